Context: an optimization exercise on an open-source flow, tuned for small area, a short achievable clock period and few clock cycles per item. The choices shown serve that exercise and are no tape-out recipe. At most, simulation tests tie the RTL to the original design; equivalence was not proved. Runs are listed by start time; runs that overlapped did not see each other's results, and the first one shown may already differ from the original design. Not every run is shown, and edits may drop behaviour that the tests do not exercise. For run 5, only the layout was checked, not whether the RTL still works. Power and IR drop assume default switching activity.

**flow/config.mk**
```make
export PLATFORM = sky130hd
export DESIGN_NAME = pfe_xw
export DESIGN_NICKNAME = pfe_xw
export VERILOG_FILES = /design/flow/design.v
export SDC_FILE = /design/flow/constraint.sdc
export NUM_CORES = 4
export LEC_CHECK = 0
export CAP_MARGIN = 20
export CORE_MARGIN = 2
export CORE_UTILIZATION = 40
export PLACE_DENSITY = 0.6
export SLEW_MARGIN = 20
```
**flow/constraint.sdc**
```tcl
create_clock -name core_clock -period 26.0 [get_ports {clk}]
set_input_delay 5.2000 -clock core_clock [delete_from_list [all_inputs] [get_ports {clk}]]
set_output_delay 5.2000 -clock core_clock [all_outputs]
set_load 0.01 [all_outputs]
```
**flow/design.v**
```verilog
module pfe_xw (
    input  wire         clk,
    input  wire         rst,
    input  wire         cmd_valid,
    output wire         cmd_ready,
    input  wire [1:0]   cmd_mode,      
    input  wire [31:0]  cmd_weight,    
    input  wire [7:0]   cmd_k,         
    input  wire [271:0] cmd_model,     
    input  wire [15:0]  cmd_len,       
    input  wire         s_valid,
    output wire         s_ready,
    input  wire [15:0]  s_value,
    input  wire [3:0]   s_flags,       
    input  wire         s_rok,         
    input  wire [2:0]   s_tap,         
    output reg          m_valid,
    input  wire         m_ready,
    output reg  [15:0]  m_value,
    output reg  [3:0]   m_flags,
    output reg          m_last
);
    reg         cmd_rdy;
    reg         s_rdy;
    reg         expect_s;      
    reg  [15:0] remain;        
    reg         cur_tag;       
    reg         s_v;           
    reg         iv;            
    assign cmd_ready = cmd_rdy;
    assign s_ready   = s_rdy;
    wire cmd_fire = cmd_valid && cmd_rdy;
    wire s_fire   = s_valid && s_rdy;
    wire adv      = !s_v;      
    reg [271:0] model;
    reg [7:0]   kk0, kk1;
    reg [31:0]  wt0, wt1;
    reg [1:0]   md0, md1;
    always @(posedge clk) begin
        if (cmd_rdy) begin
            model <= cmd_model;
            if (cur_tag) begin
                kk0 <= cmd_k;  wt0 <= cmd_weight;  md0 <= cmd_mode;
            end else begin
                kk1 <= cmd_k;  wt1 <= cmd_weight;  md1 <= cmd_mode;
            end
        end
    end
    reg [15:0] ix;
    reg [3:0]  ifl;
    reg        irok;
    reg [2:0]  itap;
    reg        ilast;
    always @(posedge clk) begin
        if (s_rdy) begin
            ix    <= s_value;
            ifl   <= s_flags;
            irok  <= s_rok;
            itap  <= s_tap;
            ilast <= (remain == 16'd1);
        end
    end
    reg [15:0] px0, px1, px2, px3, px4, px5, px6;
    reg [2:0]  pt0, pt1, pt2, pt3, pt4, pt5, pt6;      
    reg [6:0]  pok;                                    
    reg [6:0]  ptg;                                    
    reg [3:0]  prl;                                    
    reg [3:0]  pf0, pf1, pf2, pf3;                     
    reg [3:0]  pl;                                     
    reg [15:0] a_m0;              
    reg [16:0] a_dm;              
    reg [15:0] b_sig;             
    reg [15:0] c_lim, d_lim;      
    wire [3:0] fl;
    assign fl[0] = prl[0] && (!expect_s || ptg[0] != cur_tag);
    assign fl[1] = prl[1] && (!expect_s || ptg[1] != cur_tag);
    assign fl[2] = prl[2] && (!expect_s || ptg[2] != cur_tag);
    assign fl[3] = prl[3] && (!expect_s || ptg[3] != cur_tag);
    wire en0 = adv && (iv || fl[0]);
    wire en1 = adv && (iv || fl[0] || fl[1]);
    wire en2 = adv && (iv || fl[0] || fl[1] || fl[2]);
    wire en3 = adv && (iv || fl[0] || fl[1] || fl[2] || fl[3]);
    wire [3:0]  ki  = ix[15:12];
    wire [2:0]  ko  = ki[3:1];                
    wire [3:0]  ke  = {1'b0, ki[3:1]} + {3'd0, ki[0]};    
    reg  [15:0] m_odd, m_even;
    integer q;
    always @* begin
        m_odd  = 16'd0;
        m_even = 16'd0;
        for (q = 0; q < 8; q = q + 1)
            if (ko == q[2:0]) m_odd = model[32*q + 16 +: 16];
        for (q = 0; q < 9; q = q + 1)
            if (ke == q[3:0]) m_even = model[32*q +: 16];
    end
    wire [15:0] a_m0_n = ki[0] ? m_odd  : m_even;
    wire [15:0] a_m1_n = ki[0] ? m_even : m_odd;
    wire [16:0] a_dm_n = {1'b0, a_m1_n} - {1'b0, a_m0_n};
    wire signed [29:0] b_t = $signed({2'b00, a_m0, 12'd0})
                           + $signed(a_dm) * $signed({1'b0, px0[11:0]})
                           + 30'sd2048;
    wire [15:0] b_sig_n = b_t[27:12];
    wire [7:0]  c_k     = ptg[1] ? kk1 : kk0;
    wire [23:0] c_p     = c_k * b_sig;
    wire [15:0] c_lim_n = c_p[23:8];
    always @(posedge clk) begin
        if (rst) begin
            prl <= 4'd0;
            pok <= 7'd0;
        end else begin
            if (en0) begin
                prl[0] <= iv;
                pok[0] <= iv && irok && !ifl[0] && !ifl[2];
            end
            if (en1) begin
                prl[1] <= en0 && prl[0];
                pok[1] <= en0 && pok[0];
            end
            if (en2) begin
                prl[2] <= en1 && prl[1];
                pok[2] <= en1 && pok[1];
            end
            if (en3) begin
                prl[3] <= en2 && prl[2];
                pok[3] <= en2 && pok[2];
                pok[6:4] <= pok[5:3];
            end
        end
    end
    always @(posedge clk) begin
        if (en0) begin
            px0 <= ix;  pt0 <= itap;  pf0 <= ifl;  pl[0] <= ilast;
            ptg[0] <= cur_tag;
            a_m0 <= a_m0_n;  a_dm <= a_dm_n;
        end
        if (en1) begin
            px1 <= px0;  pt1 <= pt0;  pf1 <= pf0;  pl[1] <= pl[0];
            ptg[1] <= ptg[0];
            b_sig <= b_sig_n;
        end
        if (en2) begin
            px2 <= px1;  pt2 <= pt1;  pf2 <= pf1;  pl[2] <= pl[1];
            ptg[2] <= ptg[1];
            c_lim <= c_lim_n;
        end
        if (en3) begin
            px3 <= px2;  pt3 <= pt2;  pf3 <= pf2;  pl[3] <= pl[2];
            ptg[3] <= ptg[2];
            d_lim <= c_lim;
            px4 <= px3;  pt4 <= pt3;  ptg[4] <= ptg[3];
            px5 <= px4;  pt5 <= pt4;  ptg[5] <= ptg[4];
            px6 <= px5;  pt6 <= pt5;  ptg[6] <= ptg[5];
        end
    end
    wire [1:0]  e_md  = ptg[3] ? md1 : md0;
    wire [31:0] e_wt  = ptg[3] ? wt1 : wt0;
    wire        e_byp = (e_md == 2'd0) || pf3[0] || pf3[2];
    wire [16:0] e_lo = {1'b0, px3} - {1'b0, d_lim};
    wire [16:0] e_hi = {1'b0, px3} + {1'b0, d_lim};
    function adm_f;
        input [15:0] xj;
        input [2:0]  tj;
        input        okj;
        input        tgj;
        input [2:0]  tc;
        input        tgc;
        input [16:0] lo;
        input [16:0] hi;
        begin
            adm_f = okj && (tgj == tgc) && (tj == tc)
                    && (lo[16] || xj >= lo[15:0])
                    && (hi[16] || xj <= hi[15:0]);
        end
    endfunction
    wire a0 = !e_byp && e_md[1] && adm_f(px0, pt0, pok[0], ptg[0], pt3, ptg[3], e_lo, e_hi);
    wire a1 = !e_byp &&            adm_f(px1, pt1, pok[1], ptg[1], pt3, ptg[3], e_lo, e_hi);
    wire a2 = !e_byp &&            adm_f(px2, pt2, pok[2], ptg[2], pt3, ptg[3], e_lo, e_hi);
    wire a4 = !e_byp &&            adm_f(px4, pt4, pok[4], ptg[4], pt3, ptg[3], e_lo, e_hi);
    wire a5 = !e_byp &&            adm_f(px5, pt5, pok[5], ptg[5], pt3, ptg[3], e_lo, e_hi);
    wire a6 = !e_byp && e_md[1] && adm_f(px6, pt6, pok[6], ptg[6], pt3, ptg[3], e_lo, e_hi);
    wire [16:0] e_s1 = (a2 ? {1'b0, px2} : 17'd0) + (a4 ? {1'b0, px4} : 17'd0);
    wire [16:0] e_s2 = (a1 ? {1'b0, px1} : 17'd0) + (a5 ? {1'b0, px5} : 17'd0);
    wire [16:0] e_s3 = (a0 ? {1'b0, px0} : 17'd0) + (a6 ? {1'b0, px6} : 17'd0);
    wire [10:0] e_w  = {3'd0, e_wt[7:0]}
                     + (a2 ? {3'd0, e_wt[15:8]}  : 11'd0) + (a4 ? {3'd0, e_wt[15:8]}  : 11'd0)
                     + (a1 ? {3'd0, e_wt[23:16]} : 11'd0) + (a5 ? {3'd0, e_wt[23:16]} : 11'd0)
                     + (a0 ? {3'd0, e_wt[31:24]} : 11'd0) + (a6 ? {3'd0, e_wt[31:24]} : 11'd0);
    reg        w1_v;
    reg [15:0] w1_x;
    reg [16:0] w1_s1, w1_s2, w1_s3;
    reg [10:0] w1_w;
    reg [3:0]  w1_f;
    reg        w1_l, w1_tg;
    always @(posedge clk) begin
        if (rst)
            w1_v <= 1'b0;
        else if (adv)
            w1_v <= en3 && prl[3];
        if (adv) begin
            w1_x  <= px3;
            w1_s1 <= e_s1;  w1_s2 <= e_s2;  w1_s3 <= e_s3;
            w1_w  <= e_w;
            w1_f  <= pf3;   w1_l <= pl[3];  w1_tg <= ptg[3];
        end
    end
    wire [31:0] m_wt = w1_tg ? wt1 : wt0;
    wire [26:0] m_n  = m_wt[7:0] * w1_x + m_wt[15:8] * w1_s1
                     + m_wt[23:16] * w1_s2 + m_wt[31:24] * w1_s3
                     + {17'd0, w1_w[10:1]};
    reg        w2_v;
    reg [26:0] w2_n;
    reg [10:0] w2_w;
    reg [3:0]  w2_f;
    reg        w2_l;
    always @(posedge clk) begin
        if (rst)
            w2_v <= 1'b0;
        else if (adv)
            w2_v <= w1_v;
        if (adv) begin
            w2_n <= m_n;  w2_w <= w1_w;  w2_f <= w1_f;  w2_l <= w1_l;
        end
    end
    function [26:0] div4;       
        input [10:0] r_in;
        input [15:0] nq_in;
        input [10:0] d;
        reg   [11:0] t;
        reg   [10:0] r;
        reg   [15:0] nq;
        integer s;
        begin
            r  = r_in;
            nq = nq_in;
            for (s = 0; s < 4; s = s + 1) begin
                t = {r, nq[15]} - {1'b0, d};
                if (!t[11]) begin
                    r  = t[10:0];
                    nq = {nq[14:0], 1'b1};
                end else begin
                    r  = {r[9:0], nq[15]};
                    nq = {nq[14:0], 1'b0};
                end
            end
            div4 = {r, nq};
        end
    endfunction
    reg        d1_v, d2_v, d3_v;
    reg [10:0] d1_r, d2_r, d3_r;
    reg [15:0] d1_nq, d2_nq, d3_nq;
    reg [10:0] d1_d, d2_d, d3_d;
    reg [3:0]  d1_f, d2_f, d3_f;
    reg        d1_l, d2_l, d3_l;
    wire [26:0] dr1 = div4(w2_n[26:16], w2_n[15:0], w2_w);
    wire [26:0] dr2 = div4(d1_r, d1_nq, d1_d);
    wire [26:0] dr3 = div4(d2_r, d2_nq, d2_d);
    wire [26:0] dr4 = div4(d3_r, d3_nq, d3_d);
    always @(posedge clk) begin
        if (rst) begin
            d1_v <= 1'b0;
            d2_v <= 1'b0;
            d3_v <= 1'b0;
        end else if (adv) begin
            d1_v <= w2_v;
            d2_v <= d1_v;
            d3_v <= d2_v;
        end
        if (adv) begin
            d1_r <= dr1[26:16];  d1_nq <= dr1[15:0];  d1_d <= w2_w;
            d1_f <= w2_f;        d1_l  <= w2_l;
            d2_r <= dr2[26:16];  d2_nq <= dr2[15:0];  d2_d <= d1_d;
            d2_f <= d1_f;        d2_l  <= d1_l;
            d3_r <= dr3[26:16];  d3_nq <= dr3[15:0];  d3_d <= d2_d;
            d3_f <= d2_f;        d3_l  <= d2_l;
        end
    end
    reg [15:0] sk_value;
    reg [3:0]  sk_flags;
    reg        sk_last;
    wire push = adv && d3_v;
    wire pop  = m_valid && m_ready;
    always @(posedge clk) begin
        if (rst) begin
            m_valid <= 1'b0;
            s_v     <= 1'b0;
        end else begin
            if (s_v) begin
                if (pop) begin
                    s_v <= 1'b0;
                end
            end else if (push) begin
                if (m_valid && !pop) s_v <= 1'b1;
                else                 m_valid <= 1'b1;
            end else if (pop) begin
                m_valid <= 1'b0;
            end
        end
        if (!m_valid || m_ready) begin
            m_value <= s_v ? sk_value : dr4[15:0];
            m_flags <= s_v ? sk_flags : d3_f;
            m_last  <= s_v ? sk_last  : d3_l;
        end
        if (!s_v) begin
            sk_value <= dr4[15:0];
            sk_flags <= d3_f;
            sk_last  <= d3_l;
        end
    end
    wire s_v_n = s_v ? !pop : (push && m_valid && !pop);
    wire iv_n  = s_fire || (iv && !adv);
    wire exp_n = cmd_fire || (expect_s && !(s_fire && remain == 16'd1));
    wire old_busy = (prl[0] && ptg[0] != cur_tag) || (prl[1] && ptg[1] != cur_tag)
                 || (prl[2] && ptg[2] != cur_tag) || (prl[3] && ptg[3] != cur_tag)
                 || (w1_v && w1_tg != cur_tag);
    always @(posedge clk) begin
        if (rst) begin
            cmd_rdy  <= 1'b0;
            s_rdy    <= 1'b0;
            expect_s <= 1'b0;
            cur_tag  <= 1'b0;
            iv       <= 1'b0;
        end else begin
            expect_s <= exp_n;
            iv       <= iv_n;
            if (cmd_fire) cur_tag <= !cur_tag;
            s_rdy    <= exp_n && (!iv_n || !s_v_n);
            cmd_rdy  <= !exp_n && (!iv_n || !s_v_n) && !old_busy && !cmd_fire;
        end
        if (cmd_rdy)
            remain <= cmd_len;
        else if (s_fire)
            remain <= remain - 16'd1;
    end
endmodule
```
**flow/run.sh**
```bash
#!/bin/bash
# synth_recipe.tcl (not shown) runs the flow's synth.tcl, then flattens the netlist and writes it again
# the make line also repeats each setting of config.mk as NAME=value (left out here)
make -C /OpenROAD-flow-scripts/flow DESIGN_CONFIG=/design/flow/config.mk WORK_HOME=/design/flow/orfs CLKGATE_MAP_FILE= SYNTH_SCRIPT=/design/flow/synth_recipe.tcl finish
```
==> run_results.csv, run 1 <==
group,metric,value,unit
routing,drt-initial-drc-count,4082,
timing,fmax,74.5,MHz
timing,hold_viol_final,0,
floorplan,die_h,454,um
run_status,status,"no timing/DRC/antenna violations",
clocking,clkTransAtPathRegs,0.06,ns
floorplan,die_w,454,um
synthesis,synth_compound_area_share,8.39,%
timing,min_period,13.42,ns
critical_path,worstPathRequired,26.53,ns
clocking,cts-resized-gates,0,
synthesis,synth_comb_area_leader,"adder cells",
critical_path,crit_type,"reg2reg",
synthesis,syn-num-nets,9354,
floorplan,start_util,40.2,%
synthesis,synthAdderAreaFrac,31.6,%
synthesis,async_reset_ff_share,0,%
global_routing,overflow,0,
timing,finalClockSkew,0.106,ns
critical_path,critPathArrivalTime,13.95,ns
clocking,clkLatencyLatePin,0.83,ns
timing,slew_headroom,22.6,%
floorplan,design.core.area,0.202,mm2
synthesis,synth_mux_area_share,3.30,%
floorplan,ioPinCount,383,
final_layout,final_nets,9698,
critical_path,endpoint_kind,"flip-flop",
floorplan,row_count,165,
synthesis,synth-xor-area-share,3.45,%
synthesis,synth_area_per_cell,10.9,um2
clocking,cts_inserted_buffers,108,
critical_path,cp_slowest_cell,"nor4b_4",
synthesis,synth-main-ff-cell,"edfxtp_1",
hold_path,hold_class,"reg2reg",
clocking,cts.htree.levels,3,
synthesis,synthDistinctLibCells,102,
synthesis,syn_inst,7446,
clocking,clockBufferDepth,3,
synthesis,synth_area_leaders,"edfxtp_1 34%, fa_1 21%, ha_1 11%",
timing,fin_crit_sh,51.6,%
timing,rsz0062_at_grt,"no",
synthesis,ys_seq_elements,959,
synthesis,synth_edf_count,915,
synthesis,yosysWarnings,1,
routing,vias_per_cell,5.26,
routing,wl_per_cell,21.0,um
critical_path,path_max_fanout,22,
timing,setup_viol,0,
routing,drc,0,
critical_path,cp-start-kind,"flip-flop",
place,dp_hpwl,176000,um
place,port_buffers,382,
timing,drv_slew,0,
global_routing,grt_max_degree,185,
synthesis,synthSimpleGateAreaFrac,12.1,%
synthesis,synth_top_area_share,33.9,%
global_routing,antenna_found_initial,43,
final_layout,area_growth,13.3,%
timing,fin_tns_setup,0,ns
global_routing,grtUsageTotal,21.7,%
routing,vias,55662,
clocking,cts_tree,"done",
global_routing,grt_pass1_vias,57722,
synthesis,syn_area,0.0811,mm2
timing,tightest_slew,1.15,ns
run,max-cap-violations,0,
clocking,cts_setup_buffers,0,
routing,routed_wirelength,222000,um
place,routabilityCongestion,0.908,
synthesis,seq_area_frac_synth,35.0,%
floorplan,die-area,0.206,mm2
routing,drtPass1Iterations,5,
routing,ant_nets,0,
clocking,hold_buffers,0,
global_routing,grt_pass1_wl,342000,um
final_layout,drive_gt1_share,5.65,%
final_layout,num-fill-cells,18770,
critical_path,cp_slowest_stage_delay,0.69,ns
clocking,root_buffer,"clkbuf_16",
clocking,cts_sinks,959,
synthesis,synth_top_cell_by_area,"edfxtp_1",
==> worst max-delay path: cells and delay by family (launching register included) <==
family	cells	cell delay, ns
AOI/OAI and AO/OA	22	5.75
and+or+nand+nor	11	2.42
adders and majority gates	4	1.24
muxes	3	1.24
xor gates and xnor gates	2	1.15
buffers and inverters	3	0.93
DFF	1	0.37
==> sequential cells by signal, indices dropped and copies added (netlist names), 17 cells and up <==
| name | cells |
|---|---|
| w1_s2 | 17 |
| wt1 | 32 |
| w2_n | 27 |
| model | 272 |
| w1_s1 | 17 |
| a_dm | 17 |
| wt0 | 32 |
| w1_s3 | 17 |
==> cell usage after synthesis (all sizes together) (8+ instances only) <==
cell type  number
a211oi         21
a221o          17
nand3          57
nor2          378
o221ai         30
xnor2         221
or2            15
o22ai          19
a21oi         274
nor4           47
o21a           62
mux4           17
o211ai         20
buf            52
a21o           91
nor3          106
edfxtp        915
a31oi          27
o31ai          29
mux2i          86
and3           19
mux2          127
o21ai         213
fa            833
nand2b         72
a221oi         20
o21bai         27
ha            716
clkbuf        172
nand2         776
a22o           30
a22oi          24
dfxtp          44
xor2           94
o41ai          12
or3            19
nor2b         169
a211o           8
and2          334
nand4          32
a21boi         30
a2111oi         8
inv          1090
==> per-layer routing <==
layer  routed length (um)  global-route usage, %  up-vias
li1                     -                      -    25770
met1                92200                   27.8    27986
met2               110000                   37.4     1544
met3                11900                   3.00      344
met4                 7740                   7.62       18
met5                  124                      0        -
==> kinds of logic (layout without fill, tap and decap cells) <==
group                      after synthesis  in the layout
xor gates and xnor gates               315            315
AOI/OAI and AO/OA                     1025           1025
and+or+nand+nor                       2052           2052
DFF                                    959            959
adders and majority gates             1550           1550
other                                    0             20
buffers and inverters                 1315           1751
muxes                                  230            230
==> per-stage QoR <==
step                      worst slack [ns]  utilization [%]  instance area (um2)  hold WS, ns  cells
final                                12.58             45.5                91900        0.337  10574
after global routing                 11.56             45.5                91900        0.356  10570
after detailed placement             12.77             43.6                88000        0.405  10350
after CTS                            12.74             45.5                91800        0.342  10552
after floorplan                      13.46                -                81100        0.400   7446
after global placement               12.71             43.6                88000        0.401  10349
==> cell usage in the layout (no fill, tap or decap), types with 20 or more instances in the layout <==
cell type        count
o21ai_0            212
mux2i_1             84
buf_4               70
mux2_2             127
o221ai_1            30
nand3_1             57
fa_1               833
clkbuf_1            20
nor2_1             374
a21boi_0            28
edfxtp_1           915
a22oi_1             24
and2_1             332
o31ai_1             29
o21bai_1            27
nor4_1              46
dfxtp_1             41
a21oi_1            273
nor3_1             105
a22o_1              30
a21o_1              91
diode_2             20
inv_1             1082
nor2b_1            167
nand4_1             31
clkbuf_16          108
a31oi_1             27
clkinv_1            21
o21a_1              62
nand2b_1            72
clkdlybuf4s50_1    382
ha_1               715
xnor2_1            220
xor2_1              91
nand2_1            776
==> area by class of cell <==
class	count	area, um2	share of cell area [%]
multi-input combinational	5172	47800	52.0
clock inverter	74	988	1.08
clock buffer	128	2780	3.02
timing repair buffer	458	4440	4.83
antenna	20	50.0	0.0545
tap	2672	3340	3.64
sequential	959	28400	30.9
inverter	1091	4110	4.48
==> worst paths after layout <==
kind / start / end / slack (ns) / cells past startpoint
setup / recovery: d2_d[1]$_DFFE_PN_ / d3_r[2]$_DFFE_PN_ / 12.58 / 45
hold / removal: w2_f[1]$_DFFE_PN_ / d1_f[1]$_DFFE_PN_ / 0.34 / 0
setup reg to reg: d2_d[1]$_DFFE_PN_ / d3_r[2]$_DFFE_PN_ / 12.58 / 45
hold reg to reg: w2_f[1]$_DFFE_PN_ / d1_f[1]$_DFFE_PN_ / 0.34 / 0
Testbench counts, summed over its fixed seeds: cycles 53,116, samples 52,260.
Power of run 1 is left out: the tool's default activity adds up to more than one toggle a clock period on the data nets, which glitch-free logic cannot reach.
==> run 2: too many edits to list; what changed since run 1 <==
flow/design.v: 334 -> 1914 lines; modules unchanged: 0
  pfe_xw: edited, 334 -> 347 lines
  pfe_xw_sigma: new, 365 lines, not shown
  pfe_xw_lim: new, 190 lines
  pfe_xw_wsum: new, 1012 lines, shown in part
==> module pfe_xw as of run 2 <==
module pfe_xw (
    input  wire         clk,
    input  wire         rst,
    input  wire         cmd_valid,
    output wire         cmd_ready,
    input  wire [1:0]   cmd_mode,      
    input  wire [31:0]  cmd_weight,    
    input  wire [7:0]   cmd_k,         
    input  wire [271:0] cmd_model,     
    input  wire [15:0]  cmd_len,       
    input  wire         s_valid,
    output wire         s_ready,
    input  wire [15:0]  s_value,
    input  wire [3:0]   s_flags,       
    input  wire         s_rok,         
    input  wire [2:0]   s_tap,         
    output reg          m_valid,
    input  wire         m_ready,
    output reg  [15:0]  m_value,
    output reg  [3:0]   m_flags,
    output reg          m_last
);
    reg         cmd_rdy;
    reg         s_rdy;
    reg         expect_s;      
    reg  [15:0] remain;        
    reg         cur_tag;       
    reg         s_v;           
    reg         iv;            
    assign cmd_ready = cmd_rdy;
    assign s_ready   = s_rdy;
    wire cmd_fire = cmd_valid && cmd_rdy;
    wire s_fire   = s_valid && s_rdy;
    wire adv      = !s_v;      
    reg [271:0] model;
    reg [7:0]   kk0, kk1;
    reg [31:0]  wt0, wt1;
    reg [1:0]   md0, md1;
    reg  model_en;      
    wire old_busy;      
    wire cfg_en = model_en && !old_busy;
    always @(posedge clk) begin
        if (model_en)
            model <= cmd_model;
        if (cfg_en) begin
            if (cur_tag) begin
                kk0 <= cmd_k;  wt0 <= cmd_weight;  md0 <= cmd_mode;
            end else begin
                kk1 <= cmd_k;  wt1 <= cmd_weight;  md1 <= cmd_mode;
            end
        end
    end
    reg [15:0] ix;
    reg [3:0]  ifl;
    reg        irok;
    reg [2:0]  itap;
    reg        ilast;
    always @(posedge clk) begin
        if (s_rdy) begin
            ix    <= s_value;
            ifl   <= s_flags;
            irok  <= s_rok;
            itap  <= s_tap;
            ilast <= (remain == 16'd1);
        end
    end
    reg [15:0] px0, px1, px2, px3, px4, px5, px6;
    reg [2:0]  pt0, pt1, pt2, pt3, pt4, pt5, pt6;      
    reg [6:0]  pok;                                    
    reg [6:0]  ptg;                                    
    reg [3:0]  prl;                                    
    reg [3:0]  pf0, pf1, pf2, pf3;                     
    reg [3:0]  pl;                                     
    reg [15:0] a_m0;              
    reg [16:0] a_dm;              
    reg [15:0] b_sig;             
    reg [15:0] c_lim;             
    reg [16:0] d_lo, d_hi;        
    wire [3:0] fl;
    assign fl[0] = prl[0] && (!expect_s || ptg[0] != cur_tag);
    assign fl[1] = prl[1] && (!expect_s || ptg[1] != cur_tag);
    assign fl[2] = prl[2] && (!expect_s || ptg[2] != cur_tag);
    assign fl[3] = prl[3] && (!expect_s || ptg[3] != cur_tag);
    wire en0 = adv && (iv || fl[0]);
    wire en1 = adv && (iv || fl[0] || fl[1]);
    wire en2 = adv && (iv || fl[0] || fl[1] || fl[2]);
    wire en3 = adv && (iv || fl[0] || fl[1] || fl[2] || fl[3]);
    wire [3:0]  ki  = ix[15:12];
    wire [2:0]  ko  = ki[3:1];                
    wire [3:0]  ke  = {1'b0, ki[3:1]} + {3'd0, ki[0]};    
    reg  [15:0] m_odd, m_even;
    integer q;
    always @* begin
        m_odd  = 16'd0;
        m_even = 16'd0;
        for (q = 0; q < 8; q = q + 1)
            if (ko == q[2:0]) m_odd = model[32*q + 16 +: 16];
        for (q = 0; q < 9; q = q + 1)
            if (ke == q[3:0]) m_even = model[32*q +: 16];
    end
    wire [15:0] a_m0_n = ki[0] ? m_odd  : m_even;
    wire [15:0] a_m1_n = ki[0] ? m_even : m_odd;
    wire [16:0] a_dm_n = {1'b0, a_m1_n} - {1'b0, a_m0_n};
    wire [15:0] b_sig_n;
    pfe_xw_sigma u_sigma (.m0(a_m0), .dm(a_dm), .f(px0[11:0]), .sig(b_sig_n));
    wire [7:0]  c_k = ptg[1] ? kk1 : kk0;
    wire [15:0] c_lim_n;
    pfe_xw_lim u_lim (.k(c_k), .s(b_sig), .lim(c_lim_n));
    always @(posedge clk) begin
        if (rst) begin
            prl <= 4'd0;
            pok <= 7'd0;
        end else begin
            if (en0) begin
                prl[0] <= iv;
                pok[0] <= iv && irok && !ifl[0] && !ifl[2];
            end
            if (en1) begin
                prl[1] <= en0 && prl[0];
                pok[1] <= en0 && pok[0];
            end
            if (en2) begin
                prl[2] <= en1 && prl[1];
                pok[2] <= en1 && pok[1];
            end
            if (en3) begin
                prl[3] <= en2 && prl[2];
                pok[3] <= en2 && pok[2];
                pok[6:4] <= pok[5:3];
            end
        end
    end
    always @(posedge clk) begin
        if (en0) begin
            px0 <= ix;  pt0 <= itap;  pf0 <= ifl;  pl[0] <= ilast;
            ptg[0] <= cur_tag;
            a_m0 <= a_m0_n;  a_dm <= a_dm_n;
        end
        if (en1) begin
            px1 <= px0;  pt1 <= pt0;  pf1 <= pf0;  pl[1] <= pl[0];
            ptg[1] <= ptg[0];
            b_sig <= b_sig_n;
        end
        if (en2) begin
            px2 <= px1;  pt2 <= pt1;  pf2 <= pf1;  pl[2] <= pl[1];
            ptg[2] <= ptg[1];
            c_lim <= c_lim_n;
        end
        if (en3) begin
            px3 <= px2;  pt3 <= pt2;  pf3 <= pf2;  pl[3] <= pl[2];
            ptg[3] <= ptg[2];
            d_lo <= {1'b0, px2} - {1'b0, c_lim};
            d_hi <= {1'b0, px2} + {1'b0, c_lim};
            px4 <= px3;  pt4 <= pt3;  ptg[4] <= ptg[3];
            px5 <= px4;  pt5 <= pt4;  ptg[5] <= ptg[4];
            px6 <= px5;  pt6 <= pt5;  ptg[6] <= ptg[5];
        end
    end
    wire [1:0]  e_md  = ptg[3] ? md1 : md0;
    wire        e_byp = (e_md == 2'd0) || pf3[0] || pf3[2];
    function adm_f;
        input [15:0] xj;
        input [2:0]  tj;
        input        okj;
        input        tgj;
        input [2:0]  tc;
        input        tgc;
        input [16:0] lo;
        input [16:0] hi;
        begin
            adm_f = okj && (tgj == tgc) && (tj == tc)
                    && (lo[16] || xj >= lo[15:0])
                    && (hi[16] || xj <= hi[15:0]);
        end
    endfunction
    wire a0 = !e_byp && e_md[1] && adm_f(px0, pt0, pok[0], ptg[0], pt3, ptg[3], d_lo, d_hi);
    wire a1 = !e_byp &&            adm_f(px1, pt1, pok[1], ptg[1], pt3, ptg[3], d_lo, d_hi);
    wire a2 = !e_byp &&            adm_f(px2, pt2, pok[2], ptg[2], pt3, ptg[3], d_lo, d_hi);
    wire a4 = !e_byp &&            adm_f(px4, pt4, pok[4], ptg[4], pt3, ptg[3], d_lo, d_hi);
    wire a5 = !e_byp &&            adm_f(px5, pt5, pok[5], ptg[5], pt3, ptg[3], d_lo, d_hi);
    wire a6 = !e_byp && e_md[1] && adm_f(px6, pt6, pok[6], ptg[6], pt3, ptg[3], d_lo, d_hi);
    wire [16:0] e_s1 = (a2 ? {1'b0, px2} : 17'd0) + (a4 ? {1'b0, px4} : 17'd0);
    wire [16:0] e_s2 = (a1 ? {1'b0, px1} : 17'd0) + (a5 ? {1'b0, px5} : 17'd0);
    wire [16:0] e_s3 = (a0 ? {1'b0, px0} : 17'd0) + (a6 ? {1'b0, px6} : 17'd0);
    wire [1:0]  e_n1 = {1'b0, a2} + {1'b0, a4};
    wire [1:0]  e_n2 = {1'b0, a1} + {1'b0, a5};
    wire [1:0]  e_n3 = {1'b0, a0} + {1'b0, a6};
    reg        w1_v;
    reg [15:0] w1_x;
    reg [16:0] w1_s1, w1_s2, w1_s3;
    reg [1:0]  w1_n1, w1_n2, w1_n3;
    reg [3:0]  w1_f;
    reg        w1_l, w1_tg;
    always @(posedge clk) begin
        if (rst)
            w1_v <= 1'b0;
        else if (adv)
            w1_v <= en3 && prl[3];
        if (adv) begin
            w1_x  <= px3;
            w1_s1 <= e_s1;  w1_s2 <= e_s2;  w1_s3 <= e_s3;
            w1_n1 <= e_n1;  w1_n2 <= e_n2;  w1_n3 <= e_n3;
            w1_f  <= pf3;   w1_l <= pl[3];  w1_tg <= ptg[3];
        end
    end
    wire [31:0] m_wt = w1_tg ? wt1 : wt0;
    function [10:0] wmul;       
        input [1:0] n;
        input [7:0] w;
        begin
            wmul = (n[1] ? {2'b00, w, 1'b0} : 11'd0) | (n[0] ? {3'b000, w} : 11'd0);
        end
    endfunction
    wire [10:0] m_w  = {3'd0, m_wt[7:0]} + wmul(w1_n1, m_wt[15:8])
                     + wmul(w1_n2, m_wt[23:16]) + wmul(w1_n3, m_wt[31:24]);
    wire [12:0] m_w3 = {2'b00, m_w} + {1'b0, m_w, 1'b0};
    wire [26:0] m_a, m_b;
    pfe_xw_wsum u_wsum (.wt(m_wt), .x(w1_x), .s1(w1_s1), .s2(w1_s2), .s3(w1_s3),
                        .n_a(m_a), .n_b(m_b));
    reg        w2_v;
    reg [26:0] w2_a, w2_b;
    reg [10:0] w2_w;
    reg [12:0] w2_w3;
    reg [3:0]  w2_f;
    reg        w2_l;
    always @(posedge clk) begin
        if (rst)
            w2_v <= 1'b0;
        else if (adv)
            w2_v <= w1_v;
        if (adv) begin
            w2_a <= m_a;  w2_b <= m_b;  w2_w <= m_w;  w2_w3 <= m_w3;
            w2_f <= w1_f;  w2_l <= w1_l;
        end
    end
    wire [26:0] m2_n = w2_a + w2_b + {17'd0, w2_w[10:1]};
    function [26:0] div_step;   
        input [26:0] rq;
        input [10:0] d;
        input [12:0] d3;
        reg   [13:0] t1, t2, t3;
        reg   [12:0] rr;
        reg   [10:0] r;
        reg   [15:0] nq;
        begin
            r  = rq[26:16];
            nq = rq[15:0];
            rr = {r, nq[15:14]};
            t1 = {1'b0, rr} - {3'b000, d};
            t2 = {1'b0, rr} - {2'b00, d, 1'b0};
            t3 = {1'b0, rr} - {1'b0, d3};
            if (!t3[13])      div_step = {t3[10:0], nq[13:0], 2'd3};
            else if (!t2[13]) div_step = {t2[10:0], nq[13:0], 2'd2};
            else if (!t1[13]) div_step = {t1[10:0], nq[13:0], 2'd1};
            else              div_step = {rr[10:0], nq[13:0], 2'd0};
        end
    endfunction
    reg        d1_v, d2_v, d3_v, d4_v;
    reg [26:0] d1_rq, d2_rq, d3_rq, d4_rq;
    reg [10:0] d1_d, d2_d, d3_d, d4_d;
    reg [12:0] d1_d3, d2_d3, d3_d3, d4_d3;
    reg [3:0]  d1_f, d2_f, d3_f, d4_f;
    reg        d1_l, d2_l, d3_l, d4_l;
    wire [26:0] dr1 = div_step(m2_n, w2_w, w2_w3);
    wire [26:0] dr2 = div_step(div_step(d1_rq, d1_d, d1_d3), d1_d, d1_d3);
    wire [26:0] dr3 = div_step(div_step(d2_rq, d2_d, d2_d3), d2_d, d2_d3);
    wire [26:0] dr4 = div_step(div_step(d3_rq, d3_d, d3_d3), d3_d, d3_d3);
    wire [26:0] dr5 = div_step(d4_rq, d4_d, d4_d3);
    always @(posedge clk) begin
        if (rst) begin
            d1_v <= 1'b0;
            d2_v <= 1'b0;
            d3_v <= 1'b0;
            d4_v <= 1'b0;
        end else if (adv) begin
            d1_v <= w2_v;
            d2_v <= d1_v;
            d3_v <= d2_v;
            d4_v <= d3_v;
        end
        if (adv) begin
            d1_rq <= dr1;  d1_d <= w2_w;  d1_d3 <= w2_w3;  d1_f <= w2_f;  d1_l <= w2_l;
            d2_rq <= dr2;  d2_d <= d1_d;  d2_d3 <= d1_d3;  d2_f <= d1_f;  d2_l <= d1_l;
            d3_rq <= dr3;  d3_d <= d2_d;  d3_d3 <= d2_d3;  d3_f <= d2_f;  d3_l <= d2_l;
            d4_rq <= dr4;  d4_d <= d3_d;  d4_d3 <= d3_d3;  d4_f <= d3_f;  d4_l <= d3_l;
        end
    end
    reg [15:0] sk_value;
    reg [3:0]  sk_flags;
    reg        sk_last;
    wire push = adv && d4_v;
    wire pop  = m_valid && m_ready;
    always @(posedge clk) begin
        if (rst) begin
            m_valid <= 1'b0;
            s_v     <= 1'b0;
        end else begin
            if (s_v) begin
                if (pop) begin
                    s_v <= 1'b0;
                end
            end else if (push) begin
                if (m_valid && !pop) s_v <= 1'b1;
                else                 m_valid <= 1'b1;
            end else if (pop) begin
                m_valid <= 1'b0;
            end
        end
        if (!m_valid || m_ready) begin
            m_value <= s_v ? sk_value : dr5[15:0];
            m_flags <= s_v ? sk_flags : d4_f;
            m_last  <= s_v ? sk_last  : d4_l;
        end
        if (!s_v) begin
            sk_value <= dr5[15:0];
            sk_flags <= d4_f;
            sk_last  <= d4_l;
        end
    end
    wire s_v_n = s_v ? !pop : (push && m_valid && !pop);
    wire iv_n  = s_fire || (iv && !adv);
    wire exp_n = cmd_fire || (expect_s && !(s_fire && remain == 16'd1));
    assign old_busy = (prl[0] && ptg[0] != cur_tag) || (prl[1] && ptg[1] != cur_tag)
                 || (prl[2] && ptg[2] != cur_tag) || (prl[3] && ptg[3] != cur_tag)
                 || (w1_v && w1_tg != cur_tag);
    always @(posedge clk) begin
        if (rst) begin
            cmd_rdy  <= 1'b0;
            model_en <= 1'b0;
            s_rdy    <= 1'b0;
            expect_s <= 1'b0;
            cur_tag  <= 1'b0;
            iv       <= 1'b0;
        end else begin
            expect_s <= exp_n;
            iv       <= iv_n;
            if (cmd_fire) cur_tag <= !cur_tag;
            s_rdy    <= exp_n && (!iv_n || !s_v_n);
            cmd_rdy  <= !exp_n && (!iv_n || !s_v_n) && !old_busy;
            model_en <= !exp_n && (!iv_n || !s_v_n);
        end
        if (model_en)
            remain <= cmd_len;
        else if (s_fire)
            remain <= remain - 16'd1;
    end
endmodule
==> module pfe_xw_lim as of run 2 <==
module pfe_xw_lim (
    input  wire [7:0]  k,
    input  wire [15:0] s,
    output wire [15:0] lim
);
    wire lm_1 = (k[0] & s[6]) ^ (k[1] & s[5]);
    wire lm_2 = (k[0] & s[6]) & (k[1] & s[5]);
    wire lm_3 = (k[0] & s[7]) ^ (k[1] & s[6]) ^ (k[2] & s[5]);
    wire lm_4 = ((k[0] & s[7]) & (k[1] & s[6])) | ((k[0] & s[7]) & (k[2] & s[5])) | ((k[1] & s[6]) & (k[2] & s[5]));
    wire lm_5 = (k[3] & s[4]) ^ (k[4] & s[3]);
    wire lm_6 = (k[3] & s[4]) & (k[4] & s[3]);
    wire lm_7 = (k[0] & s[8]) ^ (k[1] & s[7]) ^ (k[2] & s[6]);
    wire lm_8 = ((k[0] & s[8]) & (k[1] & s[7])) | ((k[0] & s[8]) & (k[2] & s[6])) | ((k[1] & s[7]) & (k[2] & s[6]));
    wire lm_9 = (k[3] & s[5]) ^ (k[4] & s[4]) ^ (k[5] & s[3]);
    wire lm_10 = ((k[3] & s[5]) & (k[4] & s[4])) | ((k[3] & s[5]) & (k[5] & s[3])) | ((k[4] & s[4]) & (k[5] & s[3]));
    wire lm_11 = (k[0] & s[9]) ^ (k[1] & s[8]) ^ (k[2] & s[7]);
    wire lm_12 = ((k[0] & s[9]) & (k[1] & s[8])) | ((k[0] & s[9]) & (k[2] & s[7])) | ((k[1] & s[8]) & (k[2] & s[7]));
    wire lm_13 = (k[3] & s[6]) ^ (k[4] & s[5]) ^ (k[5] & s[4]);
    wire lm_14 = ((k[3] & s[6]) & (k[4] & s[5])) | ((k[3] & s[6]) & (k[5] & s[4])) | ((k[4] & s[5]) & (k[5] & s[4]));
    wire lm_15 = (k[0] & s[10]) ^ (k[1] & s[9]) ^ (k[2] & s[8]);
    wire lm_16 = ((k[0] & s[10]) & (k[1] & s[9])) | ((k[0] & s[10]) & (k[2] & s[8])) | ((k[1] & s[9]) & (k[2] & s[8]));
    wire lm_17 = (k[3] & s[7]) ^ (k[4] & s[6]) ^ (k[5] & s[5]);
    wire lm_18 = ((k[3] & s[7]) & (k[4] & s[6])) | ((k[3] & s[7]) & (k[5] & s[5])) | ((k[4] & s[6]) & (k[5] & s[5]));
    wire lm_19 = (k[0] & s[11]) ^ (k[1] & s[10]) ^ (k[2] & s[9]);
    wire lm_20 = ((k[0] & s[11]) & (k[1] & s[10])) | ((k[0] & s[11]) & (k[2] & s[9])) | ((k[1] & s[10]) & (k[2] & s[9]));
    wire lm_21 = (k[3] & s[8]) ^ (k[4] & s[7]) ^ (k[5] & s[6]);
    wire lm_22 = ((k[3] & s[8]) & (k[4] & s[7])) | ((k[3] & s[8]) & (k[5] & s[6])) | ((k[4] & s[7]) & (k[5] & s[6]));
    wire lm_23 = (k[0] & s[12]) ^ (k[1] & s[11]) ^ (k[2] & s[10]);
    wire lm_24 = ((k[0] & s[12]) & (k[1] & s[11])) | ((k[0] & s[12]) & (k[2] & s[10])) | ((k[1] & s[11]) & (k[2] & s[10]));
    wire lm_25 = (k[3] & s[9]) ^ (k[4] & s[8]) ^ (k[5] & s[7]);
    wire lm_26 = ((k[3] & s[9]) & (k[4] & s[8])) | ((k[3] & s[9]) & (k[5] & s[7])) | ((k[4] & s[8]) & (k[5] & s[7]));
    wire lm_27 = (k[0] & s[13]) ^ (k[1] & s[12]) ^ (k[2] & s[11]);
    wire lm_28 = ((k[0] & s[13]) & (k[1] & s[12])) | ((k[0] & s[13]) & (k[2] & s[11])) | ((k[1] & s[12]) & (k[2] & s[11]));
    wire lm_29 = (k[3] & s[10]) ^ (k[4] & s[9]) ^ (k[5] & s[8]);
    wire lm_30 = ((k[3] & s[10]) & (k[4] & s[9])) | ((k[3] & s[10]) & (k[5] & s[8])) | ((k[4] & s[9]) & (k[5] & s[8]));
    wire lm_31 = (k[0] & s[14]) ^ (k[1] & s[13]) ^ (k[2] & s[12]);
    wire lm_32 = ((k[0] & s[14]) & (k[1] & s[13])) | ((k[0] & s[14]) & (k[2] & s[12])) | ((k[1] & s[13]) & (k[2] & s[12]));
    wire lm_33 = (k[3] & s[11]) ^ (k[4] & s[10]) ^ (k[5] & s[9]);
    wire lm_34 = ((k[3] & s[11]) & (k[4] & s[10])) | ((k[3] & s[11]) & (k[5] & s[9])) | ((k[4] & s[10]) & (k[5] & s[9]));
    wire lm_35 = (k[0] & s[15]) ^ (k[1] & s[14]) ^ (k[2] & s[13]);
    wire lm_36 = ((k[0] & s[15]) & (k[1] & s[14])) | ((k[0] & s[15]) & (k[2] & s[13])) | ((k[1] & s[14]) & (k[2] & s[13]));
    wire lm_37 = (k[3] & s[12]) ^ (k[4] & s[11]) ^ (k[5] & s[10]);
    wire lm_38 = ((k[3] & s[12]) & (k[4] & s[11])) | ((k[3] & s[12]) & (k[5] & s[10])) | ((k[4] & s[11]) & (k[5] & s[10]));
    wire lm_39 = (k[1] & s[15]) ^ (k[2] & s[14]) ^ (k[3] & s[13]);
    wire lm_40 = ((k[1] & s[15]) & (k[2] & s[14])) | ((k[1] & s[15]) & (k[3] & s[13])) | ((k[2] & s[14]) & (k[3] & s[13]));
    wire lm_41 = (k[4] & s[12]) ^ (k[5] & s[11]);
    wire lm_42 = (k[4] & s[12]) & (k[5] & s[11]);
    wire lm_43 = (k[2] & s[15]) ^ (k[3] & s[14]) ^ (k[4] & s[13]);
    wire lm_44 = ((k[2] & s[15]) & (k[3] & s[14])) | ((k[2] & s[15]) & (k[4] & s[13])) | ((k[3] & s[14]) & (k[4] & s[13]));
    wire lm_45 = (k[0] & s[4]) ^ (k[1] & s[3]);
    wire lm_46 = (k[0] & s[4]) & (k[1] & s[3]);
    wire lm_47 = (k[0] & s[5]) ^ (k[1] & s[4]) ^ (k[2] & s[3]);
    wire lm_48 = ((k[0] & s[5]) & (k[1] & s[4])) | ((k[0] & s[5]) & (k[2] & s[3])) | ((k[1] & s[4]) & (k[2] & s[3]));
    wire lm_49 = (k[3] & s[2]) ^ (k[4] & s[1]);
    wire lm_50 = (k[3] & s[2]) & (k[4] & s[1]);
    wire lm_51 = lm_1 ^ (k[2] & s[4]) ^ (k[3] & s[3]);
    wire lm_52 = (lm_1 & (k[2] & s[4])) | (lm_1 & (k[3] & s[3])) | ((k[2] & s[4]) & (k[3] & s[3]));
    wire lm_53 = (k[4] & s[2]) ^ (k[5] & s[1]) ^ (k[6] & s[0]);
    wire lm_54 = ((k[4] & s[2]) & (k[5] & s[1])) | ((k[4] & s[2]) & (k[6] & s[0])) | ((k[5] & s[1]) & (k[6] & s[0]));
    wire lm_55 = lm_2 ^ lm_3 ^ lm_5;
    wire lm_56 = (lm_2 & lm_3) | (lm_2 & lm_5) | (lm_3 & lm_5);
    wire lm_57 = (k[5] & s[2]) ^ (k[6] & s[1]) ^ (k[7] & s[0]);
    wire lm_58 = ((k[5] & s[2]) & (k[6] & s[1])) | ((k[5] & s[2]) & (k[7] & s[0])) | ((k[6] & s[1]) & (k[7] & s[0]));
    wire lm_59 = lm_4 ^ lm_6 ^ lm_7;
    wire lm_60 = (lm_4 & lm_6) | (lm_4 & lm_7) | (lm_6 & lm_7);
    wire lm_61 = lm_9 ^ (k[6] & s[2]) ^ (k[7] & s[1]);
    wire lm_62 = (lm_9 & (k[6] & s[2])) | (lm_9 & (k[7] & s[1])) | ((k[6] & s[2]) & (k[7] & s[1]));
    wire lm_63 = lm_8 ^ lm_10 ^ lm_11;
    wire lm_64 = (lm_8 & lm_10) | (lm_8 & lm_11) | (lm_10 & lm_11);
    wire lm_65 = lm_13 ^ (k[6] & s[3]) ^ (k[7] & s[2]);
    wire lm_66 = (lm_13 & (k[6] & s[3])) | (lm_13 & (k[7] & s[2])) | ((k[6] & s[3]) & (k[7] & s[2]));
    wire lm_67 = lm_12 ^ lm_14 ^ lm_15;
    wire lm_68 = (lm_12 & lm_14) | (lm_12 & lm_15) | (lm_14 & lm_15);
    wire lm_69 = lm_17 ^ (k[6] & s[4]) ^ (k[7] & s[3]);
    wire lm_70 = (lm_17 & (k[6] & s[4])) | (lm_17 & (k[7] & s[3])) | ((k[6] & s[4]) & (k[7] & s[3]));
    wire lm_71 = lm_16 ^ lm_18 ^ lm_19;
    wire lm_72 = (lm_16 & lm_18) | (lm_16 & lm_19) | (lm_18 & lm_19);
    wire lm_73 = lm_21 ^ (k[6] & s[5]) ^ (k[7] & s[4]);
    wire lm_74 = (lm_21 & (k[6] & s[5])) | (lm_21 & (k[7] & s[4])) | ((k[6] & s[5]) & (k[7] & s[4]));
    wire lm_75 = lm_20 ^ lm_22 ^ lm_23;
    wire lm_76 = (lm_20 & lm_22) | (lm_20 & lm_23) | (lm_22 & lm_23);
    wire lm_77 = lm_25 ^ (k[6] & s[6]) ^ (k[7] & s[5]);
    wire lm_78 = (lm_25 & (k[6] & s[6])) | (lm_25 & (k[7] & s[5])) | ((k[6] & s[6]) & (k[7] & s[5]));
    wire lm_79 = lm_24 ^ lm_26 ^ lm_27;
    wire lm_80 = (lm_24 & lm_26) | (lm_24 & lm_27) | (lm_26 & lm_27);
    wire lm_81 = lm_29 ^ (k[6] & s[7]) ^ (k[7] & s[6]);
    wire lm_82 = (lm_29 & (k[6] & s[7])) | (lm_29 & (k[7] & s[6])) | ((k[6] & s[7]) & (k[7] & s[6]));
    wire lm_83 = lm_28 ^ lm_30 ^ lm_31;
    wire lm_84 = (lm_28 & lm_30) | (lm_28 & lm_31) | (lm_30 & lm_31);
    wire lm_85 = lm_33 ^ (k[6] & s[8]) ^ (k[7] & s[7]);
    wire lm_86 = (lm_33 & (k[6] & s[8])) | (lm_33 & (k[7] & s[7])) | ((k[6] & s[8]) & (k[7] & s[7]));
    wire lm_87 = lm_32 ^ lm_34 ^ lm_35;
    wire lm_88 = (lm_32 & lm_34) | (lm_32 & lm_35) | (lm_34 & lm_35);
    wire lm_89 = lm_37 ^ (k[6] & s[9]) ^ (k[7] & s[8]);
    wire lm_90 = (lm_37 & (k[6] & s[9])) | (lm_37 & (k[7] & s[8])) | ((k[6] & s[9]) & (k[7] & s[8]));
    wire lm_91 = lm_36 ^ lm_38 ^ lm_39;
    wire lm_92 = (lm_36 & lm_38) | (lm_36 & lm_39) | (lm_38 & lm_39);
    wire lm_93 = lm_41 ^ (k[6] & s[10]) ^ (k[7] & s[9]);
    wire lm_94 = (lm_41 & (k[6] & s[10])) | (lm_41 & (k[7] & s[9])) | ((k[6] & s[10]) & (k[7] & s[9]));
    wire lm_95 = lm_40 ^ lm_42 ^ lm_43;
    wire lm_96 = (lm_40 & lm_42) | (lm_40 & lm_43) | (lm_42 & lm_43);
    wire lm_97 = (k[5] & s[12]) ^ (k[6] & s[11]) ^ (k[7] & s[10]);
    wire lm_98 = ((k[5] & s[12]) & (k[6] & s[11])) | ((k[5] & s[12]) & (k[7] & s[10])) | ((k[6] & s[11]) & (k[7] & s[10]));
    wire lm_99 = lm_44 ^ (k[3] & s[15]) ^ (k[4] & s[14]);
    wire lm_100 = (lm_44 & (k[3] & s[15])) | (lm_44 & (k[4] & s[14])) | ((k[3] & s[15]) & (k[4] & s[14]));
    wire lm_101 = (k[5] & s[13]) ^ (k[6] & s[12]) ^ (k[7] & s[11]);
    wire lm_102 = ((k[5] & s[13]) & (k[6] & s[12])) | ((k[5] & s[13]) & (k[7] & s[11])) | ((k[6] & s[12]) & (k[7] & s[11]));
    wire lm_103 = (k[4] & s[15]) ^ (k[5] & s[14]) ^ (k[6] & s[13]);
    wire lm_104 = ((k[4] & s[15]) & (k[5] & s[14])) | ((k[4] & s[15]) & (k[6] & s[13])) | ((k[5] & s[14]) & (k[6] & s[13]));
    wire lm_105 = (k[0] & s[3]) ^ (k[1] & s[2]);
    wire lm_106 = (k[0] & s[3]) & (k[1] & s[2]);
    wire lm_107 = lm_45 ^ (k[2] & s[2]) ^ (k[3] & s[1]);
    wire lm_108 = (lm_45 & (k[2] & s[2])) | (lm_45 & (k[3] & s[1])) | ((k[2] & s[2]) & (k[3] & s[1]));
    wire lm_109 = lm_46 ^ lm_47 ^ lm_49;
    wire lm_110 = (lm_46 & lm_47) | (lm_46 & lm_49) | (lm_47 & lm_49);
    wire lm_111 = lm_48 ^ lm_50 ^ lm_51;
    wire lm_112 = (lm_48 & lm_50) | (lm_48 & lm_51) | (lm_50 & lm_51);
    wire lm_113 = lm_52 ^ lm_54 ^ lm_55;
    wire lm_114 = (lm_52 & lm_54) | (lm_52 & lm_55) | (lm_54 & lm_55);
    wire lm_115 = lm_56 ^ lm_58 ^ lm_59;
    wire lm_116 = (lm_56 & lm_58) | (lm_56 & lm_59) | (lm_58 & lm_59);
    wire lm_117 = lm_60 ^ lm_62 ^ lm_63;
    wire lm_118 = (lm_60 & lm_62) | (lm_60 & lm_63) | (lm_62 & lm_63);
    wire lm_119 = lm_64 ^ lm_66 ^ lm_67;
    wire lm_120 = (lm_64 & lm_66) | (lm_64 & lm_67) | (lm_66 & lm_67);
    wire lm_121 = lm_68 ^ lm_70 ^ lm_71;
    wire lm_122 = (lm_68 & lm_70) | (lm_68 & lm_71) | (lm_70 & lm_71);
    wire lm_123 = lm_72 ^ lm_74 ^ lm_75;
    wire lm_124 = (lm_72 & lm_74) | (lm_72 & lm_75) | (lm_74 & lm_75);
    wire lm_125 = lm_76 ^ lm_78 ^ lm_79;
    wire lm_126 = (lm_76 & lm_78) | (lm_76 & lm_79) | (lm_78 & lm_79);
    wire lm_127 = lm_80 ^ lm_82 ^ lm_83;
    wire lm_128 = (lm_80 & lm_82) | (lm_80 & lm_83) | (lm_82 & lm_83);
    wire lm_129 = lm_84 ^ lm_86 ^ lm_87;
    wire lm_130 = (lm_84 & lm_86) | (lm_84 & lm_87) | (lm_86 & lm_87);
    wire lm_131 = lm_88 ^ lm_90 ^ lm_91;
    wire lm_132 = (lm_88 & lm_90) | (lm_88 & lm_91) | (lm_90 & lm_91);
    wire lm_133 = lm_92 ^ lm_94 ^ lm_95;
    wire lm_134 = (lm_92 & lm_94) | (lm_92 & lm_95) | (lm_94 & lm_95);
    wire lm_135 = lm_96 ^ lm_98 ^ lm_99;
    wire lm_136 = (lm_96 & lm_98) | (lm_96 & lm_99) | (lm_98 & lm_99);
    wire lm_137 = lm_100 ^ lm_102 ^ lm_103;
    wire lm_138 = (lm_100 & lm_102) | (lm_100 & lm_103) | (lm_102 & lm_103);
    wire lm_139 = lm_104 ^ (k[5] & s[15]) ^ (k[6] & s[14]);
    wire lm_140 = (lm_104 & (k[5] & s[15])) | (lm_104 & (k[6] & s[14])) | ((k[5] & s[15]) & (k[6] & s[14]));
    wire lm_141 = (k[0] & s[2]) ^ (k[1] & s[1]);
    wire lm_142 = (k[0] & s[2]) & (k[1] & s[1]);
    wire lm_143 = lm_105 ^ (k[2] & s[1]) ^ (k[3] & s[0]);
    wire lm_144 = (lm_105 & (k[2] & s[1])) | (lm_105 & (k[3] & s[0])) | ((k[2] & s[1]) & (k[3] & s[0]));
    wire lm_145 = lm_106 ^ lm_107 ^ (k[4] & s[0]);
    wire lm_146 = (lm_106 & lm_107) | (lm_106 & (k[4] & s[0])) | (lm_107 & (k[4] & s[0]));
    wire lm_147 = lm_108 ^ lm_109 ^ (k[5] & s[0]);
    wire lm_148 = (lm_108 & lm_109) | (lm_108 & (k[5] & s[0])) | (lm_109 & (k[5] & s[0]));
    wire lm_149 = lm_110 ^ lm_111 ^ lm_53;
    wire lm_150 = (lm_110 & lm_111) | (lm_110 & lm_53) | (lm_111 & lm_53);
    wire lm_151 = lm_112 ^ lm_113 ^ lm_57;
    wire lm_152 = (lm_112 & lm_113) | (lm_112 & lm_57) | (lm_113 & lm_57);
    wire lm_153 = lm_114 ^ lm_115 ^ lm_61;
    wire lm_154 = (lm_114 & lm_115) | (lm_114 & lm_61) | (lm_115 & lm_61);
    wire lm_155 = lm_116 ^ lm_117 ^ lm_65;
    wire lm_156 = (lm_116 & lm_117) | (lm_116 & lm_65) | (lm_117 & lm_65);
    wire lm_157 = lm_118 ^ lm_119 ^ lm_69;
    wire lm_158 = (lm_118 & lm_119) | (lm_118 & lm_69) | (lm_119 & lm_69);
    wire lm_159 = lm_120 ^ lm_121 ^ lm_73;
    wire lm_160 = (lm_120 & lm_121) | (lm_120 & lm_73) | (lm_121 & lm_73);
    wire lm_161 = lm_122 ^ lm_123 ^ lm_77;
    wire lm_162 = (lm_122 & lm_123) | (lm_122 & lm_77) | (lm_123 & lm_77);
    wire lm_163 = lm_124 ^ lm_125 ^ lm_81;
    wire lm_164 = (lm_124 & lm_125) | (lm_124 & lm_81) | (lm_125 & lm_81);
    wire lm_165 = lm_126 ^ lm_127 ^ lm_85;
    wire lm_166 = (lm_126 & lm_127) | (lm_126 & lm_85) | (lm_127 & lm_85);
    wire lm_167 = lm_128 ^ lm_129 ^ lm_89;
    wire lm_168 = (lm_128 & lm_129) | (lm_128 & lm_89) | (lm_129 & lm_89);
    wire lm_169 = lm_130 ^ lm_131 ^ lm_93;
    wire lm_170 = (lm_130 & lm_131) | (lm_130 & lm_93) | (lm_131 & lm_93);
    wire lm_171 = lm_132 ^ lm_133 ^ lm_97;
    wire lm_172 = (lm_132 & lm_133) | (lm_132 & lm_97) | (lm_133 & lm_97);
    wire lm_173 = lm_134 ^ lm_135 ^ lm_101;
    wire lm_174 = (lm_134 & lm_135) | (lm_134 & lm_101) | (lm_135 & lm_101);
    wire lm_175 = lm_136 ^ lm_137 ^ (k[7] & s[12]);
    wire lm_176 = (lm_136 & lm_137) | (lm_136 & (k[7] & s[12])) | (lm_137 & (k[7] & s[12]));
    wire lm_177 = lm_138 ^ lm_139 ^ (k[7] & s[13]);
    wire lm_178 = (lm_138 & lm_139) | (lm_138 & (k[7] & s[13])) | (lm_139 & (k[7] & s[13]));
    wire lm_179 = lm_140 ^ (k[6] & s[15]) ^ (k[7] & s[14]);
    wire lm_180 = (lm_140 & (k[6] & s[15])) | (lm_140 & (k[7] & s[14])) | ((k[6] & s[15]) & (k[7] & s[14]));
    wire [23:0] p_a = {1'b0, lm_180, lm_178, lm_176, lm_174, lm_172, lm_170, lm_168, lm_166, lm_164, lm_162, lm_160, lm_158, lm_156, lm_154, lm_152, lm_150, lm_148, lm_146, lm_144, lm_142, lm_141, (k[0] & s[1]), (k[0] & s[0])};
    wire [23:0] p_b = {1'b0, (k[7] & s[15]), lm_179, lm_177, lm_175, lm_173, lm_171, lm_169, lm_167, lm_165, lm_163, lm_161, lm_159, lm_157, lm_155, lm_153, lm_151, lm_149, lm_147, lm_145, lm_143, (k[2] & s[0]), (k[1] & s[0]), 1'b0};
    wire [23:0] p = p_a + p_b;
    assign lim = p[23:8];
endmodule
==> module pfe_xw_wsum as of run 2, first 26 of 1012 lines <==
module pfe_xw_wsum (
    input  wire [31:0] wt,
    input  wire [15:0] x,
    input  wire [16:0] s1,
    input  wire [16:0] s2,
    input  wire [16:0] s3,
    output wire [26:0] n_a,
    output wire [26:0] n_b
);
    wire ws_1 = (wt[0] & x[7]) ^ (wt[1] & x[6]) ^ (wt[2] & x[5]);
    wire ws_2 = ((wt[0] & x[7]) & (wt[1] & x[6])) | ((wt[0] & x[7]) & (wt[2] & x[5])) | ((wt[1] & x[6]) & (wt[2] & x[5]));
    wire ws_3 = (wt[3] & x[4]) ^ (wt[4] & x[3]) ^ (wt[5] & x[2]);
    wire ws_4 = ((wt[3] & x[4]) & (wt[4] & x[3])) | ((wt[3] & x[4]) & (wt[5] & x[2])) | ((wt[4] & x[3]) & (wt[5] & x[2]));
    wire ws_5 = (wt[0] & x[8]) ^ (wt[1] & x[7]) ^ (wt[2] & x[6]);
    wire ws_6 = ((wt[0] & x[8]) & (wt[1] & x[7])) | ((wt[0] & x[8]) & (wt[2] & x[6])) | ((wt[1] & x[7]) & (wt[2] & x[6]));
    wire ws_7 = (wt[3] & x[5]) ^ (wt[4] & x[4]) ^ (wt[5] & x[3]);
    wire ws_8 = ((wt[3] & x[5]) & (wt[4] & x[4])) | ((wt[3] & x[5]) & (wt[5] & x[3])) | ((wt[4] & x[4]) & (wt[5] & x[3]));
    wire ws_9 = (wt[6] & x[2]) ^ (wt[7] & x[1]) ^ (wt[8] & s1[8]);
    wire ws_10 = ((wt[6] & x[2]) & (wt[7] & x[1])) | ((wt[6] & x[2]) & (wt[8] & s1[8])) | ((wt[7] & x[1]) & (wt[8] & s1[8]));
    wire ws_11 = (wt[0] & x[9]) ^ (wt[1] & x[8]) ^ (wt[2] & x[7]);
    wire ws_12 = ((wt[0] & x[9]) & (wt[1] & x[8])) | ((wt[0] & x[9]) & (wt[2] & x[7])) | ((wt[1] & x[8]) & (wt[2] & x[7]));
    wire ws_13 = (wt[3] & x[6]) ^ (wt[4] & x[5]) ^ (wt[5] & x[4]);
    wire ws_14 = ((wt[3] & x[6]) & (wt[4] & x[5])) | ((wt[3] & x[6]) & (wt[5] & x[4])) | ((wt[4] & x[5]) & (wt[5] & x[4]));
    wire ws_15 = (wt[6] & x[3]) ^ (wt[7] & x[2]) ^ (wt[8] & s1[9]);
    wire ws_16 = ((wt[6] & x[3]) & (wt[7] & x[2])) | ((wt[6] & x[3]) & (wt[8] & s1[9])) | ((wt[7] & x[2]) & (wt[8] & s1[9]));
    wire ws_17 = (wt[9] & s1[8]) ^ (wt[10] & s1[7]);
==> run_results.csv, run 2 <==
group,metric,value,unit
critical_path,r2r_start,"w2_a[1]$_DFFE_PN_",
floorplan,die_w,468,um
synthesis,ys_seq_elements,1101,
critical_path,endpoint_kind,"primary output",
critical_path,path_max_fanout,28,
critical_path,crit_type,"reg2out",
routing,drt-initial-drc-count,3962,
clocking,cts.htree.levels,4,
synthesis,synthDistinctLibCells,116,
synthesis,synth_top_cell_by_area,"edfxtp_1",
hold_path,hold_depth,0,
place,port_buffers,382,
routing,wl_per_cell,21.8,um
routing,drc,0,
synthesis,synth_most_common_cell,"inv_1",
routing,vias_per_cell,5.32,
floorplan,row_count,170,
floorplan,start_util,40.1,%
timing,finalClockSkew,0.0888,ns
final_layout,layout_commonest_cell,"inv_1",
place,placed_area,0.0931,mm2
final_layout,largest_reg_flops,272,
place,pre_cts_slack,19.19,ns
synthesis,syn_inst,7663,
timing,hold_viol_final,0,
floorplan,ioPinCount,383,
critical_path,worstPathRequired,20.80,ns
power,power_per_cell_area,105,mW/mm2
timing,fmax,135,MHz
global_routing,overflow,0,
global_routing,antenna_found_initial,22,
timing,fin_ws,18.60,ns
clocking,clockBufferDepth,3,
run,max-cap-violations,0,
critical_path,cp-start-kind,"flip-flop",
synthesis,syn_area,0.0859,mm2
clocking,cts_inserted_buffers,133,
synthesis,synth_area_leaders,"edfxtp_1 37%, fa_1 18%, ha_1 10%",
critical_path,rr_endpoint,"d1_rq[26]$_DFFE_PN_",
timing,setup_viol,0,
synthesis,syn-num-nets,9513,
timing,fin_crit_sh,28.5,%
global_routing,grtUsageTotal,22.0,%
global_routing,grt_pass1_vias,60561,
routing,routed_wirelength,240000,um
final_layout,top_regs,"model (272), wt0 (32), wt1 (32)",
final_layout,top_register,"model",
floorplan,design.core.area,0.214,mm2
power,irDropWorstVdd,0.000152,V
clocking,cts-resized-gates,0,
final_layout,layout_common_cells,"1107 x inv_1, 1055 x edfxtp_1, 785 x fa_1",
timing,slew_headroom,26.6,%
clocking,clkTransAtPathRegs,0.06,ns
synthesis,synth_top_area_share,36.9,%
timing,drv_slew,0,
timing,min_period,7.40,ns
clocking,cts_sinks,1101,
hold_path,hold_end,"pf3[1]$_DFFE_PP_",
final_layout,area_growth,13.6,%
clocking,root_buffer,"clkbuf_16",
power,p_total,10200,uW
synthesis,async_reset_ff_share,0,%
timing,fin_tns_setup,0,ns
critical_path,rrSetupSlack,19.24,ns
routing,ant_nets,0,
synthesis,synth-main-ff-cell,"edfxtp_1",
clocking,cts_setup_buffers,0,
clocking,cts_tree,"done",
routing,drtPass1Iterations,6,
critical_path,reg2regPathDepth,24,
global_routing,grt_pass1_wl,366000,um
place,dp_hpwl,189000,um
clocking,clkLatencyLatePin,0.84,ns
critical_path,critPathArrivalTime,2.20,ns
timing,rsz0062_at_grt,"no",
timing,tightest_slew,1.10,ns
hold_path,hold_class,"reg2reg",
power,cellLeakagePower,0.0404,uW
synthesis,synth_area_per_cell,11.2,um2
clocking,hold_buffers,0,
routing,vias,58579,
floorplan,die-area,0.219,mm2
place,routabilityCongestion,0.920,
run_status,status,"no timing/DRC/antenna violations",
global_routing,grt_max_degree,102,
final_layout,final_area,0.0977,mm2
synthesis,yosysWarnings,1,
hold_path,min_from,"pf2[1]$_DFFE_PP_",
synthesis,seq_area_frac_synth,37.9,%
synthesis,synth_common_cells,"1110 x inv_1, 1055 x edfxtp_1, 785 x fa_1, 706 x ha_1, 652 x nand2_1",
synthesis,synth_edf_count,1055,
critical_path,crit_start,"s_rdy$_SDFF_PP0_",
floorplan,die_h,468,um
final_layout,drive_gt1_share,5.60,%
final_layout,final_nets,9903,
[run 2: worst max-delay path, stage by stage (launching register included)]
cell	delay [ns]
dfxtp_2	0.31
buf_4	0.42
clkdlybuf4s50_1	0.64
[run 2: per-stage QoR]
stage	hold WS [ns]	util, %	std cells
finish	0.410	45.6	11006
global route	0.407	45.6	10997
CTS	0.404	45.6	10996
detailed placement	0.405	43.5	10755
global placement	0.400	43.5	10755
floorplan	0.400	-	7663
[run 2: cell families (layout without fill, tap and decap cells)]
group                    Yosys count  after routing  synth area share, %
XOR/XNOR                         308            308                 3.15
adder cells (fa/ha/maj)         1491           1491                 28.6
AO/OA/AOI/OAI                   1275           1275                 9.94
buffers and inverters           1294           1790                 5.70
flip-flops                      1101           1101                 37.9
other                              0              9                    0
multiplexers                     195            195                 2.89
AND/OR/NAND/NOR                 1999           1999                 11.8
[run 2: area by class of cell]
cell class                      instances  area [um2]
Fill cell                           19478      117000
Multi-Input combinational cell       5268       48500
Sequential cell                      1101       32600
Timing Repair Buffer                  436        4240
Inverter                             1113        4190
Tap cell                             2838        3550
Clock buffer                          149        3420
Clock inverter                         92        1120
Antenna cell                            9        22.5
[run 2: report_power, final]
group / switching, uW / total (uW) / internal (uW) / leakage [uW]
Combinational: 3340 / 5750 / 2420 / 0.0274
Clock: 824 / 1900 / 1080 / 0.00217
Sequential: 185 / 2550 / 2370 / 0.0109
[run 2: metal layers]
layer	vias up	track usage (%)	wire, um
met3	432	3.63	13700
li1	27032	-	-
met4	16	8.10	9140
met2	1739	38.2	119000
met5	-	0	115
met1	29360	27.6	98800
[run 2: worst max-delay path by stage]
stage	to	slack, ns	cells past startpoint
2_1_floorplan	d_hi[0]$_DFFE_PP_	10.89	6
3_3_place_gp	remain[0]$_DFFE_PP_	19.22	3
3_5_place_dp	remain[3]$_DFFE_PP_	19.19	3
4_1_cts	s_ready	18.45	2
5_1_grt	s_ready	18.45	2
6_report	s_ready	18.60	2
Testbench counts for the RTL of run 2, summed over its fixed seeds: cycles 53,124, samples 52,260.
==> run 3, diff against run 2 <==
--- a/flow/design.v
+++ b/flow/design.v
@@ -57,4 +57,5 @@
     reg        ilast;
+    wire i_load = !iv || adv;
     always @(posedge clk) begin
-        if (s_rdy) begin
+        if (i_load) begin
             ix    <= s_value;
==> flow/flow/run.sh (new file) <==
#!/bin/bash
# The standard layout, with every input and output port buffered by a
# sky130_fd_sc_hd__buf_2 instead of the default port buffer cell.
set -euo pipefail
echo 'export BUFFER_PORTS_ARGS = -buffer_cell sky130_fd_sc_hd__buf_2' >> config.mk
bash standard.sh > standard.log 2>&1
==> flow/standard.sh (new file) <==
#!/bin/bash
# synth_recipe.tcl (not shown) runs the flow's synth.tcl, then flattens the netlist and writes it again
# the make line also repeats each setting of config.mk as NAME=value (left out here)
make -C /OpenROAD-flow-scripts/flow DESIGN_CONFIG=/design/flow/config.mk WORK_HOME=/design/flow/orfs CLKGATE_MAP_FILE= SYNTH_SCRIPT=/design/flow/synth_recipe.tcl "${@:-finish}"
--- a/flow/config.mk
+++ b/flow/config.mk
@@ -9,4 +9,5 @@
 export CORE_MARGIN = 2
-export CORE_UTILIZATION = 40
-export PLACE_DENSITY = 0.6
+export CORE_UTILIZATION = 55
+export PLACE_DENSITY = 0.65
 export SLEW_MARGIN = 20
+export BUFFER_PORTS_ARGS = -buffer_cell sky130_fd_sc_hd__buf_2
removed: flow/run.sh
==> run_results.csv, run 3 <==
group,metric,value,unit
run_status,status,"no timing/DRC/antenna violations",
synthesis,ys_seq_elements,1101,
clocking,cts.htree.levels,3,
clocking,hold_buffers,0,
clocking,cts_tree,"done",
clocking,clkLatencyLatePin,0.78,ns
critical_path,worstPathRequired,26.51,ns
critical_path,crit_start,"w2_w[1]$_DFFE_PN_",
critical_path,rrSetupSlack,19.21,ns
timing,min_period,6.79,ns
timing,tightest_slew,1.12,ns
place,dp_cells,9903,
routing,vias_per_cell,5.79,
final_layout,final_nets,9830,
global_routing,grtUsageTotal,30.6,%
global_routing,grt_pass1_vias,60630,
synthesis,syn_inst,7605,
critical_path,path_max_fanout,19,
floorplan,ioPinCount,383,
synthesis,synthDistinctLibCells,96,
critical_path,cp-start-kind,"flip-flop",
critical_path,endpoint,"d1_rq[26]$_DFFE_PN_",
synthesis,synth_top_cell_by_area,"edfxtp_1",
routing,wl_per_cell,23.6,um
final_layout,ff_latch_area,0.0326,mm2
final_layout,drive_gt1_share,10.1,%
synthesis,synth_area_per_cell,11.3,um2
timing,finalClockSkew,0.0660,ns
global_routing,antenna_found_initial,36,
timing,fin_crit_sh,26.1,%
power,irDropWorstVdd,0.000154,V
floorplan,start_util,55.5,%
clocking,root_buffer,"clkbuf_16",
timing,rsz0062_at_grt,"no",
synthesis,syn_area,0.0858,mm2
critical_path,critPathArrivalTime,7.30,ns
final_layout,multiInputGateArea,0.0484,mm2
place,routabilityCongestion,0.915,
hold_path,hold_class,"reg2reg",
synthesis,synth_area_leaders,"edfxtp_1 37%, fa_1 18%, ha_1 10%",
critical_path,crit_type,"reg2reg",
routing,top_layer_used,"met5",
synthesis,syn-num-nets,9455,
floorplan,die_w,399,um
routing,wl_met2,115000,um
final_layout,final_cells,10150,
synthesis,synth_most_common_cell,"inv_1",
timing,slew_headroom,25.1,%
timing,fmax,147,MHz
routing,routed_wirelength,240000,um
timing,hold_viol_final,0,
place,port_buffers,382,
final_layout,largest_reg_flops,272,
run,max-cap-violations,0,
clocking,cts_inserted_buffers,119,
final_layout,layout_commonest_cell,"inv_1",
floorplan,row_count,144,
global_routing,grt_max_degree,91,
final_layout,top_regs,"model (272), wt0 (32), wt1 (32)",
routing,vias,58797,
routing,drt-initial-drc-count,4395,
place,dp_hpwl,187000,um
timing,fin_tns_setup,0,ns
final_layout,top_register,"model",
clocking,clockBufferDepth,3,
timing,drv_slew,0,
final_layout,layout_common_cells,"1108 x inv_1, 1055 x edfxtp_1, 785 x fa_1",
global_routing,grt_pass1_wl,365000,um
final_layout,area_growth,9.65,%
hold_path,hold_depth,0,
final_layout,num-fill-cells,12652,
synthesis,seq_area_frac_synth,38.0,%
synthesis,yosysWarnings,1,
synthesis,synth_edf_count,1055,
critical_path,r2r_start,"w2_w[1]$_DFFE_PN_",
critical_path,reg2regPathDepth,24,
clocking,cts-resized-gates,0,
synthesis,async_reset_ff_share,0,%
synthesis,synth-main-ff-cell,"edfxtp_1",
critical_path,endpoint_kind,"flip-flop",
timing,setup_viol,0,
routing,ant_nets,0,
routing,drc,0,
timing,whs,0.415,ns
clocking,cts_setup_buffers,0,
floorplan,die_h,399,um
clocking,cts_sinks,1101,
power,power_per_cell_area,107,mW/mm2
critical_path,rr_endpoint,"d1_rq[26]$_DFFE_PN_",
synthesis,synth_common_cells,"1110 x inv_1, 1055 x edfxtp_1, 785 x fa_1, 706 x ha_1, 618 x nand2_1",
synthesis,synth_top_area_share,36.9,%
routing,wl_met1,98400,um
power,cellLeakagePower,0.0403,uW
floorplan,design.core.area,0.154,mm2
routing,drtPass1Iterations,8,
floorplan,die-area,0.159,mm2
clocking,clkTransAtPathRegs,0.06,ns
routing,wl_met3,16800,um
global_routing,overflow,0,
run 3: how the worst min path moves through the flow:
stage | from | slack, ns | to
floorplan | w2_f[0]$_DFFE_PN_ | 0.40 | d1_f[0]$_DFFE_PN_
global placement | ix[8]$_DFFE_PN_ | 0.40 | px0[8]$_DFFE_PP_
detailed placement | w2_f[1]$_DFFE_PN_ | 0.40 | d1_f[1]$_DFFE_PN_
CTS | pf2[2]$_DFFE_PP_ | 0.41 | pf3[2]$_DFFE_PP_
global route | d3_f[2]$_DFFE_PN_ | 0.42 | d4_f[2]$_DFFE_PN_
finish | pf2[2]$_DFFE_PP_ | 0.41 | pf3[2]$_DFFE_PP_
run 3: cell type report:
cell class	instances	area share, %
multi-input cells	5216	51.4
inverters	1111	4.45
diodes	23	0.0612
clock inverters	87	0.969
well taps	2044	2.72
repair buffers	431	2.42
clock buffers	137	3.28
flip-flops and latches	1101	34.7
run 3: cell families (layout without fill, tap and decap cells):
family                   Yosys count  after routing  share of synthesized area (%)
multiplexers                     220            220                           3.38
flip-flops                      1101           1101                           38.0
AND/OR/NAND/NOR                 1946           1946                           11.5
adder cells (fa/ha/maj)         1491           1491                           28.6
other                              0             23                              0
AO/OA/AOI/OAI                   1253           1253                           9.66
buffers and inverters           1288           1766                           5.68
XOR/XNOR                         306            306                           3.13
run 3: critical path: stages (launching register included):
cell	delay, ns
edfxtp_1	0.44
inv_1	0.23
fa_1	0.22
inv_1	0.05
ha_1	0.25
fa_1	0.44
a211o_1	0.32
nand4_1	0.18
a41oi_1	0.16
o21a_1	0.21
o21ai_0	0.16
nand2b_1	0.09
xnor2_1	0.45
inv_1	0.20
ha_1	0.30
nor2b_1	0.13
o31a_1	0.28
o31ai_1	0.30
nand2_1	0.14
a31o_2	0.27
and4_1	0.22
a2111oi_4	0.95
inv_1	0.17
nor3_1	0.26
o41ai_2	0.10
run 3: where the power goes:
group | switching, uW | internal (uW)
logic | 3350 | 2420
registers | 201 | 2370
clock network | 759 | 962
run 3: layer usage:
| layer | global-route usage, % | vias up |
|---|---|---|
| met5 | 0 | - |
| met4 | 12.0 | 12 |
| li1 | - | 26817 |
| met3 | 5.07 | 426 |
| met1 | 40.3 | 29427 |
| met2 | 50.6 | 2115 |
run 3: per-stage QoR:
step / util, % / setup WS [ns] / cell area [um2] / power (uW)
after global placement: 58.3 / 19.23 / 90000 / 8210
after detailed placement: 58.3 / 19.21 / 90000 / 8310
final: 60.9 / 19.21 / 94000 / 10100
after floorplan: - / 10.53 / 85800 / 6830
after global routing: 60.9 / 18.74 / 94000 / 10800
after CTS: 60.9 / 19.24 / 94000 / 10100
Testbench counts for the RTL of run 3, summed over its fixed seeds: cycles 53,124, samples 52,260.
==> run 4, diff against run 3 <==
--- a/flow/config.mk
+++ b/flow/config.mk
@@ -10,2 +10,4 @@
 export CORE_UTILIZATION = 55
+export CTS_BUF_LIST = sky130_fd_sc_hd__clkbuf_4 sky130_fd_sc_hd__clkbuf_8
+export CTS_CLUSTER_SIZE = 24
 export PLACE_DENSITY = 0.65
==> run_results.csv, run 4 <==
group,metric,value,unit
global_routing,overflow,0,
routing,ant_nets,0,
clocking,cts_inserted_buffers,188,
timing,finalClockSkew,0.111,ns
critical_path,reg2regPathDepth,24,
clocking,cts_setup_buffers,0,
critical_path,path_max_fanout,19,
synthesis,async_reset_ff_share,0,%
final_layout,final_nets,9899,
final_layout,largest_reg_flops,272,
critical_path,cp_num_buf_inv,4,
global_routing,grtUsageTotal,30.7,%
routing,drc,0,
synthesis,synth_common_cells,"1110 x inv_1, 1055 x edfxtp_1, 785 x fa_1, 706 x ha_1, 618 x nand2_1",
final_layout,ff_latch_area,0.0326,mm2
synthesis,synth-main-ff-cell,"edfxtp_1",
synthesis,ys_seq_elements,1101,
power,cellLeakagePower,0.0404,uW
synthesis,syn-num-nets,9455,
routing,wl_per_cell,23.4,um
synthesis,syn_inst,7605,
critical_path,rrSetupSlack,19.16,ns
synthesis,synth_top_cell_by_area,"edfxtp_1",
routing,drtPass1Iterations,6,
timing,setup_viol,0,
hold_path,hold_class,"reg2reg",
power,power_per_cell_area,106,mW/mm2
hold_path,hold_end,"px0[4]$_DFFE_PP_",
critical_path,worstPathRequired,26.64,ns
global_routing,antenna_found_initial,35,
timing,fin_crit_sh,26.3,%
final_layout,drive_gt1_share,11.2,%
synthesis,synth-xor-area-share,3.13,%
timing,slew_headroom,25.9,%
timing,min_period,6.84,ns
synthesis,syn_area,0.0858,mm2
critical_path,crit_path_frequent_cell,"inv_1",
critical_path,cp-start-kind,"flip-flop",
clocking,cts-resized-gates,0,
run,max-cap-violations,0,
place,pre_cts_slack,19.21,ns
timing,hold_viol_final,0,
synthesis,synth_comb_area_leader,"adder cells",
routing,vias_per_cell,5.75,
critical_path,cp_slowest_stage_delay,0.95,ns
place,port_buffers,382,
synthesis,synth_edf_count,1055,
floorplan,ioPinCount,383,
critical_path,crit_type,"reg2reg",
synthesis,synth_top_area_share,36.9,%
final_layout,top_regs,"model (272), wt0 (32), wt1 (32)",
global_routing,grt_max_degree,91,
timing,tightest_slew,1.11,ns
synthesis,synth_area_leaders,"edfxtp_1 37%, fa_1 18%, ha_1 10%",
hold_path,min_from,"ix[4]$_DFFE_PN_",
critical_path,endpoint_kind,"flip-flop",
floorplan,start_util,55.5,%
routing,vias,59007,
floorplan,die_w,399,um
clocking,clockBufferDepth,3,
clocking,clkTransAtPathRegs,0.07,ns
timing,fin_tns_setup,0,ns
timing,drv_slew,0,
clocking,cts.htree.levels,4,
clocking,root_buffer,"clkbuf_8",
final_layout,num-fill-cells,12778,
run_status,status,"no timing/DRC/antenna violations",
critical_path,critPathArrivalTime,7.48,ns
routing,routed_wirelength,240000,um
floorplan,die_h,399,um
final_layout,layout_common_cells,"1108 x inv_1, 1055 x edfxtp_1, 785 x fa_1",
routing,drt-initial-drc-count,4647,
synthesis,synthAdderAreaFrac,28.6,%
clocking,hold_buffers,0,
synthesis,synth_mux_area_share,3.38,%
clocking,cts_tree,"done",
clocking,clkLatencyLatePin,1.00,ns
global_routing,grt_pass1_wl,367000,um
hold_path,hold_depth,0,
synthesis,seq_area_frac_synth,38.0,%
final_layout,multiInputGateArea,0.0484,mm2
synthesis,synth_area_per_cell,11.3,um2
final_layout,layout_commonest_cell,"inv_1",
final_layout,area_growth,9.56,%
floorplan,row_count,144,
clocking,cts_sinks,1101,
synthesis,yosysWarnings,1,
global_routing,grt_pass1_vias,61307,
synthesis,synthDistinctLibCells,96,
synthesis,synth_compound_area_share,9.66,%
power,irDropWorstVdd,0.000154,V
synthesis,synth_most_common_cell,"inv_1",
critical_path,rr_endpoint,"d1_rq[26]$_DFFE_PN_",
synthesis,synthSimpleGateAreaFrac,11.5,%
critical_path,r2r_start,"w2_w[1]$_DFFE_PN_",
timing,fin_ws,19.16,ns
timing,fmax,146,MHz
floorplan,die-area,0.159,mm2
final_layout,top_register,"model",
place,routabilityCongestion,0.915,
critical_path,crit_family,"compound AO/OA/AOI/OAI gates",
timing,rsz0062_at_grt,"no",
floorplan,design.core.area,0.154,mm2
critical_path,cp_cell_sequence,"inv_1 -> fa_1 -> inv_1 -> ha_1 -> fa_1 -> a211o_1 -> nand4_1 -> a41oi_1 -> o21a_1 -> o21ai_0 -> nand2b_1 -> xnor2_1 -> inv_1 -> ha_1 -> nor2b_1 -> o31a_1 -> o31ai_1 -> nand2_1 -> a31o_2 -> and4_1 -> a2111oi_4 -> inv_1 -> nor3_1 -> o41ai_2",
place,dp_hpwl,187000,um
critical_path,cp_slowest_cell,"a2111oi_4",
==> run 4: worst max path at each step <==
stage	startpoint	cells after the start	slack [ns]	end
floorplan	s_v$_SDFF_PP0_	6	10.53	d_hi[10]$_DFFE_PP_
global placement	s_valid	3	19.23	remain[5]$_DFFE_PP_
detailed placement	s_valid	3	19.21	remain[6]$_DFFE_PP_
CTS	m_valid$_SDFFE_PP0P_	1	19.23	m_valid
global route	w2_w[1]$_DFFE_PN_	24	18.74	d1_rq[26]$_DFFE_PN_
finish	w2_w[1]$_DFFE_PN_	24	19.16	d1_rq[26]$_DFFE_PN_
==> run 4: metal layers <==
layer / track usage, % / up-vias / routed length, um
li1: - / 26964 / -
met1: 40.1 / 29483 / 98800
met2: 50.8 / 2103 / 115000
met3: 5.60 / 443 / 16400
met4: 12.1 / 14 / 9640
met5: 0 / - / 95
==> run 4: stage by stage <==
step	cell area [um2]	instances	hold slack (ns)	utilization, %	total power [uW]
4_1_cts	93900	10242	0.386	60.8	9970
6_report	94000	10261	0.394	60.9	9970
3_3_place_gp	90000	9903	0.401	58.3	8210
5_1_grt	93900	10254	0.396	60.8	10800
3_5_place_dp	90000	9903	0.405	58.3	8310
2_1_floorplan	85800	7605	0.400	-	6830
==> run 4: power breakdown <==
group	leakage (uW)	total (uW)	switching (uW)	internal, uW
Clock	0.00204	1620	786	833
Combinational	0.0275	5770	3360	2420
Sequential	0.0109	2570	200	2370
Total	0.0404	9970	4340	5630
==> run 4: logic make-up after synthesis <==
group                      Yosys count
buffers and inverters             1288
muxes                              220
adders and majority gates         1491
and+or+nand+nor                   1946
DFF                               1101
xor gates and xnor gates           306
AOI/OAI and AO/OA                 1253
==> run 4: layout make-up <==
class	instances	share of cell area, %
antenna	19	0.0506
clock buffer	244	3.26
inverter	1111	4.45
tap	2044	2.72
multi-input combinational	5216	51.5
sequential	1101	34.7
clock inverter	95	0.928
timing repair buffer	431	2.43
--- run 5: outline of the changes from run 4 ---
flow/design.v: 1915 -> 1915 lines; modules unchanged: 1
  pfe_xw_sigma: edited, 365 -> 365 lines, not shown
  pfe_xw_lim: edited, 190 -> 190 lines
  pfe_xw_wsum: edited, 1012 -> 1012 lines, shown in part
==> module pfe_xw_lim as of run 5 <==
module pfe_xw_lim (
    input  wire [7:0]  k,
    input  wire [15:0] s,
    output wire [15:0] lim
);
    wire lm_1 = (k[0] & s[6]) ^ (k[1] & s[5]);
    wire lm_2 = (k[0] & s[6]) & (k[1] & s[5]);
    wire lm_3, lm_4;
    assign {lm_4, lm_3} = {1'b0, (k[0] & s[7])} + {1'b0, (k[1] & s[6])} + {1'b0, (k[2] & s[5])};
    wire lm_5 = (k[3] & s[4]) ^ (k[4] & s[3]);
    wire lm_6 = (k[3] & s[4]) & (k[4] & s[3]);
    wire lm_7, lm_8;
    assign {lm_8, lm_7} = {1'b0, (k[0] & s[8])} + {1'b0, (k[1] & s[7])} + {1'b0, (k[2] & s[6])};
    wire lm_9, lm_10;
    assign {lm_10, lm_9} = {1'b0, (k[3] & s[5])} + {1'b0, (k[4] & s[4])} + {1'b0, (k[5] & s[3])};
    wire lm_11, lm_12;
    assign {lm_12, lm_11} = {1'b0, (k[0] & s[9])} + {1'b0, (k[1] & s[8])} + {1'b0, (k[2] & s[7])};
    wire lm_13, lm_14;
    assign {lm_14, lm_13} = {1'b0, (k[3] & s[6])} + {1'b0, (k[4] & s[5])} + {1'b0, (k[5] & s[4])};
    wire lm_15, lm_16;
    assign {lm_16, lm_15} = {1'b0, (k[0] & s[10])} + {1'b0, (k[1] & s[9])} + {1'b0, (k[2] & s[8])};
    wire lm_17, lm_18;
    assign {lm_18, lm_17} = {1'b0, (k[3] & s[7])} + {1'b0, (k[4] & s[6])} + {1'b0, (k[5] & s[5])};
    wire lm_19, lm_20;
    assign {lm_20, lm_19} = {1'b0, (k[0] & s[11])} + {1'b0, (k[1] & s[10])} + {1'b0, (k[2] & s[9])};
    wire lm_21, lm_22;
    assign {lm_22, lm_21} = {1'b0, (k[3] & s[8])} + {1'b0, (k[4] & s[7])} + {1'b0, (k[5] & s[6])};
    wire lm_23, lm_24;
    assign {lm_24, lm_23} = {1'b0, (k[0] & s[12])} + {1'b0, (k[1] & s[11])} + {1'b0, (k[2] & s[10])};
    wire lm_25, lm_26;
    assign {lm_26, lm_25} = {1'b0, (k[3] & s[9])} + {1'b0, (k[4] & s[8])} + {1'b0, (k[5] & s[7])};
    wire lm_27, lm_28;
    assign {lm_28, lm_27} = {1'b0, (k[0] & s[13])} + {1'b0, (k[1] & s[12])} + {1'b0, (k[2] & s[11])};
    wire lm_29, lm_30;
    assign {lm_30, lm_29} = {1'b0, (k[3] & s[10])} + {1'b0, (k[4] & s[9])} + {1'b0, (k[5] & s[8])};
    wire lm_31, lm_32;
    assign {lm_32, lm_31} = {1'b0, (k[0] & s[14])} + {1'b0, (k[1] & s[13])} + {1'b0, (k[2] & s[12])};
    wire lm_33, lm_34;
    assign {lm_34, lm_33} = {1'b0, (k[3] & s[11])} + {1'b0, (k[4] & s[10])} + {1'b0, (k[5] & s[9])};
    wire lm_35, lm_36;
    assign {lm_36, lm_35} = {1'b0, (k[0] & s[15])} + {1'b0, (k[1] & s[14])} + {1'b0, (k[2] & s[13])};
    wire lm_37, lm_38;
    assign {lm_38, lm_37} = {1'b0, (k[3] & s[12])} + {1'b0, (k[4] & s[11])} + {1'b0, (k[5] & s[10])};
    wire lm_39, lm_40;
    assign {lm_40, lm_39} = {1'b0, (k[1] & s[15])} + {1'b0, (k[2] & s[14])} + {1'b0, (k[3] & s[13])};
    wire lm_41 = (k[4] & s[12]) ^ (k[5] & s[11]);
    wire lm_42 = (k[4] & s[12]) & (k[5] & s[11]);
    wire lm_43, lm_44;
    assign {lm_44, lm_43} = {1'b0, (k[2] & s[15])} + {1'b0, (k[3] & s[14])} + {1'b0, (k[4] & s[13])};
    wire lm_45 = (k[0] & s[4]) ^ (k[1] & s[3]);
    wire lm_46 = (k[0] & s[4]) & (k[1] & s[3]);
    wire lm_47, lm_48;
    assign {lm_48, lm_47} = {1'b0, (k[0] & s[5])} + {1'b0, (k[1] & s[4])} + {1'b0, (k[2] & s[3])};
    wire lm_49 = (k[3] & s[2]) ^ (k[4] & s[1]);
    wire lm_50 = (k[3] & s[2]) & (k[4] & s[1]);
    wire lm_51, lm_52;
    assign {lm_52, lm_51} = {1'b0, lm_1} + {1'b0, (k[2] & s[4])} + {1'b0, (k[3] & s[3])};
    wire lm_53, lm_54;
    assign {lm_54, lm_53} = {1'b0, (k[4] & s[2])} + {1'b0, (k[5] & s[1])} + {1'b0, (k[6] & s[0])};
    wire lm_55, lm_56;
    assign {lm_56, lm_55} = {1'b0, lm_2} + {1'b0, lm_3} + {1'b0, lm_5};
    wire lm_57, lm_58;
    assign {lm_58, lm_57} = {1'b0, (k[5] & s[2])} + {1'b0, (k[6] & s[1])} + {1'b0, (k[7] & s[0])};
    wire lm_59, lm_60;
    assign {lm_60, lm_59} = {1'b0, lm_4} + {1'b0, lm_6} + {1'b0, lm_7};
    wire lm_61, lm_62;
    assign {lm_62, lm_61} = {1'b0, lm_9} + {1'b0, (k[6] & s[2])} + {1'b0, (k[7] & s[1])};
    wire lm_63, lm_64;
    assign {lm_64, lm_63} = {1'b0, lm_8} + {1'b0, lm_10} + {1'b0, lm_11};
    wire lm_65, lm_66;
    assign {lm_66, lm_65} = {1'b0, lm_13} + {1'b0, (k[6] & s[3])} + {1'b0, (k[7] & s[2])};
    wire lm_67, lm_68;
    assign {lm_68, lm_67} = {1'b0, lm_12} + {1'b0, lm_14} + {1'b0, lm_15};
    wire lm_69, lm_70;
    assign {lm_70, lm_69} = {1'b0, lm_17} + {1'b0, (k[6] & s[4])} + {1'b0, (k[7] & s[3])};
    wire lm_71, lm_72;
    assign {lm_72, lm_71} = {1'b0, lm_16} + {1'b0, lm_18} + {1'b0, lm_19};
    wire lm_73, lm_74;
    assign {lm_74, lm_73} = {1'b0, lm_21} + {1'b0, (k[6] & s[5])} + {1'b0, (k[7] & s[4])};
    wire lm_75, lm_76;
    assign {lm_76, lm_75} = {1'b0, lm_20} + {1'b0, lm_22} + {1'b0, lm_23};
    wire lm_77, lm_78;
    assign {lm_78, lm_77} = {1'b0, lm_25} + {1'b0, (k[6] & s[6])} + {1'b0, (k[7] & s[5])};
    wire lm_79, lm_80;
    assign {lm_80, lm_79} = {1'b0, lm_24} + {1'b0, lm_26} + {1'b0, lm_27};
    wire lm_81, lm_82;
    assign {lm_82, lm_81} = {1'b0, lm_29} + {1'b0, (k[6] & s[7])} + {1'b0, (k[7] & s[6])};
    wire lm_83, lm_84;
    assign {lm_84, lm_83} = {1'b0, lm_28} + {1'b0, lm_30} + {1'b0, lm_31};
    wire lm_85, lm_86;
    assign {lm_86, lm_85} = {1'b0, lm_33} + {1'b0, (k[6] & s[8])} + {1'b0, (k[7] & s[7])};
    wire lm_87, lm_88;
    assign {lm_88, lm_87} = {1'b0, lm_32} + {1'b0, lm_34} + {1'b0, lm_35};
    wire lm_89, lm_90;
    assign {lm_90, lm_89} = {1'b0, lm_37} + {1'b0, (k[6] & s[9])} + {1'b0, (k[7] & s[8])};
    wire lm_91, lm_92;
    assign {lm_92, lm_91} = {1'b0, lm_36} + {1'b0, lm_38} + {1'b0, lm_39};
    wire lm_93, lm_94;
    assign {lm_94, lm_93} = {1'b0, lm_41} + {1'b0, (k[6] & s[10])} + {1'b0, (k[7] & s[9])};
    wire lm_95, lm_96;
    assign {lm_96, lm_95} = {1'b0, lm_40} + {1'b0, lm_42} + {1'b0, lm_43};
    wire lm_97, lm_98;
    assign {lm_98, lm_97} = {1'b0, (k[5] & s[12])} + {1'b0, (k[6] & s[11])} + {1'b0, (k[7] & s[10])};
    wire lm_99, lm_100;
    assign {lm_100, lm_99} = {1'b0, lm_44} + {1'b0, (k[3] & s[15])} + {1'b0, (k[4] & s[14])};
    wire lm_101, lm_102;
    assign {lm_102, lm_101} = {1'b0, (k[5] & s[13])} + {1'b0, (k[6] & s[12])} + {1'b0, (k[7] & s[11])};
    wire lm_103, lm_104;
    assign {lm_104, lm_103} = {1'b0, (k[4] & s[15])} + {1'b0, (k[5] & s[14])} + {1'b0, (k[6] & s[13])};
    wire lm_105 = (k[0] & s[3]) ^ (k[1] & s[2]);
    wire lm_106 = (k[0] & s[3]) & (k[1] & s[2]);
    wire lm_107, lm_108;
    assign {lm_108, lm_107} = {1'b0, lm_45} + {1'b0, (k[2] & s[2])} + {1'b0, (k[3] & s[1])};
    wire lm_109, lm_110;
    assign {lm_110, lm_109} = {1'b0, lm_46} + {1'b0, lm_47} + {1'b0, lm_49};
    wire lm_111, lm_112;
    assign {lm_112, lm_111} = {1'b0, lm_48} + {1'b0, lm_50} + {1'b0, lm_51};
    wire lm_113, lm_114;
    assign {lm_114, lm_113} = {1'b0, lm_52} + {1'b0, lm_54} + {1'b0, lm_55};
    wire lm_115, lm_116;
    assign {lm_116, lm_115} = {1'b0, lm_56} + {1'b0, lm_58} + {1'b0, lm_59};
    wire lm_117, lm_118;
    assign {lm_118, lm_117} = {1'b0, lm_60} + {1'b0, lm_62} + {1'b0, lm_63};
    wire lm_119, lm_120;
    assign {lm_120, lm_119} = {1'b0, lm_64} + {1'b0, lm_66} + {1'b0, lm_67};
    wire lm_121, lm_122;
    assign {lm_122, lm_121} = {1'b0, lm_68} + {1'b0, lm_70} + {1'b0, lm_71};
    wire lm_123, lm_124;
    assign {lm_124, lm_123} = {1'b0, lm_72} + {1'b0, lm_74} + {1'b0, lm_75};
    wire lm_125, lm_126;
    assign {lm_126, lm_125} = {1'b0, lm_76} + {1'b0, lm_78} + {1'b0, lm_79};
    wire lm_127, lm_128;
    assign {lm_128, lm_127} = {1'b0, lm_80} + {1'b0, lm_82} + {1'b0, lm_83};
    wire lm_129, lm_130;
    assign {lm_130, lm_129} = {1'b0, lm_84} + {1'b0, lm_86} + {1'b0, lm_87};
    wire lm_131, lm_132;
    assign {lm_132, lm_131} = {1'b0, lm_88} + {1'b0, lm_90} + {1'b0, lm_91};
    wire lm_133, lm_134;
    assign {lm_134, lm_133} = {1'b0, lm_92} + {1'b0, lm_94} + {1'b0, lm_95};
    wire lm_135, lm_136;
    assign {lm_136, lm_135} = {1'b0, lm_96} + {1'b0, lm_98} + {1'b0, lm_99};
    wire lm_137, lm_138;
    assign {lm_138, lm_137} = {1'b0, lm_100} + {1'b0, lm_102} + {1'b0, lm_103};
    wire lm_139, lm_140;
    assign {lm_140, lm_139} = {1'b0, lm_104} + {1'b0, (k[5] & s[15])} + {1'b0, (k[6] & s[14])};
    wire lm_141 = (k[0] & s[2]) ^ (k[1] & s[1]);
    wire lm_142 = (k[0] & s[2]) & (k[1] & s[1]);
    wire lm_143, lm_144;
    assign {lm_144, lm_143} = {1'b0, lm_105} + {1'b0, (k[2] & s[1])} + {1'b0, (k[3] & s[0])};
    wire lm_145, lm_146;
    assign {lm_146, lm_145} = {1'b0, lm_106} + {1'b0, lm_107} + {1'b0, (k[4] & s[0])};
    wire lm_147, lm_148;
    assign {lm_148, lm_147} = {1'b0, lm_108} + {1'b0, lm_109} + {1'b0, (k[5] & s[0])};
    wire lm_149, lm_150;
    assign {lm_150, lm_149} = {1'b0, lm_110} + {1'b0, lm_111} + {1'b0, lm_53};
    wire lm_151, lm_152;
    assign {lm_152, lm_151} = {1'b0, lm_112} + {1'b0, lm_113} + {1'b0, lm_57};
    wire lm_153, lm_154;
    assign {lm_154, lm_153} = {1'b0, lm_114} + {1'b0, lm_115} + {1'b0, lm_61};
    wire lm_155, lm_156;
    assign {lm_156, lm_155} = {1'b0, lm_116} + {1'b0, lm_117} + {1'b0, lm_65};
    wire lm_157, lm_158;
    assign {lm_158, lm_157} = {1'b0, lm_118} + {1'b0, lm_119} + {1'b0, lm_69};
    wire lm_159, lm_160;
    assign {lm_160, lm_159} = {1'b0, lm_120} + {1'b0, lm_121} + {1'b0, lm_73};
    wire lm_161, lm_162;
    assign {lm_162, lm_161} = {1'b0, lm_122} + {1'b0, lm_123} + {1'b0, lm_77};
    wire lm_163, lm_164;
    assign {lm_164, lm_163} = {1'b0, lm_124} + {1'b0, lm_125} + {1'b0, lm_81};
    wire lm_165, lm_166;
    assign {lm_166, lm_165} = {1'b0, lm_126} + {1'b0, lm_127} + {1'b0, lm_85};
    wire lm_167, lm_168;
    assign {lm_168, lm_167} = {1'b0, lm_128} + {1'b0, lm_129} + {1'b0, lm_89};
    wire lm_169, lm_170;
    assign {lm_170, lm_169} = {1'b0, lm_130} + {1'b0, lm_131} + {1'b0, lm_93};
    wire lm_171, lm_172;
    assign {lm_172, lm_171} = {1'b0, lm_132} + {1'b0, lm_133} + {1'b0, lm_97};
    wire lm_173, lm_174;
    assign {lm_174, lm_173} = {1'b0, lm_134} + {1'b0, lm_135} + {1'b0, lm_101};
    wire lm_175, lm_176;
    assign {lm_176, lm_175} = {1'b0, lm_136} + {1'b0, lm_137} + {1'b0, (k[7] & s[12])};
    wire lm_177, lm_178;
    assign {lm_178, lm_177} = {1'b0, lm_138} + {1'b0, lm_139} + {1'b0, (k[7] & s[13])};
    wire lm_179, lm_180;
    assign {lm_180, lm_179} = {1'b0, lm_140} + {1'b0, (k[6] & s[15])} + {1'b0, (k[7] & s[14])};
    wire [23:0] p_a = {1'b0, lm_180, lm_178, lm_176, lm_174, lm_172, lm_170, lm_168, lm_166, lm_164, lm_162, lm_160, lm_158, lm_156, lm_154, lm_152, lm_150, lm_148, lm_146, lm_144, lm_142, lm_141, (k[0] & s[1]), (k[0] & s[0])};
    wire [23:0] p_b = {1'b0, (k[7] & s[15]), lm_179, lm_177, lm_175, lm_173, lm_171, lm_169, lm_167, lm_165, lm_163, lm_161, lm_159, lm_157, lm_155, lm_153, lm_151, lm_149, lm_147, lm_145, lm_143, (k[2] & s[0]), (k[1] & s[0]), 1'b0};
    wire [23:0] p = p_a + p_b;
    assign lim = p[23:8];
endmodule
==> module pfe_xw_wsum, changes in run 5, first 21 of 1969 lines <==
@@ -9,78 +9,78 @@
 );
-    wire ws_1 = (wt[0] & x[7]) ^ (wt[1] & x[6]) ^ (wt[2] & x[5]);
-    wire ws_2 = ((wt[0] & x[7]) & (wt[1] & x[6])) | ((wt[0] & x[7]) & (wt[2] & x[5])) | ((wt[1] & x[6]) & (wt[2] & x[5]));
-    wire ws_3 = (wt[3] & x[4]) ^ (wt[4] & x[3]) ^ (wt[5] & x[2]);
-    wire ws_4 = ((wt[3] & x[4]) & (wt[4] & x[3])) | ((wt[3] & x[4]) & (wt[5] & x[2])) | ((wt[4] & x[3]) & (wt[5] & x[2]));
-    wire ws_5 = (wt[0] & x[8]) ^ (wt[1] & x[7]) ^ (wt[2] & x[6]);
-    wire ws_6 = ((wt[0] & x[8]) & (wt[1] & x[7])) | ((wt[0] & x[8]) & (wt[2] & x[6])) | ((wt[1] & x[7]) & (wt[2] & x[6]));
-    wire ws_7 = (wt[3] & x[5]) ^ (wt[4] & x[4]) ^ (wt[5] & x[3]);
-    wire ws_8 = ((wt[3] & x[5]) & (wt[4] & x[4])) | ((wt[3] & x[5]) & (wt[5] & x[3])) | ((wt[4] & x[4]) & (wt[5] & x[3]));
-    wire ws_9 = (wt[6] & x[2]) ^ (wt[7] & x[1]) ^ (wt[8] & s1[8]);
-    wire ws_10 = ((wt[6] & x[2]) & (wt[7] & x[1])) | ((wt[6] & x[2]) & (wt[8] & s1[8])) | ((wt[7] & x[1]) & (wt[8] & s1[8]));
-    wire ws_11 = (wt[0] & x[9]) ^ (wt[1] & x[8]) ^ (wt[2] & x[7]);
-    wire ws_12 = ((wt[0] & x[9]) & (wt[1] & x[8])) | ((wt[0] & x[9]) & (wt[2] & x[7])) | ((wt[1] & x[8]) & (wt[2] & x[7]));
-    wire ws_13 = (wt[3] & x[6]) ^ (wt[4] & x[5]) ^ (wt[5] & x[4]);
-    wire ws_14 = ((wt[3] & x[6]) & (wt[4] & x[5])) | ((wt[3] & x[6]) & (wt[5] & x[4])) | ((wt[4] & x[5]) & (wt[5] & x[4]));
-    wire ws_15 = (wt[6] & x[3]) ^ (wt[7] & x[2]) ^ (wt[8] & s1[9]);
-    wire ws_16 = ((wt[6] & x[3]) & (wt[7] & x[2])) | ((wt[6] & x[3]) & (wt[8] & s1[9])) | ((wt[7] & x[2]) & (wt[8] & s1[9]));
+    wire ws_1, ws_2;
+    assign {ws_2, ws_1} = {1'b0, (wt[0] & x[7])} + {1'b0, (wt[1] & x[6])} + {1'b0, (wt[2] & x[5])};
+    wire ws_3, ws_4;
==> flow/flow/run.sh (replaced) <==
#!/bin/bash
# The standard layout, with every input and output port buffered by a
# sky130_fd_sc_hd__buf_1 instead of the default port buffer cell.
set -euo pipefail
echo 'export BUFFER_PORTS_ARGS = -buffer_cell sky130_fd_sc_hd__buf_1' >> config.mk
bash standard.sh > standard.log 2>&1
==> flow/config.mk (replaced) <==
export PLATFORM = sky130hd
export DESIGN_NAME = pfe_xw
export DESIGN_NICKNAME = pfe_xw
export VERILOG_FILES = /design/flow/design.v
export SDC_FILE = /design/flow/constraint.sdc
export NUM_CORES = 4
export LEC_CHECK = 0
export CAP_MARGIN = 20
export CORE_MARGIN = 2
export CORE_UTILIZATION = 65
export PLACE_DENSITY = 0.72
export SLEW_MARGIN = 20
export BUFFER_PORTS_ARGS = -buffer_cell sky130_fd_sc_hd__buf_1
==> run_results.csv, run 5 <==
group,metric,value,unit
timing,finalClockSkew,0.109,ns
timing,setup_viol,0,
place,routabilityCongestion,0.954,
critical_path,cp_num_buf_inv,1,
final_layout,top_regs,"model (272), wt0 (32), wt1 (32)",
timing,whs,0.383,ns
timing,rsz0062_at_grt,"no",
routing,routed_wirelength,232000,um
clocking,cts.htree.levels,3,
timing,min_period,6.83,ns
critical_path,cp-start-kind,"flip-flop",
clocking,hold_buffers,0,
global_routing,grt_pass1_vias,61330,
clocking,clkLatencyLatePin,0.81,ns
timing,tightest_slew,1.26,ns
final_layout,largest_reg_flops,272,
synthesis,synth_area_per_cell,11.3,um2
critical_path,cp_slowest_cell,"dfxtp_1",
clocking,cts_inserted_buffers,114,
floorplan,die-area,0.134,mm2
global_routing,globalRouteMet2Util,60.0,%
place,port_buffers,382,
timing,fin_ws,19.17,ns
routing,ant_nets,0,
critical_path,critPathArrivalTime,1.63,ns
timing,fmax,146,MHz
clocking,cts_tree,"done",
clocking,clkTransAtPathRegs,0.07,ns
timing,hold_viol_final,0,
final_layout,fin_util,71.0,%
final_layout,final_nets,9777,
timing,drv_slew,0,
routing,drt-initial-drc-count,4825,
final_layout,num-fill-cells,9637,
routing,vias_per_cell,6.03,
power,irDropWorstVdd,0.000131,V
critical_path,crit_type,"reg2out",
synthesis,async_reset_ff_share,0,%
floorplan,ioPinCount,383,
synthesis,synth_top_cell_by_area,"edfxtp_1",
clocking,cts-resized-gates,0,
routing,drc,0,
floorplan,start_util,65.2,%
clocking,clockBufferDepth,3,
run,max-cap-violations,0,
clocking,cts_sinks,1101,
global_routing,grt_pass1_wl,357000,um
global_routing,met3_usage,5.24,%
synthesis,synthDistinctLibCells,90,
synthesis,synth_top_area_share,37.1,%
critical_path,crit_family,"flip-flops",
synthesis,ys_seq_elements,1101,
floorplan,row_count,133,
global_routing,overflow,0,
floorplan,die_h,366,um
timing,fin_tns_setup,0,ns
critical_path,cp_cell_sequence,"buf_1",
synthesis,synth_common_cells,"1055 x edfxtp_1, 958 x inv_1, 786 x fa_1, 705 x ha_1, 550 x and2_1",
final_layout,top_register,"model",
synthesis,syn_inst,7559,
final_layout,layout_commonest_cell,"edfxtp_1",
synthesis,syn-num-nets,9409,
place,pre_cts_slack,19.29,ns
critical_path,path_max_fanout,4,
global_routing,busiest_layer,"met2",
synthesis,yosysWarnings,1,
global_routing,grtUsageTotal,35.0,%
routing,drtPass1Iterations,6,
final_layout,area_growth,8.84,%
place,dp_cells,9565,
power,cellLeakagePower,0.0376,uW
global_routing,grtUsageMet1,43.0,%
timing,fin_crit_sh,26.3,%
global_routing,grt_max_degree,196,
critical_path,endpoint_kind,"primary output",
synthesis,synth_edf_count,1055,
synthesis,synth-main-ff-cell,"edfxtp_1",
final_layout,final_cells,9806,
routing,wl_per_cell,23.7,um
timing,slew_headroom,16.1,%
clocking,root_buffer,"clkbuf_16",
final_layout,layout_common_cells,"1055 x edfxtp_1, 956 x inv_1, 786 x fa_1",
hold_path,hold_class,"reg2reg",
run_status,status,"no timing/DRC/antenna violations",
floorplan,die_w,366,um
final_layout,drive_gt1_share,5.01,%
place,dp_hpwl,180000,um
routing,vias,59132,
critical_path,cp_slowest_stage_delay,0.65,ns
synthesis,syn_area,0.0854,mm2
synthesis,seq_area_frac_synth,38.2,%
synthesis,synth_area_leaders,"edfxtp_1 37%, fa_1 18%, ha_1 10%",
global_routing,antenna_found_initial,30,
critical_path,worstPathRequired,20.80,ns
clocking,cts_setup_buffers,0,
floorplan,design.core.area,0.131,mm2
synthesis,synth_most_common_cell,"edfxtp_1",
power,power_per_cell_area,105,mW/mm2
==> run 5: changes by cell type after synthesis, moves of 31 or more <==
cell     delta
inv_1     -152
and2_1     +43
nor2b_1    +51
nand2_1    -75
o21ai_0    +42
mux4_2     -31
==> run 5: area by class of cell <==
cell class,count,area [um2],share of cell area (%)
antenna,28,70.1,0.0754
clock buffer,125,2920,3.15
clock inverter,87,1140,1.23
inverter,960,3610,3.89
multi-input combinational,5318,48600,52.3
sequential,1101,32600,35.1
tap,1755,2200,2.36
timing repair buffer,432,1830,1.96
==> run 5: routing by layer <==
layer	wire [um]	up-vias	part of all wire (%)
met5	31	-	0.013
met2	116000	2304	50
met4	13700	4	5.9
met1	87100	29404	38
li1	-	26843	-
met3	15400	577	6.7
==> run 5: worst paths after layout <==
check,start,endpoint,slack [ns],depth (start not counted)
hold reg to reg,pf1[3]$_DFFE_PP_,pf2[3]$_DFFE_PP_,0.38,0
setup / recovery,s_rdy$_SDFF_PP0_,s_ready,19.17,1
setup reg to reg,w2_w[1]$_DFFE_PN_,d1_rq[21]$_DFFE_PN_,19.49,26
hold / removal,pf1[3]$_DFFE_PP_,pf2[3]$_DFFE_PP_,0.38,0
==> run 5: logic make-up (layout without fill, tap and decap cells) <==
group | after synthesis | in the layout | share of synthesized area (%)
AND/OR/NAND/NOR | 1998 | 1998 | 12.1
adder cells (fa/ha/maj) | 1491 | 1491 | 28.8
AO/OA/AOI/OAI | 1316 | 1316 | 10.0
buffers and inverters | 1140 | 1604 | 5.04
flip-flops | 1101 | 1101 | 38.2
XOR/XNOR | 320 | 320 | 3.28
multiplexers | 193 | 193 | 2.61
other | 0 | 28 | 0
==> run 5: power by group <==
| group | internal, uW | switching [uW] |
|---|---|---|
| sequential | 2370 | 171 |
| clock | 1020 | 751 |
| combinational | 2340 | 3110 |
==> run 5: worst register-to-register path, stage by stage, from the launching register on <==
cell and delay (ns):
edfxtp_1 0.43, inv_1 0.35, fa_1 0.26, inv_1 0.05, ha_1 0.20, inv_1 0.07, fa_1 0.22, nor2b_1 0.08
o31ai_1 0.40, a21oi_1 0.20, a41o_1 0.40, o21ai_0 0.20, nand2b_1 0.08, xor2_1 0.18, inv_1 0.18, ha_1 0.18
inv_1 0.06, fa_1 0.41, a211oi_1 0.24, nor2_1 0.11, o31ai_1 0.40, a21oi_1 0.16, o41ai_1 0.37, nand2_1 0.09
mux2_2 0.38, or2_2 0.38, o21ai_0 0.29
==> run 5: through the flow <==
| stage | cell area, um2 | total power [uW] |
|---|---|---|
| floorplan | 85400 | 6680 |
| global route | 92900 | 10500 |
| global placement | 88800 | 7800 |
| detailed placement | 88800 | 7960 |
| CTS | 92900 | 9760 |
| finish | 93000 | 9770 |
==> run 6, diff against run 5 <==
--- a/flow/design.v
+++ b/flow/design.v
@@ -161,2 +161,18 @@
     wire        e_byp = (e_md == 2'd0) || pf3[0] || pf3[2];
+    function ge16;
+        input [15:0] a;
+        input [15:0] b;
+        reg   [15:0] g, l;
+        integer i, w;
+        begin
+            g = a & ~b;
+            l = ~a & b;
+            for (w = 1; w < 16; w = w * 2)
+                for (i = 0; i < 16; i = i + 2 * w) begin
+                    g[i] = g[i + w] | (~l[i + w] & g[i]);
+                    l[i] = l[i + w] | (~g[i + w] & l[i]);
+                end
+            ge16 = ~l[0];
+        end
+    endfunction
     function adm_f;
@@ -172,4 +188,4 @@
             adm_f = okj && (tgj == tgc) && (tj == tc)
-                    && (lo[16] || xj >= lo[15:0])
-                    && (hi[16] || xj <= hi[15:0]);
+                    && (lo[16] || ge16(xj, lo[15:0]))
+                    && (hi[16] || ge16(hi[15:0], xj));
         end
==> flow/flow/run.sh (replaced) <==
#!/bin/bash
# The standard layout, with every input and output port buffered by a
# sky130_fd_sc_hd__buf_2 instead of the default port buffer cell.
set -euo pipefail
echo 'export BUFFER_PORTS_ARGS = -buffer_cell sky130_fd_sc_hd__buf_2' >> config.mk
bash standard.sh > standard.log 2>&1
--- a/flow/config.mk
+++ b/flow/config.mk
@@ -12,2 +12,2 @@
 export SLEW_MARGIN = 20
-export BUFFER_PORTS_ARGS = -buffer_cell sky130_fd_sc_hd__buf_1
+export BUFFER_PORTS_ARGS = -buffer_cell sky130_fd_sc_hd__buf_2
==> run_results.csv, run 6 <==
group,metric,value,unit
run_status,status,"no timing/DRC/antenna violations",
final_layout,final_cells,9854,
floorplan,die_h,364,um
clocking,cts-resized-gates,0,
clocking,cts_sinks,1101,
synthesis,synth_edf_count,1055,
clocking,clkTransAtPathRegs,0.07,ns
floorplan,design.core.area,0.129,mm2
floorplan,row_count,132,
timing,slew_headroom,14.4,%
place,dp_hpwl,187000,um
synthesis,synth_area_leaders,"edfxtp_1 38%, fa_1 19%, ha_1 7.7%",
final_layout,area_growth,9.54,%
synthesis,syn_area,0.0845,mm2
place,placed_area,0.0883,mm2
critical_path,crit_type,"reg2reg",
final_layout,top_register,"model",
place,dp_cells,9582,
final_layout,largest_reg_flops,272,
timing,finalClockSkew,0.0833,ns
synthesis,syn-num-nets,9274,
synthesis,synth_most_common_cell,"edfxtp_1",
synthesis,synth_top_area_share,37.5,%
synthesis,syn_inst,7610,
clocking,cts.htree.levels,3,
global_routing,grt_max_degree,207,
global_routing,overflow,0,
critical_path,endpoint_kind,"flip-flop",
timing,fin_crit_sh,26.4,%
critical_path,cp-start-kind,"flip-flop",
routing,wl_per_cell,24.7,um
global_routing,grtUsageTotal,37.1,%
clocking,cts_setup_buffers,0,
clocking,root_buffer,"clkbuf_16",
routing,ant_nets,0,
routing,vias,60380,
global_routing,grt_pass1_wl,369000,um
floorplan,die-area,0.133,mm2
floorplan,ioPinCount,383,
run,max-cap-violations,0,
final_layout,layout_commonest_cell,"edfxtp_1",
routing,drt-initial-drc-count,5861,
final_layout,layout_common_cells,"1055 x edfxtp_1, 979 x inv_1, 786 x fa_1",
clocking,hold_buffers,0,
timing,drv_slew,0,
timing,fin_tns_setup,0,ns
timing,min_period,6.87,ns
clocking,cts_tree,"done",
timing,whs,0.398,ns
floorplan,start_util,65.4,%
timing,setup_viol,0,
clocking,cts_inserted_buffers,116,
synthesis,seq_area_frac_synth,38.6,%
routing,vias_per_cell,6.13,
power,irDropWorstVdd,0.000122,V
power,cellLeakagePower,0.0372,uW
clocking,clkLatencyLatePin,0.80,ns
routing,drc,0,
place,routabilityCongestion,0.969,
clocking,clockBufferDepth,3,
critical_path,critPathArrivalTime,7.45,ns
final_layout,num-fill-cells,9307,
final_layout,final_nets,9622,
synthesis,synth_common_cells,"1055 x edfxtp_1, 981 x inv_1, 786 x fa_1, 622 x nand2_1, 519 x ha_1",
timing,rsz0062_at_grt,"no",
synthesis,async_reset_ff_share,0,%
timing,fmax,146,MHz
synthesis,yosysWarnings,1,
routing,routed_wirelength,243000,um
timing,tightest_slew,1.25,ns
routing,drtPass1Iterations,8,
global_routing,grt_pass1_vias,61135,
synthesis,synthDistinctLibCells,103,
synthesis,synth_area_per_cell,11.1,um2
hold_path,hold_class,"reg2reg",
final_layout,top_regs,"model (272), wt0 (32), wt1 (32)",
global_routing,antenna_found_initial,71,
critical_path,path_max_fanout,12,
timing,hold_viol_final,0,
floorplan,die_w,364,um
final_layout,final_area,0.0925,mm2
power,power_per_cell_area,110,mW/mm2
critical_path,worstPathRequired,26.58,ns
final_layout,drive_gt1_share,9.89,%
synthesis,synth-main-ff-cell,"edfxtp_1",
synthesis,synth_top_cell_by_area,"edfxtp_1",
synthesis,ys_seq_elements,1101,
place,port_buffers,382,
run 6: changes by cell type after synthesis, sizes merged, moves of 25 or more:
cell	previous run	this run
nor2	292	337
nand2	543	622
maj3	0	76
o21a	92	63
nand4	52	16
ha	705	519
a21o	173	109
inv	958	983
and2	550	519
a31oi	33	62
run 6: final timing paths:
path                                        startpoint             endpoint  slack, ns  cells after the start
worst max-delay path                 w2_w[1]$_DFFE_PN_  d1_rq[20]$_DFFE_PN_      19.13                     26
worst min-delay path            d3_rq[2]$_SDFFCE_PN1N_   d4_rq[6]$_DFFE_PN_       0.40                      0
worst max register to register       w2_w[1]$_DFFE_PN_  d1_rq[20]$_DFFE_PN_      19.13                     26
worst min register to register  d3_rq[2]$_SDFFCE_PN1N_   d4_rq[6]$_DFFE_PN_       0.40                      0
run 6: per-layer routing:
metal / wire length (um) / part of all wire, % / track usage [%]
met5: 206 / 0.085 / 0
met4: 13200 / 5.4 / 18.7
met3: 20200 / 8.3 / 7.58
met2: 118000 / 48 / 61.4
met1: 91700 / 38 / 46.7
run 6: kinds of logic after synthesis:
logic type,synth area share (%)
multiplexers,2.56
buffers and inverters,5.40
adder cells (fa/ha/maj),27.2
AO/OA/AOI/OAI,10.8
XOR/XNOR,3.10
flip-flops,38.6
AND/OR/NAND/NOR,12.3
run 6: layout make-up:
cell class,instances,area (um2),share of cell area (%)
repair buffers,441,2380,2.58
clock inverters,81,1100,1.18
multi-input cells,5310,47400,51.2
inverters,988,3720,4.02
diodes,53,133,0.143
well taps,1742,2180,2.36
flip-flops and latches,1101,32600,35.2
clock buffers,138,3020,3.26
run 6: power breakdown:
part	switching [uW]	total (uW)	internal (uW)
sequential	202	2580	2380
clock	772	1790	1020
combinational	3380	5780	2400
run 6: worst max-delay path, stage by stage (launching register included):
cell and delay [ns]:
edfxtp_1 0.49, inv_1 0.17, fa_1 0.38, inv_1 0.07, ha_1 0.17, inv_1 0.06, fa_1 0.39, nand2b_1 0.17
a21oi_1 0.22, o41ai_1 0.11, o221ai_1 0.37, o21a_1 0.19, nor2_1 0.05, xor2_1 0.57, ha_1 0.26, inv_1 0.06
fa_1 0.43, a21o_1 0.20, a21oi_1 0.21, nor2_1 0.08, o31a_1 0.25, o21a_1 0.18, o21a_1 0.19, nor4_1 0.21
o21bai_1 0.32, nand2b_1 0.44, o221ai_1 0.40
run 6: per-stage QoR:
step                      worst slack, ns  util, %  power, uW
after floorplan                     10.85        -       6790
after global placement              19.30     68.3       8140
after detailed placement            19.24     68.3       8240
after CTS                           19.20     71.5      10100
after global routing                18.78     71.6      10900
final                               19.13     71.6      10100
Testbench counts for the RTL of run 6, summed over its fixed seeds: cycles 53,124, samples 52,260.
==> run 7, diff against run 6 <==
--- a/flow/design.v
+++ b/flow/design.v
@@ -57,2 +57,3 @@
     reg        ilast;
+    reg [3:0]  ike;        
     wire i_load = !iv || adv;
@@ -65,2 +66,3 @@
             ilast <= (remain == 16'd1);
+            ike   <= {1'b0, s_value[15:13]} + {3'd0, s_value[12]};
         end
@@ -90,3 +92,3 @@
     wire [2:0]  ko  = ki[3:1];                
-    wire [3:0]  ke  = {1'b0, ki[3:1]} + {3'd0, ki[0]};    
+    wire [3:0]  ke  = ike;                    
     reg  [15:0] m_odd, m_even;
@@ -252,3 +254,3 @@
     end
-    wire [26:0] m2_n = w2_a + w2_b + {17'd0, w2_w[10:1]};
+    wire [26:0] m2_n = w2_a + w2_b;
     function [26:0] div_step;   
@@ -285,2 +287,4 @@
     wire [26:0] dr5 = div_step(d4_rq, d4_d, d4_d3);
+    wire [10:0] half_up = {1'b0, d4_d[10:1]} + {10'd0, d4_d[0]};
+    wire [15:0] quo = dr5[15:0] + {15'd0, (dr5[26:16] >= half_up)};
     always @(posedge clk) begin
@@ -326,3 +330,3 @@
         if (!m_valid || m_ready) begin
-            m_value <= s_v ? sk_value : dr5[15:0];
+            m_value <= s_v ? sk_value : quo;
             m_flags <= s_v ? sk_flags : d4_f;
@@ -331,3 +335,3 @@
         if (!s_v) begin
-            sk_value <= dr5[15:0];
+            sk_value <= quo;
             sk_flags <= d4_f;
==> run_results.csv, run 7 <==
group,metric,value,unit
run_status,status,"no timing/DRC/antenna violations",
final_layout,layout_commonest_cell,"edfxtp_1",
floorplan,row_count,132,
routing,drtPass1Iterations,9,
synthesis,synth_edf_count,1059,
floorplan,die_w,365,um
place,port_buffers,382,
power,irDropWorstVdd,0.000146,V
hold_path,hold_depth,0,
global_routing,overflow,0,
clocking,cts_inserted_buffers,113,
global_routing,grtUsageTotal,36.7,%
global_routing,grt_max_degree,213,
synthesis,synthDistinctLibCells,89,
timing,fmax,149,MHz
global_routing,grt_pass1_vias,62648,
synthesis,synth_area_per_cell,11.0,um2
synthesis,async_reset_ff_share,0,%
synthesis,synth_most_common_cell,"edfxtp_1",
clocking,cts-resized-gates,0,
clocking,root_buffer,"clkbuf_16",
critical_path,crit_type,"reg2reg",
synthesis,synth_common_cells,"1059 x edfxtp_1, 979 x inv_1, 779 x fa_1, 666 x nand2_1, 521 x ha_1",
final_layout,layout_common_cells,"1059 x edfxtp_1, 976 x inv_1, 779 x fa_1",
power,cellLeakagePower,0.0374,uW
timing,drv_slew,0,
synthesis,seq_area_frac_synth,38.6,%
critical_path,crit_start,"d1_rq[15]$_DFFE_PN_",
final_layout,fin_util,71.6,%
synthesis,synth_top_cell_by_area,"edfxtp_1",
critical_path,path_max_fanout,19,
timing,hold_viol_final,0,
hold_path,min_from,"d1_d3[4]$_DFFE_PN_",
clocking,hold_buffers,0,
synthesis,syn_inst,7699,
final_layout,top_regs,"model (272), wt0 (32), wt1 (32)",
critical_path,cp_slowest_stage_delay,0.99,ns
timing,slew_headroom,20.9,%
synthesis,yosysWarnings,1,
timing,fin_crit_sh,25.8,%
final_layout,area_growth,9.26,%
critical_path,critPathArrivalTime,7.19,ns
global_routing,antenna_found_initial,46,
floorplan,die-area,0.133,mm2
critical_path,cp-start-kind,"flip-flop",
clocking,cts_sinks,1105,
run,max-cap-violations,0,
power,power_per_cell_area,110,mW/mm2
timing,tightest_slew,1.19,ns
final_layout,drive_gt1_share,9.34,%
synthesis,syn_area,0.0849,mm2
final_layout,num-fill-cells,9517,
clocking,clkLatencyLatePin,0.78,ns
synthesis,synth-main-ff-cell,"edfxtp_1",
routing,vias,61044,
final_layout,largest_reg_flops,272,
final_layout,top_register,"model",
routing,ant_nets,0,
place,routabilityCongestion,0.966,
routing,routed_wirelength,242000,um
floorplan,start_util,65.5,%
critical_path,r2r_start,"d1_rq[15]$_DFFE_PN_",
timing,setup_viol,0,
routing,drc,0,
timing,finalClockSkew,0.0856,ns
routing,wl_per_cell,24.3,um
critical_path,rrSetupSlack,19.29,ns
critical_path,worstPathRequired,26.48,ns
clocking,clkTransAtPathRegs,0.06,ns
routing,drt-initial-drc-count,5718,
timing,min_period,6.71,ns
timing,fin_tns_setup,0,ns
floorplan,design.core.area,0.129,mm2
critical_path,crit_path_frequent_cell,"inv_1",
critical_path,cp_cell_sequence,"inv_1 -> ha_1 -> inv_1 -> fa_1 -> a21oi_1 -> o211ai_1 -> o41ai_1 -> o21bai_1 -> buf_4 -> inv_1 -> a21o_1 -> nor2_1 -> a21oi_1 -> ha_1 -> o21a_1 -> o31ai_1 -> a21boi_0 -> o21a_1 -> o21ai_0 -> o21ai_0 -> a21o_1 -> a2111oi_4 -> mux2i_1 -> o221a_2",
global_routing,grt_pass1_wl,366000,um
synthesis,syn-num-nets,9358,
floorplan,die_h,365,um
timing,whs,0.415,ns
critical_path,reg2regPathDepth,24,
clocking,clockBufferDepth,3,
clocking,cts_setup_buffers,0,
place,dp_hpwl,188000,um
synthesis,ys_seq_elements,1105,
critical_path,rr_endpoint,"d2_rq[17]$_DFFE_PN_",
clocking,cts_tree,"done",
timing,rsz0062_at_grt,"no",
final_layout,final_nets,9700,
synthesis,synth_top_area_share,37.5,%
critical_path,endpoint_kind,"flip-flop",
routing,vias_per_cell,6.15,
synthesis,synth_area_leaders,"edfxtp_1 37%, fa_1 18%, ha_1 7.7%",
hold_path,hold_class,"reg2reg",
critical_path,cp_slowest_cell,"a2111oi_4",
floorplan,ioPinCount,383,
hold_path,hold_end,"d2_d3[4]$_DFFE_PN_",
clocking,cts.htree.levels,3,
run 7: changes by cell type after synthesis, sizes merged, moves of 21 or more:
cell | before | now
a22o | 9 | 30
nand3 | 69 | 92
xnor2 | 181 | 236
a222oi | 6 | 33
o22a | 28 | 4
and2 | 519 | 483
nand2 | 622 | 666
run 7: metrics by stage:
stage	instance area (um2)	power (uW)	worst slack [ns]	cells
after floorplan	84900	7000	11.31	7699
after global placement	88700	8300	19.52	9668
after detailed placement	88700	8440	19.38	9668
after CTS	92600	10200	19.37	9881
after global routing	92700	11000	18.80	9912
final	92700	10200	19.29	9923
run 7: how the worst max path moves through the flow:
stage | cells past startpoint | to
2_1_floorplan | 6 | d_hi[10]$_DFFE_PP_
3_3_place_gp | 21 | d3_rq[17]$_DFFE_PN_
3_5_place_dp | 24 | d2_rq[17]$_DFFE_PN_
4_1_cts | 24 | d2_rq[17]$_DFFE_PN_
5_1_grt | 24 | d2_rq[19]$_DFFE_PN_
6_report | 24 | d2_rq[17]$_DFFE_PN_
run 7: kinds of logic (layout without fill, tap and decap cells):
family | Yosys count | after routing | synth area share [%]
and+or+nand+nor | 2087 | 2087 | 12.2
muxes | 167 | 167 | 2.09
DFF | 1105 | 1105 | 38.6
buffers and inverters | 1194 | 1634 | 5.30
other | 0 | 42 | 0
adders and majority gates | 1371 | 1371 | 26.9
xor gates and xnor gates | 369 | 369 | 3.81
AOI/OAI and AO/OA | 1406 | 1406 | 11.1
run 7: cell type report:
class | count | area, um2 | share of cell area [%]
sequential | 1105 | 32700 | 35.3
timing repair buffer | 436 | 2330 | 2.51
clock inverter | 73 | 923 | 0.996
multi-input combinational | 5400 | 47800 | 51.5
clock buffer | 140 | 2980 | 3.22
inverter | 985 | 3710 | 4.00
antenna | 42 | 105 | 0.113
tap | 1742 | 2180 | 2.35
run 7: worst max-delay path, delay by kind of cell (launching register included):
family / cells / cell delay (ns)
AND/OR/NAND/NOR: 1 / 0.06
flip-flops: 1 / 0.51
buffers and inverters: 4 / 0.50
multiplexers: 1 / 0.19
adder cells (fa/ha/maj): 3 / 0.95
AO/OA/AOI/OAI: 15 / 4.25
run 7: where the power goes:
group	internal, uW	switching (uW)
Clock	965	736
Sequential	2400	197
Combinational	2500	3430
run 7: metal layers:
metal | share of wire [%] | up-vias | wire (um) | track usage, %
met5 | 0.031 | - | 76 | 0
met4 | 5.8 | 12 | 14000 | 18.7
met3 | 8.9 | 636 | 21400 | 7.81
met2 | 48 | 2769 | 116000 | 60.8
li1 | - | 27277 | - | -
met1 | 37 | 30350 | 90200 | 45.8
Testbench counts for the RTL of run 7, summed over its fixed seeds: cycles 53,124, samples 52,260.
==> run 8, diff against run 7 <==
--- a/flow/config.mk
+++ b/flow/config.mk
@@ -7,3 +7,3 @@
 export LEC_CHECK = 0
-export CAP_MARGIN = 20
+export CAP_MARGIN = 50
 export CORE_MARGIN = 2
@@ -11,3 +11,3 @@
 export PLACE_DENSITY = 0.72
-export SLEW_MARGIN = 20
+export SLEW_MARGIN = 50
 export BUFFER_PORTS_ARGS = -buffer_cell sky130_fd_sc_hd__buf_2
==> run_results.csv, run 8 <==
group,metric,value,unit
run_status,status,"no timing/DRC/antenna violations",
routing,drt-initial-drc-count,5782,
power,power_frac_comb,58.1,%
synthesis,seq_area_frac_synth,38.6,%
power,p_total,10300,uW
timing,rsz0062_at_grt,"no",
power,power_frac_clock,16.6,%
routing,wl_met2,116000,um
synthesis,synth_edf_count,1059,
global_routing,grt_pass1_vias,62633,
final_layout,num-fill-cells,9350,
floorplan,row_count,132,
synthesis,syn-num-nets,9358,
synthesis,synth_top_area_share,37.5,%
clocking,cts_inserted_buffers,114,
timing,setup_viol,0,
synthesis,yosysWarnings,1,
timing,drv_slew,0,
critical_path,crit_start,"d2_rq[15]$_DFFE_PN_",
routing,vias_per_cell,6.14,
synthesis,synth_common_cells,"1059 x edfxtp_1, 979 x inv_1, 779 x fa_1, 666 x nand2_1, 521 x ha_1",
floorplan,die_w,365,um
synthesis,syn_inst,7699,
global_routing,grt_max_degree,113,
clocking,clockBufferDepth,3,
clocking,clkTransAtPathRegs,0.06,ns
place,pre_cts_slack,19.46,ns
timing,finalClockSkew,0.0891,ns
final_layout,drive_gt1_share,9.74,%
power,power.switching,4380,uW
final_layout,final_nets,9719,
timing,slew_headroom,48.6,%
clocking,hold_buffers,0,
routing,wl_met1,90300,um
timing,tightest_slew,0.770,ns
power,seqPwrFrac,25.3,%
floorplan,ioPinCount,383,
routing,routed_wirelength,242000,um
final_layout,largest_reg_flops,272,
clocking,cts_sinks,1105,
synthesis,syn_area,0.0849,mm2
routing,wl_per_cell,24.4,um
hold_path,min_from,"d2_d[4]$_DFFE_PN_",
power,irDropWorstVdd,0.000134,V
clocking,root_buffer,"clkbuf_16",
timing,fmax,151,MHz
routing,wl_met3,21500,um
clocking,cts_tree,"done",
critical_path,rr_endpoint,"d3_rq[17]$_DFFE_PN_",
critical_path,crit_type,"reg2reg",
critical_path,path_max_fanout,17,
final_layout,area_growth,9.69,%
floorplan,design.core.area,0.129,mm2
synthesis,synthDistinctLibCells,89,
global_routing,grtUsageTotal,36.7,%
timing,min_period,6.64,ns
synthesis,synth-main-ff-cell,"edfxtp_1",
synthesis,async_reset_ff_share,0,%
place,routabilityCongestion,0.966,
power,sw_frac_of_total,42.7,%
power,cellLeakagePower,0.0376,uW
floorplan,die-area,0.133,mm2
critical_path,cp-start-kind,"flip-flop",
routing,vias,61003,
final_layout,layout_commonest_cell,"edfxtp_1",
critical_path,worstPathRequired,26.56,ns
timing,hold_viol_final,0,
hold_path,hold_class,"reg2reg",
floorplan,die_h,365,um
clocking,clkLatencyLatePin,0.78,ns
final_layout,layout_common_cells,"1059 x edfxtp_1, 975 x inv_1, 779 x fa_1",
final_layout,top_regs,"model (272), wt0 (32), wt1 (32)",
timing,fin_ws,19.36,ns
synthesis,synth_most_common_cell,"edfxtp_1",
final_layout,fin_util,71.9,%
critical_path,rrSetupSlack,19.36,ns
timing,fin_tns_setup,0,ns
routing,top_layer_used,"met5",
final_layout,top_register,"model",
power,power_per_cell_area,110,mW/mm2
run,max-cap-violations,0,
clocking,cts.htree.levels,3,
synthesis,ys_seq_elements,1105,
critical_path,endpoint_kind,"flip-flop",
global_routing,grt_pass1_wl,366000,um
global_routing,overflow,0,
critical_path,r2r_start,"d2_rq[15]$_DFFE_PN_",
synthesis,synth_area_leaders,"edfxtp_1 37%, fa_1 18%, ha_1 7.7%",
critical_path,reg2regPathDepth,21,
timing,whs,0.388,ns
synthesis,synth_area_per_cell,11.0,um2
place,port_buffers,382,
critical_path,endpoint,"d3_rq[17]$_DFFE_PN_",
clocking,cts-resized-gates,0,
routing,drtPass1Iterations,8,
clocking,cts_setup_buffers,0,
routing,ant_nets,0,
floorplan,start_util,65.5,%
place,dp_hpwl,189000,um
global_routing,antenna_found_initial,46,
routing,drc,0,
critical_path,critPathArrivalTime,7.20,ns
timing,fin_crit_sh,25.5,%
synthesis,synth_top_cell_by_area,"edfxtp_1",
power,p_int,5870,uW
==> run 8: worst max-delay path, stage by stage (launching register included) <==
cell and delay (ns):
edfxtp_1 0.51, inv_1 0.10, ha_1 0.17, inv_1 0.06
fa_1 0.42, a211oi_1 0.33, o21ai_0 0.21, a2111oi_2 0.46
nor2_1 0.10, buf_4 0.21, o21ai_0 0.34, mux2i_1 0.53
ha_1 0.36, o21ai_0 0.11, a21boi_0 0.16, o21ai_0 0.24
a21boi_0 0.19, or4_1 0.44, a31oi_1 0.29, o211a_1 0.54
mux2_2 0.40, a222oi_1 0.32
==> run 8: routing by layer <==
layer  vias up  track usage [%]
li1      27328                -
met1     30290             45.3
met2      2705             60.6
met3       664             8.36
met4        16             19.2
met5         -                0
==> run 8: per-stage QoR <==
step | cell area, um2 | instances
global placement | 88700 | 9668
CTS | 92900 | 9897
finish | 93100 | 9940
global route | 93100 | 9933
detailed placement | 88900 | 9681
floorplan | 84900 | 7699
==> run 8: cell families after synthesis <==
logic type / after synthesis / share of synthesized area, %
simple gates: 2087 / 12.2
xor+xnor: 369 / 3.81
compound gates: 1406 / 11.1
mux: 167 / 2.09
fa+ha+maj: 1371 / 26.9
buf+inv: 1194 / 5.30
flops: 1105 / 38.6
==> run 8: power groups by stage <==
stage	combinational (uW)	clock (uW)	sequential, uW
floorplan	4460	0	2540
global placement	5680	0	2620
detailed placement	5820	0	2620
CTS	5870	1720	2590
global route	6610	1790	2610
finish	5950	1710	2590
==> run 8: layout make-up <==
cell class                      instances  area, um2  area share (%)
Inverter                              985       3710            3.99
Timing Repair Buffer                  454       2580            2.77
Antenna cell                           38       95.1           0.102
Sequential cell                      1105      32700            35.2
Clock inverter                         74        886           0.952
Clock buffer                          142       3050            3.28
Multi-Input combinational cell       5400      47900            51.4
Tap cell                             1742       2180            2.34
==> run 8: worst min-delay path by stage <==
stage / slack [ns] / depth (start not counted) / to
6_report: 0.39 / 0 / d3_d[4]$_DFFE_PN_
5_1_grt: 0.41 / 0 / d3_d[4]$_DFFE_PN_
4_1_cts: 0.40 / 0 / d3_d[4]$_DFFE_PN_
3_5_place_dp: 0.40 / 0 / d2_l$_DFFE_PN_
3_3_place_gp: 0.40 / 0 / w1_f[1]$_DFFE_PN_
2_1_floorplan: 0.40 / 0 / d1_f[0]$_DFFE_PN_
==> run 9, diff against run 8 <==
--- a/flow/config.mk
+++ b/flow/config.mk
@@ -7,3 +7,4 @@
 export LEC_CHECK = 0
-export CAP_MARGIN = 50
+export ABC_AREA = 1
+export CAP_MARGIN = 20
 export CORE_MARGIN = 2
@@ -11,3 +12,3 @@
 export PLACE_DENSITY = 0.72
-export SLEW_MARGIN = 50
+export SLEW_MARGIN = 20
 export BUFFER_PORTS_ARGS = -buffer_cell sky130_fd_sc_hd__buf_2
==> run_results.csv, run 9 <==
group,metric,value,unit
routing,routed_wirelength,279000,um
hold_path,min_from,"d3_rq[10]$_DFFE_PN_",
synthesis,synth_edf_count,1059,
synthesis,synth_common_cells,"1928 x nand2_1, 1748 x inv_1, 1059 x edfxtp_1, 853 x nor2_1, 779 x fa_1",
final_layout,largest_reg_flops,272,
critical_path,crit_type,"reg2reg",
floorplan,die-area,0.139,mm2
clocking,cts.htree.levels,3,
critical_path,path_max_fanout,34,
timing,min_period,6.86,ns
synthesis,async_reset_ff_share,0,%
floorplan,start_util,65.5,%
clocking,clkTransAtPathRegs,0.07,ns
clocking,cts_tree,"done",
global_routing,grt_max_degree,194,
timing,fin_crit_sh,26.4,%
global_routing,grt_pass1_vias,71586,
place,dp_hpwl,219000,um
synthesis,seq_area_frac_synth,36.9,%
clocking,cts_setup_buffers,0,
timing,fin_tns_setup,0,ns
power,seqPwrFrac,24.0,%
final_layout,top_register,"model",
timing,hold_viol_final,0,
clocking,cts_sinks,1105,
critical_path,reg2regPathDepth,15,
timing,slew_headroom,13.2,%
timing,drv_slew,0,
place,port_buffers,382,
timing,finalClockSkew,0.0709,ns
synthesis,ys_seq_elements,1105,
floorplan,die_h,373,um
hold_path,hold_end,"d4_rq[14]$_DFFE_PN_",
final_layout,top_regs,"model (272), wt0 (32), wt1 (32)",
synthesis,syn_inst,9654,
power,power_frac_comb,60.4,%
clocking,cts_inserted_buffers,114,
timing,fmax,146,MHz
timing,rsz0062_at_grt,"no",
synthesis,synth_top_area_share,35.9,%
synthesis,synthDistinctLibCells,80,
timing,tightest_slew,1.30,ns
critical_path,rrSetupSlack,19.14,ns
power,power_frac_clock,15.6,%
clocking,clockBufferDepth,3,
final_layout,layout_commonest_cell,"nand2_1",
power,cellLeakagePower,0.0426,uW
synthesis,synth_area_leaders,"edfxtp_1 36%, fa_1 18%, nand2_1 8.2%",
critical_path,cp-start-kind,"flip-flop",
critical_path,worstPathRequired,26.53,ns
floorplan,row_count,135,
timing,setup_viol,0,
floorplan,ioPinCount,383,
timing,fin_ws,19.14,ns
global_routing,overflow,0,
floorplan,design.core.area,0.135,mm2
clocking,root_buffer,"clkbuf_16",
routing,wl_per_cell,23.3,um
global_routing,antenna_found_initial,65,
run_status,status,"no timing/DRC/antenna violations",
power,sw_frac_of_total,48.4,%
floorplan,die_w,373,um
synthesis,synth-main-ff-cell,"edfxtp_1",
clocking,hold_buffers,0,
routing,vias_per_cell,5.99,
routing,drc,0,
power,p_int,5580,uW
global_routing,grtUsageTotal,40.0,%
final_layout,fin_util,71.2,%
final_layout,area_growth,8.75,%
place,routabilityCongestion,1.05,
critical_path,critPathArrivalTime,7.39,ns
synthesis,synth_top_cell_by_area,"edfxtp_1",
power,irDropWorstVdd,0.000135,V
routing,drtPass1Iterations,6,
synthesis,synth_area_per_cell,9.18,um2
timing,whs,0.413,ns
critical_path,rr_endpoint,"w2_b[17]$_DFFE_PN_",
synthesis,synth_most_common_cell,"nand2_1",
final_layout,final_nets,11666,
place,placed_area,0.0924,mm2
final_layout,final_area,0.0963,mm2
routing,vias,71445,
clocking,cts-resized-gates,0,
critical_path,r2r_start,"w1_tg$_DFFE_PN_",
hold_path,hold_class,"reg2reg",
global_routing,grt_pass1_wl,420000,um
routing,drt-initial-drc-count,7938,
critical_path,endpoint_kind,"flip-flop",
hold_path,hold_depth,0,
synthesis,syn_area,0.0886,mm2
final_layout,num-fill-cells,10276,
final_layout,ff_latch_area,0.0327,mm2
power,power.switching,5220,uW
final_layout,multiInputGateArea,0.0484,mm2
synthesis,syn-num-nets,11313,
run,max-cap-violations,0,
power,power_per_cell_area,112,mW/mm2
routing,ant_nets,0,
clocking,clkLatencyLatePin,0.82,ns
place,pre_cts_slack,19.20,ns
final_layout,drive_gt1_share,8.66,%
synthesis,yosysWarnings,1,
final_layout,layout_common_cells,"1926 x nand2_1, 1747 x inv_1, 1059 x edfxtp_1",
## run 9: changes by cell type in the layout (fill, tap and decap cells not counted), sizes merged, moves of 85 or more
cell | before | now
a21o | 120 | 35
nand3 | 92 | 395
xor2 | 133 | 239
xnor2 | 236 | 102
and2 | 483 | 3
mux2i | 102 | 11
nand2 | 666 | 1959
nor2b | 181 | 0
nand4 | 19 | 110
nor2 | 346 | 919
inv | 990 | 1780
a21oi | 319 | 555
## run 9: cell families after synthesis
logic type | share of synthesized area [%]
muxes | 0.124
adders and majority gates | 25.0
and+or+nand+nor | 17.3
buffers and inverters | 8.54
DFF | 36.9
AOI/OAI and AO/OA | 8.73
xor gates and xnor gates | 3.37
## run 9: critical path, cell delays in order (launching register included)
cell      delay [ns]
edfxtp_1        0.32
buf_4           0.48
inv_1           0.49
or2_2           0.41
nand2_1         0.31
inv_1           0.38
nand2_1         0.20
fa_1            0.44
fa_1            0.50
fa_1            0.58
fa_1            0.48
fa_1            0.42
fa_1            0.56
inv_1           0.06
fa_1            0.49
fa_1            0.49
## run 9: worst max-delay path by stage
stage | from | to | slack [ns]
final | w1_tg$_DFFE_PN_ | w2_b[17]$_DFFE_PN_ | 19.14
after CTS | w1_tg$_DFFE_PN_ | w2_b[9]$_DFFE_PN_ | 19.19
after detailed placement | w1_tg$_DFFE_PN_ | w2_b[9]$_DFFE_PN_ | 19.20
after global routing | w1_tg$_DFFE_PN_ | w2_b[9]$_DFFE_PN_ | 18.92
after floorplan | s_v$_SDFF_PP0_ | d1_d3[10]$_DFFE_PN_ | 14.29
after global placement | s_valid | remain[0]$_DFFE_PP_ | 19.35
## run 9: area by class of cell
class                   count  area share, %
multi-input cells        6575           50.3
flip-flops and latches   1105           34.0
inverters                1781           6.95
clock buffers             146           3.15
repair buffers            430           2.37
well taps                1781           2.31
clock inverters            66          0.842
diodes                     53          0.138
## run 9: routing by layer
metal	routed length (um)	track usage, %	share of wire, %
met2	127000	63.4	46
met5	125	0	0.045
met4	20100	24.4	7.2
met1	102000	50.8	37
met3	28700	8.28	10
## run 9: metrics by stage
stage               instances  total power, uW
floorplan                9654             7210
global placement        11672             8860
detailed placement      11672             8960
CTS                     11884            10700
global route            11924            11600
finish                  11937            10800
## run 9: power by group through the flow
stage | registers, uW | clock network (uW) | logic, uW
after floorplan | 2510 | 0 | 4700
after global placement | 2610 | 0 | 6250
after detailed placement | 2610 | 0 | 6340
after CTS | 2580 | 1700 | 6400
after global routing | 2600 | 1770 | 7230
final | 2590 | 1690 | 6520
==> run 10, diff against run 9 <==
--- a/flow/design.v
+++ b/flow/design.v
@@ -279,3 +279,3 @@
     reg [10:0] d1_d, d2_d, d3_d, d4_d;
-    reg [12:0] d1_d3, d2_d3, d3_d3, d4_d3;
+    reg [12:0] d1_d3, d2_d3, d3_d3;
     reg [3:0]  d1_f, d2_f, d3_f, d4_f;
@@ -286,2 +286,3 @@
     wire [26:0] dr4 = div_step(div_step(d3_rq, d3_d, d3_d3), d3_d, d3_d3);
+    wire [12:0] d4_d3 = {2'b00, d4_d} + {1'b0, d4_d, 1'b0};    
     wire [26:0] dr5 = div_step(d4_rq, d4_d, d4_d3);
@@ -305,3 +306,3 @@
             d3_rq <= dr3;  d3_d <= d2_d;  d3_d3 <= d2_d3;  d3_f <= d2_f;  d3_l <= d2_l;
-            d4_rq <= dr4;  d4_d <= d3_d;  d4_d3 <= d3_d3;  d4_f <= d3_f;  d4_l <= d3_l;
+            d4_rq <= dr4;  d4_d <= d3_d;  d4_f <= d3_f;  d4_l <= d3_l;
         end
==> flow/flow/run.sh (replaced) <==
#!/bin/bash
# The standard layout, with every input and output port buffered by a
# sky130_fd_sc_hd__buf_1 instead of the default port buffer cell.
set -euo pipefail
echo 'export BUFFER_PORTS_ARGS = -buffer_cell sky130_fd_sc_hd__buf_1' >> config.mk
bash standard.sh > standard.log 2>&1
--- a/flow/config.mk
+++ b/flow/config.mk
@@ -7,3 +7,2 @@
 export LEC_CHECK = 0
-export ABC_AREA = 1
 export CAP_MARGIN = 20
@@ -13,2 +12,2 @@
 export SLEW_MARGIN = 20
-export BUFFER_PORTS_ARGS = -buffer_cell sky130_fd_sc_hd__buf_2
+export BUFFER_PORTS_ARGS = -buffer_cell sky130_fd_sc_hd__buf_1
==> run_results.csv, run 10 <==
group,metric,value,unit
power,cellLeakagePower,0.0370,uW
floorplan,start_util,65.6,%
final_layout,largest_reg_flops,272,
power,irDropWorstVdd,0.000152,V
synthesis,synth_most_common_cell,"inv_1",
clocking,clkTransAtPathRegs,0.06,ns
power,p_int,5730,uW
routing,vias,60613,
synthesis,synth_edf_count,1047,
routing,ant_nets,0,
power,p_total,10100,uW
floorplan,die_w,366,um
synthesis,yosysWarnings,1,
global_routing,overflow,0,
clocking,cts_inserted_buffers,112,
routing,vias_per_cell,6.10,
synthesis,syn_area,0.0851,mm2
place,port_buffers,382,
final_layout,num-fill-cells,9411,
synthesis,synth_common_cells,"1082 x inv_1, 1047 x edfxtp_1, 788 x fa_1, 533 x ha_1, 491 x nand2_1",
power,power_frac_comb,58.0,%
routing,drt-initial-drc-count,5632,
floorplan,die-area,0.134,mm2
final_layout,top_register,"model",
run_status,status,"no timing/DRC/antenna violations",
synthesis,syn-num-nets,9382,
clocking,hold_buffers,0,
final_layout,layout_common_cells,"1079 x inv_1, 1047 x edfxtp_1, 788 x fa_1",
timing,fmax,141,MHz
routing,drtPass1Iterations,9,
run,max-cap-violations,0,
timing,drv_slew,0,
critical_path,critPathArrivalTime,7.58,ns
timing,tightest_slew,1.22,ns
final_layout,top_regs,"model (272), wt0 (32), wt1 (32)",
synthesis,seq_area_frac_synth,38.0,%
global_routing,grt_pass1_wl,368000,um
synthesis,synth_top_area_share,36.9,%
critical_path,endpoint_kind,"flip-flop",
timing,setup_viol,0,
clocking,root_buffer,"clkbuf_16",
timing,hold_viol_final,0,
critical_path,worstPathRequired,26.46,ns
synthesis,synth_area_leaders,"edfxtp_1 37%, fa_1 19%, ha_1 7.8%",
clocking,cts.htree.levels,3,
synthesis,synth_top_cell_by_area,"edfxtp_1",
synthesis,syn_inst,7702,
power,power.switching,4390,uW
timing,fin_crit_sh,27.4,%
clocking,cts_setup_buffers,0,
clocking,clockBufferDepth,3,
timing,finalClockSkew,0.0697,ns
power,power_frac_clock,16.5,%
final_layout,area_growth,8.81,%
final_layout,final_nets,9752,
clocking,cts-resized-gates,0,
final_layout,drive_gt1_share,5.00,%
synthesis,async_reset_ff_share,0,%
global_routing,grt_pass1_vias,61609,
synthesis,synthDistinctLibCells,91,
hold_path,hold_class,"reg2reg",
floorplan,ioPinCount,383,
critical_path,cp-start-kind,"flip-flop",
routing,wl_per_cell,24.4,um
global_routing,grt_max_degree,110,
timing,slew_headroom,16.8,%
routing,drc,0,
final_layout,layout_commonest_cell,"inv_1",
floorplan,row_count,132,
power,power_per_cell_area,109,mW/mm2
synthesis,ys_seq_elements,1093,
timing,fin_tns_setup,0,ns
power,seqPwrFrac,25.5,%
place,dp_hpwl,186000,um
floorplan,die_h,366,um
global_routing,grtUsageTotal,36.4,%
timing,whs,0.415,ns
routing,routed_wirelength,243000,um
power,sw_frac_of_total,43.4,%
clocking,cts_tree,"done",
global_routing,antenna_found_initial,44,
timing,rsz0062_at_grt,"no",
synthesis,synth_area_per_cell,11.1,um2
critical_path,path_max_fanout,10,
critical_path,crit_type,"reg2reg",
timing,min_period,7.12,ns
place,routabilityCongestion,0.983,
floorplan,design.core.area,0.130,mm2
clocking,clkLatencyLatePin,0.79,ns
synthesis,synth-main-ff-cell,"edfxtp_1",
clocking,cts_sinks,1093,
[run 10: changes by cell type after synthesis, moves of 85 or more]
cell	delta
xor2_1	-114
nand3_1	-298
and2_1	+485
mux2i_1	+118
maj3_1	+85
inv_1	-666
nor2_1	-508
nand4_1	-89
a21oi_1	-228
xnor2_1	+116
nor2b_1	+317
nand2_1	-1437
[run 10: per-layer routing]
layer | part of all wire, % | vias to the layer above | track usage [%] | wire, um
met5 | 0.054 | - | 0 | 132
met4 | 5.0 | 20 | 16.0 | 12100
met3 | 9.0 | 603 | 7.50 | 21700
met2 | 47 | 2831 | 59.0 | 115000
met1 | 39 | 30107 | 47.7 | 94200
li1 | - | 27052 | - | -
[run 10: worst paths after layout]
| kind | start | endpoint | slack [ns] | cells past startpoint |
|---|---|---|---|---|
| worst max-delay path | d3_d[1]$_DFFE_PN_ | d4_rq[24]$_DFFE_PN_ | 18.88 | 22 |
| worst min-delay path | pl[0]$_DFFE_PP_ | pl[1]$_DFFE_PP_ | 0.42 | 0 |
| worst max register to register | d3_d[1]$_DFFE_PN_ | d4_rq[24]$_DFFE_PN_ | 18.88 | 22 |
| worst min register to register | pl[0]$_DFFE_PP_ | pl[1]$_DFFE_PP_ | 0.42 | 0 |
[run 10: power by group through the flow]
| stage | Sequential, uW | Clock, uW | Combinational [uW] |
|---|---|---|---|
| CTS | 2580 | 1690 | 5780 |
| finish | 2580 | 1670 | 5870 |
| detailed placement | 2610 | 0 | 5730 |
| global route | 2600 | 1750 | 6530 |
| global placement | 2610 | 0 | 5590 |
| floorplan | 2510 | 0 | 4350 |
[run 10: stage by stage]
step | cell area, um2 | setup slack (ns) | utilization (%) | cells
final | 92600 | 18.88 | 71.4 | 9937
after global routing | 92600 | 18.32 | 71.3 | 9927
after CTS | 92500 | 18.94 | 71.3 | 9907
after detailed placement | 88700 | 18.98 | 68.3 | 9698
after global placement | 88700 | 19.07 | 68.3 | 9698
after floorplan | 85100 | 11.27 | - | 7702
[run 10: final cells by class]
cell class	count	area [um2]	share of cell area (%)
flip-flops and latches	1093	32400	34.9
clock buffers	130	2950	3.19
repair buffers	442	1910	2.07
multi-input cells	5336	48200	52.0
well taps	1742	2180	2.35
inverters	1087	4090	4.42
diodes	28	70.1	0.0756
clock inverters	79	895	0.966
[run 10: critical path: stages (launching register included)]
cell and delay (ns):
edfxtp_1 0.48, inv_1 0.33, ha_1 0.30, nor2b_1 0.13, o21ai_0 0.22, a21oi_1 0.17
o31a_1 0.34, or4_1 0.51, nand2_1 0.33, o21ai_0 0.22, mux2i_1 0.29, fa_1 0.49
a21o_1 0.17, a21oi_1 0.22, o21ai_0 0.16, o21ai_0 0.31, a21oi_1 0.15, o21ai_0 0.17
o2bb2ai_1 0.16, nor3b_1 0.86, nor2_1 0.39, a22oi_1 0.31, o21ai_0 0.15
[run 10: kinds of logic after synthesis]
| kind of cell | count (synthesis) | synth area share, % |
|---|---|---|
| compound gates | 1317 | 10.2 |
| simple gates | 2055 | 12.5 |
| xor+xnor | 343 | 3.53 |
| buf+inv | 1273 | 5.65 |
| fa+ha+maj | 1427 | 27.6 |
| mux | 194 | 2.43 |
| flops | 1093 | 38.0 |
Testbench counts for the RTL of run 10, summed over its fixed seeds: cycles 53,124, samples 52,260.
==> run 11, diff against run 10 <==
--- a/flow/design.v
+++ b/flow/design.v
@@ -279,3 +279,3 @@
     reg [10:0] d1_d, d2_d, d3_d, d4_d;
-    reg [12:0] d1_d3, d2_d3, d3_d3;
+    reg [12:0] d1_d3, d2_d3, d3_d3, d4_d3;
     reg [3:0]  d1_f, d2_f, d3_f, d4_f;
@@ -286,3 +286,2 @@
     wire [26:0] dr4 = div_step(div_step(d3_rq, d3_d, d3_d3), d3_d, d3_d3);
-    wire [12:0] d4_d3 = {2'b00, d4_d} + {1'b0, d4_d, 1'b0};    
     wire [26:0] dr5 = div_step(d4_rq, d4_d, d4_d3);
@@ -306,3 +305,3 @@
             d3_rq <= dr3;  d3_d <= d2_d;  d3_d3 <= d2_d3;  d3_f <= d2_f;  d3_l <= d2_l;
-            d4_rq <= dr4;  d4_d <= d3_d;  d4_f <= d3_f;  d4_l <= d3_l;
+            d4_rq <= dr4;  d4_d <= d3_d;  d4_d3 <= d3_d3;  d4_f <= d3_f;  d4_l <= d3_l;
         end
==> flow/flow/run.sh (replaced) <==
#!/bin/bash
# The standard layout, with every input and output port buffered by a
# sky130_fd_sc_hd__buf_2 instead of the default port buffer cell.
set -euo pipefail
echo 'export BUFFER_PORTS_ARGS = -buffer_cell sky130_fd_sc_hd__buf_2' >> config.mk
bash standard.sh > standard.log 2>&1
--- a/flow/config.mk
+++ b/flow/config.mk
@@ -7,3 +7,3 @@
 export LEC_CHECK = 0
-export CAP_MARGIN = 20
+export CAP_MARGIN = 80
 export CORE_MARGIN = 2
@@ -11,3 +11,3 @@
 export PLACE_DENSITY = 0.72
-export SLEW_MARGIN = 20
-export BUFFER_PORTS_ARGS = -buffer_cell sky130_fd_sc_hd__buf_1
+export SLEW_MARGIN = 60
+export BUFFER_PORTS_ARGS = -buffer_cell sky130_fd_sc_hd__buf_2
==> run_results.csv, run 11 <==
group,metric,value,unit
run_status,status,"no timing/DRC/antenna violations",
final_layout,largest_reg_flops,272,
floorplan,start_util,65.5,%
routing,wl_met3,20800,um
clocking,cts-resized-gates,0,
floorplan,ioPinCount,383,
final_layout,top_register,"model",
timing,setup_viol,0,
timing,min_period,7.39,ns
final_layout,layout_common_cells,"1059 x edfxtp_1, 975 x inv_1, 779 x fa_1",
timing,slew_headroom,62.0,%
place,dp_hpwl,198000,um
routing,wl_met2,119000,um
critical_path,cp-start-kind,"flip-flop",
power,p_int,6130,uW
clocking,cts_sinks,1105,
power,p_total,10600,uW
floorplan,row_count,132,
run,max-cap-violations,0,
floorplan,die_w,365,um
final_layout,top_regs,"model (272), wt0 (32), wt1 (32)",
critical_path,endpoint,"d2_rq[17]$_DFFE_PN_",
critical_path,cp_num_cells,30,
critical_path,path_max_fanout,19,
synthesis,synth_area_per_cell,11.0,um2
synthesis,syn_area,0.0849,mm2
routing,top_layer_used,"met5",
power,irDropWorstVdd,0.000150,V
global_routing,grtUsageTotal,37.4,%
clocking,root_buffer,"clkbuf_16",
final_layout,final_cells,10445,
timing,fin_crit_sh,28.4,%
synthesis,synth_top_cell_by_area,"edfxtp_1",
synthesis,synth_edf_count,1059,
floorplan,die-area,0.133,mm2
critical_path,cp_num_buf_inv,10,
final_layout,area_growth,14.2,%
critical_path,reg2regPathDepth,30,
global_routing,antenna_found_initial,46,
synthesis,synthDistinctLibCells,89,
power,sw_frac_of_total,42.4,%
critical_path,crit_path_frequent_cell,"inv_1",
place,dp_cells,10166,
floorplan,design.core.area,0.129,mm2
routing,vias,63258,
power,seqPwrFrac,24.2,%
routing,vias_per_cell,6.06,
power,cellLeakagePower,0.0399,uW
synthesis,syn_inst,7699,
global_routing,grt_pass1_vias,65561,
clocking,cts_setup_buffers,0,
synthesis,ys_seq_elements,1105,
power,power_frac_clock,15.7,%
timing,fin_ws,18.61,ns
routing,drc,0,
critical_path,crit_family,"compound AO/OA/AOI/OAI gates",
routing,drtPass1Iterations,8,
timing,rsz0062_at_grt,"no",
critical_path,crit_start,"d1_rq[15]$_DFFE_PN_",
synthesis,synth_most_common_cell,"edfxtp_1",
final_layout,num-fill-cells,8915,
routing,drt-initial-drc-count,5863,
synthesis,yosysWarnings,1,
routing,routed_wirelength,247000,um
critical_path,cp_slowest_cell,"clkdlybuf4s50_1",
critical_path,rrSetupSlack,18.61,ns
final_layout,final_nets,10229,
synthesis,synth_common_cells,"1059 x edfxtp_1, 979 x inv_1, 779 x fa_1, 666 x nand2_1, 521 x ha_1",
clocking,clockBufferDepth,3,
critical_path,endpoint_kind,"flip-flop",
power,power.switching,4500,uW
routing,ant_nets,0,
critical_path,cp_slowest_stage_delay,0.60,ns
hold_path,hold_class,"reg2reg",
critical_path,crit_type,"reg2reg",
clocking,cts.htree.levels,3,
clocking,cts_inserted_buffers,111,
global_routing,overflow,0,
critical_path,critPathArrivalTime,7.85,ns
timing,hold_viol_final,0,
critical_path,rr_endpoint,"d2_rq[17]$_DFFE_PN_",
clocking,clkLatencyLatePin,0.80,ns
clocking,hold_buffers,0,
floorplan,die_h,365,um
synthesis,async_reset_ff_share,0,%
timing,fin_tns_setup,0,ns
global_routing,grt_pass1_wl,376000,um
synthesis,syn-num-nets,9358,
timing,tightest_slew,0.570,ns
power,power_per_cell_area,110,mW/mm2
place,pre_cts_slack,19.21,ns
timing,finalClockSkew,0.0894,ns
power,power_frac_comb,60.2,%
place,port_buffers,382,
synthesis,seq_area_frac_synth,38.6,%
routing,wl_met1,92400,um
clocking,clkTransAtPathRegs,0.06,ns
synthesis,synth_top_area_share,37.5,%
synthesis,synth-main-ff-cell,"edfxtp_1",
critical_path,r2r_start,"d1_rq[15]$_DFFE_PN_",
timing,fmax,135,MHz
timing,drv_slew,0,
final_layout,layout_commonest_cell,"edfxtp_1",
global_routing,grt_max_degree,81,
final_layout,drive_gt1_share,13.2,%
place,routabilityCongestion,0.966,
timing,whs,0.391,ns
routing,wl_per_cell,23.6,um
synthesis,synth_area_leaders,"edfxtp_1 37%, fa_1 18%, ha_1 7.7%",
clocking,cts_tree,"done",
critical_path,worstPathRequired,26.46,ns
==> run 11: cell types whose count changed after synthesis, sizes merged, moves of 14 or more <==
cell / previous run / this run
inv: 1083 / 980
nand2b: 84 / 63
buf: 20 / 36
nand2: 491 / 666
xnor2: 218 / 236
a21o: 106 / 120
a211oi: 25 / 64
mux2i: 129 / 102
o21ai: 307 / 287
a21boi: 40 / 26
maj3: 106 / 71
nor2b: 317 / 181
==> run 11: how the worst min path moves through the flow <==
stage	start	endpoint	slack, ns	depth (start not counted)
5_1_grt	d1_d3[4]$_DFFE_PN_	d2_d3[4]$_DFFE_PN_	0.40	0
6_report	d1_d3[4]$_DFFE_PN_	d2_d3[4]$_DFFE_PN_	0.39	0
3_5_place_dp	w2_l$_DFFE_PN_	d1_l$_DFFE_PN_	0.40	0
4_1_cts	d1_d3[4]$_DFFE_PN_	d2_d3[4]$_DFFE_PN_	0.39	0
3_3_place_gp	pf3[1]$_DFFE_PP_	w1_f[1]$_DFFE_PN_	0.40	0
2_1_floorplan	w2_f[0]$_DFFE_PN_	d1_f[0]$_DFFE_PN_	0.40	0
==> run 11: cells by family (layout without fill, tap and decap cells) <==
kind of cell	Yosys count	count (layout)	share of synthesized area, %
xor+xnor	369	369	3.81
other cells	0	36	0
buf+inv	1194	2162	5.30
flops	1105	1105	38.6
mux	167	167	2.09
fa+ha+maj	1371	1371	26.9
compound gates	1406	1406	11.1
simple gates	2087	2087	12.2
==> run 11: power groups by stage <==
| stage | logic, uW | clock network (uW) | registers, uW |
|---|---|---|---|
| floorplan | 4460 | 0 | 2540 |
| global placement | 5680 | 0 | 2620 |
| detailed placement | 6210 | 0 | 2600 |
| CTS | 6260 | 1680 | 2570 |
| global route | 7080 | 1750 | 2590 |
| finish | 6390 | 1670 | 2570 |
==> run 11: routing by layer <==
layer / global-route usage, % / up-vias
li1: - / 28371
met1: 45.7 / 31368
met2: 62.3 / 2781
met3: 8.42 / 722
met4: 19.7 / 16
met5: 0 / -
==> run 11: stage by stage <==
stage	utilization [%]	area [um2]
floorplan	-	84900
global placement	68.5	88700
detailed placement	71.6	92700
CTS	74.5	96500
global route	74.8	96900
finish	74.8	96900
==> run 11: cell type report <==
type                    count  area (um2)  share of cell area [%]
flip-flops and latches   1105       32700                    33.8
repair buffers            967        6440                    6.64
multi-input cells        5400       48000                    49.5
well taps                1742        2180                    2.25
clock inverters            76         838                   0.865
diodes                     36        90.1                  0.0930
clock buffers             134        2970                    3.06
inverters                 985        3720                    3.84
Testbench counts for the RTL of run 11, summed over its fixed seeds: cycles 53,124, samples 52,260.

[separate check: timing with driven ports]
The flow's constraints put no driver on any port. The routed layouts listed below were extracted and timed again, unchanged, in two steps.
Step 1 sets driving cells, clkbuf_16 on the clock port and buf_2 on the other inputs (assumed; they add their load-dependent delay and slew).
Step 2 moves the port delays by t, midway between the first and last clock arrival at a register: inputs arrive t later, outputs are due t later. That takes back most of the time a late clock gives input paths.
Slacks: ideal / step 1 / step 2; pairs: ideal / step 1.
run	t (ns)	slack for setup (ns)	worst setup path after step 2
run 1	0.869	12.579 / 12.579 / 12.579	register to register
run 2	0.879	18.602 / 18.514 / 19.201	input to register
run 3	0.848	19.211 / 19.211 / 19.186	input to register
run 4	1.030	19.161 / 19.161 / 19.161	register to register
run 5	0.833	19.171 / 19.090 / 19.195	input to register
run 6	0.847	19.128 / 19.128 / 19.128	register to register
run 7	0.828	19.288 / 19.288 / 19.288	register to register
run 8	0.821	19.361 / 19.361 / 19.361	register to register
run 9	0.861	19.137 / 19.137 / 19.137	register to register
run 10	0.838	18.884 / 18.884 / 18.884	register to register
run 11	0.825	18.610 / 18.610 / 18.610	register to register
After both steps setup and hold are still met in every run listed. For run 3, which loses most, drivers alone change the setup slack by 0.000 ns; drivers and shift together by -0.025 ns.
